Source: an optimization exercise on an open RTL-to-GDS flow (aim: small area, a short achievable clock period and few clock cycles per item). Production flows keep margins and buffers that such runs may drop.
RTL that was checked went through simulation tests only; none was proved equivalent to the original.
Order is by start time. A run may have started before the one above it ended, and the first run may already hold edits.
Not every run is shown, and edits may drop behaviour that the tests do not exercise.
No functional check of the RTL was part of runs 5 to 9 and 13 to 17.
The clock port is modelled as an ideal driver; clocking choices that lean on that would not hold on a real chip.
Power and IR drop assume default switching activity.

File: flow/config.mk
export PLATFORM = sky130hd
export DESIGN_NAME = sha256_engine
export DESIGN_NICKNAME = sha256_engine
export VERILOG_FILES = /design/flow/design.v
export SDC_FILE = /design/flow/constraint.sdc
export NUM_CORES = 4
export LEC_CHECK = 0
export CAP_MARGIN = 20
export CORE_MARGIN = 2
export CORE_UTILIZATION = 40
export SLEW_MARGIN = 20
File: flow/constraint.sdc
create_clock -name core_clock -period 10.0 [get_ports {clk}]
set_input_delay 2.0000 -clock core_clock [delete_from_list [all_inputs] [get_ports {clk}]]
set_output_delay 2.0000 -clock core_clock [all_outputs]
set_load 0.01 [all_outputs]
File: flow/design.v
module sha256_engine (
    input  wire         clk,
    input  wire         rst,         
    input  wire         in_valid,
    output wire         in_ready,
    input  wire         in_first,
    input  wire [31:0]  in_data,
    output wire         out_valid,
    input  wire         out_ready,
    output wire [255:0] out_digest
);
    localparam [1:0] S_LOAD  = 2'd0,
                     S_RUN   = 2'd1,
                     S_FINAL = 2'd2,
                     S_OUT   = 2'd3;
    reg [1:0]  state;
    reg [3:0]  wcnt;
    reg [5:0]  rcnt;
    reg        first_q;
    reg [31:0] w [0:15];
    reg [31:0] a, b, c, d, e, f, g, h;
    reg [31:0] H0, H1, H2, H3, H4, H5, H6, H7;
    function [31:0] rotr(input [31:0] x, input integer n);
        rotr = (x >> n) | (x << (32 - n));
    endfunction
    function [31:0] bsig0(input [31:0] x);
        bsig0 = rotr(x, 2) ^ rotr(x, 13) ^ rotr(x, 22);
    endfunction
    function [31:0] bsig1(input [31:0] x);
        bsig1 = rotr(x, 6) ^ rotr(x, 11) ^ rotr(x, 25);
    endfunction
    function [31:0] ssig0(input [31:0] x);
        ssig0 = rotr(x, 7) ^ rotr(x, 18) ^ (x >> 3);
    endfunction
    function [31:0] ssig1(input [31:0] x);
        ssig1 = rotr(x, 17) ^ rotr(x, 19) ^ (x >> 10);
    endfunction
    localparam [31:0] IV0 = 32'h6a09e667, IV1 = 32'hbb67ae85,
                      IV2 = 32'h3c6ef372, IV3 = 32'ha54ff53a,
                      IV4 = 32'h510e527f, IV5 = 32'h9b05688c,
                      IV6 = 32'h1f83d9ab, IV7 = 32'h5be0cd19;
    reg [31:0] k_t;
    always @(*) begin
        case (rcnt)
            6'd0:  k_t = 32'h428a2f98; 6'd1:  k_t = 32'h71374491;
            6'd2:  k_t = 32'hb5c0fbcf; 6'd3:  k_t = 32'he9b5dba5;
            6'd4:  k_t = 32'h3956c25b; 6'd5:  k_t = 32'h59f111f1;
            6'd6:  k_t = 32'h923f82a4; 6'd7:  k_t = 32'hab1c5ed5;
            6'd8:  k_t = 32'hd807aa98; 6'd9:  k_t = 32'h12835b01;
            6'd10: k_t = 32'h243185be; 6'd11: k_t = 32'h550c7dc3;
            6'd12: k_t = 32'h72be5d74; 6'd13: k_t = 32'h80deb1fe;
            6'd14: k_t = 32'h9bdc06a7; 6'd15: k_t = 32'hc19bf174;
            6'd16: k_t = 32'he49b69c1; 6'd17: k_t = 32'hefbe4786;
            6'd18: k_t = 32'h0fc19dc6; 6'd19: k_t = 32'h240ca1cc;
            6'd20: k_t = 32'h2de92c6f; 6'd21: k_t = 32'h4a7484aa;
            6'd22: k_t = 32'h5cb0a9dc; 6'd23: k_t = 32'h76f988da;
            6'd24: k_t = 32'h983e5152; 6'd25: k_t = 32'ha831c66d;
            6'd26: k_t = 32'hb00327c8; 6'd27: k_t = 32'hbf597fc7;
            6'd28: k_t = 32'hc6e00bf3; 6'd29: k_t = 32'hd5a79147;
            6'd30: k_t = 32'h06ca6351; 6'd31: k_t = 32'h14292967;
            6'd32: k_t = 32'h27b70a85; 6'd33: k_t = 32'h2e1b2138;
            6'd34: k_t = 32'h4d2c6dfc; 6'd35: k_t = 32'h53380d13;
            6'd36: k_t = 32'h650a7354; 6'd37: k_t = 32'h766a0abb;
            6'd38: k_t = 32'h81c2c92e; 6'd39: k_t = 32'h92722c85;
            6'd40: k_t = 32'ha2bfe8a1; 6'd41: k_t = 32'ha81a664b;
            6'd42: k_t = 32'hc24b8b70; 6'd43: k_t = 32'hc76c51a3;
            6'd44: k_t = 32'hd192e819; 6'd45: k_t = 32'hd6990624;
            6'd46: k_t = 32'hf40e3585; 6'd47: k_t = 32'h106aa070;
            6'd48: k_t = 32'h19a4c116; 6'd49: k_t = 32'h1e376c08;
            6'd50: k_t = 32'h2748774c; 6'd51: k_t = 32'h34b0bcb5;
            6'd52: k_t = 32'h391c0cb3; 6'd53: k_t = 32'h4ed8aa4a;
            6'd54: k_t = 32'h5b9cca4f; 6'd55: k_t = 32'h682e6ff3;
            6'd56: k_t = 32'h748f82ee; 6'd57: k_t = 32'h78a5636f;
            6'd58: k_t = 32'h84c87814; 6'd59: k_t = 32'h8cc70208;
            6'd60: k_t = 32'h90befffa; 6'd61: k_t = 32'ha4506ceb;
            6'd62: k_t = 32'hbef9a3f7; default: k_t = 32'hc67178f2;
        endcase
    end
    wire [31:0] ch   = (e & f) ^ (~e & g);
    wire [31:0] maj  = (a & b) ^ (a & c) ^ (b & c);
    wire [31:0] t1   = h + bsig1(e) + ch + k_t + w[0];
    wire [31:0] t2   = bsig0(a) + maj;
    wire [31:0] wnew = ssig1(w[14]) + w[9] + ssig0(w[1]) + w[0];
    wire        start_new = (wcnt == 4'd0) ? in_first : first_q;
    assign in_ready   = (state == S_LOAD);
    assign out_valid  = (state == S_OUT);
    assign out_digest = {H0, H1, H2, H3, H4, H5, H6, H7};
    wire [31:0] wsel = (state == S_RUN) ? wnew : in_data;
    wire        wshift = (state == S_RUN) || (state == S_LOAD && in_valid);
    integer i;
    always @(posedge clk) begin
        if (rst) begin
            state <= S_LOAD;
            wcnt  <= 4'd0;
            rcnt  <= 6'd0;
        end else begin
            case (state)
                S_LOAD: begin
                    if (in_valid) begin
                        wcnt <= wcnt + 4'd1;
                        if (wcnt == 4'd15) begin
                            rcnt  <= 6'd0;
                            state <= S_RUN;
                        end
                    end
                end
                S_RUN: begin
                    rcnt <= rcnt + 6'd1;
                    if (rcnt == 6'd63)
                        state <= S_FINAL;
                end
                S_FINAL: begin
                    state <= S_OUT;
                end
                default: begin  
                    if (out_ready)
                        state <= S_LOAD;
                end
            endcase
        end
    end
    always @(posedge clk) begin
        if (wshift) begin
            for (i = 0; i < 15; i = i + 1)
                w[i] <= w[i + 1];
            w[15] <= wsel;
        end
        if (state == S_LOAD && in_valid && wcnt == 4'd0)
            first_q <= in_first;
        if (state == S_RUN) begin
            h <= g;
            g <= f;
            f <= e;
            e <= d + t1;
            d <= c;
            c <= b;
            b <= a;
            a <= t1 + t2;
        end else if (start_new) begin
            {a, b, c, d, e, f, g, h} <= {IV0, IV1, IV2, IV3, IV4, IV5, IV6, IV7};
        end else begin
            {a, b, c, d, e, f, g, h} <= {H0, H1, H2, H3, H4, H5, H6, H7};
        end
        if (state == S_FINAL) begin
            H0 <= H0 + a;
            H1 <= H1 + b;
            H2 <= H2 + c;
            H3 <= H3 + d;
            H4 <= H4 + e;
            H5 <= H5 + f;
            H6 <= H6 + g;
            H7 <= H7 + h;
        end else if (state == S_LOAD && in_valid && wcnt == 4'd15 && start_new) begin
            {H0, H1, H2, H3, H4, H5, H6, H7} <= {IV0, IV1, IV2, IV3, IV4, IV5, IV6, IV7};
        end
    end
endmodule
File: flow/run.sh
#!/bin/bash
# synth_recipe.tcl (not shown) runs the flow's synth.tcl, then flattens the netlist and writes it again
# the make line also repeats each setting of config.mk as NAME=value (left out here)
make -C /OpenROAD-flow-scripts/flow DESIGN_CONFIG=/design/flow/config.mk WORK_HOME=/design/flow/orfs CLKGATE_MAP_FILE= SYNTH_SCRIPT=/design/flow/synth_recipe.tcl finish
==> results of run 1 <==
-- through the flow --
stage | instance area [um^2] | worst slack [ns] | total power [mW] | instances | hold WS [ns]
after floorplan | 62900 | 0.740 | 14.3 | 6007 | 0.400
after global placement | 68000 | 2.10 | 17.2 | 8152 | 0.401
after detailed placement | 68000 | 2.13 | 17.2 | 8152 | 0.405
after CTS | 72200 | 2.08 | 22.0 | 8375 | 0.376
after global routing | 72200 | 1.40 | 23.7 | 8376 | 0.386
final | 72200 | 2.01 | 22.0 | 8377 | 0.391
-- worst max-delay path by stage --
stage,startpoint,to,cells past startpoint
5_1_grt,e[0],a[31],29
2_1_floorplan,in_first,H0[0],3
3_3_place_gp,e[0],a[31],28
4_1_cts,e[0],a[31],29
3_5_place_dp,e[0],a[31],29
6_report,e[0],a[31],29
-- kinds of logic (layout without fill, tap and decap cells) --
| kind of cell | Yosys count | count (layout) | synth area share, % |
|---|---|---|---|
| muxes | 70 | 70 | 1.19 |
| AOI/OAI and AO/OA | 1561 | 1561 | 16.2 |
| DFF | 1069 | 1069 | 46.3 |
| buffers and inverters | 684 | 995 | 4.09 |
| adders and majority gates | 593 | 593 | 14.1 |
| xor gates and xnor gates | 524 | 524 | 7.30 |
| and+or+nand+nor | 1506 | 1506 | 10.8 |
| other | 0 | 1 | 0 |
-- Yosys cell counts (60+ instances only) --
library cell  number  area (um^2)
a211oi_1          60          450
o21ai_0          417         2090
o21a_1            60          450
fa_1             195         3900
a21o_1           180         1350
dfxtp_1          300         6010
nand3_1           87          435
nor2_1           416         1560
clkbuf_1         234          878
nand2b_1          84          526
nor3_1           106          531
inv_1            421         1580
edfxtp_1         769        23100
ha_1             395         4940
xor2_1           165         1450
xnor2_1          359         3140
nand2_1          569         2140
a2bb2oi_1        107          937
a21oi_1          341         1710
-- layer usage --
metal | share of wire (%) | global-route usage, % | vias up
met2 | 45 | 41.8 | 1994
met5 | 0 | 0 | -
met4 | 2.8 | 7.07 | 0
li1 | - | - | 21900
met3 | 7.5 | 4.02 | 296
met1 | 45 | 38.1 | 23900
-- final cells by class --
| class | count | area (um^2) | area share (%) |
|---|---|---|---|
| inverter | 425 | 1600 | 2.22 |
| timing repair buffer | 347 | 3410 | 4.72 |
| clock buffer | 144 | 3230 | 4.48 |
| antenna | 1 | 2.50 | 0.00347 |
| multi-input combinational | 4254 | 31300 | 43.3 |
| clock inverter | 79 | 983 | 1.36 |
| tap | 2058 | 2570 | 3.57 |
| sequential | 1069 | 29100 | 40.3 |
-- report_power, final --
group          internal, mW  switching [mW]  leakage (nW)
combinational          4.89            7.13          16.5
sequential             4.99           0.275          9.84
clock                  2.73            1.99          2.06
-- critical path: cells and delay by family (launching register included) --
family	cells	cell delay (ns)
adders and majority gates	7	2.68
AOI/OAI and AO/OA	8	2.24
and+or+nand+nor	6	1.25
DFF	1	0.49
muxes	1	0.40
xor gates and xnor gates	2	0.39
buffers and inverters	5	0.35
==> flow_metrics.tcl, run 1 <==
set metrics [dict create \
    grt_max_degree 171 \
    min_to "w[6][26]" \
    synthesis.area_um2 62900 \
    die_h_um 400 \
    drc_errors 0 \
    cts_root_buf "clkbuf_16" \
    rows 145 \
    yosys_warnings 2 \
    grt_usage_pct 26.6 \
    drv_slew 0 \
    clock.fmax_mhz 125 \
    synth_ff_type "edfxtp_1" \
    setup_viol 0 \
    cts_tree "built" \
    antenna_found_initial 17 \
    async_flop_share_pct 0 \
    ir_drop_uv 411 \
    layout-drive-gt1-share_pct 5.51 \
    power.density_nw_per_um2 305 \
    synth-seq-area-share_pct 46.3 \
    fin_crit_ns 7.99 \
    io_pins 295 \
    cp-end-kind "register" \
    synth_seq_cells 1069 \
    dp_hpwl_um 167000 \
    fin_crit_sh_pct 79.9 \
    required_ns 10.61 \
    worstHoldStart "w[7][26]" \
    final_nets 6842 \
    synth-edff-count 769 \
    cp_slowest_stage_delay_ns 0.57 \
    clk_latency_ns 0.80 \
    rsz0062_at_grt "false" \
    ctsLongestPathBuffers 3 \
    worst_hold_path_type "reg -> reg" \
    path_clk_slew_ns 0.07 \
    postCtsSetupBuffers 0 \
    fill_cells 14600 \
    largest_reg_flops 512 \
    port_buffers 294 \
    path_class "reg -> reg" \
    critPathArrivalTime_ns 8.60 \
    route.vias.total 48100 \
    skew_ns 0.0486 \
    place.gp.congestion 0.978 \
    syn-instance-count 6007 \
    r2r-start "e[0]" \
    clock_sinks 1069 \
    final_hold_viol_count 0 \
    top_register "w" \
    crit_fanout 6 \
    wl_per_cell_um 26.1 \
    synthDistinctLibCells 84 \
    cts_resized 0 \
    h-tree-depth 3 \
    final_cell_mix "edfxtp_1, nand2_1, inv_1" \
    grt_pass1_wl_um 315000 \
    syn-num-nets 6634 \
    dieArea_um2 160000 \
    numCtsBuffers 118 \
    vias_per_cell 5.74 \
    grt_remaining_overflow 0 \
    postCtsHoldBufs 0 \
    area_delta_synth_final_pct 14.8 \
    status "timing/DRC/antenna clean" \
    reg2regPathDepth 29 \
    syn-mean-instance-area_um2 10.5 \
    drt_pre_antenna_iters 9 \
    final_common_cell "edfxtp_1" \
    die_w_um 400 \
    initial_core_util_pct 40.3 \
    routed_wl_um 219000 \
    hold_depth 0 \
    p_leak_nw 28.4 \
    rr_endpoint "a[31]" \
    grt_pass1_vias 45700 \
    critPathSlowestCell "a21boi_0" \
    core_um2 156000 \
    fin_util_pct 46.2 \
    cp-start-kind "register" \
    setup_tns_ns 0 \
    r2r_slack_ns 2.01 \
    ant_nets 0 \
    worstMarginPinSlew_ns 1.08 \
    first_iter_violations 5695 \
    drv_cap 0 \
    slew_headroom_pct 27.6 \
]
Testbench counts, summed over its fixed seeds: cycles 70,356, blocks 858.
==> inputs of run 2 (changes only) <==
==> flow/design.v (replaced) <==
module sha256_engine (
    input  wire         clk,
    input  wire         rst,         
    input  wire         in_valid,
    output wire         in_ready,
    input  wire         in_first,
    input  wire [31:0]  in_data,
    output wire         out_valid,
    input  wire         out_ready,
    output wire [255:0] out_digest
);
    reg        ld;         
    reg        run;        
    reg        fin;        
    reg        ov;         
    reg [3:0]  wcnt;       
    reg [5:0]  rn;         
    reg        first_q;    
    reg [31:0] w [0:15];
    reg [31:0] a, b, c, d, e, f, g, h;
    reg [31:0] ra [0:3];
    reg [31:0] re [0:3];
    function [31:0] rotr(input [31:0] x, input integer n);
        rotr = (x >> n) | (x << (32 - n));
    endfunction
    function [31:0] bsig0(input [31:0] x);
        bsig0 = rotr(x, 2) ^ rotr(x, 13) ^ rotr(x, 22);
    endfunction
    function [31:0] bsig1(input [31:0] x);
        bsig1 = rotr(x, 6) ^ rotr(x, 11) ^ rotr(x, 25);
    endfunction
    function [31:0] ssig0(input [31:0] x);
        ssig0 = rotr(x, 7) ^ rotr(x, 18) ^ (x >> 3);
    endfunction
    function [31:0] ssig1(input [31:0] x);
        ssig1 = rotr(x, 17) ^ rotr(x, 19) ^ (x >> 10);
    endfunction
    function [31:0] csa_s(input [31:0] x, input [31:0] y, input [31:0] z);
        csa_s = x ^ y ^ z;
    endfunction
    function [31:0] csa_c(input [31:0] x, input [31:0] y, input [31:0] z);
        csa_c = ((x & y) | (x & z) | (y & z)) << 1;
    endfunction
    localparam [31:0] IV0 = 32'h6a09e667, IV1 = 32'hbb67ae85,
                      IV2 = 32'h3c6ef372, IV3 = 32'ha54ff53a,
                      IV4 = 32'h510e527f, IV5 = 32'h9b05688c,
                      IV6 = 32'h1f83d9ab, IV7 = 32'h5be0cd19;
    reg [31:0] k_t;
    always @(*) begin
        case (rn)
            6'd0:  k_t = 32'h428a2f98; 6'd1:  k_t = 32'h71374491;
            6'd2:  k_t = 32'hb5c0fbcf; 6'd3:  k_t = 32'he9b5dba5;
            6'd4:  k_t = 32'h3956c25b; 6'd5:  k_t = 32'h59f111f1;
            6'd6:  k_t = 32'h923f82a4; 6'd7:  k_t = 32'hab1c5ed5;
            6'd8:  k_t = 32'hd807aa98; 6'd9:  k_t = 32'h12835b01;
            6'd10: k_t = 32'h243185be; 6'd11: k_t = 32'h550c7dc3;
            6'd12: k_t = 32'h72be5d74; 6'd13: k_t = 32'h80deb1fe;
            6'd14: k_t = 32'h9bdc06a7; 6'd15: k_t = 32'hc19bf174;
            6'd16: k_t = 32'he49b69c1; 6'd17: k_t = 32'hefbe4786;
            6'd18: k_t = 32'h0fc19dc6; 6'd19: k_t = 32'h240ca1cc;
            6'd20: k_t = 32'h2de92c6f; 6'd21: k_t = 32'h4a7484aa;
            6'd22: k_t = 32'h5cb0a9dc; 6'd23: k_t = 32'h76f988da;
            6'd24: k_t = 32'h983e5152; 6'd25: k_t = 32'ha831c66d;
            6'd26: k_t = 32'hb00327c8; 6'd27: k_t = 32'hbf597fc7;
            6'd28: k_t = 32'hc6e00bf3; 6'd29: k_t = 32'hd5a79147;
            6'd30: k_t = 32'h06ca6351; 6'd31: k_t = 32'h14292967;
            6'd32: k_t = 32'h27b70a85; 6'd33: k_t = 32'h2e1b2138;
            6'd34: k_t = 32'h4d2c6dfc; 6'd35: k_t = 32'h53380d13;
            6'd36: k_t = 32'h650a7354; 6'd37: k_t = 32'h766a0abb;
            6'd38: k_t = 32'h81c2c92e; 6'd39: k_t = 32'h92722c85;
            6'd40: k_t = 32'ha2bfe8a1; 6'd41: k_t = 32'ha81a664b;
            6'd42: k_t = 32'hc24b8b70; 6'd43: k_t = 32'hc76c51a3;
            6'd44: k_t = 32'hd192e819; 6'd45: k_t = 32'hd6990624;
            6'd46: k_t = 32'hf40e3585; 6'd47: k_t = 32'h106aa070;
            6'd48: k_t = 32'h19a4c116; 6'd49: k_t = 32'h1e376c08;
            6'd50: k_t = 32'h2748774c; 6'd51: k_t = 32'h34b0bcb5;
            6'd52: k_t = 32'h391c0cb3; 6'd53: k_t = 32'h4ed8aa4a;
            6'd54: k_t = 32'h5b9cca4f; 6'd55: k_t = 32'h682e6ff3;
            6'd56: k_t = 32'h748f82ee; 6'd57: k_t = 32'h78a5636f;
            6'd58: k_t = 32'h84c87814; 6'd59: k_t = 32'h8cc70208;
            6'd60: k_t = 32'h90befffa; 6'd61: k_t = 32'ha4506ceb;
            6'd62: k_t = 32'hbef9a3f7; default: k_t = 32'hc67178f2;
        endcase
    end
    wire [31:0] ch  = (e & f) ^ (~e & g);
    wire [31:0] maj = (a & b) ^ (a & c) ^ (b & c);
    wire [31:0] s1e = bsig1(e);
    wire [31:0] s0a = bsig0(a);
    wire [31:0] x_s = csa_s(h, k_t, w[15]);
    wire [31:0] x_c = csa_c(h, k_t, w[15]);
    wire [31:0] y_s = csa_s(x_s, x_c, d);
    wire [31:0] y_c = csa_c(x_s, x_c, d);
    wire [31:0] e1_s = csa_s(s1e, ch, y_s);
    wire [31:0] e1_c = csa_c(s1e, ch, y_s);
    wire [31:0] e2_s = csa_s(e1_s, e1_c, y_c);
    wire [31:0] e2_c = csa_c(e1_s, e1_c, y_c);
    wire [31:0] e_new = e2_s + e2_c;
    wire [31:0] p_s = csa_s(s1e, ch, s0a);
    wire [31:0] p_c = csa_c(s1e, ch, s0a);
    wire [31:0] q_s = csa_s(maj, x_s, x_c);
    wire [31:0] q_c = csa_c(maj, x_s, x_c);
    wire [31:0] m_s = csa_s(p_s, p_c, q_s);
    wire [31:0] m_c = csa_c(p_s, p_c, q_s);
    wire [31:0] n_s = csa_s(m_s, m_c, q_c);
    wire [31:0] n_c = csa_c(m_s, m_c, q_c);
    wire [31:0] a_new = n_s + n_c;
    wire [31:0] u0_s = csa_s(ssig1(w[14]), w[9], ssig0(w[1]));
    wire [31:0] u0_c = csa_c(ssig1(w[14]), w[9], ssig0(w[1]));
    wire [31:0] u1_s = csa_s(u0_s, u0_c, w[0]);
    wire [31:0] u1_c = csa_c(u0_s, u0_c, w[0]);
    wire [31:0] wnew = u1_s + u1_c;
    wire take   = ld && in_valid;                        
    wire ffwd   = run && (rn >= 6'd61);                   
    wire stall  = ffwd && ov;                             
    wire rstep  = (run && !stall) || (take && wcnt != 4'd0);   
    wire init   = take && wcnt == 4'd0;                  
    wire wshift = (run && !stall) || take;
    wire fstep  = (ffwd && !ov) || fin;                   
    reg [31:0] iva, ive;
    always @(*) begin
        case (rn[1:0])
            2'd1:    begin iva = IV3; ive = IV7; end
            2'd2:    begin iva = IV2; ive = IV6; end
            2'd3:    begin iva = IV1; ive = IV5; end
            default: begin iva = IV0; ive = IV4; end
        endcase
    end
    wire [31:0] fa_sum = (first_q ? iva : ra[0]) + a;
    wire [31:0] fe_sum = (first_q ? ive : re[0]) + e;
    assign in_ready   = ld;
    assign out_valid  = ov;
    assign out_digest = {ra[3], ra[2], ra[1], ra[0], re[3], re[2], re[1], re[0]};
    integer i;
    always @(posedge clk) begin
        if (rst) begin
            ld   <= 1'b1;
            run  <= 1'b0;
            fin  <= 1'b0;
            ov   <= 1'b0;
            wcnt <= 4'd0;
        end else begin
            fin <= 1'b0;
            if (take) begin
                wcnt <= wcnt + 4'd1;
                if (wcnt == 4'd15) begin
                    ld  <= 1'b0;
                    run <= 1'b1;
                end
            end
            if (run && !stall && rn == 6'd63) begin
                run <= 1'b0;
                fin <= 1'b1;
                ld  <= 1'b1;
            end
            if (fin)
                ov <= 1'b1;
            else if (ov && out_ready)
                ov <= 1'b0;
        end
    end
    always @(posedge clk) begin
        if (init)
            rn <= 6'd0;
        else if (rstep)
            rn <= rn + 6'd1;
        if (init)
            first_q <= in_first;
        if (wshift) begin
            for (i = 0; i < 15; i = i + 1)
                w[i] <= w[i + 1];
            w[15] <= ld ? in_data : wnew;
        end
        if (init && in_first) begin
            {a, b, c, d, e, f, g, h} <= {IV0, IV1, IV2, IV3, IV4, IV5, IV6, IV7};
        end else if (rstep) begin
            h <= g;
            g <= f;
            f <= e;
            e <= e_new;
            d <= c;
            c <= b;
            b <= a;
            a <= a_new;
        end else if (fin) begin
            {a, b, c, d} <= {fa_sum, ra[3], ra[2], ra[1]};
            {e, f, g, h} <= {fe_sum, re[3], re[2], re[1]};
        end
        if (fstep) begin
            ra[0] <= ra[1]; ra[1] <= ra[2]; ra[2] <= ra[3]; ra[3] <= fa_sum;
            re[0] <= re[1]; re[1] <= re[2]; re[2] <= re[3]; re[3] <= fe_sum;
        end
    end
endmodule
==> flow_metrics.tcl, run 2 <==
set metrics [dict create \
    critPathSlowestCell "xnor2_1" \
    fill_cells 12800 \
    area_delta_synth_final_pct 15.0 \
    status "timing/DRC/antenna clean" \
    worstMarginPinSlew_ns 1.14 \
    syn-mean-instance-area_um2 12.1 \
    clock.fmax_mhz 152 \
    antenna_found_initial 6 \
    grt_usage_pct 26.6 \
    setup_ws_ns 3.41 \
    final_cell_mix "edfxtp_1, inv_1, xnor2_1" \
    reg.largest.list "w (512), ra (128), re (128)" \
    cts_root_buf "clkbuf_16" \
    grt_max_degree 207 \
    rows 138 \
    setup_viol 0 \
    drv_cap 0 \
    final_hold_viol_count 0 \
    yosysTopAreaCellShare_pct 40.5 \
    cts_tree "built" \
    port_buffers 294 \
    wl_per_cell_um 28.4 \
    worst_hold_path_type "reg -> reg" \
    yosysTopAreaCell "edfxtp_1" \
    critPathArrivalTime_ns 7.23 \
    postCtsHoldBufs 0 \
    grt_pass1_vias 38200 \
    cp-start-kind "register" \
    crit_fanout 7 \
    cp_slowest_stage_delay_ns 0.81 \
    drc_errors 0 \
    cts_resized 0 \
    grt_remaining_overflow 0 \
    final_common_cell "edfxtp_1" \
    final_nets 5457 \
    synth_common_cells "edfxtp_1, inv_1, xnor2_1" \
    slew_headroom_pct 23.2 \
    yosys_warnings 4 \
    synth.most_common_cell "edfxtp_1" \
    postCtsSetupBuffers 0 \
    drt_pre_antenna_iters 5 \
    path_clk_slew_ns 0.06 \
    synth-seq-area-share_pct 51.2 \
    route.vias.total 38300 \
    h-tree-depth 3 \
    syn-instance-count 4724 \
    syn-num-nets 5249 \
    ant_nets 0 \
    initial_core_util_pct 40.3 \
    critical_path.top_delay_family "compound AO/OA/AOI/OAI gates" \
    synth-edff-count 769 \
    layout-drive-gt1-share_pct 6.46 \
    synthesis.area_um2 57000 \
    clock_sinks 1071 \
    grt_pass1_wl_um 278000 \
    cp-end-kind "register" \
    fin_util_pct 46.3 \
    dp_hpwl_um 149000 \
    die_h_um 381 \
    synthDistinctLibCells 93 \
    crit_chain "xnor2_1, xnor2_1, fa_1, inv_1, fa_1, inv_1, fa_1, ha_1, fa_1, a21o_1, a21oi_1, o21ai_0, nand2b_1, a211oi_1, o32a_1, a311oi_1, o21ai_0, xor2_1, o221a_2" \
    fin_crit_ns 6.59 \
    dieArea_um2 145000 \
    rsz0062_at_grt "false" \
    synth_seq_cells 1071 \
    first_iter_violations 3109 \
    top_register "w" \
    place.gp.congestion 0.978 \
    drv_slew 0 \
    largest_reg_flops 512 \
    fin_crit_sh_pct 65.9 \
    routed_wl_um 197000 \
    core_um2 141000 \
    numCtsBuffers 114 \
    vias_per_cell 5.53 \
    path_buf_inv 2 \
    skew_ns 0.0314 \
    synth_area_leaders "edfxtp_1, dfxtp_1, fa_1" \
    crit_path_frequent_cell "fa_1" \
    async_flop_share_pct 0 \
    required_ns 10.65 \
    pre_cts_slack_ns 3.45 \
    ctsLongestPathBuffers 3 \
    io_pins 295 \
    synth_ff_type "edfxtp_1" \
    path_class "reg -> reg" \
    clk_latency_ns 0.75 \
    die_w_um 381 \
]
-- run 2: logic make-up (layout without fill, tap and decap cells) --
group | after synthesis | in the layout | share of synthesized area, %
DFF | 1071 | 1071 | 51.2
other | 0 | 2 | 0
xor gates and xnor gates | 425 | 425 | 6.56
and+or+nand+nor | 786 | 786 | 6.06
AOI/OAI and AO/OA | 1073 | 1073 | 12.7
buffers and inverters | 602 | 910 | 4.11
adders and majority gates | 504 | 504 | 14.7
muxes | 263 | 263 | 4.72
-- run 2: path summary, 6_finish.rpt --
path         endpoint     from  slack, ns  cells past startpoint
max             a[30]    e[27]       3.41                     19
min           w[1][2]  w[2][2]       0.41                      0
max reg2reg     a[30]    e[27]       3.41                     19
min reg2reg   w[1][2]  w[2][2]       0.41                      0
-- run 2: cell type report --
cell class | count | area, um^2 | share of cell area [%]
antenna | 2 | 5.00 | 0.00764
clock buffer | 152 | 3040 | 4.63
clock inverter | 64 | 694 | 1.06
inverter | 344 | 1300 | 1.98
multi-input combinational | 3051 | 25500 | 39.0
sequential | 1071 | 29100 | 44.5
tap | 1890 | 2360 | 3.61
timing repair buffer | 350 | 3420 | 5.22
-- run 2: stage by stage --
| stage | instance area (um^2) | hold slack (ns) | instances | TNS, ns |
|---|---|---|---|---|
| after floorplan | 57000 | 0.400 | 4724 | -247.63 |
| after global placement | 61800 | 0.400 | 6706 | 0 |
| after detailed placement | 61800 | 0.405 | 6706 | 0 |
| after CTS | 65500 | 0.412 | 6922 | 0 |
| after global routing | 65500 | 0.412 | 6922 | 0 |
| final | 65500 | 0.413 | 6924 | 0 |
-- run 2: metal layers --
metal  routed length, um  track usage, %  vias to the layer above
met5                   0               0                        -
met4               12000            14.1                        0
met3                9380            3.59                      325
met2               95600            44.8                     1176
met1               79600            33.3                    19500
li1                    -               -                    17300
Testbench counts for the RTL of run 2, summed over its fixed seeds: cycles 55,786, blocks 858.
Power of run 2 is not shown: default switching activity piles up to over one toggle a cycle in this logic, so the estimate is an artifact.
==> inputs of run 3 (changes only) <==
--- a/flow/config.mk
+++ b/flow/config.mk
@@ -9,3 +9,4 @@
 export CORE_MARGIN = 2
 export CORE_UTILIZATION = 40
+export SETUP_SLACK_MARGIN = 4
 export SLEW_MARGIN = 20
==> flow_metrics.tcl, run 3 <==
set metrics [dict create \
    status "timing/DRC/antenna clean" \
    worstMarginPinSlew_ns 1.20 \
    synth_ff_type "edfxtp_1" \
    initial_core_util_pct 40.3 \
    die_h_um 381 \
    dp_hpwl_um 149000 \
    grt_pass1_wl_um 277000 \
    dieArea_um2 145000 \
    synthesis.area_um2 57000 \
    worst_hold_path_type "reg -> reg" \
    syn-instance-count 4724 \
    pre_cts_slack_ns 3.60 \
    fin_crit_sh_pct 59.0 \
    vias_per_cell 5.55 \
    ant_nets 0 \
    layout-drive-gt1-share_pct 7.16 \
    io_pins 295 \
    h-tree-depth 3 \
    instances_no_fill 6933 \
    required_ns 10.65 \
    setup_viol 0 \
    drv_cap 0 \
    die_w_um 381 \
    fin_crit_ns 5.90 \
    slew_headroom_pct 19.9 \
    yosys_warnings 4 \
    cts_tree "built" \
    rsz0062_at_grt "false" \
    dp_cells 6709 \
    area_delta_synth_final_pct 15.5 \
    core_um2 141000 \
    drt_pre_antenna_iters 6 \
    rows 138 \
    final_nets 5464 \
    drc_errors 0 \
    skew_ns 0.0271 \
    place.gp.congestion 0.964 \
    route.vias.total 38500 \
    routed_wl_um 195000 \
    async_flop_share_pct 0 \
    wl_per_cell_um 28.2 \
    synthDistinctLibCells 93 \
    grt_max_degree 195 \
    cts_root_buf "clkbuf_16" \
    yosysTopAreaCell "edfxtp_1" \
    antenna_found_initial 5 \
    final_common_cell "edfxtp_1" \
    synth_common_cells "edfxtp_1, inv_1, xnor2_1" \
    clock.fmax_mhz 169 \
    ctsLongestPathBuffers 3 \
    reg.largest.list "w (512), ra (128), re (128)" \
    largest_reg_flops 512 \
    cp-start-kind "register" \
    yosysTopAreaCellShare_pct 40.5 \
    first_iter_violations 3272 \
    numCtsBuffers 115 \
    fill_cells 12800 \
    clk_latency_ns 0.77 \
    final_hold_viol_count 0 \
    path_clk_slew_ns 0.07 \
    grt_pass1_vias 38300 \
    final_cell_mix "edfxtp_1, inv_1, xnor2_1" \
    path_class "reg -> reg" \
    crit_fanout 7 \
    clock_sinks 1071 \
    port_buffers 294 \
    grt_usage_pct 26.5 \
    synth.most_common_cell "edfxtp_1" \
    synth-seq-area-share_pct 51.2 \
    synth_seq_cells 1071 \
    top_register "w" \
    drv_slew 0 \
    syn-num-nets 5249 \
    setup_ws_ns 4.10 \
    synth_area_leaders "edfxtp_1, dfxtp_1, fa_1" \
    critPathArrivalTime_ns 6.55 \
    syn-mean-instance-area_um2 12.1 \
    synth-edff-count 769 \
    cp-end-kind "register" \
    setup_tns_ns 0 \
    grt_remaining_overflow 0 \
]
[run 3: cell counts after synthesis]
Identical to the previous run, type by type.
[run 3: cell type report]
type | instances | area (um^2) | area share [%]
Sequential cell | 1071 | 29100 | 44.3
Tap cell | 1890 | 2360 | 3.60
Timing Repair Buffer | 356 | 3450 | 5.24
Multi-Input combinational cell | 3051 | 25600 | 39.0
Clock buffer | 142 | 3020 | 4.59
Antenna cell | 2 | 5.00 | 0.00761
Clock inverter | 77 | 855 | 1.30
Inverter | 344 | 1290 | 1.97
[run 3: worst paths after layout]
path	slack (ns)	depth (start not counted)	startpoint	end
setup / recovery	4.10	17	e[19]	a[30]
hold reg to reg	0.41	0	w[7][1]	w[6][1]
hold / removal	0.41	0	w[7][1]	w[6][1]
setup reg to reg	4.10	17	e[19]	a[30]
[run 3: stage by stage]
step                      hold WS, ns  utilization, %  instance area [um^2]
after floorplan                 0.400               -                 57000
after global placement          0.400            43.7                 61800
after detailed placement        0.405            43.7                 61800
after CTS                       0.414            46.5                 65700
after global routing            0.418            46.5                 65800
final                           0.410            46.5                 65800
[run 3: logic make-up (layout without fill, tap and decap cells)]
| kind of cell | after synthesis | after routing | synth area share, % |
|---|---|---|---|
| fa+ha+maj | 504 | 504 | 14.7 |
| xor+xnor | 425 | 425 | 6.56 |
| mux | 263 | 263 | 4.72 |
| buf+inv | 602 | 919 | 4.11 |
| other cells | 0 | 2 | 0 |
| compound gates | 1073 | 1073 | 12.7 |
| simple gates | 786 | 786 | 6.06 |
| flops | 1071 | 1071 | 51.2 |
[run 3: layer usage]
metal	up-vias	GRT usage [%]	wire length [um]
met4	4	14.5	12600
met1	19600	33.3	79700
met3	336	3.46	8850
met2	1173	44.2	94200
met5	-	0	27
li1	17300	-	-
[run 3: what timing repair did]
action | CTS | global route
endpoints found under the setup margin | 3 | 9
endpoints found under the hold margin | 0 | 0
gates resized for setup | 8 | 9
hold buffers | 0 | 0
pin swaps | 2 | 0
setup buffers | 3 | 0
[run 3: worst max-delay path, cell delays in order (launching register included)]
cell and delay (ns):
dfxtp_1 0.55, xnor2_1 0.17, xnor2_1 0.69, fa_1 0.57, inv_1 0.09, fa_1 0.41
inv_1 0.08, fa_1 0.41, ha_1 0.26, a21oi_1 0.18, nor2b_1 0.08, nor4_1 0.59
a211oi_1 0.29, o32a_1 0.47, a311oi_2 0.37, o21ai_0 0.16, xor2_1 0.16, o221a_2 0.25
Power of run 3 is left out for the same reason.
==> inputs of run 4 (changes only) <==
--- a/flow/config.mk
+++ b/flow/config.mk
@@ -6,4 +6,5 @@
 export NUM_CORES = 4
 export LEC_CHECK = 0
+export ABC_CLOCK_PERIOD_IN_PS = 4000
 export CAP_MARGIN = 20
 export CORE_MARGIN = 2
==> flow_metrics.tcl, run 4 <==
set metrics [dict create \
    skew_ns 0.0271 \
    yosys_warnings 4 \
    route.vias.total 38500 \
    clock_sinks 1071 \
    first_iter_violations 3272 \
    fin_crit_ns 5.90 \
    required_ns 10.65 \
    synth-seq-area-share_pct 51.2 \
    min_to "w[6][1]" \
    drv_slew 0 \
    h-tree-depth 3 \
    r2r-start "e[19]" \
    grt_max_degree 195 \
    hold_depth 0 \
    clock.fmax_mhz 169 \
    path_clk_slew_ns 0.07 \
    cp-end-kind "register" \
    cts_tree "built" \
    yosysTopAreaCellShare_pct 40.5 \
    drt_pre_antenna_iters 6 \
    crit_fanout 7 \
    status "timing/DRC/antenna clean" \
    async_flop_share_pct 0 \
    core_um2 141000 \
    synthDistinctLibCells 93 \
    worstMarginPinSlew_ns 1.20 \
    ant_nets 0 \
    fin_util_pct 46.5 \
    top_register "w" \
    final_common_cell "edfxtp_1" \
    drc_errors 0 \
    worstHoldStart "w[7][1]" \
    grt_pass1_vias 38300 \
    dp_cells 6709 \
    r2r_slack_ns 4.10 \
    postCtsHoldBufs 0 \
    synth_common_cells "edfxtp_1, inv_1, xnor2_1" \
    place.gp.congestion 0.964 \
    dieArea_um2 145000 \
    clk_latency_ns 0.77 \
    cp-start-kind "register" \
    synth_area_leaders "edfxtp_1, dfxtp_1, fa_1" \
    die_w_um 381 \
    port_buffers 294 \
    place_area_um2 61800 \
    critPathArrivalTime_ns 6.55 \
    reg.largest.list "w (512), ra (128), re (128)" \
    largest_reg_flops 512 \
    ctsLongestPathBuffers 3 \
    grt_usage_pct 26.5 \
    instances_no_fill 6933 \
    fill_cells 12800 \
    final_nets 5464 \
    numCtsBuffers 115 \
    final_area_um2 65800 \
    routed_wl_um 195000 \
    io_pins 295 \
    dp_hpwl_um 149000 \
    rr_endpoint "a[30]" \
    syn-mean-instance-area_um2 12.1 \
    reg2regPathDepth 17 \
    setup_viol 0 \
    wl_per_cell_um 28.2 \
    synth_ff_type "edfxtp_1" \
    fin_crit_sh_pct 59.0 \
    final_hold_viol_count 0 \
    synth_seq_cells 1071 \
    layout-drive-gt1-share_pct 7.16 \
    grt_remaining_overflow 0 \
    synth-edff-count 769 \
    synthesis.area_um2 57000 \
    final_cell_mix "edfxtp_1, inv_1, xnor2_1" \
    syn-instance-count 4724 \
    area_delta_synth_final_pct 15.5 \
    worst_hold_path_type "reg -> reg" \
    cts_root_buf "clkbuf_16" \
    path_class "reg -> reg" \
    drv_cap 0 \
    syn-num-nets 5249 \
    initial_core_util_pct 40.3 \
    antenna_found_initial 5 \
    slew_headroom_pct 19.9 \
    die_h_um 381 \
    rows 138 \
    grt_pass1_wl_um 277000 \
    vias_per_cell 5.55 \
    fin_hold_ws_ns 0.410 \
    yosysTopAreaCell "edfxtp_1" \
    rsz0062_at_grt "false" \
    synth.most_common_cell "edfxtp_1" \
]
==> run 4: cell counts in the layout (fill, tap and decap cells not counted) <==
No cell type changed its count.
==> run 4: logic make-up after synthesis <==
kind of cell    after synthesis  share of synthesized area (%)
mux                         263                           4.72
xor+xnor                    425                           6.56
fa+ha+maj                   504                           14.7
simple gates                786                           6.06
compound gates             1073                           12.7
buf+inv                     602                           4.11
flops                      1071                           51.2
==> run 4: per-layer routing <==
| metal | global-route usage, % | share of wire (%) |
|---|---|---|
| met1 | 33.3 | 41 |
| met2 | 44.2 | 48 |
| met3 | 3.46 | 4.5 |
| met4 | 14.5 | 6.5 |
| met5 | 0 | 0.014 |
==> run 4: cell type report <==
class,count,area (um^2),share of cell area [%]
Tap cell,1890,2360,3.60
Sequential cell,1071,29100,44.3
Antenna cell,2,5.00,0.00761
Multi-Input combinational cell,3051,25600,39.0
Inverter,344,1290,1.97
Clock inverter,77,855,1.30
Timing Repair Buffer,356,3450,5.24
Clock buffer,142,3020,4.59
==> run 4: worst max path at each step <==
| stage | startpoint | slack (ns) | cells after the start | end |
|---|---|---|---|---|
| detailed placement | e[27] | 3.60 | 19 | a[30] |
| finish | e[19] | 4.10 | 17 | a[30] |
| CTS | h[2] | 4.03 | 20 | a[30] |
| floorplan | in_valid | -0.48 | 4 | w[0][0] |
| global placement | e[27] | 3.58 | 19 | a[30] |
| global route | h[2] | 4.00 | 19 | e[26] |
==> run 4: critical path: stages, from the launching register on <==
cell and delay [ns]:
dfxtp_1 0.55, xnor2_1 0.17, xnor2_1 0.69, fa_1 0.57, inv_1 0.09, fa_1 0.41
inv_1 0.08, fa_1 0.41, ha_1 0.26, a21oi_1 0.18, nor2b_1 0.08, nor4_1 0.59
a211oi_1 0.29, o32a_1 0.47, a311oi_2 0.37, o21ai_0 0.16, xor2_1 0.16, o221a_2 0.25
==> run 4: repair_timing <==
item | CTS | global route
setup buffers | 3 | 0
resized for setup | 8 | 9
pin swaps | 2 | 0
setup endpoints to repair | 3 | 9
==> run 4: metrics by stage <==
step,setup TNS (ns),worst slack [ns]
floorplan,-247.63,-0.484
global placement,0,3.58
detailed placement,0,3.60
CTS,0,4.03
global route,0,4.00
finish,0,4.10
Power of run 4 is left out for the same reason.
==> inputs of run 5 (changes only) <==
--- a/flow/design.v
+++ b/flow/design.v
@@ -11,4 +11,6 @@
 );
     reg        ld;         
+    reg        rdy;        
+    reg [3:0]  lag;        
     reg        run;        
     reg        fin;        
@@ -110,11 +112,15 @@
     wire [31:0] u1_c = csa_c(u0_s, u0_c, w[0]);
     wire [31:0] wnew = u1_s + u1_c;
-    wire take   = ld && in_valid;                        
+    wire take   = rdy && in_valid;                       
     wire ffwd   = run && (rn >= 6'd61);                   
-    wire stall  = ffwd && ov;                             
-    wire rstep  = (run && !stall) || (take && wcnt != 4'd0);   
+    wire rstep  = run || (take && wcnt != 4'd0);          
     wire init   = take && wcnt == 4'd0;                  
-    wire wshift = (run && !stall) || take;
-    wire fstep  = (ffwd && !ov) || fin;                   
+    wire fstep  = ffwd || fin;                            
+    wire last   = run && rn == 6'd63;
+    wire [3:0] wcnt_n = take ? wcnt + 4'd1 : wcnt;
+    wire       ld_n   = (take && wcnt == 4'd15) ? 1'b0 : (last ? 1'b1 : ld);
+    wire [3:0] lag_n  = (!ld_n || wcnt_n == 4'd0 || take) ? 4'd0 : lag + 4'd1;
+    wire       ov_n   = fin ? 1'b1 : (ov && !out_ready ? 1'b1 : 1'b0);
+    wire       rdy_n  = ld_n && lag_n == 4'd0 && !(wcnt_n == 4'd15 && ov_n);
     reg [31:0] iva, ive;
     always @(*) begin
@@ -128,5 +134,5 @@
     wire [31:0] fa_sum = (first_q ? iva : ra[0]) + a;
     wire [31:0] fe_sum = (first_q ? ive : re[0]) + e;
-    assign in_ready   = ld;
+    assign in_ready   = rdy;
     assign out_valid  = ov;
     assign out_digest = {ra[3], ra[2], ra[1], ra[0], re[3], re[2], re[1], re[0]};
@@ -135,4 +141,6 @@
         if (rst) begin
             ld   <= 1'b1;
+            rdy  <= 1'b1;
+            lag  <= 4'd0;
             run  <= 1'b0;
             fin  <= 1'b0;
@@ -140,21 +148,14 @@
             wcnt <= 4'd0;
         end else begin
-            fin <= 1'b0;
-            if (take) begin
-                wcnt <= wcnt + 4'd1;
-                if (wcnt == 4'd15) begin
-                    ld  <= 1'b0;
-                    run <= 1'b1;
-                end
-            end
-            if (run && !stall && rn == 6'd63) begin
+            ld   <= ld_n;
+            rdy  <= rdy_n;
+            lag  <= lag_n;
+            wcnt <= wcnt_n;
+            ov   <= ov_n;
+            fin  <= last;
+            if (take && wcnt == 4'd15)
+                run <= 1'b1;
+            else if (last)
                 run <= 1'b0;
-                fin <= 1'b1;
-                ld  <= 1'b1;
-            end
-            if (fin)
-                ov <= 1'b1;
-            else if (ov && out_ready)
-                ov <= 1'b0;
         end
     end
@@ -166,9 +167,7 @@
         if (init)
             first_q <= in_first;
-        if (wshift) begin
-            for (i = 0; i < 15; i = i + 1)
-                w[i] <= w[i + 1];
-            w[15] <= ld ? in_data : wnew;
-        end
+        for (i = 0; i < 15; i = i + 1)
+            w[i] <= w[i + 1];
+        w[15] <= take ? in_data : (run ? wnew : w[0]);
         if (init && in_first) begin
             {a, b, c, d, e, f, g, h} <= {IV0, IV1, IV2, IV3, IV4, IV5, IV6, IV7};
--- a/flow/config.mk
+++ b/flow/config.mk
@@ -6,8 +6,6 @@
 export NUM_CORES = 4
 export LEC_CHECK = 0
-export ABC_CLOCK_PERIOD_IN_PS = 4000
 export CAP_MARGIN = 20
 export CORE_MARGIN = 2
 export CORE_UTILIZATION = 40
-export SETUP_SLACK_MARGIN = 4
 export SLEW_MARGIN = 20
==> flow_metrics.tcl, run 5 <==
set metrics [dict create \
    ctsLongestPathBuffers 3 \
    dp_hpwl_um 142000 \
    ant_nets 0 \
    cp_slowest_stage_delay_ns 0.65 \
    critPathSlowestCell "dfxtp_1" \
    pre_cts_slack_ns 3.52 \
    syn-mean-instance-area_um2 10.7 \
    port_buffers 294 \
    final_hold_viol_count 0 \
    slew_headroom_pct 24.5 \
    fill_cells 12300 \
    postCtsHoldBufs 0 \
    cts_tree "built" \
    core_um2 131000 \
    multi_input_area_um2 26300 \
    grt_usage_pct 27.1 \
    fin_crit_sh_pct 63.1 \
    fin_util_pct 46.7 \
    syn-num-nets 5493 \
    synth_ff_type "dfxtp_1" \
    h-tree-depth 3 \
    grt_pass1_wl_um 267000 \
    min_to "w[3][5]" \
    worstHoldStart "w[4][5]" \
    area_delta_synth_final_pct 15.8 \
    grt_remaining_overflow 0 \
    die_w_um 368 \
    status "timing/DRC/antenna clean" \
    yosysTopAreaCell "dfxtp_1" \
    dieArea_um2 136000 \
    synthDistinctLibCells 97 \
    place.gp.congestion 0.959 \
    reg2regPathDepth 18 \
    rows 133 \
    path_clk_slew_ns 0.06 \
    cts_root_buf "clkbuf_16" \
    synth_seq_cells 1076 \
    critical_path.top_delay_family "compound AO/OA/AOI/OAI gates" \
    setup_tns_ns 0 \
    r2r-start "e[28]" \
    cp-start-kind "register" \
    reg.largest.list "w (512), ra (128), re (128)" \
    fin_crit_ns 6.31 \
    async_flop_share_pct 0 \
    antenna_found_initial 5 \
    rsz0062_at_grt "false" \
    final_cell_mix "dfxtp_1, inv_1, nand2_1" \
    grt_max_degree 144 \
    worst_hold_path_type "reg -> reg" \
    drt_pre_antenna_iters 6 \
    drv_slew 0 \
    grt_pass1_vias 37600 \
    io_pins 295 \
    yosys_warnings 4 \
    synthesis.area_um2 53000 \
    instances_no_fill 7002 \
    first_iter_violations 3492 \
    synth_common_cells "dfxtp_1, inv_1, nand2_1" \
    skew_ns 0.0641 \
    synth-edff-count 257 \
    largest_reg_flops 512 \
    hold_depth 0 \
    route.vias.total 38400 \
    top_register "w" \
    drc_errors 0 \
    layout-drive-gt1-share_pct 6.52 \
    crit_fanout 7 \
    drv_cap 0 \
    required_ns 10.60 \
    routed_wl_um 186000 \
    syn-instance-count 4967 \
    path_class "reg -> reg" \
    synth.most_common_cell "dfxtp_1" \
    cp-end-kind "register" \
    final_common_cell "dfxtp_1" \
    register_area_um2 24100 \
    path_buf_inv 2 \
    vias_per_cell 5.48 \
    dp_cells 6793 \
    setup_ws_ns 3.69 \
    critPathArrivalTime_ns 6.91 \
    clock.fmax_mhz 159 \
    wl_per_cell_um 26.6 \
    crit_chain "xnor2_1, xnor2_1, fa_1, inv_1, fa_1, fa_1, inv_1, ha_1, a211oi_1, o31ai_1, a41oi_1, o22ai_1, a211oi_1, o21ai_0, nand4_1, a31oi_1, xnor2_1, o21ai_0" \
    postCtsSetupBuffers 0 \
    initial_core_util_pct 40.3 \
    final_nets 5677 \
    worstMarginPinSlew_ns 1.12 \
    numCtsBuffers 111 \
    r2r_slack_ns 3.69 \
    die_h_um 368 \
    crit_path_start "e[28]" \
    synth_area_leaders "dfxtp_1, edfxtp_1, fa_1" \
    cts_resized 0 \
    clk_latency_ns 0.78 \
    clock_sinks 1076 \
    rr_endpoint "a[31]" \
    synth-seq-area-share_pct 45.5 \
    setup_viol 0 \
    yosysTopAreaCellShare_pct 30.9 \
]
==> run 5: changes by cell type after synthesis, sizes merged, moves of 23 or more <==
cell and change:
edfxtp -512, nor2 +55, o21ai +43, dfxtp +517, nor3 +23, inv +53
==> run 5: how the worst max path moves through the flow <==
stage | endpoint | depth (start not counted)
after global placement | k_t[15] | 14
after CTS | a[31] | 18
after floorplan | ra[0][0] | 5
final | a[31] | 18
after detailed placement | k_t[17] | 15
after global routing | a[31] | 18
==> run 5: area by class of cell <==
type | count | share of cell area, %
multi-input cells | 3209 | 42.9
flip-flops and latches | 1076 | 39.3
repair buffers | 357 | 5.62
clock buffers | 150 | 5.20
well taps | 1755 | 3.58
inverters | 396 | 2.42
clock inverters | 58 | 1.04
diodes | 1 | 0.00407
==> run 5: cell families after synthesis <==
| kind of cell | after synthesis | share of synthesized area, % |
|---|---|---|
| compound gates | 1126 | 14.1 |
| xor+xnor | 422 | 6.98 |
| fa+ha+maj | 505 | 15.8 |
| buf+inv | 682 | 4.99 |
| flops | 1076 | 45.5 |
| mux | 283 | 5.45 |
| simple gates | 873 | 7.25 |
==> run 5: stage by stage <==
stage	cell area, um^2	hold slack [ns]
2_1_floorplan	53000	0.310
3_3_place_gp	57600	0.310
3_5_place_dp	57600	0.312
4_1_cts	61400	0.291
5_1_grt	61400	0.300
6_report	61400	0.292
==> run 5: layer usage <==
| layer | vias up | wire length [um] | GRT usage [%] |
|---|---|---|---|
| met5 | - | 12 | 0 |
| li1 | 17500 | - | - |
| met4 | 2 | 9170 | 11.9 |
| met2 | 1326 | 86400 | 43.4 |
| met1 | 19200 | 78100 | 35.7 |
| met3 | 302 | 12600 | 5.03 |
Power of run 5 is left out for the same reason.
==> inputs of run 6 (changes only) <==
--- a/flow/config.mk
+++ b/flow/config.mk
@@ -9,3 +9,4 @@
 export CORE_MARGIN = 2
 export CORE_UTILIZATION = 40
+export SETUP_SLACK_MARGIN = 5
 export SLEW_MARGIN = 20
==> flow_metrics.tcl, run 6 <==
set metrics [dict create \
    critPathArrivalTime_ns 5.96 \
    status "timing/DRC/antenna clean" \
    final_cell_mix "dfxtp_1, inv_1, nand2_1" \
    drc_errors 0 \
    place.gp.congestion 0.958 \
    clock.fmax_mhz 189 \
    top_register "w" \
    instances_no_fill 7047 \
    grt_remaining_overflow 0 \
    required_ns 10.66 \
    antenna_found_initial 8 \
    fill_cells 12100 \
    path_class "in -> reg" \
    pre_cts_slack_ns 2.99 \
    cts_tree "built" \
    synthesis.area_um2 53000 \
    syn-mean-instance-area_um2 10.7 \
    grt_usage_pct 27.4 \
    final_nets 5716 \
    area_delta_synth_final_pct 19.3 \
    grt_max_degree 107 \
    fin_hold_ws_ns 0.301 \
    final_hold_viol_count 0 \
    crit_fanout 69 \
    clk_latency_ns 0.78 \
    rsz0062_at_grt "true" \
    wl_per_cell_um 27.0 \
    fin_crit_ns 5.29 \
    synth-edff-count 257 \
    grt_pass1_vias 37900 \
    met2_usage_pct 44.6 \
    async_flop_share_pct 0 \
    synth_ff_type "dfxtp_1" \
    critPathSlowestCell "clkdlybuf4s50_1" \
    synth-seq-area-share_pct 45.5 \
    layout-drive-gt1-share_pct 11.7 \
    synth_area_leaders "dfxtp_1, edfxtp_1, fa_1" \
    drv_cap 0 \
    port_buffers 294 \
    io_pins 295 \
    core_um2 131000 \
    h-tree-depth 3 \
    worstMarginPinSlew_ns 1.17 \
    cp-start-kind "primary input" \
    initial_core_util_pct 40.3 \
    syn-instance-count 4967 \
    ant_nets 0 \
    yosysTopAreaCell "dfxtp_1" \
    routed_wl_um 190000 \
    drt_pre_antenna_iters 6 \
    die_h_um 368 \
    dieArea_um2 136000 \
    synth_common_cells "dfxtp_1, inv_1, nand2_1" \
    drv_slew 0 \
    path_buf_inv 4 \
    dp_cells 6791 \
    reg.largest.list "w (512), ra (128), re (128)" \
    slew_headroom_pct 21.7 \
    grt_use_met1_pct 35.3 \
    met3_usage_pct 5.06 \
    setup_tns_ns 0 \
    largest_reg_flops 512 \
    yosys_warnings 4 \
    yosysTopAreaCellShare_pct 30.9 \
    vias_per_cell 5.47 \
    synthDistinctLibCells 97 \
    grt_pass1_wl_um 269000 \
    cp-end-kind "register" \
    cp_slowest_stage_delay_ns 0.53 \
    clock_sinks 1076 \
    path_clk_slew_ns 0.07 \
    final_common_cell "dfxtp_1" \
    setup_ws_ns 4.71 \
    rows 133 \
    numCtsBuffers 112 \
    dp_hpwl_um 144000 \
    grt.busiest_layer "met2" \
    first_iter_violations 3515 \
    critical_path.top_delay_family "compound AO/OA/AOI/OAI gates" \
    worst_hold_path_type "reg -> reg" \
    syn-num-nets 5493 \
    fin_crit_sh_pct 52.9 \
    route.vias.total 38500 \
    synth_seq_cells 1076 \
    crit_chain "clkdlybuf4s50_1, and2_4, buf_12, a21o_4, a21oi_2, o21ai_4, buf_4, buf_8, nor2_2, a21oi_1, o21ai_1, o21ai_0, nand2_1, a31o_1" \
    die_w_um 368 \
    setup_viol 0 \
    synth.most_common_cell "dfxtp_1" \
    ctsLongestPathBuffers 3 \
    skew_ns 0.0608 \
    cts_root_buf "clkbuf_16" \
]
[run 6: changes by cell type in the layout (fill, tap and decap cells not counted), sizes merged]
cell / before / now
bufinv: 5 / 13
a21o: 93 / 94
clkbuf: 150 / 156
clkinv: 35 / 29
a21oi: 232 / 233
buf: 63 / 99
diode: 1 / 4
clkinvlp: 6 / 8
inv: 408 / 402
[run 6: cell families after synthesis]
kind of cell,after synthesis,share of synthesized area (%)
AO/OA/AOI/OAI,1126,14.1
multiplexers,283,5.45
XOR/XNOR,422,6.98
AND/OR/NAND/NOR,873,7.25
buffers and inverters,682,4.99
flip-flops,1076,45.5
adder cells (fa/ha/maj),505,15.8
[run 6: final cells by class]
cell class | instances | area, um^2 | area share, %
Antenna cell | 4 | 10.0 | 0.0158
Clock buffer | 156 | 3310 | 5.23
Clock inverter | 56 | 786 | 1.24
Inverter | 396 | 1520 | 2.41
Multi-Input combinational cell | 3211 | 27400 | 43.3
Sequential cell | 1076 | 24200 | 38.3
Tap cell | 1755 | 2200 | 3.47
Timing Repair Buffer | 393 | 3790 | 5.99
[run 6: worst register-to-register path: stages, from the launching register on]
cell and delay [ns]:
dfxtp_2 0.33, inv_2 0.04, fa_1 0.57, inv_2 0.07, ha_4 0.28, xor2_2 0.18
fa_1 0.45, fa_1 0.49, ha_4 0.20, fa_2 0.36, a211o_1 0.32, a21o_1 0.22
a31oi_1 0.21, nor2_1 0.08, o21a_1 0.19, or4_4 0.44, a31oi_4 0.27, xnor2_2 0.15
nand2_2 0.11, o211ai_1 0.13
[run 6: routing by layer]
layer  routed length, um  up-vias
li1                    -    17600
met1               78300    19200
met2               89000     1397
met3               12900      329
met4                9730        4
met5                  27        -
[run 6: timing repair]
item	4_1_cts	5_1_grt
setup endpoints to repair	149	81
gates resized for setup	165	165
hold buffers	0	0
pin swaps	66	86
setup buffers	18	20
gates cloned	2	0
[run 6: final timing paths]
| path | from | endpoint | slack (ns) | cells after the start |
|---|---|---|---|---|
| worst max-delay path | in_valid | k_t[29] | 4.71 | 14 |
| worst max register to register | w[15][2] | e[18] | 4.79 | 19 |
| worst min-delay path | w[4][12] | w[3][12] | 0.30 | 0 |
| worst min register to register | w[4][12] | w[3][12] | 0.30 | 0 |
[run 6: stage by stage]
stage | util (%) | area, um^2
global route | 48.1 | 63300
global placement | 43.8 | 57600
floorplan | - | 53000
CTS | 47.5 | 62400
detailed placement | 43.8 | 57600
finish | 48.1 | 63300
Power of run 6 is left out for the same reason.
==> inputs of run 7 (changes only) <==
--- a/flow/design.v
+++ b/flow/design.v
@@ -17,8 +17,9 @@
     reg        ov;         
     reg [3:0]  wcnt;       
-    reg [5:0]  rn;         
+    reg [5:0]  kn;         
     reg        first_q;    
     reg [31:0] w [0:15];
     reg [31:0] a, b, c, d, e, f, g, h;
+    reg [31:0] p;
     reg [31:0] ra [0:3];
     reg [31:0] re [0:3];
@@ -43,4 +44,26 @@
     function [31:0] csa_c(input [31:0] x, input [31:0] y, input [31:0] z);
         csa_c = ((x & y) | (x & z) | (y & z)) << 1;
+    endfunction
+    function [31:0] add_bk(input [31:0] x, input [31:0] y);
+        reg [31:0] gg, pp, hs;
+        integer l, i;
+        begin
+            gg = x & y;
+            pp = x ^ y;
+            hs = pp;
+            for (l = 0; l < 5; l = l + 1) begin
+                for (i = (2 << l) - 1; i < 32; i = i + (2 << l)) begin
+                    gg[i] = gg[i] | (pp[i] & gg[i - (1 << l)]);
+                    pp[i] = pp[i] & pp[i - (1 << l)];
+                end
+            end
+            for (l = 3; l >= 0; l = l - 1) begin
+                for (i = (3 << l) - 1; i < 32; i = i + (2 << l)) begin
+                    gg[i] = gg[i] | (pp[i] & gg[i - (1 << l)]);
+                    pp[i] = pp[i] & pp[i - (1 << l)];
+                end
+            end
+            add_bk = hs ^ {gg[30:0], 1'b0};
+        end
     endfunction
     localparam [31:0] IV0 = 32'h6a09e667, IV1 = 32'hbb67ae85,
@@ -50,5 +73,5 @@
     reg [31:0] k_t;
     always @(*) begin
-        case (rn)
+        case (kn)
             6'd0:  k_t = 32'h428a2f98; 6'd1:  k_t = 32'h71374491;
             6'd2:  k_t = 32'hb5c0fbcf; 6'd3:  k_t = 32'he9b5dba5;
@@ -85,37 +108,36 @@
         endcase
     end
+    wire take   = rdy && in_valid;                       
+    wire init   = take && wcnt == 4'd0;                  
+    wire pstep  = run || (take && wcnt != 4'd0);          
+    wire rstep  = run || (take && wcnt[3:1] != 3'd0);     
+    wire last   = run && kn == 6'd0;                      
+    wire ffwd   = run && (kn[5:1] == 5'd31 || kn == 6'd0);  
+    wire fstep  = ffwd || fin;                            
     wire [31:0] ch  = (e & f) ^ (~e & g);
     wire [31:0] maj = (a & b) ^ (a & c) ^ (b & c);
     wire [31:0] s1e = bsig1(e);
     wire [31:0] s0a = bsig0(a);
-    wire [31:0] x_s = csa_s(h, k_t, w[15]);
-    wire [31:0] x_c = csa_c(h, k_t, w[15]);
-    wire [31:0] y_s = csa_s(x_s, x_c, d);
-    wire [31:0] y_c = csa_c(x_s, x_c, d);
-    wire [31:0] e1_s = csa_s(s1e, ch, y_s);
-    wire [31:0] e1_c = csa_c(s1e, ch, y_s);
-    wire [31:0] e2_s = csa_s(e1_s, e1_c, y_c);
-    wire [31:0] e2_c = csa_c(e1_s, e1_c, y_c);
-    wire [31:0] e_new = e2_s + e2_c;
-    wire [31:0] p_s = csa_s(s1e, ch, s0a);
-    wire [31:0] p_c = csa_c(s1e, ch, s0a);
-    wire [31:0] q_s = csa_s(maj, x_s, x_c);
-    wire [31:0] q_c = csa_c(maj, x_s, x_c);
-    wire [31:0] m_s = csa_s(p_s, p_c, q_s);
-    wire [31:0] m_c = csa_c(p_s, p_c, q_s);
-    wire [31:0] n_s = csa_s(m_s, m_c, q_c);
-    wire [31:0] n_c = csa_c(m_s, m_c, q_c);
-    wire [31:0] a_new = n_s + n_c;
+    wire [31:0] v_s  = csa_s(ch, p, d);
+    wire [31:0] v_c  = csa_c(ch, p, d);
+    wire [31:0] e1_s = csa_s(s1e, v_s, v_c);
+    wire [31:0] e1_c = csa_c(s1e, v_s, v_c);
+    wire [31:0] e_new = add_bk(e1_s, e1_c);
+    wire [31:0] u_s  = csa_s(ch, maj, p);
+    wire [31:0] u_c  = csa_c(ch, maj, p);
+    wire [31:0] a1_s = csa_s(s1e, s0a, u_s);
+    wire [31:0] a1_c = csa_c(s1e, s0a, u_s);
+    wire [31:0] a2_s = csa_s(a1_s, a1_c, u_c);
+    wire [31:0] a2_c = csa_c(a1_s, a1_c, u_c);
+    wire [31:0] a_new = add_bk(a2_s, a2_c);
+    wire [31:0] hn    = rstep ? g : h;
+    wire [31:0] pn_s  = csa_s(hn, k_t, w[15]);
+    wire [31:0] pn_c  = csa_c(hn, k_t, w[15]);
+    wire [31:0] p_new = add_bk(pn_s, pn_c);
     wire [31:0] u0_s = csa_s(ssig1(w[14]), w[9], ssig0(w[1]));
     wire [31:0] u0_c = csa_c(ssig1(w[14]), w[9], ssig0(w[1]));
     wire [31:0] u1_s = csa_s(u0_s, u0_c, w[0]);
     wire [31:0] u1_c = csa_c(u0_s, u0_c, w[0]);
-    wire [31:0] wnew = u1_s + u1_c;
-    wire take   = rdy && in_valid;                       
-    wire ffwd   = run && (rn >= 6'd61);                   
-    wire rstep  = run || (take && wcnt != 4'd0);          
-    wire init   = take && wcnt == 4'd0;                  
-    wire fstep  = ffwd || fin;                            
-    wire last   = run && rn == 6'd63;
+    wire [31:0] wnew = add_bk(u1_s, u1_c);
     wire [3:0] wcnt_n = take ? wcnt + 4'd1 : wcnt;
     wire       ld_n   = (take && wcnt == 4'd15) ? 1'b0 : (last ? 1'b1 : ld);
@@ -125,13 +147,13 @@
     reg [31:0] iva, ive;
     always @(*) begin
-        case (rn[1:0])
-            2'd1:    begin iva = IV3; ive = IV7; end
-            2'd2:    begin iva = IV2; ive = IV6; end
-            2'd3:    begin iva = IV1; ive = IV5; end
+        case (kn[1:0])
+            2'd2:    begin iva = IV3; ive = IV7; end
+            2'd3:    begin iva = IV2; ive = IV6; end
+            2'd0:    begin iva = IV1; ive = IV5; end
             default: begin iva = IV0; ive = IV4; end
         endcase
     end
-    wire [31:0] fa_sum = (first_q ? iva : ra[0]) + a;
-    wire [31:0] fe_sum = (first_q ? ive : re[0]) + e;
+    wire [31:0] fa_sum = add_bk(first_q ? iva : ra[0], a);
+    wire [31:0] fe_sum = add_bk(first_q ? ive : re[0], e);
     assign in_ready   = rdy;
     assign out_valid  = ov;
@@ -162,7 +184,7 @@
     always @(posedge clk) begin
         if (init)
-            rn <= 6'd0;
-        else if (rstep)
-            rn <= rn + 6'd1;
+            kn <= 6'd0;
+        else if (pstep)
+            kn <= kn + 6'd1;
         if (init)
             first_q <= in_first;
@@ -170,4 +192,6 @@
             w[i] <= w[i + 1];
         w[15] <= take ? in_data : (run ? wnew : w[0]);
+        if (pstep)
+            p <= p_new;
         if (init && in_first) begin
             {a, b, c, d, e, f, g, h} <= {IV0, IV1, IV2, IV3, IV4, IV5, IV6, IV7};
==> flow_metrics.tcl, run 7 <==
set metrics [dict create \
    synth_seq_cells 1108 \
    synth-seq-area-share_pct 47.2 \
    critPathSlowestCell "fa_1" \
    clock_sinks 1108 \
    synth.most_common_cell "dfxtp_1" \
    worst_hold_path_type "reg -> reg" \
    grt_pass1_vias 36800 \
    syn-mean-instance-area_um2 11.1 \
    dp_hpwl_um 127000 \
    first_iter_violations 3169 \
    route.vias.total 37200 \
    final_cell_mix "dfxtp_1, inv_1, nand2_1" \
    crit_chain "buf_8, and2_4, a21oi_4, buf_6, buf_12, buf_16, mux2i_4, fa_1, inv_2, ha_4, a21o_1, a21o_1, a21oi_2, o21ai_4, a2111oi_4, o31ai_2, a31o_2, fa_2, xnor2_2, xnor2_1, xnor2_1" \
    cts_tree "built" \
    clk_latency_ns 0.77 \
    initial_core_util_pct 40.4 \
    yosysTopAreaCellShare_pct 30.8 \
    path_clk_slew_ns 0.07 \
    synthesis.area_um2 53200 \
    slew_headroom_pct 21.7 \
    drv_cap 0 \
    syn-instance-count 4800 \
    postCtsHoldBufs 0 \
    antenna_found_initial 6 \
    place.gp.congestion 0.920 \
    grt_usage_pct 25.2 \
    synth_common_cells "dfxtp_1, inv_1, nand2_1" \
    grt_remaining_overflow 0 \
    crit_fanout 7 \
    core_um2 132000 \
    ctsLongestPathBuffers 3 \
    final_nets 5655 \
    largest_reg_flops 512 \
    fin_crit_sh_pct 55.8 \
    yosysTopAreaCell "dfxtp_1" \
    fin_hold_ws_ns 0.300 \
    setup_viol 0 \
    numCtsBuffers 113 \
    layout-drive-gt1-share_pct 12.9 \
    routed_wl_um 173000 \
    dieArea_um2 136000 \
    drt_pre_antenna_iters 5 \
    rsz0062_at_grt "true" \
    path_class "in -> reg" \
    final_common_cell "dfxtp_1" \
    io_pins 295 \
    cp-start-kind "primary input" \
    cp_slowest_stage_delay_ns 0.56 \
    top_register "w" \
    grt_pass1_wl_um 251000 \
    status "timing/DRC/antenna clean" \
    clock.fmax_mhz 179 \
    setup_tns_ns 0 \
    skew_ns 0.0549 \
    required_ns 10.51 \
    area_delta_synth_final_pct 20.5 \
    reg.largest.list "w (512), ra (128), re (128)" \
    yosys_warnings 4 \
    ant_nets 0 \
    cp-end-kind "register" \
    drv_slew 0 \
    fin_util_pct 48.7 \
    worstMarginPinSlew_ns 1.16 \
    die_h_um 369 \
    h-tree-depth 3 \
    cts_root_buf "clkbuf_16" \
    port_buffers 294 \
    rows 133 \
    async_flop_share_pct 0 \
    synth_ff_type "dfxtp_1" \
    synth_area_leaders "dfxtp_1, edfxtp_1, fa_1" \
    critPathArrivalTime_ns 6.09 \
    synth-edff-count 289 \
    wl_per_cell_um 25.0 \
    vias_per_cell 5.36 \
    drc_errors 0 \
    synthDistinctLibCells 86 \
    syn-num-nets 5377 \
    fin_crit_ns 5.58 \
    die_w_um 369 \
    grt_max_degree 134 \
    final_hold_viol_count 0 \
]
==> run 7: cell count changes after synthesis, sizes merged, moves of 32 or more <==
cell,change
a21oi,-87
edfxtp,+32
fa,+56
inv,+122
mux2i,+52
nand2,+57
nor2,-58
o21ai,-69
xnor2,-32
==> run 7: logic make-up after synthesis <==
kind of cell / count (synthesis) / synth area share [%]
AO/OA/AOI/OAI: 910 / 11.6
XOR/XNOR: 360 / 5.93
adder cells (fa/ha/maj): 541 / 17.5
buffers and inverters: 785 / 5.74
flip-flops: 1108 / 47.2
multiplexers: 303 / 5.72
AND/OR/NAND/NOR: 793 / 6.33
==> run 7: final timing paths <==
path | startpoint | end | slack, ns | depth (start not counted)
max | in_valid | p[31] | 4.42 | 21
min | w[8][30] | w[7][30] | 0.30 | 0
max reg2reg | e[2] | a[31] | 4.43 | 21
min reg2reg | w[8][30] | w[7][30] | 0.30 | 0
==> run 7: worst max-delay path: cells and delay by family <==
| kind | cells | cell delay (ns) |
|---|---|---|
| muxes | 1 | 0.18 |
| buffers and inverters | 5 | 0.58 |
| adders and majority gates | 3 | 1.12 |
| xor gates and xnor gates | 3 | 0.40 |
| and+or+nand+nor | 1 | 0.20 |
| AOI/OAI and AO/OA | 8 | 1.57 |
==> run 7: final cells by class <==
class	count	area (um^2)
timing repair buffer	426	4190
clock inverter	73	935
fill	11900	67600
inverter	520	1990
tap	1755	2200
antenna	2	5.00
clock buffer	141	3120
sequential	1108	25300
multi-input combinational	2909	26300
==> run 7: layer usage <==
layer	wire length (um)	global-route usage [%]	vias up
met2	77400	38.4	1299
met3	13200	4.49	241
li1	-	-	16800
met4	6140	9.27	0
met5	0	0	-
met1	76600	35.8	18800
==> run 7: stage by stage <==
step,area (um^2),instances,worst slack (ns)
after CTS,63300,6898,4.35
after detailed placement,57900,6632,2.68
final,64100,6934,4.42
after floorplan,53500,4800,3.96
after global routing,64100,6932,4.18
after global placement,57900,6632,2.80
==> run 7: what timing repair did <==
action                     in CTS  in global routing
setup endpoints to repair     137                 58
gates cloned                    6                  0
gates resized for setup       248                143
setup buffers                  46                 34
pin swaps                      57                 48
Power of run 7 is left out for the same reason.
==> inputs of run 8 (changes only) <==
--- a/flow/design.v
+++ b/flow/design.v
@@ -44,26 +44,4 @@
     function [31:0] csa_c(input [31:0] x, input [31:0] y, input [31:0] z);
         csa_c = ((x & y) | (x & z) | (y & z)) << 1;
-    endfunction
-    function [31:0] add_bk(input [31:0] x, input [31:0] y);
-        reg [31:0] gg, pp, hs;
-        integer l, i;
-        begin
-            gg = x & y;
-            pp = x ^ y;
-            hs = pp;
-            for (l = 0; l < 5; l = l + 1) begin
-                for (i = (2 << l) - 1; i < 32; i = i + (2 << l)) begin
-                    gg[i] = gg[i] | (pp[i] & gg[i - (1 << l)]);
-                    pp[i] = pp[i] & pp[i - (1 << l)];
-                end
-            end
-            for (l = 3; l >= 0; l = l - 1) begin
-                for (i = (3 << l) - 1; i < 32; i = i + (2 << l)) begin
-                    gg[i] = gg[i] | (pp[i] & gg[i - (1 << l)]);
-                    pp[i] = pp[i] & pp[i - (1 << l)];
-                end
-            end
-            add_bk = hs ^ {gg[30:0], 1'b0};
-        end
     endfunction
     localparam [31:0] IV0 = 32'h6a09e667, IV1 = 32'hbb67ae85,
@@ -123,5 +101,5 @@
     wire [31:0] e1_s = csa_s(s1e, v_s, v_c);
     wire [31:0] e1_c = csa_c(s1e, v_s, v_c);
-    wire [31:0] e_new = add_bk(e1_s, e1_c);
+    wire [31:0] e_new = e1_s + e1_c;
     wire [31:0] u_s  = csa_s(ch, maj, p);
     wire [31:0] u_c  = csa_c(ch, maj, p);
@@ -130,14 +108,14 @@
     wire [31:0] a2_s = csa_s(a1_s, a1_c, u_c);
     wire [31:0] a2_c = csa_c(a1_s, a1_c, u_c);
-    wire [31:0] a_new = add_bk(a2_s, a2_c);
+    wire [31:0] a_new = a2_s + a2_c;
     wire [31:0] hn    = rstep ? g : h;
     wire [31:0] pn_s  = csa_s(hn, k_t, w[15]);
     wire [31:0] pn_c  = csa_c(hn, k_t, w[15]);
-    wire [31:0] p_new = add_bk(pn_s, pn_c);
+    wire [31:0] p_new = pn_s + pn_c;
     wire [31:0] u0_s = csa_s(ssig1(w[14]), w[9], ssig0(w[1]));
     wire [31:0] u0_c = csa_c(ssig1(w[14]), w[9], ssig0(w[1]));
     wire [31:0] u1_s = csa_s(u0_s, u0_c, w[0]);
     wire [31:0] u1_c = csa_c(u0_s, u0_c, w[0]);
-    wire [31:0] wnew = add_bk(u1_s, u1_c);
+    wire [31:0] wnew = u1_s + u1_c;
     wire [3:0] wcnt_n = take ? wcnt + 4'd1 : wcnt;
     wire       ld_n   = (take && wcnt == 4'd15) ? 1'b0 : (last ? 1'b1 : ld);
@@ -154,6 +132,6 @@
         endcase
     end
-    wire [31:0] fa_sum = add_bk(first_q ? iva : ra[0], a);
-    wire [31:0] fe_sum = add_bk(first_q ? ive : re[0], e);
+    wire [31:0] fa_sum = (first_q ? iva : ra[0]) + a;
+    wire [31:0] fe_sum = (first_q ? ive : re[0]) + e;
     assign in_ready   = rdy;
     assign out_valid  = ov;
==> flow_metrics.tcl, run 8 <==
set metrics [dict create \
    cts_tree "built" \
    synthesis.area_um2 54500 \
    async_flop_share_pct 0 \
    ctsLongestPathBuffers 3 \
    port_buffers 294 \
    synth-edff-count 289 \
    routed_wl_um 185000 \
    synth_common_cells "dfxtp_1, inv_1, nand2_1" \
    synth_ff_type "dfxtp_1" \
    multi_input_area_um2 27200 \
    min_to "w[4][12]" \
    grt_pass1_wl_um 268000 \
    drc_errors 0 \
    yosys_warnings 4 \
    grt_usage_pct 26.1 \
    crit_path_start "in_valid" \
    path_clk_slew_ns 0.06 \
    cts_root_buf "clkbuf_16" \
    syn-mean-instance-area_um2 10.5 \
    wl_per_cell_um 25.3 \
    dp_hpwl_um 138000 \
    ant_nets 0 \
    final_common_cell "dfxtp_1" \
    area_delta_synth_final_pct 19.0 \
    grt_max_degree 96 \
    hold_depth 0 \
    drv_slew 0 \
    fin_crit_ns 5.29 \
    clock_sinks 1108 \
    slew_headroom_pct 25.9 \
    r2r_slack_ns 5.01 \
    layout-drive-gt1-share_pct 10.6 \
    clock.fmax_mhz 189 \
    numCtsBuffers 114 \
    reg2regPathDepth 17 \
    synth.most_common_cell "dfxtp_1" \
    yosysTopAreaCellShare_pct 30.1 \
    worstMarginPinSlew_ns 1.11 \
    synthDistinctLibCells 91 \
    syn-instance-count 5191 \
    syn-num-nets 5688 \
    grt_pass1_vias 38300 \
    synth_area_leaders "dfxtp_1, edfxtp_1, fa_1" \
    die_w_um 373 \
    h-tree-depth 3 \
    fill_cells 12500 \
    cp-start-kind "primary input" \
    worst_hold_path_type "reg -> reg" \
    r2r-start "a[16]" \
    crit_fanout 6 \
    fin_util_pct 47.9 \
    route.vias.total 40200 \
    yosysTopAreaCell "dfxtp_1" \
    rows 135 \
    place.gp.congestion 0.918 \
    critPathArrivalTime_ns 5.79 \
    synth_seq_cells 1108 \
    fin_crit_sh_pct 52.9 \
    antenna_found_initial 12 \
    top_register "w" \
    skew_ns 0.0959 \
    critPathSlowestCell "fa_1" \
    grt_remaining_overflow 0 \
    path_class "in -> reg" \
    die_h_um 373 \
    worstHoldStart "w[5][12]" \
    initial_core_util_pct 40.3 \
    status "timing/DRC/antenna clean" \
    final_nets 5939 \
    cp-end-kind "register" \
    clk_latency_ns 0.80 \
    final_area_um2 64800 \
    rr_endpoint "a[27]" \
    first_iter_violations 3826 \
    synth-seq-area-share_pct 46.0 \
    crit_path_frequent_cell "inv_2" \
    final_hold_viol_count 0 \
    required_ns 10.51 \
    dieArea_um2 139000 \
    reg.largest.list "w (512), ra (128), re (128)" \
    cp_slowest_stage_delay_ns 0.56 \
    final_cell_mix "dfxtp_1, inv_1, nand2_1" \
    setup_tns_ns 0 \
    io_pins 295 \
    place_area_um2 59000 \
    vias_per_cell 5.49 \
    drt_pre_antenna_iters 6 \
    largest_reg_flops 512 \
    register_area_um2 25200 \
    drv_cap 0 \
    core_um2 135000 \
    setup_viol 0 \
    rsz0062_at_grt "true" \
    crit_chain "buf_6, and2_4, a21oi_4, buf_12, mux2i_4, fa_1, inv_2, ha_4, inv_2, fa_2, nor2b_2, o2111ai_2, a21oi_2, o22a_2, a311oi_4, o21ai_2, o41ai_4, buf_4, nor3_2, o22ai_1, xnor2_1" \
]
==> run 8: changes by cell type in the layout (fill, tap and decap cells not counted), moves of 22 or more <==
cell,change
xnor2_1,+79
nor2_1,+56
dfxtp_4,-22
nand2_1,-33
fa_1,-67
o21ai_0,+78
a21oi_1,+91
dfxtp_1,+36
==> run 8: critical path: cells and delay by family <==
| kind | cells | cell delay [ns] |
|---|---|---|
| buffers and inverters | 5 | 0.56 |
| AOI/OAI and AO/OA | 8 | 1.86 |
| adders and majority gates | 3 | 0.92 |
| muxes | 1 | 0.08 |
| and+or+nand+nor | 3 | 0.26 |
| xor gates and xnor gates | 1 | 0.09 |
==> run 8: cells by family after synthesis <==
family / synth area share, %
buffers and inverters: 5.76
muxes: 5.51
DFF: 46.0
and+or+nand+nor: 7.20
AOI/OAI and AO/OA: 14.5
xor gates and xnor gates: 6.95
adders and majority gates: 14.0
==> run 8: worst max path at each step <==
stage / cells past startpoint / end
floorplan: 22 / p[29]
global placement: 19 / p[29]
detailed placement: 19 / p[29]
CTS: 21 / p[31]
global route: 19 / p[31]
finish: 21 / p[31]
==> run 8: per-stage QoR <==
stage | instances | hold WS, ns | worst slack (ns)
global placement | 7037 | 0.310 | 2.50
floorplan | 5191 | 0.310 | 3.93
finish | 7330 | 0.283 | 4.71
CTS | 7295 | 0.268 | 4.76
global route | 7325 | 0.274 | 4.54
detailed placement | 7037 | 0.312 | 2.46
==> run 8: metal layers <==
metal  track usage, %  routed length (um)  vias to the layer above
met2             39.1               80600                     1570
met1             38.1               83700                    20000
met4             8.37                5810                        4
met3             4.34               15200                      234
li1                 -                   -                    18400
met5                0                  26                        -
==> run 8: area by class of cell <==
type / instances / share of cell area (%)
multi-input combinational: 3273 / 42.0
sequential: 1108 / 38.9
timing repair buffer: 417 / 6.34
clock buffer: 148 / 4.83
tap: 1781 / 3.44
inverter: 528 / 3.09
clock inverter: 70 / 1.36
antenna: 5 / 0.0193
==> run 8: what timing repair did <==
item | in CTS | in global routing
setup buffers | 33 | 30
cloned | 7 | 0
endpoints found under the setup margin | 104 | 79
pin swaps | 29 | 57
hold buffers | 0 | 0
resized for setup | 161 | 149
Power of run 8 is left out for the same reason.
==> inputs of run 9 (changes only) <==
--- a/flow/design.v
+++ b/flow/design.v
@@ -44,4 +44,26 @@
     function [31:0] csa_c(input [31:0] x, input [31:0] y, input [31:0] z);
         csa_c = ((x & y) | (x & z) | (y & z)) << 1;
+    endfunction
+    function [31:0] add_bk(input [31:0] x, input [31:0] y);
+        reg [31:0] gg, pp, hs;
+        integer l, i;
+        begin
+            gg = x & y;
+            pp = x ^ y;
+            hs = pp;
+            for (l = 0; l < 5; l = l + 1) begin
+                for (i = (2 << l) - 1; i < 32; i = i + (2 << l)) begin
+                    gg[i] = gg[i] | (pp[i] & gg[i - (1 << l)]);
+                    pp[i] = pp[i] & pp[i - (1 << l)];
+                end
+            end
+            for (l = 3; l >= 0; l = l - 1) begin
+                for (i = (3 << l) - 1; i < 32; i = i + (2 << l)) begin
+                    gg[i] = gg[i] | (pp[i] & gg[i - (1 << l)]);
+                    pp[i] = pp[i] & pp[i - (1 << l)];
+                end
+            end
+            add_bk = hs ^ {gg[30:0], 1'b0};
+        end
     endfunction
     localparam [31:0] IV0 = 32'h6a09e667, IV1 = 32'hbb67ae85,
@@ -109,13 +131,13 @@
     wire [31:0] a2_c = csa_c(a1_s, a1_c, u_c);
     wire [31:0] a_new = a2_s + a2_c;
-    wire [31:0] hn    = rstep ? g : h;
+    wire [31:0] hn    = (ld && wcnt == 4'd1) ? h : g;
     wire [31:0] pn_s  = csa_s(hn, k_t, w[15]);
     wire [31:0] pn_c  = csa_c(hn, k_t, w[15]);
-    wire [31:0] p_new = pn_s + pn_c;
+    wire [31:0] p_new = add_bk(pn_s, pn_c);
     wire [31:0] u0_s = csa_s(ssig1(w[14]), w[9], ssig0(w[1]));
     wire [31:0] u0_c = csa_c(ssig1(w[14]), w[9], ssig0(w[1]));
     wire [31:0] u1_s = csa_s(u0_s, u0_c, w[0]);
     wire [31:0] u1_c = csa_c(u0_s, u0_c, w[0]);
-    wire [31:0] wnew = u1_s + u1_c;
+    wire [31:0] wnew = add_bk(u1_s, u1_c);
     wire [3:0] wcnt_n = take ? wcnt + 4'd1 : wcnt;
     wire       ld_n   = (take && wcnt == 4'd15) ? 1'b0 : (last ? 1'b1 : ld);
@@ -132,6 +154,6 @@
         endcase
     end
-    wire [31:0] fa_sum = (first_q ? iva : ra[0]) + a;
-    wire [31:0] fe_sum = (first_q ? ive : re[0]) + e;
+    wire [31:0] fa_sum = add_bk(first_q ? iva : ra[0], a);
+    wire [31:0] fe_sum = add_bk(first_q ? ive : re[0], e);
     assign in_ready   = rdy;
     assign out_valid  = ov;
==> flow_metrics.tcl, run 9 <==
set metrics [dict create \
    multi_input_area_um2 26400 \
    wl_per_cell_um 25.3 \
    clock_sinks 1108 \
    fin_crit_ns 5.15 \
    final_common_cell "dfxtp_1" \
    layout-drive-gt1-share_pct 11.0 \
    synth_ff_type "dfxtp_1" \
    clock.fmax_mhz 194 \
    io_pins 295 \
    cts_tree "built" \
    synthesis.area_um2 53700 \
    rsz0062_at_grt "true" \
    largest_reg_flops 512 \
    route.vias.total 38100 \
    fin_crit_sh_pct 51.5 \
    muxShareOfSynthArea_pct 6.00 \
    r2r-start "w[14][23]" \
    grt_pass1_vias 37100 \
    critPathSlowestCell "fa_1" \
    vias_per_cell 5.38 \
    synth-xor-area-share_pct 6.13 \
    synth_area_leaders "dfxtp_1, edfxtp_1, fa_1" \
    syn-mean-instance-area_um2 10.8 \
    drv_slew 0 \
    routed_wl_um 179000 \
    final_nets 5764 \
    synth.most_common_cell "dfxtp_1" \
    hold_depth 0 \
    cp-start-kind "register" \
    synthAdderAreaFrac_pct 16.3 \
    critical_path.top_delay_family "compound AO/OA/AOI/OAI gates" \
    yosys_warnings 4 \
    rr_endpoint "w[15][31]" \
    yosysTopAreaCell "dfxtp_1" \
    path_clk_slew_ns 0.07 \
    setup_viol 0 \
    fill_cells 12400 \
    final_cell_mix "dfxtp_1, inv_1, nand2_1" \
    yosysTopAreaCellShare_pct 30.5 \
    worstMarginPinSlew_ns 1.12 \
    async_flop_share_pct 0 \
    dp_hpwl_um 134000 \
    register_area_um2 25200 \
    top_register "w" \
    ant_nets 0 \
    drc_errors 0 \
    worst_hold_path_type "reg -> reg" \
    synth-simple-area-share_pct 6.77 \
    synth-compound-area-share_pct 12.1 \
    grt_pass1_wl_um 259000 \
    initial_core_util_pct 40.3 \
    setup_tns_ns 0 \
    cp_slowest_stage_delay_ns 0.48 \
    rows 134 \
    required_ns 10.62 \
    final_hold_viol_count 0 \
    core_um2 133000 \
    cp-end-kind "register" \
    min_to "w[1][0]" \
    area_delta_synth_final_pct 18.9 \
    synth_comb_area_leader "adder cells" \
    grt_usage_pct 25.8 \
    path_class "reg -> reg" \
    status "timing/DRC/antenna clean" \
    numCtsBuffers 114 \
    slew_headroom_pct 25.6 \
    synthDistinctLibCells 90 \
    drt_pre_antenna_iters 6 \
    grt_remaining_overflow 0 \
    path_buf_inv 0 \
    synth_common_cells "dfxtp_1, inv_1, nand2_1" \
    grt_max_degree 137 \
    syn-instance-count 4962 \
    drv_cap 0 \
    critPathArrivalTime_ns 5.77 \
    r2r_slack_ns 4.85 \
    crit_chain "xnor2_1, xnor2_2, fa_1, fa_1, ha_1, a2111o_1, a21oi_2, o32ai_4, a21bo_4, a211oi_4, o2111ai_2, a21o_1, a21o_1, fa_2, xor2_1, xnor2_1, xnor2_1, nand2_1, xor2_1, o21ai_1" \
    reg2regPathDepth 20 \
    synth_seq_cells 1108 \
    h-tree-depth 3 \
    crit_path_frequent_cell "xnor2_1" \
    cts_root_buf "clkbuf_16" \
    skew_ns 0.0679 \
    ctsLongestPathBuffers 3 \
    place.gp.congestion 0.940 \
    worstHoldStart "w[2][0]" \
    synth-edff-count 289 \
    reg.largest.list "w (512), ra (128), re (128)" \
    crit_fanout 4 \
    die_w_um 371 \
    antenna_found_initial 5 \
    syn-num-nets 5511 \
    first_iter_violations 3295 \
    dieArea_um2 137000 \
    postCtsHoldBufs 0 \
    synth-seq-area-share_pct 46.7 \
    die_h_um 371 \
    port_buffers 294 \
    clk_latency_ns 0.79 \
]
-- run 9: cell types whose count changed after synthesis, sizes merged, moves of 21 or more --
cell and delta:
a21oi -72, inv +44, nor2 -21, fa +58, o21ai -58, xor2 -43
-- run 9: kinds of logic (layout without fill, tap and decap cells) --
logic type | after synthesis | after routing
DFF | 1108 | 1108
AOI/OAI and AO/OA | 967 | 967
buffers and inverters | 842 | 1192
and+or+nand+nor | 835 | 835
adders and majority gates | 513 | 513
xor gates and xnor gates | 376 | 376
muxes | 321 | 321
other | 0 | 5
-- run 9: worst reg2reg max path: stages (launching register included) --
cell       delay [ns]
dfxtp_2          0.44
xnor2_1          0.13
xnor2_2          0.25
fa_1             0.48
fa_1             0.48
ha_1             0.22
a2111o_1         0.44
a21oi_2          0.19
o32ai_4          0.13
a21bo_4          0.26
a211oi_4         0.24
o2111ai_2        0.18
a21o_1           0.18
a21o_1           0.17
fa_2             0.34
xor2_1           0.17
xnor2_1          0.15
xnor2_1          0.22
nand2_1          0.10
xor2_1           0.18
o21ai_1          0.07
-- run 9: worst max path at each step --
stage,start,to,slack [ns],cells after the start
6_report,w[14][23],w[15][31],4.85,20
4_1_cts,w[14][0],w[15][31],4.87,21
3_5_place_dp,kn[0],e[31],3.34,21
5_1_grt,w[1][9],w[15][31],4.63,20
3_3_place_gp,kn[0],e[31],3.41,20
2_1_floorplan,wcnt[3],p[25],5.00,20
-- run 9: through the flow --
| stage | std cells | setup slack [ns] | instance area, um^2 | hold WS [ns] | util (%) |
|---|---|---|---|---|---|
| finish | 7085 | 4.85 | 63900 | 0.301 | 47.9 |
| global route | 7082 | 4.63 | 63900 | 0.321 | 47.9 |
| CTS | 7051 | 4.87 | 63200 | 0.307 | 47.3 |
| detailed placement | 6816 | 3.34 | 58300 | 0.312 | 43.7 |
| global placement | 6816 | 3.41 | 58300 | 0.310 | 43.7 |
| floorplan | 4962 | 5.00 | 53700 | 0.310 | - |
-- run 9: area by class of cell --
class	count	share of cell area, %
well taps	1768	3.46
clock inverters	75	1.44
repair buffers	403	6.03
multi-input cells	3012	41.3
inverters	576	3.44
flip-flops and latches	1108	39.5
diodes	5	0.0196
clock buffers	138	4.81
-- run 9: timing repair --
item,4_1_cts,5_1_grt
pin swaps,44,50
resized for setup,179,130
cloned,0,0
endpoints found under the setup margin,119,64
setup buffers,22,29
-- run 9: layer usage --
metal | GRT usage (%) | vias to the layer above | share of wire (%)
met2 | 38.9 | 1291 | 44
met1 | 37.5 | 19200 | 46
met4 | 7.75 | 2 | 3.0
met5 | 0 | - | 0.0072
li1 | - | 17300 | -
met3 | 4.71 | 233 | 7.4
Power of run 9 is left out for the same reason.
==> inputs of run 10 (changes only) <==
--- a/flow/design.v
+++ b/flow/design.v
@@ -19,4 +19,6 @@
     reg [5:0]  kn;         
     reg        first_q;    
+    reg        ff_first;   
+    reg        early;      
     reg [31:0] w [0:15];
     reg [31:0] a, b, c, d, e, f, g, h;
@@ -131,5 +133,6 @@
     wire [31:0] a2_c = csa_c(a1_s, a1_c, u_c);
     wire [31:0] a_new = a2_s + a2_c;
-    wire [31:0] hn    = (ld && wcnt == 4'd1) ? h : g;
+    wire [31:0] h0    = fin ? (first_q ? IV7 : re[1]) : h;
+    wire [31:0] hn    = (ld && wcnt == 4'd1) ? h0 : g;
     wire [31:0] pn_s  = csa_s(hn, k_t, w[15]);
     wire [31:0] pn_c  = csa_c(hn, k_t, w[15]);
@@ -141,5 +144,6 @@
     wire [31:0] wnew = add_bk(u1_s, u1_c);
     wire [3:0] wcnt_n = take ? wcnt + 4'd1 : wcnt;
-    wire       ld_n   = (take && wcnt == 4'd15) ? 1'b0 : (last ? 1'b1 : ld);
+    wire       ld_n   = (take && wcnt == 4'd15) ? 1'b0 :
+                        ((run && kn == 6'd63) ? 1'b1 : ld);
     wire [3:0] lag_n  = (!ld_n || wcnt_n == 4'd0 || take) ? 4'd0 : lag + 4'd1;
     wire       ov_n   = fin ? 1'b1 : (ov && !out_ready ? 1'b1 : 1'b0);
@@ -147,13 +151,13 @@
     reg [31:0] iva, ive;
     always @(*) begin
-        case (kn[1:0])
-            2'd2:    begin iva = IV3; ive = IV7; end
-            2'd3:    begin iva = IV2; ive = IV6; end
-            2'd0:    begin iva = IV1; ive = IV5; end
+        case ({fin, kn[1:0]})
+            3'b010:  begin iva = IV3; ive = IV7; end
+            3'b011:  begin iva = IV2; ive = IV6; end
+            3'b000:  begin iva = IV1; ive = IV5; end
             default: begin iva = IV0; ive = IV4; end
         endcase
     end
-    wire [31:0] fa_sum = add_bk(first_q ? iva : ra[0], a);
-    wire [31:0] fe_sum = add_bk(first_q ? ive : re[0], e);
+    wire [31:0] fa_sum = add_bk(ff_first ? iva : ra[0], a);
+    wire [31:0] fe_sum = add_bk(ff_first ? ive : re[0], e);
     assign in_ready   = rdy;
     assign out_valid  = ov;
@@ -189,4 +193,7 @@
         if (init)
             first_q <= in_first;
+        if (take && wcnt == 4'd15)
+            ff_first <= first_q;
+        early <= init && run;
         for (i = 0; i < 15; i = i + 1)
             w[i] <= w[i + 1];
@@ -194,7 +201,5 @@
         if (pstep)
             p <= p_new;
-        if (init && in_first) begin
-            {a, b, c, d, e, f, g, h} <= {IV0, IV1, IV2, IV3, IV4, IV5, IV6, IV7};
-        end else if (rstep) begin
+        if (rstep) begin
             h <= g;
             g <= f;
@@ -205,4 +210,6 @@
             b <= a;
             a <= a_new;
+        end else if ((init && in_first) || (fin && early && first_q)) begin
+            {a, b, c, d, e, f, g, h} <= {IV0, IV1, IV2, IV3, IV4, IV5, IV6, IV7};
         end else if (fin) begin
             {a, b, c, d} <= {fa_sum, ra[3], ra[2], ra[1]};
==> flow_metrics.tcl, run 10 <==
set metrics [dict create \
    core_um2 132000 \
    route.vias.total 36600 \
    synthDistinctLibCells 92 \
    critPathArrivalTime_ns 5.75 \
    synth-seq-area-share_pct 52.0 \
    layout-drive-gt1-share_pct 13.4 \
    synth_seq_cells 1110 \
    h-tree-depth 3 \
    clock.fmax_mhz 197 \
    die_w_um 369 \
    largest_reg_flops 512 \
    syn-mean-instance-area_um2 11.8 \
    final_cell_mix "inv_1, edfxtp_1, dfxtp_1" \
    synth.most_common_cell "inv_1" \
    ctsLongestPathBuffers 3 \
    async_flop_share_pct 0 \
    drc_errors 0 \
    grt_pass1_vias 35800 \
    status "timing/DRC/antenna clean" \
    grt_pass1_wl_um 248000 \
    path_clk_slew_ns 0.07 \
    fin_crit_ns 5.07 \
    synth_comb_area_leader "adder cells" \
    fin_crit_sh_pct 50.7 \
    grt_usage_pct 25.2 \
    reg.largest.list "w (512), ra (128), re (128)" \
    cts_root_buf "clkbuf_16" \
    port_buffers 294 \
    synth_common_cells "inv_1, dfxtp_1, edfxtp_1" \
    yosysTopAreaCell "edfxtp_1" \
    path_class "reg -> reg" \
    final_nets 5480 \
    top_register "w" \
    critPathSlowestCell "fa_2" \
    cp_slowest_stage_delay_ns 0.63 \
    crit_chain "xnor2_2, fa_2, fa_2, ha_2, a211oi_2, o21ai_2, o211ai_1, buf_4, a31oi_4, nand4_1, a21boi_2, o41a_1, a21boi_2, o21ai_2, fa_2, xor2_2, xnor2_1, xnor2_1, nand2_1, xor2_1, o21ai_2" \
    cp-start-kind "register" \
    grt_max_degree 183 \
    synth-xor-area-share_pct 6.25 \
    ant_nets 0 \
    skew_ns 0.0535 \
    synthesis.area_um2 53200 \
    synth-compound-area-share_pct 12.7 \
    crit_fanout 4 \
    setup_viol 0 \
    dp_hpwl_um 126000 \
    synth-edff-count 546 \
    synthAdderAreaFrac_pct 16.3 \
    rsz0062_at_grt "true" \
    clock_sinks 1110 \
    synth_ff_type "dfxtp_1" \
    yosys_warnings 4 \
    vias_per_cell 5.40 \
    area_delta_synth_final_pct 22.1 \
    antenna_found_initial 10 \
    place.gp.congestion 0.938 \
    setup_tns_ns 0 \
    cp-end-kind "register" \
    yosysTopAreaCellShare_pct 30.8 \
    synth-simple-area-share_pct 5.44 \
    dieArea_um2 136000 \
    synth_area_leaders "edfxtp_1, dfxtp_1, fa_1" \
    drv_slew 0 \
    worst_hold_path_type "reg -> reg" \
    slew_headroom_pct 20.2 \
    grt_remaining_overflow 0 \
    syn-num-nets 5072 \
    drv_cap 0 \
    postCtsHoldBufs 0 \
    final_common_cell "inv_1" \
    muxShareOfSynthArea_pct 1.46 \
    rows 133 \
    clk_latency_ns 0.76 \
    io_pins 295 \
    die_h_um 369 \
    initial_core_util_pct 40.4 \
    fin_hold_ws_ns 0.311 \
    syn-instance-count 4526 \
    drt_pre_antenna_iters 5 \
    required_ns 10.67 \
    first_iter_violations 3903 \
    wl_per_cell_um 25.8 \
    routed_wl_um 175000 \
    final_hold_viol_count 0 \
    worstMarginPinSlew_ns 1.20 \
    numCtsBuffers 116 \
    cts_tree "built" \
]
==> run 10: changes by cell type after synthesis, moves of 34 or more <==
cell / previous run / this run
nand2_1: 331 / 262
nor2_1: 276 / 183
a211oi_1: 138 / 36
a21oi_1: 161 / 209
o21ai_0: 190 / 228
a22o_1: 0 / 80
o211ai_1: 162 / 31
o22a_1: 1 / 100
mux2i_1: 313 / 74
a21o_1: 100 / 66
clkbuf_1: 211 / 164
dfxtp_1: 819 / 564
edfxtp_1: 289 / 546
==> run 10: what timing repair did <==
action                                  in CTS  in global routing
setup buffers                               79                 81
resized for setup                          249                157
gates cloned                                 4                  4
endpoints found under the setup margin     231                 65
pin swaps                                   64                 79
==> run 10: worst max-delay path, delay by kind of cell (launching register included) <==
| kind | cells | cell delay [ns] |
|---|---|---|
| adder cells (fa/ha/maj) | 4 | 1.61 |
| AO/OA/AOI/OAI | 9 | 1.52 |
| XOR/XNOR | 5 | 0.94 |
| flip-flops | 1 | 0.55 |
| AND/OR/NAND/NOR | 2 | 0.21 |
| buffers and inverters | 1 | 0.16 |
==> run 10: final timing paths <==
kind,from,to,slack [ns],cells after the start
setup / recovery,w[14][11],w[15][31],4.93,21
hold / removal,w[11][12],w[10][12],0.31,0
setup reg to reg,w[14][11],w[15][31],4.93,21
hold reg to reg,w[11][12],w[10][12],0.31,0
==> run 10: logic make-up (layout without fill, tap and decap cells) <==
family          count (synthesis)  after routing
compound gates               1007           1007
buf+inv                       795           1295
fa+ha+maj                     510            510
flops                        1110           1110
xor+xnor                      380            380
mux                            76             76
other cells                     0              2
simple gates                  648            649
==> run 10: routing by layer <==
layer	up-vias	global-route usage (%)	wire length, um
met2	1623	37.6	76900
met4	10	8.53	6320
li1	16300	-	-
met3	261	7.27	17800
met1	18400	34.8	74100
met5	-	0	63
==> run 10: area by class of cell <==
type                            count  area (um^2)
Timing Repair Buffer              502         4910
Fill cell                       11800        66800
Sequential cell                  1110        27800
Antenna cell                        2         5.00
Clock inverter                     64          673
Multi-Input combinational cell   2622        24100
Inverter                          582         2230
Clock buffer                      147         3110
Tap cell                         1755         2200
==> run 10: per-stage QoR <==
stage,instance area (um^2),util (%),worst slack (ns),instances
3_3_place_gp,57900,43.9,3.14,6402
5_1_grt,65000,49.3,4.75,6782
3_5_place_dp,57900,43.9,3.14,6402
6_report,65000,49.3,4.93,6784
2_1_floorplan,53200,-,5.02,4526
4_1_cts,63500,48.2,4.80,6696
Testbench counts for the RTL of run 10, summed over its fixed seeds: cycles 55,794, blocks 858.
Power of run 10 is not shown: the default activity estimate is doubtful for this run.
==> inputs of run 11 (changes only) <==
--- a/flow/config.mk
+++ b/flow/config.mk
@@ -9,4 +9,7 @@
 export CORE_MARGIN = 2
 export CORE_UTILIZATION = 40
+export CTS_BUF_LIST = sky130_fd_sc_hd__clkbuf_16
+export CTS_CLUSTER_DIAMETER = 100
+export CTS_CLUSTER_SIZE = 24
 export SETUP_SLACK_MARGIN = 5
 export SLEW_MARGIN = 20
==> flow_metrics.tcl, run 11 <==
set metrics [dict create \
    crit_chain "buf_6, buf_4, xnor2_1, xnor2_1, fa_1, fa_2, ha_4, a21oi_2, o21ai_1, nand2b_1, a31oi_4, nand4_1, a21boi_2, o41a_1, a21boi_2, o21ai_2, fa_2, xor2_2, xnor2_1, xnor2_1, nand2_1, xor2_1, o21ai_2" \
    yosysTopAreaCellShare_pct 30.8 \
    fin_crit_ns 5.08 \
    final_cell_mix "inv_1, edfxtp_1, dfxtp_1" \
    muxShareOfSynthArea_pct 1.46 \
    synth.most_common_cell "inv_1" \
    io_pins 295 \
    vias_per_cell 5.43 \
    initial_core_util_pct 40.4 \
    drv_slew 0 \
    rsz0062_at_grt "true" \
    grt_usage_pct 24.9 \
    drv_cap 0 \
    grt_max_degree 183 \
    rr_endpoint "w[15][31]" \
    largest_reg_flops 512 \
    fill_cells 12000 \
    yosys_warnings 4 \
    required_ns 10.64 \
    clock_sinks 1110 \
    route.vias.total 36100 \
    synthAdderAreaFrac_pct 16.3 \
    status "timing/DRC/antenna clean" \
    die_h_um 369 \
    syn-instance-count 4526 \
    port_buffers 294 \
    slew_headroom_pct 20.8 \
    register_area_um2 27800 \
    numCtsBuffers 57 \
    async_flop_share_pct 0 \
    die_w_um 369 \
    syn-num-nets 5072 \
    top_register "w" \
    final_hold_viol_count 0 \
    final_nets 5410 \
    crit_fanout 4 \
    synth-compound-area-share_pct 12.7 \
    cp-start-kind "register" \
    r2r_slack_ns 4.92 \
    synth-simple-area-share_pct 5.44 \
    cp_slowest_stage_delay_ns 0.56 \
    grt_pass1_vias 35400 \
    setup_viol 0 \
    rows 133 \
    met3_usage_pct 6.79 \
    skew_ns 0.0429 \
    synth-seq-area-share_pct 52.0 \
    grt.busiest_layer "met2" \
    synth_comb_area_leader "adder cells" \
    wl_per_cell_um 26.1 \
    clock.fmax_mhz 197 \
    drt_pre_antenna_iters 5 \
    synth_seq_cells 1110 \
    cp-end-kind "register" \
    synth-edff-count 546 \
    grt_use_met1_pct 34.6 \
    clk_latency_ns 0.72 \
    crit_path_frequent_cell "xnor2_1" \
    routed_wl_um 174000 \
    synth_area_leaders "edfxtp_1, dfxtp_1, fa_1" \
    worstMarginPinSlew_ns 1.19 \
    first_iter_violations 3902 \
    area_delta_synth_final_pct 18.0 \
    worst_hold_path_type "reg -> reg" \
    ctsLongestPathBuffers 3 \
    cts_root_buf "clkbuf_16" \
    antenna_found_initial 7 \
    cts_tree "built" \
    synthesis.area_um2 53200 \
    synth_ff_type "dfxtp_1" \
    core_um2 132000 \
    reg.largest.list "w (512), ra (128), re (128)" \
    syn-mean-instance-area_um2 11.8 \
    fin_crit_sh_pct 50.8 \
    critPathSlowestCell "fa_2" \
    critPathArrivalTime_ns 5.72 \
    synth-xor-area-share_pct 6.25 \
    grt_remaining_overflow 0 \
    layout-drive-gt1-share_pct 11.3 \
    drc_errors 0 \
    grt_pass1_wl_um 246000 \
    setup_tns_ns 0 \
    final_common_cell "inv_1" \
    yosysTopAreaCell "edfxtp_1" \
    reg2regPathDepth 23 \
    path_class "reg -> reg" \
    path_clk_slew_ns 0.10 \
    place.gp.congestion 0.938 \
    multi_input_area_um2 24100 \
    synth_common_cells "inv_1, dfxtp_1, edfxtp_1" \
    endpoint "w[15][31]" \
    h-tree-depth 2 \
    ant_nets 0 \
    met2_usage_pct 37.6 \
    dieArea_um2 136000 \
    dp_hpwl_um 126000 \
    crit_path_start "w[14][21]" \
    r2r-start "w[14][21]" \
    synthDistinctLibCells 92 \
]
## run 11: area by class of cell
type	count	share of cell area (%)
sequential	1110	44.2
clock inverter	26	0.460
tap	1755	3.50
multi-input combinational	2622	38.3
inverter	582	3.54
antenna	5	0.0199
clock buffer	57	2.27
timing repair buffer	491	7.64
## run 11: worst min path at each step
stage	from	endpoint	cells after the start
4_1_cts	w[2][21]	w[1][21]	0
3_3_place_gp	w[6][11]	w[5][11]	0
5_1_grt	w[5][18]	w[4][18]	0
2_1_floorplan	w[11][0]	w[10][0]	0
3_5_place_dp	w[2][3]	w[1][3]	0
6_report	w[5][18]	w[4][18]	0
## run 11: logic make-up (layout without fill, tap and decap cells)
family | count (synthesis) | after routing
buf+inv | 795 | 1156
xor+xnor | 380 | 380
other cells | 0 | 5
mux | 76 | 76
flops | 1110 | 1110
simple gates | 648 | 649
compound gates | 1007 | 1007
fa+ha+maj | 510 | 510
## run 11: metrics by stage
stage	setup slack [ns]	hold slack, ns	area, um^2	cells	utilization, %
finish	4.92	0.321	62800	6648	47.7
floorplan	5.02	0.310	53200	4526	-
global route	4.71	0.321	62800	6643	47.6
detailed placement	3.14	0.312	57900	6402	43.9
CTS	4.83	0.322	61400	6571	46.6
global placement	3.14	0.310	57900	6402	43.9
## run 11: timing repair
action / in CTS / in global routing
endpoints found under the setup margin: 236 / 99
gates cloned: 3 / 3
setup buffers: 83 / 68
pin swaps: 61 / 76
resized for setup: 249 / 151
hold buffers: 0 / 0
hold endpoints to repair: 0 / 0
## run 11: critical path, delay by kind of cell (launching register included)
| family | cells | cell delay, ns |
|---|---|---|
| buffers and inverters | 2 | 0.26 |
| and+or+nand+nor | 3 | 0.36 |
| AOI/OAI and AO/OA | 8 | 1.21 |
| DFF | 1 | 0.38 |
| xor gates and xnor gates | 6 | 1.18 |
| adders and majority gates | 4 | 1.60 |
## run 11: routing by layer
| metal | wire length, um | share of wire, % |
|---|---|---|
| met5 | 27 | 0.016 |
| met4 | 6180 | 3.6 |
| met3 | 17700 | 10 |
| met2 | 76200 | 44 |
| met1 | 73500 | 42 |
Power of run 11 is not shown: the default activity estimate is doubtful for this run.
==> inputs of run 12 (changes only) <==
--- a/flow/design.v
+++ b/flow/design.v
@@ -142,5 +142,5 @@
     wire [31:0] u1_s = csa_s(u0_s, u0_c, w[0]);
     wire [31:0] u1_c = csa_c(u0_s, u0_c, w[0]);
-    wire [31:0] wnew = add_bk(u1_s, u1_c);
+    wire [31:0] wnew = u1_s + u1_c;
     wire [3:0] wcnt_n = take ? wcnt + 4'd1 : wcnt;
     wire       ld_n   = (take && wcnt == 4'd15) ? 1'b0 :
==> flow_metrics.tcl, run 12 <==
set metrics [dict create \
    status "timing/DRC/antenna clean" \
    ctsLongestPathBuffers 3 \
    die_w_um 370 \
    initial_core_util_pct 40.2 \
    grt_pass1_wl_um 251000 \
    clock_sinks 1110 \
    setup_ws_ns 5.09 \
    required_ns 10.48 \
    port_buffers 294 \
    yosysTopAreaCellShare_pct 30.7 \
    first_iter_violations 3866 \
    final_common_cell "inv_1" \
    worst_hold_path_type "reg -> reg" \
    wl_per_cell_um 26.3 \
    synthesis.area_um2 53500 \
    die_h_um 370 \
    synthDistinctLibCells 91 \
    synth-edff-count 546 \
    rows 134 \
    place.gp.congestion 0.955 \
    skew_ns 0.0934 \
    synth_seq_cells 1110 \
    clock.fmax_mhz 204 \
    yosys_warnings 4 \
    register_area_um2 27700 \
    final_hold_viol_count 0 \
    synth-seq-area-share_pct 51.8 \
    setup_tns_ns 0 \
    critPathArrivalTime_ns 5.39 \
    h-tree-depth 2 \
    io_pins 295 \
    drv_cap 0 \
    dieArea_um2 137000 \
    top_register "w" \
    grt_max_degree 165 \
    drv_slew 0 \
    synth.most_common_cell "dfxtp_1" \
    path_class "reg -> reg" \
    synth_ff_type "dfxtp_1" \
    cts_tree "built" \
    crit_fanout 5 \
    dp_hpwl_um 129000 \
    layout-drive-gt1-share_pct 8.01 \
    fin_crit_sh_pct 49.1 \
    pre_cts_slack_ns 2.92 \
    drt_pre_antenna_iters 6 \
    ant_nets 0 \
    route.vias.total 36700 \
    final_nets 5401 \
    setup_viol 0 \
    syn-num-nets 5129 \
    syn-mean-instance-area_um2 11.6 \
    final_cell_mix "inv_1, dfxtp_1, edfxtp_1" \
    syn-instance-count 4596 \
    grt_pass1_vias 35300 \
    vias_per_cell 5.51 \
    synth_common_cells "dfxtp_1, inv_1, edfxtp_1" \
    core_um2 133000 \
    yosysTopAreaCell "edfxtp_1" \
    fill_cells 12200 \
    grt_usage_pct 25.1 \
    async_flop_share_pct 0 \
    slew_headroom_pct 29.3 \
    reg.largest.list "w (512), ra (128), re (128)" \
    cp-end-kind "register" \
    multi_input_area_um2 23800 \
    rsz0062_at_grt "true" \
    drc_errors 0 \
    antenna_found_initial 5 \
    clk_latency_ns 0.75 \
    grt_remaining_overflow 0 \
    postCtsHoldBufs 0 \
    cp-start-kind "register" \
    area_delta_synth_final_pct 15.4 \
    path_clk_slew_ns 0.10 \
    worstMarginPinSlew_ns 1.06 \
    fin_crit_ns 4.91 \
    numCtsBuffers 56 \
    largest_reg_flops 512 \
    cts_root_buf "clkbuf_16" \
    fin_util_pct 46.4 \
    synth_area_leaders "edfxtp_1, dfxtp_1, fa_1" \
    routed_wl_um 175000 \
]
[run 12: cell count changes after synthesis, moves of 14 or more]
cell / previous run / this run
o21ai_0: 228 / 209
nand2_1: 262 / 243
nand3_1: 37 / 52
a21oi_1: 209 / 231
o21a_1: 30 / 45
inv_1: 578 / 558
nor2_1: 183 / 226
fa_1: 309 / 295
[run 12: cell families (layout without fill, tap and decap cells)]
family / Yosys count / in the layout / share of synthesized area, %
buffers and inverters: 781 / 1076 / 5.61
XOR/XNOR: 390 / 390 / 6.43
AND/OR/NAND/NOR: 689 / 690 / 5.75
adder cells (fa/ha/maj): 497 / 497 / 15.8
flip-flops: 1110 / 1110 / 51.8
multiplexers: 69 / 69 / 1.34
other: 0 / 2 / 0
AO/OA/AOI/OAI: 1060 / 1060 / 13.3
[run 12: path summary, 6_finish.rpt]
kind	from	end	slack (ns)	cells past startpoint
setup / recovery	a[28]	a[29]	5.09	15
setup reg to reg	a[28]	a[29]	5.09	15
hold / removal	w[12][27]	w[11][27]	0.26	0
hold reg to reg	w[12][27]	w[11][27]	0.26	0
[run 12: final cells by class]
cell class	instances	area share [%]
Sequential cell	1110	44.9
Multi-Input combinational cell	2706	38.6
Timing Repair Buffer	429	6.67
Tap cell	1768	3.58
Inverter	565	3.46
Clock buffer	57	2.31
Clock inverter	25	0.509
Antenna cell	2	0.00811
[run 12: critical path: stages, from the launching register on]
cell       delay [ns]
edfxtp_1         0.59
xnor2_1          0.23
xnor2_1          0.50
fa_1             0.53
fa_1             0.44
ha_1             0.36
or4_1            0.43
o21ai_2          0.12
a2111oi_4        0.08
buf_4            0.18
o31a_1           0.31
o2111a_2         0.29
o31ai_4          0.23
a21boi_2         0.10
mux2i_1          0.17
a21oi_1          0.08
[run 12: layer usage]
metal,GRT usage [%],routed length [um],vias up
met5,0,20,-
met1,36.7,77000,18800
met3,4.58,14700,184
met4,6.43,4700,2
met2,38.4,78400,1453
li1,-,-,16300
[run 12: what timing repair did]
item | 4_1_cts | 5_1_grt
pin swaps | 12 | 35
setup buffers | 51 | 33
gates cloned | 4 | 0
gates resized for setup | 111 | 112
endpoints found under the setup margin | 461 | 73
[run 12: metrics by stage]
stage,std cells,cell area (um^2),hold slack [ns]
2_1_floorplan,4596,53500,0.310
3_3_place_gp,6490,58200,0.310
5_1_grt,6660,61700,0.263
3_5_place_dp,6490,58200,0.312
6_report,6662,61700,0.264
4_1_cts,6627,60900,0.260
Testbench counts for the RTL of run 12, summed over its fixed seeds: cycles 55,794, blocks 858.
Power of run 12 is not shown: the default activity estimate is doubtful for this run.
==> inputs of run 13 (changes only) <==
--- a/flow/design.v
+++ b/flow/design.v
@@ -24,4 +24,5 @@
     reg [31:0] a, b, c, d, e, f, g, h;
     reg [31:0] p;
+    reg [31:0] k_q;        
     reg [31:0] ra [0:3];
     reg [31:0] re [0:3];
@@ -73,39 +74,40 @@
                       IV4 = 32'h510e527f, IV5 = 32'h9b05688c,
                       IV6 = 32'h1f83d9ab, IV7 = 32'h5be0cd19;
-    reg [31:0] k_t;
+    wire [5:0] kn1 = kn + 6'd1;
+    reg [31:0] k_nx;
     always @(*) begin
-        case (kn)
-            6'd0:  k_t = 32'h428a2f98; 6'd1:  k_t = 32'h71374491;
-            6'd2:  k_t = 32'hb5c0fbcf; 6'd3:  k_t = 32'he9b5dba5;
-            6'd4:  k_t = 32'h3956c25b; 6'd5:  k_t = 32'h59f111f1;
-            6'd6:  k_t = 32'h923f82a4; 6'd7:  k_t = 32'hab1c5ed5;
-            6'd8:  k_t = 32'hd807aa98; 6'd9:  k_t = 32'h12835b01;
-            6'd10: k_t = 32'h243185be; 6'd11: k_t = 32'h550c7dc3;
-            6'd12: k_t = 32'h72be5d74; 6'd13: k_t = 32'h80deb1fe;
-            6'd14: k_t = 32'h9bdc06a7; 6'd15: k_t = 32'hc19bf174;
-            6'd16: k_t = 32'he49b69c1; 6'd17: k_t = 32'hefbe4786;
-            6'd18: k_t = 32'h0fc19dc6; 6'd19: k_t = 32'h240ca1cc;
-            6'd20: k_t = 32'h2de92c6f; 6'd21: k_t = 32'h4a7484aa;
-            6'd22: k_t = 32'h5cb0a9dc; 6'd23: k_t = 32'h76f988da;
-            6'd24: k_t = 32'h983e5152; 6'd25: k_t = 32'ha831c66d;
-            6'd26: k_t = 32'hb00327c8; 6'd27: k_t = 32'hbf597fc7;
-            6'd28: k_t = 32'hc6e00bf3; 6'd29: k_t = 32'hd5a79147;
-            6'd30: k_t = 32'h06ca6351; 6'd31: k_t = 32'h14292967;
-            6'd32: k_t = 32'h27b70a85; 6'd33: k_t = 32'h2e1b2138;
-            6'd34: k_t = 32'h4d2c6dfc; 6'd35: k_t = 32'h53380d13;
-            6'd36: k_t = 32'h650a7354; 6'd37: k_t = 32'h766a0abb;
-            6'd38: k_t = 32'h81c2c92e; 6'd39: k_t = 32'h92722c85;
-            6'd40: k_t = 32'ha2bfe8a1; 6'd41: k_t = 32'ha81a664b;
-            6'd42: k_t = 32'hc24b8b70; 6'd43: k_t = 32'hc76c51a3;
-            6'd44: k_t = 32'hd192e819; 6'd45: k_t = 32'hd6990624;
-            6'd46: k_t = 32'hf40e3585; 6'd47: k_t = 32'h106aa070;
-            6'd48: k_t = 32'h19a4c116; 6'd49: k_t = 32'h1e376c08;
-            6'd50: k_t = 32'h2748774c; 6'd51: k_t = 32'h34b0bcb5;
-            6'd52: k_t = 32'h391c0cb3; 6'd53: k_t = 32'h4ed8aa4a;
-            6'd54: k_t = 32'h5b9cca4f; 6'd55: k_t = 32'h682e6ff3;
-            6'd56: k_t = 32'h748f82ee; 6'd57: k_t = 32'h78a5636f;
-            6'd58: k_t = 32'h84c87814; 6'd59: k_t = 32'h8cc70208;
-            6'd60: k_t = 32'h90befffa; 6'd61: k_t = 32'ha4506ceb;
-            6'd62: k_t = 32'hbef9a3f7; default: k_t = 32'hc67178f2;
+        case (kn1)
+            6'd0:  k_nx = 32'h428a2f98; 6'd1:  k_nx = 32'h71374491;
+            6'd2:  k_nx = 32'hb5c0fbcf; 6'd3:  k_nx = 32'he9b5dba5;
+            6'd4:  k_nx = 32'h3956c25b; 6'd5:  k_nx = 32'h59f111f1;
+            6'd6:  k_nx = 32'h923f82a4; 6'd7:  k_nx = 32'hab1c5ed5;
+            6'd8:  k_nx = 32'hd807aa98; 6'd9:  k_nx = 32'h12835b01;
+            6'd10: k_nx = 32'h243185be; 6'd11: k_nx = 32'h550c7dc3;
+            6'd12: k_nx = 32'h72be5d74; 6'd13: k_nx = 32'h80deb1fe;
+            6'd14: k_nx = 32'h9bdc06a7; 6'd15: k_nx = 32'hc19bf174;
+            6'd16: k_nx = 32'he49b69c1; 6'd17: k_nx = 32'hefbe4786;
+            6'd18: k_nx = 32'h0fc19dc6; 6'd19: k_nx = 32'h240ca1cc;
+            6'd20: k_nx = 32'h2de92c6f; 6'd21: k_nx = 32'h4a7484aa;
+            6'd22: k_nx = 32'h5cb0a9dc; 6'd23: k_nx = 32'h76f988da;
+            6'd24: k_nx = 32'h983e5152; 6'd25: k_nx = 32'ha831c66d;
+            6'd26: k_nx = 32'hb00327c8; 6'd27: k_nx = 32'hbf597fc7;
+            6'd28: k_nx = 32'hc6e00bf3; 6'd29: k_nx = 32'hd5a79147;
+            6'd30: k_nx = 32'h06ca6351; 6'd31: k_nx = 32'h14292967;
+            6'd32: k_nx = 32'h27b70a85; 6'd33: k_nx = 32'h2e1b2138;
+            6'd34: k_nx = 32'h4d2c6dfc; 6'd35: k_nx = 32'h53380d13;
+            6'd36: k_nx = 32'h650a7354; 6'd37: k_nx = 32'h766a0abb;
+            6'd38: k_nx = 32'h81c2c92e; 6'd39: k_nx = 32'h92722c85;
+            6'd40: k_nx = 32'ha2bfe8a1; 6'd41: k_nx = 32'ha81a664b;
+            6'd42: k_nx = 32'hc24b8b70; 6'd43: k_nx = 32'hc76c51a3;
+            6'd44: k_nx = 32'hd192e819; 6'd45: k_nx = 32'hd6990624;
+            6'd46: k_nx = 32'hf40e3585; 6'd47: k_nx = 32'h106aa070;
+            6'd48: k_nx = 32'h19a4c116; 6'd49: k_nx = 32'h1e376c08;
+            6'd50: k_nx = 32'h2748774c; 6'd51: k_nx = 32'h34b0bcb5;
+            6'd52: k_nx = 32'h391c0cb3; 6'd53: k_nx = 32'h4ed8aa4a;
+            6'd54: k_nx = 32'h5b9cca4f; 6'd55: k_nx = 32'h682e6ff3;
+            6'd56: k_nx = 32'h748f82ee; 6'd57: k_nx = 32'h78a5636f;
+            6'd58: k_nx = 32'h84c87814; 6'd59: k_nx = 32'h8cc70208;
+            6'd60: k_nx = 32'h90befffa; 6'd61: k_nx = 32'ha4506ceb;
+            6'd62: k_nx = 32'hbef9a3f7; default: k_nx = 32'hc67178f2;
         endcase
     end
@@ -135,6 +137,6 @@
     wire [31:0] h0    = fin ? (first_q ? IV7 : re[1]) : h;
     wire [31:0] hn    = (ld && wcnt == 4'd1) ? h0 : g;
-    wire [31:0] pn_s  = csa_s(hn, k_t, w[15]);
-    wire [31:0] pn_c  = csa_c(hn, k_t, w[15]);
+    wire [31:0] pn_s  = csa_s(hn, k_q, w[15]);
+    wire [31:0] pn_c  = csa_c(hn, k_q, w[15]);
     wire [31:0] p_new = add_bk(pn_s, pn_c);
     wire [31:0] u0_s = csa_s(ssig1(w[14]), w[9], ssig0(w[1]));
@@ -187,8 +189,11 @@
     end
     always @(posedge clk) begin
-        if (init)
-            kn <= 6'd0;
-        else if (pstep)
-            kn <= kn + 6'd1;
+        if (init) begin
+            kn  <= 6'd0;
+            k_q <= 32'h428a2f98;
+        end else if (pstep) begin
+            kn  <= kn1;
+            k_q <= k_nx;
+        end
         if (init)
             first_q <= in_first;
==> flow/flow/run.sh (new file) <==
#!/bin/bash
# Layout flow: the standard synthesis and layout, with
#  - port buffers of sky130_fd_sc_hd__buf_2,
#  - a clock tree built from clkbuf_16 leaf clusters of up to 24 sinks and
#    no dummy balancing loads.

# Each tool's output goes to a log file in the work folder.
set -euo pipefail
export BUFFER_PORTS_ARGS="-buffer_cell sky130_fd_sc_hd__buf_2"
export CTS_ARGS="-sink_clustering_enable -repair_clock_nets -sink_clustering_size 24 -sink_clustering_max_diameter 100 -buf_list sky130_fd_sc_hd__clkbuf_16 -dont_use_dummy_load"

bash standard.sh synth > synth.log 2>&1
bash standard.sh finish > layout.log 2>&1
==> flow/standard.sh (new file) <==
#!/bin/bash
# synth_recipe.tcl (not shown) runs the flow's synth.tcl, then flattens the netlist and writes it again
# the make line also repeats each setting of config.mk as NAME=value (left out here)
make -C /OpenROAD-flow-scripts/flow DESIGN_CONFIG=/design/flow/config.mk WORK_HOME=/design/flow/orfs CLKGATE_MAP_FILE= SYNTH_SCRIPT=/design/flow/synth_recipe.tcl "${@:-finish}"
--- a/flow/config.mk
+++ b/flow/config.mk
@@ -9,7 +9,4 @@
 export CORE_MARGIN = 2
 export CORE_UTILIZATION = 40
-export CTS_BUF_LIST = sky130_fd_sc_hd__clkbuf_16
-export CTS_CLUSTER_DIAMETER = 100
-export CTS_CLUSTER_SIZE = 24
 export SETUP_SLACK_MARGIN = 5
 export SLEW_MARGIN = 20
removed: flow/run.sh
==> flow_metrics.tcl, run 13 <==
set metrics [dict create \
    status "timing/DRC/antenna clean" \
    crit_path_start "e[16]" \
    synth-seq-area-share_pct 51.4 \
    yosysTopAreaCell "edfxtp_1" \
    synth_area_leaders "edfxtp_1, dfxtp_1, fa_1" \
    syn-mean-instance-area_um2 11.5 \
    required_ns 10.54 \
    reg.largest.list "w (512), ra (128), re (128)" \
    fin_crit_ns 5.02 \
    place_area_um2 57300 \
    place.gp.congestion 0.973 \
    path_class "reg -> reg" \
    clock.fmax_mhz 199 \
    ctsLongestPathBuffers 3 \
    drc_errors 0 \
    final_hold_viol_count 0 \
    synthesis.area_um2 53800 \
    yosysTopAreaCellShare_pct 30.5 \
    rsz0062_at_grt "true" \
    antenna_found_initial 8 \
    layout-drive-gt1-share_pct 13.2 \
    numCtsBuffers 57 \
    r2r-start "e[16]" \
    cp-start-kind "register" \
    pre_cts_slack_ns 3.35 \
    final_common_cell "dfxtp_1" \
    largest_reg_flops 512 \
    skew_ns 0.0938 \
    clk_latency_ns 0.73 \
    critPathArrivalTime_ns 5.57 \
    grt_max_degree 150 \
    cp-end-kind "register" \
    postCtsHoldBufs 0 \
    io_pins 295 \
    initial_core_util_pct 40.3 \
    final_nets 5459 \
    reg2regPathDepth 15 \
    wl_per_cell_um 26.5 \
    ant_nets 0 \
    top_register "w" \
    grt_remaining_overflow 0 \
    drv_cap 0 \
    route.vias.total 37100 \
    vias_per_cell 5.54 \
    synth_common_cells "dfxtp_1, inv_1, edfxtp_1" \
    core_um2 133000 \
    rr_endpoint "a[31]" \
    synth_seq_cells 1110 \
    crit_fanout 6 \
    area_delta_synth_final_pct 12.0 \
    path_clk_slew_ns 0.11 \
    setup_viol 0 \
    async_flop_share_pct 0 \
    fin_crit_sh_pct 50.2 \
    yosys_warnings 4 \
    h-tree-depth 2 \
    grt_usage_pct 25.2 \
    clock_sinks 1110 \
    synth_ff_type "dfxtp_1" \
    synth-edff-count 546 \
    final_cell_mix "dfxtp_1, inv_1, edfxtp_1" \
    worst_hold_path_type "reg -> reg" \
    cts_root_buf "clkbuf_16" \
    grt_pass1_wl_um 251000 \
    drv_slew 0 \
    dp_hpwl_um 131000 \
    first_iter_violations 3787 \
    r2r_slack_ns 4.98 \
    syn-num-nets 5198 \
    worstMarginPinSlew_ns 1.01 \
    final_area_um2 60300 \
    synth.most_common_cell "dfxtp_1" \
    port_buffers 294 \
    fill_cells 12400 \
    dieArea_um2 138000 \
    slew_headroom_pct 32.4 \
    die_w_um 371 \
    syn-instance-count 4665 \
    grt_pass1_vias 35500 \
    setup_ws_ns 4.98 \
    rows 134 \
    fin_hold_ws_ns 0.268 \
    setup_tns_ns 0 \
    die_h_um 371 \
    endpoint "a[31]" \
    cts_tree "built" \
    routed_wl_um 178000 \
    synthDistinctLibCells 82 \
    drt_pre_antenna_iters 5 \
]
## run 13: cell count changes after synthesis, moves of 12 or more
cell       delta
a211oi_1     +21
a311oi_1     +15
and3_1       +17
buf_1        +18
buf_2        -24
clkbuf_1     +31
nor2b_1      +14
o211ai_1     +15
o21a_1       -12
o21ai_0      +19
o22ai_1      -24
o2bb2ai_1    +13
## run 13: timing repair
item / in CTS / in global routing
endpoints found under the setup margin: 106 / 39
resized for setup: 93 / 90
cloned: 2 / 3
setup buffers: 66 / 25
pin swaps: 13 / 46
## run 13: layout make-up
class	count	area (um^2)	area share (%)
Sequential cell	1110	27700	45.9
Multi-Input combinational cell	2763	24100	39.9
Timing Repair Buffer	437	2790	4.62
Tap cell	1768	2210	3.67
Inverter	557	2120	3.52
Clock buffer	57	1430	2.36
Antenna cell	5	12.5	0.0207
## run 13: layer usage
layer	share of wire (%)	wire length (um)	GRT usage [%]	vias up
met2	44	77600	38.1	1628
met4	3.5	6160	7.58	2
li1	-	-	-	16600
met1	44	77800	37.0	18600
met3	9.0	16000	4.22	244
met5	0.0073	13	0	-
## run 13: per-stage QoR
step | util, % | std cells
floorplan | - | 4665
global placement | 42.9 | 6538
detailed placement | 42.9 | 6539
CTS | 44.7 | 6664
global route | 45.2 | 6692
finish | 45.2 | 6697
## run 13: logic make-up after synthesis
group | Yosys count | share of synthesized area (%)
AO/OA/AOI/OAI | 1088 | 13.8
XOR/XNOR | 380 | 6.18
adder cells (fa/ha/maj) | 498 | 15.7
buffers and inverters | 793 | 5.54
flip-flops | 1110 | 51.4
multiplexers | 64 | 1.24
AND/OR/NAND/NOR | 732 | 6.17
## run 13: critical path, stage by stage, from the launching register on
cell and delay [ns]:
edfxtp_1 0.49, mux2i_4 0.27, fa_1 0.56, inv_2 0.04, fa_1 0.49, fa_1 0.60, ha_4 0.24, and3_4 0.18
a221o_1 0.33, a221o_1 0.36, a21oi_4 0.18, o211a_4 0.22, a21oi_4 0.07, o311a_4 0.40, a2111o_1 0.38, nand3_1 0.07
## run 13: worst min path at each step
stage,start,to,slack (ns),cells past startpoint
finish,w[2][29],w[1][29],0.27,0
global route,w[2][2],w[1][2],0.27,0
CTS,w[2][2],w[1][2],0.27,0
detailed placement,w[11][0],w[10][0],0.31,0
global placement,w[10][19],w[9][19],0.31,0
floorplan,w[11][0],w[10][0],0.31,0
Power of run 13 is not shown: the default activity estimate is doubtful for this run.
==> inputs of run 14 (changes only) <==
--- a/flow/design.v
+++ b/flow/design.v
@@ -139,5 +139,5 @@
     wire [31:0] pn_s  = csa_s(hn, k_q, w[15]);
     wire [31:0] pn_c  = csa_c(hn, k_q, w[15]);
-    wire [31:0] p_new = add_bk(pn_s, pn_c);
+    wire [31:0] p_new = pn_s + pn_c;
     wire [31:0] u0_s = csa_s(ssig1(w[14]), w[9], ssig0(w[1]));
     wire [31:0] u0_c = csa_c(ssig1(w[14]), w[9], ssig0(w[1]));
==> flow_metrics.tcl, run 14 <==
set metrics [dict create \
    yosysTopAreaCell "edfxtp_1" \
    drv_slew 0 \
    core_um2 134000 \
    drt_pre_antenna_iters 9 \
    final_nets 5543 \
    crit_path_start "kn[1]" \
    cp-end-kind "register" \
    grt_max_degree 100 \
    endpoint "a[31]" \
    async_flop_share_pct 0 \
    final_common_cell "dfxtp_1" \
    grt_remaining_overflow 0 \
    worstMarginPinSlew_ns 1.05 \
    yosys_warnings 4 \
    layout-drive-gt1-share_pct 14.8 \
    h-tree-depth 2 \
    vias_per_cell 5.50 \
    syn-num-nets 5246 \
    port_buffers 294 \
    synth-seq-area-share_pct 51.4 \
    grt_usage_pct 25.5 \
    synthDistinctLibCells 72 \
    largest_reg_flops 512 \
    synth-edff-count 546 \
    synthesis.area_um2 53900 \
    initial_core_util_pct 40.3 \
    antenna_found_initial 9 \
    grt_pass1_wl_um 253000 \
    r2r-start "kn[1]" \
    path_class "reg -> reg" \
    io_pins 295 \
    synthAdderAreaFrac_pct 15.2 \
    yosysTopAreaCellShare_pct 30.4 \
    instances_no_fill 6790 \
    final_hold_viol_count 0 \
    r2r_slack_ns 4.88 \
    fin_crit_ns 5.12 \
    syn-instance-count 4724 \
    rows 134 \
    muxShareOfSynthArea_pct 0.985 \
    die_h_um 371 \
    cp-start-kind "register" \
    slew_headroom_pct 30.2 \
    fin_crit_sh_pct 51.2 \
    final_cell_mix "dfxtp_1, edfxtp_1, inv_1" \
    routed_wl_um 180000 \
    synth_ff_type "dfxtp_1" \
    crit_fanout 8 \
    numCtsBuffers 58 \
    reg.largest.list "w (512), ra (128), re (128)" \
    reg2regPathDepth 23 \
    synth_area_leaders "edfxtp_1, dfxtp_1, fa_1" \
    synth_seq_cells 1110 \
    clock.fmax_mhz 196 \
    wl_per_cell_um 26.5 \
    synth-compound-area-share_pct 14.4 \
    place.gp.congestion 0.976 \
    cts_tree "built" \
    drv_cap 0 \
    rr_endpoint "a[31]" \
    multi_input_area_um2 24300 \
    status "timing/DRC/antenna clean" \
    top_register "w" \
    ctsLongestPathBuffers 3 \
    drc_errors 0 \
    die_w_um 371 \
    rsz0062_at_grt "true" \
    clock_sinks 1110 \
    setup_tns_ns 0 \
    dp_cells 6581 \
    required_ns 10.44 \
    hold_depth 0 \
    path_clk_slew_ns 0.10 \
    dieArea_um2 138000 \
    worst_hold_path_type "reg -> reg" \
    synth.most_common_cell "dfxtp_1" \
    synth-simple-area-share_pct 5.83 \
    clk_latency_ns 0.72 \
    fill_cells 12300 \
    grt_pass1_vias 35600 \
    first_iter_violations 3683 \
    critPathArrivalTime_ns 5.55 \
    synth_common_cells "dfxtp_1, edfxtp_1, inv_1" \
    ant_nets 0 \
    synth-xor-area-share_pct 6.68 \
    area_delta_synth_final_pct 12.8 \
    cts_root_buf "clkbuf_16" \
    dp_hpwl_um 136000 \
    syn-mean-instance-area_um2 11.4 \
    synth_comb_area_leader "adder cells" \
    setup_viol 0 \
    register_area_um2 27700 \
    route.vias.total 37300 \
    skew_ns 0.106 \
]
-- run 14: changes by cell type after synthesis, sizes merged, moves of 16 or more --
| cell | delta |
|---|---|
| o21ai | +33 |
| a21o | +30 |
| a21oi | +30 |
| a211oi | -25 |
| xnor2 | +25 |
| clkbuf | +20 |
| o2bb2ai | -16 |
-- run 14: how the worst min path moves through the flow --
stage,startpoint,endpoint,slack (ns)
after floorplan,w[11][0],w[10][0],0.31
after global placement,w[5][9],w[4][9],0.31
after detailed placement,w[13][7],w[12][7],0.31
after CTS,w[4][3],w[3][3],0.27
after global routing,w[11][2],w[10][2],0.28
final,w[4][3],w[3][3],0.29
-- run 14: kinds of logic after synthesis --
kind of cell	Yosys count
compound gates	1161
xor+xnor	411
fa+ha+maj	486
buf+inv	795
flops	1110
mux	53
simple gates	708
-- run 14: per-stage QoR --
stage | util (%) | cell area, um^2 | setup slack [ns] | hold WS (ns)
after CTS | 44.7 | 59800 | 4.90 | 0.268
after global placement | 42.8 | 57100 | 3.32 | 0.310
final | 45.5 | 60800 | 4.88 | 0.288
after detailed placement | 42.8 | 57100 | 3.23 | 0.312
after global routing | 45.5 | 60800 | 4.78 | 0.280
after floorplan | - | 54000 | 5.00 | 0.310
-- run 14: final cells by class --
cell class,instances,share of cell area [%]
flip-flops and latches,1110,45.6
multi-input cells,2820,39.9
repair buffers,482,4.98
well taps,1768,3.64
inverters,548,3.42
clock buffers,58,2.39
diodes,3,0.0124
repair inverters,1,0.0103
-- run 14: what timing repair did --
item	4_1_cts	5_1_grt
pin swaps	30	88
endpoints found under the setup margin	388	138
gates cloned	1	2
hold buffers	0	0
setup buffers	95	50
gates resized for setup	121	123
-- run 14: critical path, stage by stage, from the launching register on --
cell and delay (ns):
dfxtp_4 0.45, buf_6 0.13, ha_4 0.13, buf_12 0.13, nor3_4 0.05, or3_4 0.40, nor2_4 0.34, nor2_2 0.07
ha_1 0.29, nor2b_2 0.15, o21ai_2 0.07, a21boi_2 0.20, o32ai_4 0.13, o31ai_2 0.22, a21oi_2 0.15, o31ai_2 0.31
a31oi_2 0.18, nor2b_1 0.13, o21ai_1 0.10, a211o_1 0.31, fa_2 0.39, xor2_1 0.15, xnor2_1 0.16, a22o_1 0.24
-- run 14: layer usage --
metal  wire length (um)  GRT usage, %  up-vias
met5                 34             0        -
met2              78200          38.4     1490
met1              81200          37.5    18800
met4               6870          8.33        6
met3              14000          4.09      243
li1                   -             -    16800
Power of run 14 is not shown: the default activity estimate is doubtful for this run.
==> inputs of run 15 (changes only) <==
==> flow/flow/run.sh (replaced) <==
#!/bin/bash
# Layout flow: the standard synthesis and layout, with
#  - port buffers of sky130_fd_sc_hd__buf_2,
#  - a clock tree built from clkbuf_16 leaf clusters of up to 24 sinks and
#    no dummy balancing loads,
#  - timing repair that aims at 6 ns of setup slack on the worst 5% of paths.
# Each tool's output goes to a log file in the work folder.
set -euo pipefail
export BUFFER_PORTS_ARGS="-buffer_cell sky130_fd_sc_hd__buf_2"
export CTS_ARGS="-sink_clustering_enable -repair_clock_nets -sink_clustering_size 24 -sink_clustering_max_diameter 100 -buf_list sky130_fd_sc_hd__clkbuf_16 -dont_use_dummy_load"
export SETUP_SLACK_MARGIN=6
bash standard.sh synth > synth.log 2>&1
bash standard.sh finish > layout.log 2>&1
--- a/flow/config.mk
+++ b/flow/config.mk
@@ -9,4 +9,4 @@
 export CORE_MARGIN = 2
 export CORE_UTILIZATION = 40
-export SETUP_SLACK_MARGIN = 5
 export SLEW_MARGIN = 20
+export TNS_END_PERCENT = 5
==> flow_metrics.tcl, run 15 <==
set metrics [dict create \
    die_h_um 371 \
    synth_ff_type "dfxtp_1" \
    drv_slew 0 \
    dp_cells 6581 \
    synth_seq_cells 1110 \
    grt_pass1_wl_um 258000 \
    fin_crit_ns 5.10 \
    routed_wl_um 184000 \
    final_cell_mix "edfxtp_1, inv_1, dfxtp_1" \
    r2r-start "kn[0]" \
    dp_hpwl_um 133000 \
    worstHoldStart "w[3][29]" \
    async_flop_share_pct 0 \
    clock_sinks 1110 \
    drt_pre_antenna_iters 8 \
    rsz0062_at_grt "true" \
    die_w_um 371 \
    cp-end-kind "register" \
    reg.largest.list "w (512), ra (128), re (128)" \
    syn-instance-count 4724 \
    layout-drive-gt1-share_pct 20.0 \
    cts_tree "built" \
    synth_common_cells "dfxtp_1, edfxtp_1, inv_1" \
    area_delta_synth_final_pct 17.1 \
    drc_errors 0 \
    path_class "reg -> reg" \
    core_um2 134000 \
    clk_latency_ns 0.73 \
    critPathArrivalTime_ns 5.57 \
    initial_core_util_pct 40.3 \
    grt_usage_pct 26.0 \
    port_buffers 294 \
    final_common_cell "edfxtp_1" \
    rr_endpoint "a[31]" \
    skew_ns 0.0796 \
    synth-edff-count 546 \
    fin_crit_sh_pct 51.0 \
    instances_no_fill 6884 \
    final_nets 5639 \
    path_buf_inv 4 \
    antenna_found_initial 8 \
    critPathSlowestCell "fa_2" \
    synth.most_common_cell "dfxtp_1" \
    crit_fanout 6 \
    r2r_slack_ns 4.90 \
    path_clk_slew_ns 0.11 \
    cp-start-kind "register" \
    rows 134 \
    yosysTopAreaCellShare_pct 30.4 \
    first_iter_violations 4296 \
    slew_headroom_pct 27.5 \
    dieArea_um2 138000 \
    top_register "w" \
    largest_reg_flops 512 \
    grt_pass1_vias 36100 \
    yosysTopAreaCell "edfxtp_1" \
    io_pins 295 \
    syn-num-nets 5246 \
    cp_num_cells 26 \
    h-tree-depth 2 \
    synth-seq-area-share_pct 51.4 \
    synth_area_leaders "edfxtp_1, dfxtp_1, fa_1" \
    place.gp.congestion 0.972 \
    final_hold_viol_count 0 \
    ant_nets 0 \
    synthesis.area_um2 53900 \
    cts_root_buf "clkbuf_16" \
    numCtsBuffers 59 \
    required_ns 10.47 \
    setup_viol 0 \
    synthDistinctLibCells 72 \
    clock.fmax_mhz 196 \
    route.vias.total 38300 \
    worstMarginPinSlew_ns 1.09 \
    reg2regPathDepth 26 \
    yosys_warnings 4 \
    grt_max_degree 165 \
    grt_remaining_overflow 0 \
    hold_depth 0 \
    min_to "w[2][29]" \
    status "timing/DRC/antenna clean" \
    cp_slowest_stage_delay_ns 0.38 \
    worst_hold_path_type "reg -> reg" \
    syn-mean-instance-area_um2 11.4 \
    drv_cap 0 \
    vias_per_cell 5.56 \
    critical_path.top_delay_family "compound AO/OA/AOI/OAI gates" \
    postCtsHoldBufs 0 \
    setup_tns_ns 0 \
    wl_per_cell_um 26.7 \
    ctsLongestPathBuffers 3 \
]
-- run 15: cell counts after synthesis --
Identical to the previous run, type by type.
-- run 15: worst reg2reg max path, stage by stage, from the launching register on --
cell	delay, ns
dfxtp_4	0.35
clkinvlp_4	0.18
ha_4	0.23
buf_12	0.14
nor3_4	0.18
or3_4	0.15
nor2_2	0.03
buf_6	0.15
nor2_4	0.10
ha_4	0.13
inv_2	0.03
fa_2	0.38
nor2b_4	0.12
o21ai_2	0.09
a21boi_2	0.22
o32ai_4	0.13
o31ai_4	0.29
a21oi_4	0.12
o31ai_4	0.30
a31oi_4	0.14
nor2b_1	0.14
o21ai_1	0.08
a211o_1	0.30
fa_2	0.36
xor2_1	0.15
xnor2_1	0.17
a22o_1	0.22
-- run 15: how the worst max path moves through the flow --
stage / start / endpoint / slack, ns
after floorplan: kn[0] / e[31] / 4.71
after global placement: kn[0] / a[31] / 3.28
after detailed placement: kn[0] / a[31] / 3.18
after CTS: fin / p[31] / 4.87
after global routing: kn[0] / a[31] / 4.75
final: kn[0] / a[31] / 4.90
-- run 15: timing repair --
| item | CTS | global route |
|---|---|---|
| gates resized for setup | 245 | 312 |
| setup endpoints to repair | 762 | 652 |
| cloned | 8 | 2 |
| setup buffers | 160 | 73 |
| pin swaps | 114 | 144 |
-- run 15: cells by family (layout without fill, tap and decap cells) --
family / count (synthesis) / count (layout) / share of synthesized area [%]
AO/OA/AOI/OAI: 1161 / 1161 / 14.4
adder cells (fa/ha/maj): 486 / 486 / 15.2
AND/OR/NAND/NOR: 708 / 710 / 5.83
flip-flops: 1110 / 1110 / 51.4
XOR/XNOR: 411 / 411 / 6.68
multiplexers: 53 / 53 / 0.985
buffers and inverters: 795 / 1184 / 5.54
other: 0 / 1 / 0
-- run 15: cell type report --
cell class / instances / area, um^2
Fill cell: 12100 / 70600
Timing Repair Buffer: 576 / 4050
Antenna cell: 1 / 2.50
Tap cell: 1768 / 2210
Clock buffer: 59 / 1480
Inverter: 548 / 2080
Timing Repair inverter: 1 / 5.00
Multi-Input combinational cell: 2821 / 25400
Sequential cell: 1110 / 27800
-- run 15: per-stage QoR --
step                setup slack (ns)  hold slack (ns)  instance area, um^2  utilization (%)
floorplan                       4.71            0.310                54000                -
global placement                3.28            0.310                57200             42.8
detailed placement              3.18            0.312                57200             42.8
CTS                             4.87            0.276                61100             45.7
global route                    4.75            0.290                63100             47.2
finish                          4.90            0.273                63100             47.2
-- run 15: layer usage --
layer	wire, um	global-route usage (%)
met1	81400	38.1
met3	15200	4.12
met5	27	0
met4	6610	8.19
met2	80600	39.3
Power of run 15 is not shown: the default activity estimate is doubtful for this run.
==> inputs of run 16 (changes only) <==
--- a/flow/design.v
+++ b/flow/design.v
@@ -21,4 +21,5 @@
     reg        ff_first;   
     reg        early;      
+    reg [1:0]  fj;         
     reg [31:0] w [0:15];
     reg [31:0] a, b, c, d, e, f, g, h;
@@ -153,8 +154,8 @@
     reg [31:0] iva, ive;
     always @(*) begin
-        case ({fin, kn[1:0]})
-            3'b010:  begin iva = IV3; ive = IV7; end
-            3'b011:  begin iva = IV2; ive = IV6; end
-            3'b000:  begin iva = IV1; ive = IV5; end
+        case (fj)
+            2'd0:    begin iva = IV3; ive = IV7; end
+            2'd1:    begin iva = IV2; ive = IV6; end
+            2'd2:    begin iva = IV1; ive = IV5; end
             default: begin iva = IV0; ive = IV4; end
         endcase
@@ -201,4 +202,5 @@
             ff_first <= first_q;
         early <= init && run;
+        fj    <= (run && kn == 6'd61) ? 2'd0 : fj + 2'd1;
         for (i = 0; i < 15; i = i + 1)
             w[i] <= w[i + 1];
==> flow/flow/run.sh (replaced) <==
#!/bin/bash
# Layout flow: the standard synthesis and layout, with
#  - port buffers of sky130_fd_sc_hd__buf_2,
#  - a clock tree built from clkbuf_16 leaf clusters of up to 24 sinks and
#    no dummy balancing loads.

# Each tool's output goes to a log file in the work folder.
set -euo pipefail
export BUFFER_PORTS_ARGS="-buffer_cell sky130_fd_sc_hd__buf_2"
export CTS_ARGS="-sink_clustering_enable -repair_clock_nets -sink_clustering_size 24 -sink_clustering_max_diameter 100 -buf_list sky130_fd_sc_hd__clkbuf_16 -dont_use_dummy_load"

bash standard.sh synth > synth.log 2>&1
bash standard.sh finish > layout.log 2>&1
--- a/flow/config.mk
+++ b/flow/config.mk
@@ -9,4 +9,4 @@
 export CORE_MARGIN = 2
 export CORE_UTILIZATION = 40
+export SETUP_SLACK_MARGIN = 5
 export SLEW_MARGIN = 20
-export TNS_END_PERCENT = 5
==> flow_metrics.tcl, run 16 <==
set metrics [dict create \
    synthDistinctLibCells 90 \
    status "timing/DRC/antenna clean" \
    first_iter_violations 3956 \
    grt_usage_pct 25.8 \
    required_ns 10.43 \
    dp_hpwl_um 137000 \
    postCtsHoldBufs 0 \
    synth-seq-area-share_pct 51.2 \
    critPathArrivalTime_ns 5.55 \
    hold_depth 0 \
    crit_fanout 6 \
    clock.fmax_mhz 195 \
    cts_root_buf "clkbuf_16" \
    rsz0062_at_grt "true" \
    place.gp.congestion 0.962 \
    fin_crit_ns 5.13 \
    ant_nets 0 \
    final_common_cell "inv_1" \
    die_h_um 372 \
    final_nets 5564 \
    antenna_found_initial 5 \
    synth_common_cells "inv_1, dfxtp_1, edfxtp_1" \
    routed_wl_um 182000 \
    drt_pre_antenna_iters 6 \
    yosysTopAreaCellShare_pct 30.3 \
    grt_max_degree 159 \
    cp-end-kind "register" \
    yosys_warnings 4 \
    fin_crit_sh_pct 51.3 \
    skew_ns 0.0730 \
    vias_per_cell 5.56 \
    drv_slew 0 \
    path_class "reg -> reg" \
    fill_cells 12600 \
    synth.most_common_cell "inv_1" \
    grt_pass1_wl_um 257000 \
    core_um2 135000 \
    reg.largest.list "w (512), ra (128), re (128)" \
    setup_viol 0 \
    die_w_um 372 \
    final_hold_viol_count 0 \
    synthesis.area_um2 54200 \
    clock_sinks 1112 \
    final_cell_mix "inv_1, edfxtp_1, dfxtp_1" \
    drv_cap 0 \
    path_clk_slew_ns 0.10 \
    grt_remaining_overflow 0 \
    grt_pass1_vias 36500 \
    top_register "w" \
    layout-drive-gt1-share_pct 14.0 \
    drc_errors 0 \
    io_pins 295 \
    worst_hold_path_type "reg -> reg" \
    port_buffers 294 \
    numCtsBuffers 59 \
    syn-mean-instance-area_um2 11.4 \
    yosysTopAreaCell "edfxtp_1" \
    route.vias.total 37900 \
    async_flop_share_pct 0 \
    syn-num-nets 5275 \
    cts_tree "built" \
    cp-start-kind "register" \
    dieArea_um2 138000 \
    synth_ff_type "dfxtp_1" \
    synth-edff-count 546 \
    reg2regPathDepth 16 \
    synth_seq_cells 1112 \
    largest_reg_flops 512 \
    setup_tns_ns 0 \
    ctsLongestPathBuffers 3 \
    area_delta_synth_final_pct 12.1 \
    synth_area_leaders "edfxtp_1, dfxtp_1, fa_1" \
    rows 135 \
    clk_latency_ns 0.72 \
    initial_core_util_pct 40.2 \
    worstMarginPinSlew_ns 1.07 \
    h-tree-depth 2 \
    syn-instance-count 4746 \
    wl_per_cell_um 26.7 \
    slew_headroom_pct 27.9 \
]
## run 16: cell count changes in the layout (fill, tap and decap cells not counted), sizes merged, moves of 15 or more
cell	before	now
nor2	225	240
xnor2	347	327
xor2	64	84
nand3	42	57
inv	542	579
a21o	107	84
a21oi	270	229
buf	569	466
## run 16: logic make-up after synthesis
kind of cell	Yosys count	synth area share, %
simple gates	729	5.96
buf+inv	825	5.74
compound gates	1111	14.0
flops	1112	51.2
fa+ha+maj	493	15.3
xor+xnor	411	6.66
mux	65	1.25
## run 16: critical path, stage by stage (launching register included)
cell and delay (ns):
edfxtp_1 0.77, xnor2_1 0.16, xnor2_1 0.36, fa_1 0.51, fa_1 0.57, ha_4 0.23, a2111oi_4 0.39, o21ai_2 0.12
a31o_2 0.27, a21oi_4 0.16, o221ai_4 0.21, nand2_2 0.14, o21ai_2 0.08, or4_1 0.42, a31oi_2 0.17, xor2_1 0.18
a22oi_1 0.08
## run 16: path summary, 6_finish.rpt
check	from	endpoint	slack (ns)
max	e[31]	a[30]	4.87
min reg2reg	w[12][20]	w[11][20]	0.28
min	w[12][20]	w[11][20]	0.28
max reg2reg	e[31]	a[30]	4.87
## run 16: cell type report
cell class                      instances  area [um^2]  area share (%)
Antenna cell                            2         5.00         0.00824
Clock buffer                           59         1480            2.43
Inverter                              583         2190            3.61
Multi-Input combinational cell       2811        24200            39.8
Sequential cell                      1112        27800            45.7
Tap cell                             1781         2230            3.67
Timing Repair Buffer                  468         2960            4.86
## run 16: metal layers
metal | track usage, % | part of all wire [%]
met5 | 0 | 0
met2 | 40.8 | 45
met1 | 34.3 | 41
met4 | 13.5 | 6.1
met3 | 3.67 | 7.5
## run 16: repair_timing
item	4_1_cts	5_1_grt
setup buffers	99	28
setup endpoints to repair	96	174
pin swaps	30	40
cloned	3	1
resized for setup	83	86
## run 16: per-stage QoR
step	util [%]	area [um^2]	setup WS [ns]	std cells	hold slack, ns
6_report	45.0	60800	4.87	6816	0.279
3_5_place_dp	42.6	57500	3.89	6624	0.312
5_1_grt	45.0	60800	4.69	6814	0.290
4_1_cts	44.6	60200	4.92	6785	0.288
2_1_floorplan	-	54200	5.02	4746	0.310
3_3_place_gp	42.6	57500	3.89	6624	0.310
Power of run 16 is not shown: the default activity estimate is doubtful for this run.
==> inputs of run 17 (changes only) <==
--- a/flow/config.mk
+++ b/flow/config.mk
@@ -8,5 +8,5 @@
 export CAP_MARGIN = 20
 export CORE_MARGIN = 2
-export CORE_UTILIZATION = 40
+export CORE_UTILIZATION = 60
 export SETUP_SLACK_MARGIN = 5
 export SLEW_MARGIN = 20
==> flow_metrics.tcl, run 17 <==
set metrics [dict create \
    status "timing/DRC/antenna clean" \
    routed_wl_um 175000 \
    cp-end-kind "register" \
    reg.largest.list "w (512), ra (128), re (128)" \
    drv_cap 0 \
    ctsLongestPathBuffers 3 \
    fin_crit_sh_pct 53.0 \
    r2r_slack_ns 4.70 \
    die_h_um 305 \
    clock.fmax_mhz 189 \
    clk_latency_ns 0.72 \
    crit_path_start "e[22]" \
    area_delta_synth_final_pct 10.5 \
    syn-num-nets 5275 \
    reg2regPathDepth 14 \
    synth.most_common_cell "inv_1" \
    synth-edff-count 546 \
    grt_pass1_wl_um 248000 \
    yosysTopAreaCellShare_pct 30.3 \
    skew_ns 0.114 \
    final_common_cell "inv_1" \
    synth_common_cells "inv_1, dfxtp_1, edfxtp_1" \
    worstMarginPinSlew_ns 1.07 \
    required_ns 10.44 \
    multi_input_area_um2 24300 \
    largest_reg_flops 512 \
    rr_endpoint "a[30]" \
    h-tree-depth 2 \
    slew_headroom_pct 28.6 \
    syn-instance-count 4746 \
    final_hold_viol_count 0 \
    synthesis.area_um2 54200 \
    synth_area_leaders "edfxtp_1, dfxtp_1, fa_1" \
    syn-mean-instance-area_um2 11.4 \
    route.vias.total 38000 \
    ant_nets 0 \
    synth_seq_cells 1112 \
    synth-seq-area-share_pct 51.2 \
    cts_root_buf "clkbuf_16" \
    hold_depth 0 \
    grt_max_degree 135 \
    worstHoldStart "w[2][7]" \
    final_nets 5531 \
    grt_remaining_overflow 0 \
    core_um2 89700 \
    die_w_um 305 \
    crit_fanout 7 \
    clock_sinks 1112 \
    dieArea_um2 92700 \
    antenna_found_initial 7 \
    r2r-start "e[22]" \
    postCtsHoldBufs 0 \
    drt_pre_antenna_iters 6 \
    setup_tns_ns 0 \
    place.gp.congestion 0.990 \
    yosysTopAreaCell "edfxtp_1" \
    yosys_warnings 4 \
    async_flop_share_pct 0 \
    path_class "reg -> reg" \
    cp-start-kind "register" \
    setup_viol 0 \
    rows 110 \
    fin_crit_ns 5.30 \
    port_buffers 294 \
    first_iter_violations 4181 \
    grt_usage_pct 36.9 \
    drc_errors 0 \
    instances_no_fill 6180 \
    fill_cells 6909 \
    numCtsBuffers 55 \
    min_to "w[1][7]" \
    synthDistinctLibCells 90 \
    rsz0062_at_grt "true" \
    drv_slew 0 \
    path_clk_slew_ns 0.10 \
    io_pins 295 \
    vias_per_cell 6.15 \
    grt_pass1_vias 36400 \
    dp_cells 6013 \
    worst_hold_path_type "reg -> reg" \
    dp_hpwl_um 129000 \
    wl_per_cell_um 28.2 \
    synth_ff_type "dfxtp_1" \
    register_area_um2 27700 \
    initial_core_util_pct 60.4 \
    critPathArrivalTime_ns 5.74 \
    final_cell_mix "inv_1, dfxtp_1, edfxtp_1" \
    layout-drive-gt1-share_pct 13.5 \
    cts_tree "built" \
    top_register "w" \
]
run 17: per-layer routing:
metal / global-route usage, % / up-vias / part of all wire (%)
met3: 5.46 / 420 / 8.7
li1: - / 16700 / -
met2: 59.2 / 1991 / 46
met1: 49.0 / 18900 / 38
met5: 0 / - / 0.0074
met4: 19.6 / 2 / 6.5
run 17: how the worst max path moves through the flow:
stage                 end  slack (ns)  cells past startpoint
floorplan           a[31]        5.02                     21
global placement    e[31]        3.47                     23
detailed placement  e[31]        3.37                     23
CTS                 a[20]        4.85                     19
global route        a[30]        4.62                     19
finish              a[30]        4.70                     14
run 17: timing repair:
action | CTS | global route
cloned | 4 | 4
endpoints found under the setup margin | 396 | 277
pin swaps | 24 | 38
setup buffers | 71 | 29
gates resized for setup | 121 | 79
run 17: logic make-up after synthesis:
family	Yosys count	share of synthesized area [%]
DFF	1112	51.2
AOI/OAI and AO/OA	1111	14.0
buffers and inverters	825	5.74
and+or+nand+nor	729	5.96
adders and majority gates	493	15.3
xor gates and xnor gates	411	6.66
muxes	65	1.25
run 17: layout make-up:
type / count / share of cell area, %
well taps: 1176 / 2.46
flip-flops and latches: 1112 / 46.3
diodes: 4 / 0.0167
multi-input cells: 2812 / 40.6
clock buffers: 55 / 2.30
repair buffers: 438 / 4.64
inverters: 583 / 3.68
run 17: critical path: stages, from the launching register on:
cell	delay, ns
edfxtp_1	0.73
mux2i_1	0.75
fa_1	0.53
inv_1	0.09
fa_1	0.40
fa_1	0.52
ha_1	0.37
nor3_1	0.45
nor2_1	0.16
nand2_2	0.12
o21ai_2	0.08
or4_4	0.44
a31oi_4	0.15
xor2_1	0.18
a22oi_1	0.09
run 17: metrics by stage:
step                      util [%]  setup WS, ns  hold WS, ns  area, um^2
final                         66.7          4.70        0.288       59900
after global routing          66.7          4.62        0.289       59900
after CTS                     66.0          4.85        0.296       59200
after detailed placement      63.2          3.37        0.312       56700
after global placement        63.2          3.47        0.310       56700
after floorplan                  -          5.02        0.310       54200
Power of run 17 is not shown: the default activity estimate is doubtful for this run.
==> inputs of run 18 (changes only) <==
--- a/flow/design.v
+++ b/flow/design.v
@@ -208,5 +208,7 @@
         if (pstep)
             p <= p_new;
-        if (rstep) begin
+        if ((init && in_first && !run) || (fin && early && first_q)) begin
+            {a, b, c, d, e, f, g, h} <= {IV0, IV1, IV2, IV3, IV4, IV5, IV6, IV7};
+        end else if (rstep) begin
             h <= g;
             g <= f;
@@ -217,6 +219,4 @@
             b <= a;
             a <= a_new;
-        end else if ((init && in_first) || (fin && early && first_q)) begin
-            {a, b, c, d, e, f, g, h} <= {IV0, IV1, IV2, IV3, IV4, IV5, IV6, IV7};
         end else if (fin) begin
             {a, b, c, d} <= {fa_sum, ra[3], ra[2], ra[1]};
--- a/flow/config.mk
+++ b/flow/config.mk
@@ -8,5 +8,5 @@
 export CAP_MARGIN = 20
 export CORE_MARGIN = 2
-export CORE_UTILIZATION = 60
+export CORE_UTILIZATION = 40
 export SETUP_SLACK_MARGIN = 5
 export SLEW_MARGIN = 20
==> flow_metrics.tcl, run 18 <==
set metrics [dict create \
    drv_cap 0 \
    postCtsHoldBufs 0 \
    place.gp.congestion 0.964 \
    cp-start-kind "register" \
    async_flop_share_pct 0 \
    reg.largest.list "w (512), ra (128), re (128)" \
    grt_usage_pct 24.8 \
    hold_depth 0 \
    cp-end-kind "register" \
    rr_endpoint "a[31]" \
    initial_core_util_pct 40.4 \
    die_h_um 375 \
    yosys_warnings 4 \
    ant_nets 0 \
    synth_area_leaders "dfxtp_1, edfxtp_1, fa_1" \
    cts_root_buf "clkbuf_16" \
    ctsLongestPathBuffers 3 \
    reg2regPathDepth 17 \
    fin_crit_ns 4.97 \
    top_register "w" \
    path_clk_slew_ns 0.10 \
    register_area_um2 25200 \
    drv_slew 0 \
    routed_wl_um 181000 \
    clock_sinks 1112 \
    final_common_cell "dfxtp_1" \
    synth_common_cells "dfxtp_1, inv_1, nor2_1" \
    slew_headroom_pct 26.2 \
    h-tree-depth 2 \
    clk_latency_ns 0.72 \
    syn-num-nets 5860 \
    grt_pass1_vias 37500 \
    synth_ff_type "dfxtp_1" \
    wl_per_cell_um 24.9 \
    port_buffers 294 \
    setup_viol 0 \
    grt_max_degree 173 \
    critPathArrivalTime_ns 5.57 \
    vias_per_cell 5.53 \
    dp_hpwl_um 136000 \
    syn-instance-count 5332 \
    layout-drive-gt1-share_pct 11.0 \
    syn-mean-instance-area_um2 10.3 \
    io_pins 295 \
    setup_tns_ns 0 \
    worst_hold_path_type "reg -> reg" \
    clock.fmax_mhz 201 \
    first_iter_violations 4299 \
    grt_remaining_overflow 0 \
    final_hold_viol_count 0 \
    numCtsBuffers 55 \
    antenna_found_initial 5 \
    synth-seq-area-share_pct 45.8 \
    largest_reg_flops 512 \
    synth-edff-count 290 \
    path_class "reg -> reg" \
    crit_fanout 7 \
    synth.most_common_cell "dfxtp_1" \
    core_um2 136000 \
    required_ns 10.60 \
    yosysTopAreaCellShare_pct 30.0 \
    worstMarginPinSlew_ns 1.11 \
    multi_input_area_um2 27100 \
    worstHoldStart "w[5][4]" \
    min_to "w[4][4]" \
    fill_cells 12900 \
    status "timing/DRC/antenna clean" \
    grt_pass1_wl_um 259000 \
    final_cell_mix "dfxtp_1, inv_1, nor2_1" \
    synthDistinctLibCells 78 \
    dieArea_um2 140000 \
    drt_pre_antenna_iters 6 \
    skew_ns 0.106 \
    r2r_slack_ns 5.03 \
    area_delta_synth_final_pct 10.2 \
    rsz0062_at_grt "true" \
    cts_tree "built" \
    final_nets 5996 \
    r2r-start "a[21]" \
    synth_seq_cells 1112 \
    die_w_um 375 \
    yosysTopAreaCell "dfxtp_1" \
    rows 135 \
    route.vias.total 40100 \
    fin_crit_sh_pct 49.7 \
    drc_errors 0 \
    synthesis.area_um2 54900 \
]
run 18: cell types whose count changed in the layout (fill, tap and decap cells not counted), sizes merged, moves of 51 or more:
cell    before  now
buf        433  376
nor2       240  394
edfxtp     546  290
o211ai      38  139
o22a       100    1
a22o        79    0
mux2i       62  233
a21oi      229  280
nand2      243  362
dfxtp      566  822
a211oi      49  179
run 18: per-layer routing:
layer  share of wire (%)  GRT usage, %  up-vias
met5              0.0066             0        -
met1                  45          36.6    19800
li1                    -             -    18300
met4                 3.3          6.88        2
met2                  43          37.3     1709
met3                 8.4          4.26      248
run 18: cells by family (layout without fill, tap and decap cells):
family | Yosys count | after routing | synth area share (%)
simple gates | 1036 | 1036 | 8.18
flops | 1112 | 1112 | 45.8
xor+xnor | 405 | 405 | 6.46
compound gates | 1167 | 1167 | 14.0
other cells | 0 | 1 | 0
fa+ha+maj | 492 | 492 | 15.0
buf+inv | 879 | 1013 | 6.03
mux | 241 | 241 | 4.45
run 18: worst max path at each step:
| stage | slack [ns] | end | depth (start not counted) | startpoint |
|---|---|---|---|---|
| floorplan | 5.22 | a[30] | 19 | a[2] |
| global placement | 3.66 | a[30] | 20 | fj[0] |
| detailed placement | 3.77 | a[21] | 10 | in_valid |
| CTS | 4.96 | a[30] | 22 | fj[1] |
| global route | 4.84 | a[31] | 17 | a[20] |
| finish | 5.03 | a[31] | 17 | a[21] |
run 18: per-stage QoR:
stage / setup slack (ns) / util (%) / hold slack, ns / instance area (um^2) / cells
floorplan: 5.22 / - / 0.310 / 54900 / 5332
global placement: 3.66 / 42.7 / 0.310 / 58000 / 7151
detailed placement: 3.77 / 42.7 / 0.312 / 58000 / 7152
CTS: 4.96 / 44.1 / 0.267 / 59900 / 7219
global route: 4.84 / 44.6 / 0.271 / 60500 / 7247
finish: 5.03 / 44.6 / 0.266 / 60500 / 7248
run 18: cell type report:
| class | instances | area share [%] |
|---|---|---|
| Tap cell | 1781 | 3.68 |
| Clock buffer | 55 | 2.27 |
| Timing Repair Buffer | 383 | 4.02 |
| Inverter | 575 | 3.58 |
| Antenna cell | 1 | 0.00413 |
| Sequential cell | 1112 | 41.7 |
| Multi-Input combinational cell | 3341 | 44.7 |
run 18: timing repair:
item / 4_1_cts / 5_1_grt
pin swaps: 6 / 26
gates cloned: 1 / 6
setup endpoints to repair: 197 / 41
setup buffers: 11 / 22
hold endpoints to repair: 0 / 0
resized for setup: 88 / 96
run 18: worst max-delay path, cell delays in order (launching register included):
cell and delay [ns]:
dfxtp_1 0.65, a21o_1 0.13, o21ai_0 0.20, fa_1 0.57, inv_1 0.06, fa_1 0.54, fa_1 0.42, ha_1 0.39
and2_1 0.21, and4_1 0.23, a31oi_1 0.16, o21ai_0 0.13, a31oi_2 0.33, o31ai_2 0.17, nor3_1 0.16, o21bai_1 0.10
xnor2_1 0.14, a221oi_1 0.27
Testbench counts for the RTL of run 18, summed over its fixed seeds: cycles 55,794, blocks 858.
Power of run 18 is not shown: default switching activity piles up to over one toggle a cycle in this logic, so the estimate is an artifact.
==> inputs of run 19 (changes only) <==
==> flow/flow/run.sh (replaced) <==
#!/bin/bash
# Layout flow: the standard synthesis and layout, with
#  - port buffers of sky130_fd_sc_hd__buf_1,
#  - a clock tree built from clkbuf_16 leaf clusters of up to 24 sinks and
#    no dummy balancing loads.

# Each tool's output goes to a log file in the work folder.
set -euo pipefail
export BUFFER_PORTS_ARGS="-buffer_cell sky130_fd_sc_hd__buf_1"
export CTS_ARGS="-sink_clustering_enable -repair_clock_nets -sink_clustering_size 24 -sink_clustering_max_diameter 100 -buf_list sky130_fd_sc_hd__clkbuf_16 -dont_use_dummy_load"

bash standard.sh synth > synth.log 2>&1
bash standard.sh finish > layout.log 2>&1
--- a/flow/config.mk
+++ b/flow/config.mk
@@ -8,5 +8,5 @@
 export CAP_MARGIN = 20
 export CORE_MARGIN = 2
-export CORE_UTILIZATION = 40
+export CORE_UTILIZATION = 30
 export SETUP_SLACK_MARGIN = 5
 export SLEW_MARGIN = 20
==> flow_metrics.tcl, run 19 <==
set metrics [dict create \
    drt_pre_antenna_iters 6 \
    fin_crit_sh_pct 49.1 \
    syn-num-nets 5860 \
    grt_usage_pct 19.6 \
    clock_sinks 1112 \
    clk_latency_ns 0.77 \
    async_flop_share_pct 0 \
    synth.most_common_cell "dfxtp_1" \
    synth-edff-count 290 \
    route.vias.total 39600 \
    ctsLongestPathBuffers 3 \
    critPathSlowestCell "dfxtp_1" \
    reg2regPathDepth 17 \
    postCtsHoldBufs 0 \
    core_um2 182000 \
    skew_ns 0.160 \
    final_hold_viol_count 0 \
    synth_seq_cells 1112 \
    dp_hpwl_um 143000 \
    wl_met1_um 81500 \
    rows 157 \
    critPathArrivalTime_ns 5.47 \
    synthDistinctLibCells 78 \
    synth_ff_type "dfxtp_1" \
    cts_root_buf "clkbuf_16" \
    cp-end-kind "register" \
    io_pins 295 \
    synthesis.area_um2 54900 \
    r2r_slack_ns 5.09 \
    fin_crit_ns 4.91 \
    h-tree-depth 2 \
    numCtsBuffers 57 \
    drv_slew 0 \
    cp_slowest_stage_delay_ns 0.65 \
    setup_viol 0 \
    rr_endpoint "a[31]" \
    first_iter_violations 3016 \
    syn-mean-instance-area_um2 10.3 \
    crit_chain "inv_1, nand2_1, o21ai_0, fa_1, inv_1, fa_1, fa_1, ha_1, and4_1, a31oi_1, o21ai_1, a31oi_4, o31ai_2, nor3_2, o21bai_1, xnor2_1, a221oi_1" \
    critical_path.top_delay_family "adder cells" \
    grt_max_degree 161 \
    clock.fmax_mhz 204 \
    path_class "reg -> reg" \
    grt_remaining_overflow 0 \
    crit_fanout 7 \
    syn-instance-count 5332 \
    die_h_um 432 \
    ant_nets 0 \
    wl_per_cell_um 23.9 \
    final_nets 6015 \
    reg.largest.list "w (512), ra (128), re (128)" \
    rsz0062_at_grt "true" \
    required_ns 10.57 \
    top_register "w" \
    area_delta_synth_final_pct 11.2 \
    yosysTopAreaCell "dfxtp_1" \
    antenna_found_initial 7 \
    top_layer_used "met5" \
    cp-start-kind "register" \
    yosysTopAreaCellShare_pct 30.0 \
    path_clk_slew_ns 0.10 \
    yosys_warnings 4 \
    synth_area_leaders "dfxtp_1, edfxtp_1, fa_1" \
    min_to "w[4][19]" \
    wl_met3_um 10500 \
    path_buf_inv 2 \
    port_buffers 294 \
    setup_tns_ns 0 \
    status "timing/DRC/antenna clean" \
    grt_pass1_vias 38000 \
    synth-seq-area-share_pct 45.8 \
    die_w_um 432 \
    met2WireLength_um 88000 \
    vias_per_cell 5.04 \
    drc_errors 0 \
    worstMarginPinSlew_ns 1.09 \
    place.gp.congestion 0.933 \
    final_common_cell "dfxtp_1" \
    worst_hold_path_type "reg -> reg" \
    layout-drive-gt1-share_pct 6.16 \
    grt_pass1_wl_um 270000 \
    slew_headroom_pct 27.1 \
    fill_cells 18400 \
    hold_depth 0 \
    largest_reg_flops 512 \
    dieArea_um2 187000 \
    cts_tree "built" \
    routed_wl_um 188000 \
    final_cell_mix "dfxtp_1, inv_1, nor2_1" \
    synth_common_cells "dfxtp_1, inv_1, nor2_1" \
    worstHoldStart "w[5][19]" \
    crit_path_frequent_cell "fa_1" \
    initial_core_util_pct 30.1 \
    drv_cap 0 \
    r2r-start "a[22]" \
]
==> run 19: worst max path at each step <==
| stage | from | end | depth (start not counted) |
|---|---|---|---|
| finish | a[22] | a[31] | 17 |
| CTS | e[16] | a[31] | 16 |
| floorplan | a[2] | a[30] | 19 |
| detailed placement | in_valid | a[6] | 8 |
| global placement | in_valid | a[6] | 8 |
| global route | a[18] | a[31] | 18 |
==> run 19: logic make-up after synthesis <==
group	Yosys count	synth area share [%]
buffers and inverters	879	6.03
XOR/XNOR	405	6.46
adder cells (fa/ha/maj)	492	15.0
AO/OA/AOI/OAI	1167	14.0
multiplexers	241	4.45
AND/OR/NAND/NOR	1036	8.18
flip-flops	1112	45.8
==> run 19: routing by layer <==
| layer | vias to the layer above | GRT usage, % |
|---|---|---|
| met1 | 19700 | 26.5 |
| met3 | 251 | 2.31 |
| met4 | 4 | 6.93 |
| met5 | - | 0 |
| met2 | 1326 | 32.3 |
| li1 | 18300 | - |
==> run 19: cell type report <==
| cell class | count | area (um^2) | area share (%) |
|---|---|---|---|
| Inverter | 575 | 2170 | 3.55 |
| Timing Repair Buffer | 398 | 2060 | 3.38 |
| Sequential cell | 1112 | 25300 | 41.4 |
| Multi-Input combinational cell | 3342 | 27100 | 44.4 |
| Timing Repair inverter | 1 | 7.51 | 0.0123 |
| Tap cell | 2385 | 2980 | 4.89 |
| Antenna cell | 2 | 5.00 | 0.00820 |
| Clock buffer | 57 | 1430 | 2.34 |
==> run 19: timing repair <==
item | CTS | global route
endpoints found under the setup margin | 118 | 134
gates resized for setup | 91 | 111
setup buffers | 16 | 36
pin swaps | 11 | 17
cloned | 3 | 1
==> run 19: through the flow <==
stage / instance area, um^2 / util (%) / hold WS (ns) / setup slack (ns) / instances
after floorplan: 54900 / - / 0.310 / 5.22 / 5332
after global placement: 58400 / 32.0 / 0.310 / 3.91 / 7757
after detailed placement: 58400 / 32.0 / 0.312 / 3.83 / 7757
after CTS: 60400 / 33.1 / 0.277 / 4.88 / 7833
after global routing: 61100 / 33.5 / 0.285 / 4.86 / 7870
final: 61100 / 33.5 / 0.272 / 5.09 / 7872
Power of run 19 is left out for the same reason.
==> inputs of run 20 (changes only) <==
--- a/flow/config.mk
+++ b/flow/config.mk
@@ -9,4 +9,5 @@
 export CORE_MARGIN = 2
 export CORE_UTILIZATION = 30
+export PLACE_DENSITY = 0.75
 export SETUP_SLACK_MARGIN = 5
 export SLEW_MARGIN = 20
==> flow_metrics.tcl, run 20 <==
set metrics [dict create \
    ctsLongestPathBuffers 3 \
    yosysTopAreaCellShare_pct 30.0 \
    rr_endpoint "a[31]" \
    clock_sinks 1112 \
    fin_crit_ns 4.94 \
    route.vias.total 40700 \
    cp-start-kind "register" \
    syn-instance-count 5332 \
    dieArea_um2 187000 \
    first_iter_violations 4329 \
    port_buffers 294 \
    synth_area_leaders "dfxtp_1, edfxtp_1, fa_1" \
    ant_nets 0 \
    grt_pass1_wl_um 267000 \
    crit_fanout 7 \
    synthDistinctLibCells 78 \
    syn-mean-instance-area_um2 10.3 \
    skew_ns 0.149 \
    h-tree-depth 2 \
    setup_viol 0 \
    setup_tns_ns 0 \
    dp_hpwl_um 142000 \
    rows 157 \
    largest_reg_flops 512 \
    reg2regPathDepth 17 \
    routed_wl_um 187000 \
    async_flop_share_pct 0 \
    vias_per_cell 5.19 \
    cts_tree "built" \
    fin_crit_sh_pct 49.4 \
    clk_latency_ns 0.73 \
    core_um2 182000 \
    worstMarginPinSlew_ns 1.06 \
    numCtsBuffers 57 \
    area_delta_synth_final_pct 10.5 \
    clock.fmax_mhz 202 \
    syn-num-nets 5860 \
    synth.most_common_cell "dfxtp_1" \
    r2r-start "a[21]" \
    final_hold_viol_count 0 \
    die_w_um 432 \
    synth_seq_cells 1112 \
    drc_errors 0 \
    synth-edff-count 290 \
    wl_per_cell_um 23.8 \
    required_ns 10.58 \
    synth-seq-area-share_pct 45.8 \
    initial_core_util_pct 30.1 \
    r2r_slack_ns 5.06 \
    cts_root_buf "clkbuf_16" \
    yosys_warnings 4 \
    min_to "w[11][4]" \
    grt_usage_pct 19.3 \
    hold_depth 0 \
    worstHoldStart "w[12][4]" \
    antenna_found_initial 10 \
    grt_remaining_overflow 0 \
    synth_common_cells "dfxtp_1, inv_1, nor2_1" \
    grt_max_degree 181 \
    drt_pre_antenna_iters 7 \
    die_h_um 432 \
    io_pins 295 \
    final_cell_mix "dfxtp_1, inv_1, nor2_1" \
    drv_slew 0 \
    rsz0062_at_grt "true" \
    worst_hold_path_type "reg -> reg" \
    reg.largest.list "w (512), ra (128), re (128)" \
    final_nets 5987 \
    path_class "reg -> reg" \
    cp-end-kind "register" \
    final_area_um2 60700 \
    postCtsHoldBufs 0 \
    path_clk_slew_ns 0.11 \
    place.gp.congestion 0.952 \
    final_common_cell "dfxtp_1" \
    drv_cap 0 \
    synth_ff_type "dfxtp_1" \
    top_register "w" \
    status "timing/DRC/antenna clean" \
    grt_pass1_vias 38600 \
    critPathArrivalTime_ns 5.52 \
    yosysTopAreaCell "dfxtp_1" \
    layout-drive-gt1-share_pct 5.39 \
    slew_headroom_pct 29.6 \
    synthesis.area_um2 54900 \
    place_area_um2 58400 \
]
## run 20: changes by cell type in the layout (fill, tap and decap cells not counted), moves of 3 or more
cell     previous run  this run
mux2i_4            10         4
buf_12              9         5
o21ai_0           206       210
mux2i_2             9        15
o21ai_1            16        11
dfxtp_2            31        28
dfxtp_1           772       777
buf_4              88        65
## run 20: routing by layer
metal	share of wire, %	vias to the layer above	wire length [um]	GRT usage, %
li1	-	18300	-	-
met1	41	20200	76400	25.4
met2	47	1878	87300	31.7
met3	7.1	361	13300	2.46
met4	5.1	8	9600	8.31
met5	0.031	-	58	0
## run 20: final cells by class
cell class / count / area, um^2
fillers: 18300 / 122000
repair inverters: 1 / 7.51
flip-flops and latches: 1112 / 25300
clock buffers: 57 / 1430
multi-input cells: 3341 / 27000
repair buffers: 371 / 1850
diodes: 4 / 10.0
well taps: 2385 / 2980
inverters: 575 / 2160
## run 20: stage by stage
stage / worst slack, ns / hold WS [ns] / util, % / std cells
3_5_place_dp: 4.03 / 0.312 / 32.0 / 7753
6_report: 5.06 / 0.278 / 33.2 / 7846
5_1_grt: 4.83 / 0.287 / 33.2 / 7843
2_1_floorplan: 5.22 / 0.310 / - / 5332
4_1_cts: 4.94 / 0.284 / 33.0 / 7823
3_3_place_gp: 4.17 / 0.310 / 32.0 / 7753
## run 20: logic make-up (layout without fill, tap and decap cells)
family / after synthesis / count (layout) / synth area share (%)
other: 0 / 4 / 0
buffers and inverters: 879 / 1004 / 6.03
AO/OA/AOI/OAI: 1167 / 1167 / 14.0
AND/OR/NAND/NOR: 1036 / 1036 / 8.18
flip-flops: 1112 / 1112 / 45.8
multiplexers: 241 / 241 / 4.45
adder cells (fa/ha/maj): 492 / 492 / 15.0
XOR/XNOR: 405 / 405 / 6.46
## run 20: worst max path at each step
stage	startpoint	end	cells past startpoint	slack (ns)
floorplan	a[2]	a[30]	19	5.22
global placement	in_valid	a[21]	9	4.17
detailed placement	ff_first	a[31]	22	4.03
CTS	e[20]	a[31]	16	4.94
global route	fj[0]	e[31]	21	4.83
finish	a[21]	a[31]	17	5.06
## run 20: worst max-delay path: stages, from the launching register on
cell,delay (ns)
dfxtp_1,0.67
a21o_1,0.13
o21ai_0,0.20
fa_1,0.57
inv_1,0.06
fa_1,0.55
fa_1,0.41
ha_1,0.38
and2_1,0.22
and4_1,0.25
a31oi_1,0.17
o21ai_0,0.15
a31oi_4,0.25
o31ai_2,0.13
nor3_1,0.16
o21bai_1,0.10
xnor2_1,0.14
a221oi_1,0.29
## run 20: what timing repair did
action,4_1_cts,5_1_grt
endpoints found under the setup margin,42,35
resized for setup,66,96
pin swaps,9,15
setup buffers,10,19
gates cloned,3,0
Power of run 20 is left out for the same reason.
==> inputs of run 21 (changes only) <==
==> flow/flow/run.sh (replaced) <==
#!/bin/bash
# Layout flow: the standard synthesis and layout, with
#  - port buffers of sky130_fd_sc_hd__buf_1,
#  - a clock tree built from clkbuf_16 leaf clusters of up to 30 sinks and
#    no dummy balancing loads.

# Each tool's output goes to a log file in the work folder.
set -euo pipefail
export BUFFER_PORTS_ARGS="-buffer_cell sky130_fd_sc_hd__buf_1"
export CTS_ARGS="-sink_clustering_enable -repair_clock_nets -sink_clustering_size 30 -sink_clustering_max_diameter 100 -buf_list sky130_fd_sc_hd__clkbuf_16 -dont_use_dummy_load"

bash standard.sh synth > synth.log 2>&1
bash standard.sh finish > layout.log 2>&1
--- a/flow/config.mk
+++ b/flow/config.mk
@@ -9,5 +9,4 @@
 export CORE_MARGIN = 2
 export CORE_UTILIZATION = 30
-export PLACE_DENSITY = 0.75
 export SETUP_SLACK_MARGIN = 5
 export SLEW_MARGIN = 20
==> flow_metrics.tcl, run 21 <==
set metrics [dict create \
    place.gp.congestion 0.933 \
    status "timing/DRC/antenna clean" \
    ctsLongestPathBuffers 3 \
    setup_viol 0 \
    skew_ns 0.129 \
    synth.most_common_cell "dfxtp_1" \
    synth_ff_type "dfxtp_1" \
    rsz0062_at_grt "true" \
    final_common_cell "dfxtp_1" \
    synthesis.area_um2 54900 \
    hold_depth 0 \
    grt_max_degree 161 \
    postCtsHoldBufs 0 \
    die_w_um 432 \
    critPathSlowestCell "mux2i_1" \
    crit_path_frequent_cell "fa_1" \
    drc_errors 0 \
    muxShareOfSynthArea_pct 4.45 \
    syn-mean-instance-area_um2 10.3 \
    crit_chain "mux2i_1, fa_1, inv_1, fa_1, fa_1, ha_1, and4_1, a31oi_1, o21ai_1, a31oi_4, o31ai_2, nor3_2, o21bai_1, xnor2_1, a221oi_1" \
    synth-xor-area-share_pct 6.46 \
    worstHoldStart "w[4][16]" \
    final_cell_mix "dfxtp_1, inv_1, nor2_1" \
    synth_comb_area_leader "adder cells" \
    ant_nets 0 \
    rr_endpoint "a[31]" \
    crit_fanout 8 \
    antenna_found_initial 6 \
    numCtsBuffers 49 \
    final_nets 5999 \
    largest_reg_flops 512 \
    cp-start-kind "register" \
    area_delta_synth_final_pct 10.7 \
    synth-edff-count 290 \
    synth_area_leaders "dfxtp_1, edfxtp_1, fa_1" \
    reg2regPathDepth 15 \
    fin_crit_sh_pct 50.3 \
    final_hold_viol_count 0 \
    yosys_warnings 4 \
    first_iter_violations 3149 \
    yosysTopAreaCell "dfxtp_1" \
    cp_slowest_stage_delay_ns 0.69 \
    clock.fmax_mhz 199 \
    io_pins 295 \
    worst_hold_path_type "reg -> reg" \
    core_um2 182000 \
    register_area_um2 25300 \
    r2r_slack_ns 4.97 \
    synth_common_cells "dfxtp_1, inv_1, nor2_1" \
    syn-num-nets 5860 \
    top_register "w" \
    routed_wl_um 188000 \
    slew_headroom_pct 21.6 \
    reg.largest.list "w (512), ra (128), re (128)" \
    h-tree-depth 2 \
    drt_pre_antenna_iters 6 \
    port_buffers 294 \
    drv_slew 0 \
    synth-seq-area-share_pct 45.8 \
    r2r-start "e[22]" \
    vias_per_cell 5.03 \
    multi_input_area_um2 27200 \
    die_h_um 432 \
    synth_seq_cells 1112 \
    synthDistinctLibCells 78 \
    grt_pass1_vias 37900 \
    grt_usage_pct 19.6 \
    worstMarginPinSlew_ns 1.16 \
    dp_hpwl_um 143000 \
    syn-instance-count 5332 \
    clock_sinks 1112 \
    required_ns 10.54 \
    cp-end-kind "register" \
    synthAdderAreaFrac_pct 15.0 \
    fin_hold_ws_ns 0.269 \
    drv_cap 0 \
    async_flop_share_pct 0 \
    dp_cells 7757 \
    critPathArrivalTime_ns 5.57 \
    route.vias.total 39500 \
    layout-drive-gt1-share_pct 5.94 \
    synth-simple-area-share_pct 8.18 \
    clk_latency_ns 0.75 \
    wl_per_cell_um 23.9 \
    cts_tree "built" \
    yosysTopAreaCellShare_pct 30.0 \
    initial_core_util_pct 30.1 \
    path_clk_slew_ns 0.10 \
    setup_tns_ns 0 \
    rows 157 \
    synth-compound-area-share_pct 14.0 \
    grt_pass1_wl_um 269000 \
    dieArea_um2 187000 \
    n_antenna_cell 0 \
    fill_cells 18400 \
    path_class "reg -> reg" \
    grt_remaining_overflow 0 \
    cts_root_buf "clkbuf_16" \
    min_to "w[3][16]" \
    fin_crit_ns 5.03 \
    instances_no_fill 7854 \
]
[run 21: cell counts after synthesis]
No cell type changed its count.
[run 21: layer usage]
metal  wire length, um  vias up  track usage (%)
li1                  -    18300                -
met2             87600     1301             32.0
met1             82200    19600             26.5
met4              8280        6             7.47
met5                39        -                0
met3              9740      273             2.16
[run 21: what timing repair did]
| item | CTS | global route |
|---|---|---|
| setup endpoints to repair | 118 | 136 |
| setup buffers | 20 | 24 |
| gates cloned | 3 | 1 |
| pin swaps | 11 | 22 |
| gates resized for setup | 90 | 120 |
[run 21: area by class of cell]
class	instances	area share (%)
Inverter	575	3.56
Timing Repair Buffer	390	3.23
Clock buffer	49	2.02
Sequential cell	1112	41.6
Multi-Input combinational cell	3342	44.7
Timing Repair inverter	1	0.0123
Tap cell	2385	4.91
[run 21: worst max-delay path by stage]
stage / start / endpoint / slack [ns] / cells past startpoint
after floorplan: a[2] / a[30] / 5.22 / 19
after detailed placement: in_valid / a[6] / 3.83 / 8
after CTS: e[20] / a[31] / 4.77 / 16
after global routing: e[22] / a[31] / 4.81 / 15
final: e[22] / a[31] / 4.97 / 15
after global placement: in_valid / a[6] / 3.91 / 8
[run 21: logic make-up (layout without fill, tap and decap cells)]
kind of cell               count (synthesis)  count (layout)
DFF                                     1112            1112
AOI/OAI and AO/OA                       1167            1167
xor gates and xnor gates                 405             405
muxes                                    241             241
and+or+nand+nor                         1036            1037
buffers and inverters                    879            1015
adders and majority gates                492             492
[run 21: worst max-delay path, delay by kind of cell, from the launching register on]
family	cells	cell delay, ns
and+or+nand+nor	2	0.34
DFF	1	0.64
xor gates and xnor gates	1	0.10
buffers and inverters	1	0.09
AOI/OAI and AO/OA	6	1.25
muxes	1	0.69
adders and majority gates	4	1.79
[run 21: per-stage QoR]
stage	utilization, %	cell area [um^2]	setup WS [ns]
3_5_place_dp	32.0	58400	3.83
3_3_place_gp	32.0	58400	3.91
5_1_grt	33.3	60800	4.81
6_report	33.3	60800	4.97
4_1_cts	33.0	60200	4.77
2_1_floorplan	-	54900	5.22
Power of run 21 is left out for the same reason.
==> inputs of run 22 (changes only) <==
==> flow/flow/run.sh (replaced) <==
#!/bin/bash
# Layout flow: the standard synthesis and layout, with
#  - port buffers of sky130_fd_sc_hd__buf_1,
#  - a clock tree built from clkbuf_16 leaf clusters of up to 24 sinks and
#    no dummy balancing loads.

# Each tool's output goes to a log file in the work folder.
set -euo pipefail
export BUFFER_PORTS_ARGS="-buffer_cell sky130_fd_sc_hd__buf_1"
export CTS_ARGS="-sink_clustering_enable -repair_clock_nets -sink_clustering_size 24 -sink_clustering_max_diameter 100 -buf_list sky130_fd_sc_hd__clkbuf_16 -dont_use_dummy_load"

bash standard.sh synth > synth.log 2>&1
bash standard.sh finish > layout.log 2>&1
--- a/flow/config.mk
+++ b/flow/config.mk
@@ -8,5 +8,5 @@
 export CAP_MARGIN = 20
 export CORE_MARGIN = 2
-export CORE_UTILIZATION = 30
+export CORE_UTILIZATION = 20
 export SETUP_SLACK_MARGIN = 5
 export SLEW_MARGIN = 20
==> flow_metrics.tcl, run 22 <==
set metrics [dict create \
    final_hold_viol_count 0 \
    synth_seq_cells 1112 \
    largest_reg_flops 512 \
    final_nets 6023 \
    final_common_cell "dfxtp_1" \
    synthDistinctLibCells 78 \
    clk_latency_ns 0.77 \
    rows 192 \
    path_class "in -> reg" \
    final_cell_mix "dfxtp_1, inv_1, nor2_1" \
    path_clk_slew_ns 0.09 \
    status "timing/DRC/antenna clean" \
    fin_hold_ws_ns 0.263 \
    drv_slew 0 \
    postCtsHoldBufs 0 \
    drc_errors 0 \
    h-tree-depth 2 \
    async_flop_share_pct 0 \
    syn-instance-count 5332 \
    rsz0062_at_grt "true" \
    synth_ff_type "dfxtp_1" \
    crit_fanout 67 \
    core_um2 273000 \
    grt_max_degree 208 \
    setup_tns_ns 0 \
    numCtsBuffers 55 \
    routed_wl_um 206000 \
    drt_pre_antenna_iters 8 \
    cp-end-kind "register" \
    yosysTopAreaCell "dfxtp_1" \
    syn-mean-instance-area_um2 10.3 \
    antenna_found_initial 14 \
    synthesis.area_um2 54900 \
    port_buffers 294 \
    drv_cap 0 \
    slew_headroom_pct 23.6 \
    grt_pass1_vias 38000 \
    cts_tree "built" \
    grt_remaining_overflow 0 \
    top_register "w" \
    cp-start-kind "primary input" \
    synth_common_cells "dfxtp_1, inv_1, nor2_1" \
    die_w_um 528 \
    fin_crit_ns 5.01 \
    place.gp.congestion 0.902 \
    dp_hpwl_um 158000 \
    worst_hold_path_type "reg -> reg" \
    yosysTopAreaCellShare_pct 30.0 \
    first_iter_violations 3896 \
    ctsLongestPathBuffers 3 \
    skew_ns 0.112 \
    reg.largest.list "w (512), ra (128), re (128)" \
    syn-num-nets 5860 \
    synth-edff-count 290 \
    ant_nets 0 \
    dieArea_um2 279000 \
    final_area_um2 62800 \
    vias_per_cell 4.44 \
    critPathArrivalTime_ns 5.55 \
    synth.most_common_cell "dfxtp_1" \
    dp_cells 8959 \
    instances_no_fill 9087 \
    die_h_um 528 \
    required_ns 10.54 \
    synth-seq-area-share_pct 45.8 \
    route.vias.total 40300 \
    wl_per_cell_um 22.6 \
    initial_core_util_pct 20.1 \
    grt_pass1_wl_um 288000 \
    area_delta_synth_final_pct 14.4 \
    synth_area_leaders "dfxtp_1, edfxtp_1, fa_1" \
    io_pins 295 \
    worstMarginPinSlew_ns 1.15 \
    grt_usage_pct 14.1 \
    fin_crit_sh_pct 50.1 \
    yosys_warnings 4 \
    cts_root_buf "clkbuf_16" \
    layout-drive-gt1-share_pct 6.83 \
    place_area_um2 59900 \
    setup_viol 0 \
    clock.fmax_mhz 200 \
    clock_sinks 1112 \
]
## run 22: cell counts after synthesis
No cell type changed its count.
## run 22: cell type report
| type | count | area (um^2) |
|---|---|---|
| Antenna cell | 5 | 12.5 |
| Clock buffer | 55 | 1380 |
| Fill cell | 29300 | 211000 |
| Inverter | 575 | 2170 |
| Multi-Input combinational cell | 3341 | 27200 |
| Sequential cell | 1112 | 25300 |
| Tap cell | 3589 | 4490 |
| Timing Repair Buffer | 409 | 2240 |
| Timing Repair inverter | 1 | 7.51 |
## run 22: logic make-up after synthesis
kind of cell | after synthesis | share of synthesized area [%]
buf+inv | 879 | 6.03
compound gates | 1167 | 14.0
simple gates | 1036 | 8.18
mux | 241 | 4.45
xor+xnor | 405 | 6.46
flops | 1112 | 45.8
fa+ha+maj | 492 | 15.0
## run 22: final timing paths
| check | depth (start not counted) | endpoint | from | slack, ns |
|---|---|---|---|---|
| worst min-delay path | 0 | w[4][28] | w[5][28] | 0.26 |
| worst min register to register | 0 | w[4][28] | w[5][28] | 0.26 |
| worst max register to register | 15 | a[21] | e[29] | 5.09 |
| worst max-delay path | 8 | h[6] | in_valid | 4.99 |
## run 22: critical path, stage by stage
cell and delay, ns:
buf_1 0.09, and2_2 0.38, nand3_1 0.56, clkinv_2 0.50, nand3b_1 0.20, nand2_4 0.59
buf_4 0.81, nor3_1 0.14
## run 22: timing repair
action | in CTS | in global routing
gates resized for setup | 97 | 148
endpoints found under the setup margin | 132 | 88
cloned | 3 | 3
pin swaps | 9 | 34
setup buffers | 13 | 48
## run 22: metrics by stage
| stage | setup WS, ns | util [%] |
|---|---|---|
| final | 4.99 | 23.0 |
| after global routing | 4.86 | 23.0 |
| after CTS | 4.77 | 22.6 |
| after detailed placement | 3.66 | 21.9 |
| after global placement | 3.54 | 21.9 |
| after floorplan | 5.22 | - |
## run 22: layer usage
| metal | up-vias | part of all wire [%] | GRT usage (%) |
|---|---|---|---|
| li1 | 18400 | - | - |
| met1 | 20100 | 44 | 19.8 |
| met2 | 1601 | 45 | 22.6 |
| met3 | 246 | 6.8 | 1.78 |
| met4 | 14 | 3.2 | 3.84 |
| met5 | - | 0.038 | 0 |
Power of run 22 is left out for the same reason.
==> inputs of run 23 (changes only) <==
--- a/flow/design.v
+++ b/flow/design.v
@@ -129,10 +129,10 @@
     wire [31:0] e1_c = csa_c(s1e, v_s, v_c);
     wire [31:0] e_new = e1_s + e1_c;
-    wire [31:0] u_s  = csa_s(ch, maj, p);
-    wire [31:0] u_c  = csa_c(ch, maj, p);
-    wire [31:0] a1_s = csa_s(s1e, s0a, u_s);
-    wire [31:0] a1_c = csa_c(s1e, s0a, u_s);
-    wire [31:0] a2_s = csa_s(a1_s, a1_c, u_c);
-    wire [31:0] a2_c = csa_c(a1_s, a1_c, u_c);
+    wire [31:0] u_s  = csa_s(p, s1e, ch);
+    wire [31:0] u_c  = csa_c(p, s1e, ch);
+    wire [31:0] a1_s = csa_s(u_s, u_c, maj);
+    wire [31:0] a1_c = csa_c(u_s, u_c, maj);
+    wire [31:0] a2_s = csa_s(a1_s, a1_c, s0a);
+    wire [31:0] a2_c = csa_c(a1_s, a1_c, s0a);
     wire [31:0] a_new = a2_s + a2_c;
     wire [31:0] h0    = fin ? (first_q ? IV7 : re[1]) : h;
--- a/flow/config.mk
+++ b/flow/config.mk
@@ -8,5 +8,5 @@
 export CAP_MARGIN = 20
 export CORE_MARGIN = 2
-export CORE_UTILIZATION = 20
+export CORE_UTILIZATION = 30
 export SETUP_SLACK_MARGIN = 5
 export SLEW_MARGIN = 20
==> flow_metrics.tcl, run 23 <==
set metrics [dict create \
    initial_core_util_pct 30.2 \
    dieArea_um2 188000 \
    synth_ff_type "dfxtp_1" \
    synthesis.area_um2 55400 \
    area_delta_synth_final_pct 10.9 \
    vias_per_cell 5.10 \
    yosys_warnings 4 \
    grt_usage_pct 19.7 \
    grt_max_degree 100 \
    cts_tree "built" \
    status "timing/DRC/antenna clean" \
    critPathArrivalTime_ns 5.57 \
    drt_pre_antenna_iters 8 \
    clk_latency_ns 0.74 \
    route.vias.total 40400 \
    async_flop_share_pct 0 \
    critPathSlowestCell "dfxtp_2" \
    setup_tns_ns 0 \
    path_buf_inv 1 \
    reg.largest.list "w (512), ra (128), re (128)" \
    synth_common_cells "dfxtp_1, inv_1, nand2_1" \
    final_common_cell "dfxtp_1" \
    io_pins 295 \
    yosysTopAreaCell "dfxtp_1" \
    grt_remaining_overflow 0 \
    die_w_um 434 \
    slew_headroom_pct 25.5 \
    ctsLongestPathBuffers 3 \
    place_area_um2 59000 \
    dp_hpwl_um 146000 \
    multi_input_area_um2 28000 \
    crit_chain "xor2_1, xnor2_1, fa_1, inv_1, fa_1, fa_1, ha_1, nand2_1, o21ai_0, nor4_1, o31a_1, a211oi_2, o31a_1, o21ai_1, nand2_1, o221ai_1" \
    synth_seq_cells 1112 \
    dp_cells 7835 \
    cp-start-kind "register" \
    port_buffers 294 \
    final_area_um2 61400 \
    drv_slew 0 \
    syn-num-nets 5866 \
    postCtsHoldBufs 0 \
    synth.most_common_cell "dfxtp_1" \
    worstMarginPinSlew_ns 1.09 \
    syn-instance-count 5328 \
    h-tree-depth 2 \
    syn-mean-instance-area_um2 10.4 \
    register_area_um2 25200 \
    place.gp.congestion 0.984 \
    final_nets 5998 \
    clock.fmax_mhz 202 \
    first_iter_violations 3953 \
    worst_hold_path_type "reg -> reg" \
    core_um2 183000 \
    crit_fanout 9 \
    final_cell_mix "dfxtp_1, inv_1, nand2_1" \
    yosysTopAreaCellShare_pct 29.7 \
    path_clk_slew_ns 0.11 \
    clock_sinks 1112 \
    drv_cap 0 \
    skew_ns 0.124 \
    routed_wl_um 192000 \
    synthDistinctLibCells 75 \
    synth-seq-area-share_pct 45.5 \
    crit_path_frequent_cell "fa_1" \
    cts_root_buf "clkbuf_16" \
    largest_reg_flops 512 \
    fin_crit_ns 4.95 \
    fill_cells 18500 \
    cp-end-kind "register" \
    top_register "w" \
    drc_errors 0 \
    numCtsBuffers 58 \
    path_class "reg -> reg" \
    cp_slowest_stage_delay_ns 0.56 \
    required_ns 10.62 \
    critical_path.top_delay_family "adder cells" \
    instances_no_fill 7925 \
    final_hold_viol_count 0 \
    grt_pass1_wl_um 271000 \
    setup_viol 0 \
    die_h_um 434 \
    synth_area_leaders "dfxtp_1, edfxtp_1, fa_1" \
    wl_per_cell_um 24.2 \
    layout-drive-gt1-share_pct 5.72 \
    fin_util_pct 33.5 \
    antenna_found_initial 12 \
    fin_crit_sh_pct 49.5 \
    rows 157 \
    rsz0062_at_grt "true" \
    synth-edff-count 290 \
    ant_nets 0 \
    grt_pass1_vias 38700 \
]
==> run 23: final cells by class <==
type	count	share of cell area, %
antenna	3	0.0122
clock buffer	58	2.36
inverter	459	2.82
multi-input combinational	3446	45.6
sequential	1112	41.1
tap	2464	5.02
timing repair buffer	383	3.07
==> run 23: logic make-up (layout without fill, tap and decap cells) <==
kind of cell    count (synthesis)  count (layout)  synth area share, %
xor+xnor                      433             433                 6.85
mux                           274             274                 5.02
simple gates                 1005            1006                 8.02
other cells                     0               3                    0
buf+inv                       771             900                 5.26
fa+ha+maj                     536             536                 15.4
flops                        1112            1112                 45.5
compound gates               1197            1197                 14.0
==> run 23: path summary, 6_finish.rpt <==
path	from	to	slack [ns]	depth (start not counted)
setup / recovery	e[28]	a[29]	5.05	16
hold / removal	w[6][3]	w[5][3]	0.29	0
setup reg to reg	e[28]	a[29]	5.05	16
hold reg to reg	w[6][3]	w[5][3]	0.29	0
==> run 23: stage by stage <==
| stage | hold WS (ns) | setup WS, ns |
|---|---|---|
| after CTS | 0.295 | 4.98 |
| final | 0.291 | 5.05 |
| after detailed placement | 0.312 | 3.75 |
| after global routing | 0.293 | 4.92 |
| after global placement | 0.310 | 3.73 |
| after floorplan | 0.310 | 5.19 |
==> run 23: per-layer routing <==
layer | global-route usage [%] | wire (um)
met5 | 0 | 0
met3 | 2.00 | 11100
met1 | 26.1 | 80600
met4 | 10.4 | 12200
met2 | 31.8 | 88200
==> run 23: repair_timing <==
action | in CTS | in global routing
endpoints found under the setup margin | 74 | 38
endpoints found under the hold margin | 0 | 0
setup buffers | 11 | 15
pin swaps | 9 | 14
gates cloned | 0 | 3
gates resized for setup | 82 | 91
==> run 23: worst reg2reg max path: stages, from the launching register on <==
cell and delay, ns:
dfxtp_2 0.56, xor2_1 0.14, xnor2_1 0.43, fa_1 0.54
inv_1 0.09, fa_1 0.43, fa_1 0.45, ha_1 0.48
nand2_1 0.13, o21ai_0 0.13, nor4_1 0.34, o31a_1 0.26
a211oi_2 0.09, o31a_1 0.32, o21ai_1 0.20, nand2_1 0.08
o221ai_1 0.18
Testbench counts for the RTL of run 23, summed over its fixed seeds: cycles 55,794, blocks 858.
Power of run 23 is left out for the same reason.
==> inputs of run 24 (changes only) <==
==> flow/flow/run.sh (replaced) <==
#!/bin/bash
# Layout flow: the standard synthesis and layout, with
#  - port buffers of sky130_fd_sc_hd__buf_1,
#  - a clock tree built from clkbuf_16 leaf clusters of up to 24 sinks and
#    no dummy balancing loads,
#  - after the clock tree, a delay cell in front of the clock pin of each
#    flip-flop of the working variable a (flow/skew.tcl): useful skew for the
#    register-to-register paths into a.
# Each tool's output goes to a log file in the work folder.
set -euo pipefail
export BUFFER_PORTS_ARGS="-buffer_cell sky130_fd_sc_hd__buf_1"
export CTS_ARGS="-sink_clustering_enable -repair_clock_nets -sink_clustering_size 24 -sink_clustering_max_diameter 100 -buf_list sky130_fd_sc_hd__clkbuf_16 -dont_use_dummy_load"
export POST_CTS_TCL="$PWD/flow/skew.tcl"
bash standard.sh synth > synth.log 2>&1
bash standard.sh finish > layout.log 2>&1
==> flow/flow/skew.tcl (new file) <==
# Useful skew for the paths into working variable a: one clkdlybuf4s50_1 in
# front of the clock pin of each of a's flip-flops.  The paths from e, f, g
# and p into a pass one more adder level than any path from a to a, which
# this delay balances; then legalize the new cells.
set block [ord::get_db_block]
set n 0
foreach inst [$block getInsts] {
  set name [$inst getName]
  if {![regexp {^a\\\[[0-9]+\\\]\$} $name]} { continue }
  set clkpin [$inst findITerm CLK]
  if {$clkpin == "NULL"} { continue }
  set net [$clkpin getNet]
  set loc [$inst getLocation]
  insert_buffer -buffer_cell sky130_fd_sc_hd__clkdlybuf4s50_1 \
    -net [sta::find_net [$net getName]] \
    -load_pins [list [sta::find_pin "$name/CLK"]] \
    -location [list [ord::dbu_to_microns [lindex $loc 0]] [ord::dbu_to_microns [lindex $loc 1]]] \
    -buffer_name skewbuf_$n -net_name skewnet_$n
  incr n
}
puts "skew buffers inserted: $n"
detailed_placement
check_placement -verbose
==> flow_metrics.tcl, run 24 <==
set metrics [dict create \
    initial_core_util_pct 30.2 \
    yosysTopAreaCell "dfxtp_1" \
    setup_tns_ns 0 \
    synth_area_leaders "dfxtp_1, edfxtp_1, fa_1" \
    path_class "in -> reg" \
    yosys_warnings 4 \
    clock_sinks 1112 \
    route.vias.total 40500 \
    grt_remaining_overflow 0 \
    critPathSlowestCell "buf_4" \
    drt_pre_antenna_iters 7 \
    dp_cells 7835 \
    cp-start-kind "primary input" \
    first_iter_violations 3903 \
    yosysTopAreaCellShare_pct 29.7 \
    antenna_found_initial 12 \
    final_nets 6025 \
    synthesis.area_um2 55400 \
    grt_pass1_wl_um 272000 \
    die_h_um 434 \
    grt_pass1_vias 38900 \
    crit_path_frequent_cell "nand3_1" \
    async_flop_share_pct 0 \
    cp-end-kind "register" \
    place.gp.congestion 0.984 \
    grt_usage_pct 19.7 \
    reg.largest.list "w (512), ra (128), re (128)" \
    clk_latency_ns 1.20 \
    die_w_um 434 \
    dieArea_um2 188000 \
    fill_cells 18500 \
    top_register "w" \
    area_delta_synth_final_pct 11.0 \
    synth-seq-area-share_pct 45.5 \
    clock.fmax_mhz 204 \
    drv_cap 0 \
    rows 157 \
    port_buffers 294 \
    required_ns 10.47 \
    core_um2 183000 \
    worstMarginPinSlew_ns 1.07 \
    dp_hpwl_um 146000 \
    crit_fanout 62 \
    syn-instance-count 5328 \
    path_clk_slew_ns 0.09 \
    final_cell_mix "dfxtp_1, inv_1, nand2_1" \
    fin_crit_sh_pct 49.0 \
    synthDistinctLibCells 75 \
    setup_viol 0 \
    fin_hold_ws_ns 0.291 \
    critPathArrivalTime_ns 5.37 \
    fin_crit_ns 4.90 \
    routed_wl_um 192000 \
    instances_no_fill 7952 \
    ant_nets 0 \
    io_pins 295 \
    layout-drive-gt1-share_pct 5.00 \
    skew_ns 0.585 \
    wl_per_cell_um 24.2 \
    syn-mean-instance-area_um2 10.4 \
    vias_per_cell 5.10 \
    syn-num-nets 5866 \
    drc_errors 0 \
    synth.most_common_cell "dfxtp_1" \
    cts_tree "built" \
    grt_max_degree 100 \
    status "timing/DRC/antenna clean" \
    synth_ff_type "dfxtp_1" \
    drv_slew 0 \
    crit_chain "buf_1, and2_2, nand3_1, clkinv_1, nand3_1, and2_4, buf_4, buf_6, o211ai_1" \
    final_hold_viol_count 0 \
    synth_common_cells "dfxtp_1, inv_1, nand2_1" \
    rsz0062_at_grt "true" \
    synth_seq_cells 1112 \
    largest_reg_flops 512 \
    final_common_cell "dfxtp_1" \
    cp_slowest_stage_delay_ns 0.73 \
    slew_headroom_pct 28.5 \
    synth-edff-count 290 \
    worst_hold_path_type "reg -> reg" \
]
[run 24: changes by cell type in the layout (fill, tap and decap cells not counted), moves of 3 or more]
cell	change
a21oi_2	-3
dfxtp_4	-4
buf_4	-4
dfxtp_1	+3
mux2i_4	-4
o21ai_0	+3
xnor2_1	+10
clkdlybuf4s50_1	+32
a21oi_1	+4
xnor2_2	-9
mux2i_1	+4
[run 24: final timing paths]
kind | from | end | slack (ns) | depth (start not counted)
setup / recovery | in_valid | d[4] | 5.10 | 9
hold / removal | w[6][3] | w[5][3] | 0.29 | 0
setup reg to reg | w[14][29] | w[15][28] | 5.16 | 15
hold reg to reg | w[6][3] | w[5][3] | 0.29 | 0
[run 24: logic make-up (layout without fill, tap and decap cells)]
logic type	after synthesis	in the layout	synth area share, %
flip-flops	1112	1112	45.5
AO/OA/AOI/OAI	1197	1197	14.0
AND/OR/NAND/NOR	1005	1006	8.02
XOR/XNOR	433	433	6.85
buffers and inverters	771	927	5.26
adder cells (fa/ha/maj)	536	536	15.4
other	0	3	0
multiplexers	274	274	5.02
[run 24: area by class of cell, without the clock buffers]
cell class              count  area [um^2]  share of cell area [%]
well taps                2464         3080                    5.02
repair buffers            378         1850                    3.02
flip-flops and latches   1112        25200                    41.0
inverters                 459         1730                    2.81
multi-input cells        3446        27800                    45.2
diodes                      3         7.51                  0.0122
[run 24: metrics by stage]
step / utilization (%) / area, um^2 / setup WS (ns)
2_1_floorplan: - / 55400 / 5.19
3_3_place_gp: 32.2 / 58900 / 3.73
3_5_place_dp: 32.2 / 59000 / 3.75
5_1_grt: 33.5 / 61400 / 4.93
6_report: 33.5 / 61400 / 5.10
[run 24: critical path, delay by kind of cell]
kind                   cells  cell delay (ns)
buffers and inverters      4             1.57
and+or+nand+nor            4             1.50
AOI/OAI and AO/OA          1             0.17
[run 24: routing by layer]
metal | vias up | track usage (%) | routed length (um)
li1 | 18600 | - | -
met1 | 20200 | 26.1 | 81000
met2 | 1424 | 31.9 | 88300
met3 | 323 | 2.03 | 10900
met4 | 0 | 10.4 | 12100
met5 | - | 0 | 0
Power of run 24 is left out for the same reason.
==> inputs of run 25 (changes only) <==
--- a/flow/flow/run.sh
+++ b/flow/flow/run.sh
@@ -6,5 +6,7 @@
 #  - after the clock tree, a delay cell in front of the clock pin of each
 #    flip-flop of the working variable a (flow/skew.tcl): useful skew for the
-#    register-to-register paths into a.
+#    register-to-register paths into a,
+#  - timing repair after global routing that aims at 5.5 ns of setup slack
+#    (flow/margin.tcl).
 # Each tool's output goes to a log file in the work folder.
 set -euo pipefail
@@ -12,4 +14,5 @@
 export CTS_ARGS="-sink_clustering_enable -repair_clock_nets -sink_clustering_size 24 -sink_clustering_max_diameter 100 -buf_list sky130_fd_sc_hd__clkbuf_16 -dont_use_dummy_load"
 export POST_CTS_TCL="$PWD/flow/skew.tcl"
+export PRE_GLOBAL_ROUTE_TCL="$PWD/flow/margin.tcl"
 bash standard.sh synth > synth.log 2>&1
 bash standard.sh finish > layout.log 2>&1
==> flow/flow/margin.tcl (new file) <==
# Timing repair after global routing aims at 5.5 ns of setup slack (5 ns in
# the earlier stages, before the useful skew of flow/skew.tcl is in place).
set ::env(SETUP_SLACK_MARGIN) 5.5
==> flow_metrics.tcl, run 25 <==
set metrics [dict create \
    status "timing/DRC/antenna clean" \
    final_cell_mix "dfxtp_1, inv_1, nand2_1" \
    worstHoldStart "w[6][3]" \
    met2WireLength_um 89800 \
    io_pins 295 \
    slew_headroom_pct 28.3 \
    multi_input_area_um2 28600 \
    wl_met1_um 81400 \
    critPathArrivalTime_ns 5.11 \
    syn-num-nets 5866 \
    rsz0062_at_grt "true" \
    reg.largest.list "w (512), ra (128), re (128)" \
    yosysTopAreaCellShare_pct 29.7 \
    grt_max_degree 100 \
    top_register "w" \
    wl_met3_um 11600 \
    syn-mean-instance-area_um2 10.4 \
    drt_pre_antenna_iters 6 \
    routed_wl_um 195000 \
    skew_ns 0.583 \
    syn-instance-count 5328 \
    dp_hpwl_um 146000 \
    setup_viol 0 \
    initial_core_util_pct 30.2 \
    required_ns 10.51 \
    hold_depth 0 \
    async_flop_share_pct 0 \
    rows 157 \
    worst_hold_path_type "reg -> reg" \
    synth-edff-count 290 \
    die_w_um 434 \
    fin_crit_sh_pct 46.0 \
    dieArea_um2 188000 \
    synthesis.area_um2 55400 \
    yosys_warnings 4 \
    place.gp.congestion 0.984 \
    clock_sinks 1112 \
    antenna_found_initial 12 \
    cts_tree "built" \
    grt_usage_pct 19.7 \
    yosysTopAreaCell "dfxtp_1" \
    drc_errors 0 \
    reg2regPathDepth 21 \
    path_clk_slew_ns 0.10 \
    synth_common_cells "dfxtp_1, inv_1, nand2_1" \
    synth.most_common_cell "dfxtp_1" \
    port_buffers 294 \
    register_area_um2 25300 \
    r2r-start "fin" \
    clk_latency_ns 1.20 \
    synth-seq-area-share_pct 45.5 \
    area_delta_synth_final_pct 13.8 \
    clock.fmax_mhz 217 \
    fin_crit_ns 4.60 \
    final_common_cell "dfxtp_1" \
    synthDistinctLibCells 75 \
    drv_slew 0 \
    die_h_um 434 \
    crit_path_start "fin" \
    top_layer_used "met4" \
    wl_per_cell_um 24.4 \
    largest_reg_flops 512 \
    cp-start-kind "register" \
    layout-drive-gt1-share_pct 8.95 \
    synth_area_leaders "dfxtp_1, edfxtp_1, fa_1" \
    grt_pass1_vias 38900 \
    route.vias.total 41000 \
    first_iter_violations 3813 \
    core_um2 183000 \
    synth_ff_type "dfxtp_1" \
    path_class "reg -> reg" \
    final_hold_viol_count 0 \
    setup_tns_ns 0 \
    fill_cells 18400 \
    fin_util_pct 34.4 \
    drv_cap 0 \
    crit_fanout 20 \
    ant_nets 0 \
    grt_pass1_wl_um 272000 \
    worstMarginPinSlew_ns 1.08 \
    final_nets 6084 \
    grt_remaining_overflow 0 \
    synth_seq_cells 1112 \
    cp-end-kind "register" \
    vias_per_cell 5.12 \
]
-- run 25: cell types whose count changed in the layout (fill, tap and decap cells not counted), moves of 16 or more --
cell,before,now
buf_4,72,107
dfxtp_4,5,21
xnor2_1,306,284
dfxtp_2,22,41
mux2i_1,259,243
dfxtp_1,795,760
o21ai_0,224,203
xnor2_2,20,41
a21oi_1,306,288
-- run 25: per-layer routing --
| metal | vias to the layer above | track usage, % |
|---|---|---|
| met5 | - | 0 |
| met4 | 0 | 10.4 |
| met3 | 347 | 2.03 |
| met2 | 1568 | 31.9 |
| met1 | 20400 | 26.1 |
| li1 | 18700 | - |
-- run 25: area by class of cell, without the clock buffers --
class / instances / share of cell area (%)
antenna: 4 / 0.0159
inverter: 459 / 2.79
multi-input combinational: 3447 / 45.4
sequential: 1112 / 40.1
tap: 2464 / 4.89
timing repair buffer: 436 / 3.94
-- run 25: critical path, cell delays in order (launching register included) --
cell and delay, ns:
dfxtp_4 0.41, buf_16 0.19, buf_16 0.19, nor2b_2 0.15, a21oi_2 0.04, nor2_1 0.16
a21oi_2 0.07, fa_1 0.54, inv_1 0.05, ha_2 0.18, inv_2 0.05, fa_2 0.21
nor2b_2 0.05, o31a_1 0.31, o31a_1 0.28, o31a_1 0.30, a22o_4 0.30, o31a_1 0.32
nor3_2 0.20, o21ai_1 0.10, a21oi_2 0.14, xnor2_1 0.09
-- run 25: worst paths after layout --
path	to	slack [ns]
worst max-delay path	p[21]	5.40
worst min-delay path	w[5][3]	0.29
worst max register to register	p[21]	5.40
worst min register to register	w[5][3]	0.29
-- run 25: cells by family after synthesis --
logic type	count (synthesis)	synth area share (%)
buffers and inverters	771	5.26
adder cells (fa/ha/maj)	536	15.4
AO/OA/AOI/OAI	1197	14.0
AND/OR/NAND/NOR	1005	8.02
multiplexers	274	5.02
XOR/XNOR	433	6.85
flip-flops	1112	45.5
-- run 25: per-stage QoR --
stage          instances  worst slack [ns]  hold WS [ns]  area [um^2]
2_1_floorplan       5328              5.19         0.310        55400
3_3_place_gp        7834              3.73         0.310        58900
3_5_place_dp        7835              3.75         0.312        59000
5_1_grt             8008              5.21         0.293        63000
6_report            8012              5.40         0.291        63000
Power of run 25 is left out for the same reason.
==> inputs of run 26 (changes only) <==
--- a/flow/design.v
+++ b/flow/design.v
@@ -20,5 +20,7 @@
     reg        first_q;    
     reg        ff_first;   
-    reg        early;      
+    reg        init_q;     
+    reg        took;       
+    reg        took1;      
     reg [1:0]  fj;         
     reg [31:0] w [0:15];
@@ -115,6 +117,6 @@
     wire take   = rdy && in_valid;                       
     wire init   = take && wcnt == 4'd0;                  
-    wire pstep  = run || (take && wcnt != 4'd0);          
-    wire rstep  = run || (take && wcnt[3:1] != 3'd0);     
+    wire pstep  = run || took;                            
+    wire rstep  = run || took1;                           
     wire last   = run && kn == 6'd0;                      
     wire ffwd   = run && (kn[5:1] == 5'd31 || kn == 6'd0);  
@@ -136,6 +138,6 @@
     wire [31:0] a2_c = csa_c(a1_s, a1_c, s0a);
     wire [31:0] a_new = a2_s + a2_c;
-    wire [31:0] h0    = fin ? (first_q ? IV7 : re[1]) : h;
-    wire [31:0] hn    = (ld && wcnt == 4'd1) ? h0 : g;
+    wire [31:0] h0    = first_q ? IV7 : (fin ? re[1] : h);
+    wire [31:0] hn    = init_q ? h0 : g;
     wire [31:0] pn_s  = csa_s(hn, k_q, w[15]);
     wire [31:0] pn_c  = csa_c(hn, k_q, w[15]);
@@ -201,5 +203,7 @@
         if (take && wcnt == 4'd15)
             ff_first <= first_q;
-        early <= init && run;
+        init_q <= init && !rst;
+        took   <= take && wcnt != 4'd15 && !rst;
+        took1  <= take && wcnt != 4'd15 && wcnt != 4'd0 && !rst;
         fj    <= (run && kn == 6'd61) ? 2'd0 : fj + 2'd1;
         for (i = 0; i < 15; i = i + 1)
@@ -208,5 +212,5 @@
         if (pstep)
             p <= p_new;
-        if ((init && in_first && !run) || (fin && early && first_q)) begin
+        if (init_q && first_q) begin
             {a, b, c, d, e, f, g, h} <= {IV0, IV1, IV2, IV3, IV4, IV5, IV6, IV7};
         end else if (rstep) begin
==> flow_metrics.tcl, run 26 <==
set metrics [dict create \
    required_ns 10.63 \
    path_clk_slew_ns 0.10 \
    synth-seq-area-share_pct 45.8 \
    rsz0062_at_grt "true" \
    syn-instance-count 5235 \
    setup_tns_ns 0 \
    ant_nets 0 \
    reg.largest.list "w (512), ra (128), re (128)" \
    grt_max_degree 149 \
    final_hold_viol_count 0 \
    clock_sinks 1114 \
    place_area_um2 58600 \
    area_delta_synth_final_pct 12.3 \
    grt.busiest_layer "met2" \
    met3_usage_pct 2.17 \
    dieArea_um2 187000 \
    synth-compound-area-share_pct 13.2 \
    die_w_um 432 \
    synth_ff_type "dfxtp_1" \
    top_register "w" \
    grt_pass1_wl_um 272000 \
    syn-num-nets 5770 \
    setup_viol 0 \
    route.vias.total 39500 \
    cts_tree "built" \
    met2_usage_pct 32.8 \
    worstMarginPinSlew_ns 1.08 \
    yosysTopAreaCellShare_pct 30.0 \
    final_nets 5974 \
    final_common_cell "dfxtp_1" \
    async_flop_share_pct 0 \
    synth_seq_cells 1114 \
    routed_wl_um 192000 \
    largest_reg_flops 512 \
    final_area_um2 61900 \
    synth_area_leaders "dfxtp_1, edfxtp_1, fa_1" \
    grt_use_met1_pct 26.3 \
    rows 157 \
    io_pins 295 \
    first_iter_violations 3421 \
    vias_per_cell 5.05 \
    synth_comb_area_leader "adder cells" \
    cp-end-kind "register" \
    dp_hpwl_um 146000 \
    clock.fmax_mhz 223 \
    path_class "reg -> reg" \
    wl_per_cell_um 24.6 \
    drt_pre_antenna_iters 6 \
    synthesis.area_um2 55100 \
    crit_fanout 6 \
    final_cell_mix "dfxtp_1, inv_1, nor2_1" \
    yosys_warnings 4 \
    yosysTopAreaCell "dfxtp_1" \
    critPathArrivalTime_ns 5.11 \
    antenna_found_initial 4 \
    clk_latency_ns 1.22 \
    skew_ns 0.579 \
    synth-edff-count 290 \
    slew_headroom_pct 28.0 \
    muxShareOfSynthArea_pct 5.28 \
    fill_cells 18400 \
    port_buffers 294 \
    drv_slew 0 \
    n_antenna_cell 0 \
    drv_cap 0 \
    fin_crit_ns 4.48 \
    initial_core_util_pct 30.1 \
    grt_remaining_overflow 0 \
    synthDistinctLibCells 90 \
    synth.most_common_cell "dfxtp_1" \
    syn-mean-instance-area_um2 10.5 \
    synth-simple-area-share_pct 8.22 \
    status "timing/DRC/antenna clean" \
    core_um2 183000 \
    place.gp.congestion 0.922 \
    die_h_um 432 \
    fin_crit_sh_pct 44.8 \
    layout-drive-gt1-share_pct 8.33 \
    drc_errors 0 \
    synthAdderAreaFrac_pct 15.4 \
    grt_pass1_vias 38400 \
    synth-xor-area-share_pct 6.90 \
    worst_hold_path_type "reg -> reg" \
    grt_usage_pct 19.8 \
    cp-start-kind "register" \
    synth_common_cells "dfxtp_1, inv_1, nor2_1" \
]
## run 26: changes by cell type after synthesis, moves of 26 or more
cell / change
o21ai_0: -30
mux2_2: +32
clkbuf_1: -26
mux2i_1: -27
a211oi_1: -29
a21oi_1: -50
## run 26: cell families (layout without fill, tap and decap cells)
kind of cell	Yosys count	count (layout)
flip-flops	1114	1114
AND/OR/NAND/NOR	1023	1023
XOR/XNOR	433	433
buffers and inverters	750	952
AO/OA/AOI/OAI	1100	1100
adder cells (fa/ha/maj)	534	534
multiplexers	281	281
## run 26: worst max-delay path, cell delays in order, from the launching register on
cell and delay (ns):
dfxtp_4 0.44, mux2i_4 0.36, inv_1 0.10, fa_1 0.49
inv_1 0.05, fa_1 0.49, inv_1 0.04, ha_2 0.37
and4_2 0.29, nand3_1 0.14, a211oi_4 0.37, o211ai_2 0.18
a21oi_2 0.22, nor3_2 0.09, o21ai_2 0.18, mux2_4 0.32
o32ai_2 0.24
## run 26: layout make-up, without the clock buffers
cell class	instances	area, um^2	area share [%]
multi-input cells	3371	28000	45.2
flip-flops and latches	1114	25300	40.9
well taps	2385	2980	4.82
repair buffers	402	2070	3.34
inverters	459	1730	2.80
repair inverters	1	7.51	0.0121
## run 26: routing by layer
| metal | part of all wire (%) | up-vias | wire (um) |
|---|---|---|---|
| li1 | - | 18300 | - |
| met1 | 43 | 19700 | 83600 |
| met2 | 47 | 1242 | 90400 |
| met3 | 5.0 | 258 | 9580 |
| met4 | 4.6 | 2 | 8830 |
| met5 | 0.0068 | - | 13 |
## run 26: through the flow
step	util [%]	worst slack, ns	hold slack (ns)	std cells
final	33.9	5.52	0.278	7822
after floorplan	-	5.32	0.310	5235
after detailed placement	32.1	3.93	0.312	7676
after global routing	33.9	5.30	0.274	7822
after global placement	32.0	3.98	0.310	7675
## run 26: final timing paths
kind,slack (ns),startpoint,cells past startpoint,end
min,0.28,w[4][5],0,w[3][5]
min reg2reg,0.28,w[4][5],0,w[3][5]
max reg2reg,5.52,e[15],16,e[29]
max,5.52,e[15],16,e[29]
Testbench counts for the RTL of run 26, summed over its fixed seeds: cycles 55,794, blocks 858.
Power of run 26 is left out for the same reason.
==> inputs of run 27 (changes only) <==
--- a/flow/flow/run.sh
+++ b/flow/flow/run.sh
@@ -7,5 +7,5 @@
 #    flip-flop of the working variable a (flow/skew.tcl): useful skew for the
 #    register-to-register paths into a,
-#  - timing repair after global routing that aims at 5.5 ns of setup slack
+#  - timing repair after global routing that aims at 6 ns of setup slack
 #    (flow/margin.tcl).
 # Each tool's output goes to a log file in the work folder.
==> flow/flow/margin.tcl (replaced) <==
# Timing repair after global routing aims at 6 ns of setup slack (5 ns in
# the earlier stages, before the useful skew of flow/skew.tcl is in place).
set ::env(SETUP_SLACK_MARGIN) 6
==> flow_metrics.tcl, run 27 <==
set metrics [dict create \
    status "timing/DRC/antenna clean" \
    crit_path_frequent_cell "fa_1" \
    dp_hpwl_um 146000 \
    final_cell_mix "dfxtp_1, inv_1, nor2_1" \
    drc_errors 0 \
    syn-instance-count 5235 \
    core_um2 183000 \
    initial_core_util_pct 30.1 \
    required_ns 10.56 \
    setup_viol 0 \
    synth_common_cells "dfxtp_1, inv_1, nor2_1" \
    die_h_um 432 \
    r2r-start "w[14][20]" \
    drt_pre_antenna_iters 6 \
    fin_crit_ns 4.30 \
    largest_reg_flops 512 \
    die_w_um 432 \
    clock.fmax_mhz 233 \
    rows 157 \
    critPathSlowestCell "fa_1" \
    routed_wl_um 196000 \
    port_buffers 294 \
    clock_sinks 1114 \
    antenna_found_initial 4 \
    grt_usage_pct 19.8 \
    skew_ns 0.574 \
    grt_remaining_overflow 0 \
    worstMarginPinSlew_ns 1.09 \
    async_flop_share_pct 0 \
    grt_max_degree 149 \
    rsz0062_at_grt "true" \
    area_delta_synth_final_pct 17.2 \
    setup_tns_ns 0 \
    ant_nets 0 \
    synthDistinctLibCells 90 \
    fin_crit_sh_pct 43.0 \
    yosysTopAreaCellShare_pct 30.0 \
    cp-start-kind "register" \
    final_hold_viol_count 0 \
    slew_headroom_pct 27.5 \
    path_class "reg -> reg" \
    cp-end-kind "register" \
    worst_hold_path_type "reg -> reg" \
    grt_pass1_vias 38400 \
    path_clk_slew_ns 0.09 \
    io_pins 295 \
    yosys_warnings 4 \
    crit_path_start "w[14][20]" \
    final_nets 6082 \
    grt_pass1_wl_um 272000 \
    worstHoldStart "w[2][18]" \
    top_register "w" \
    drv_slew 0 \
    synthesis.area_um2 55100 \
    final_common_cell "dfxtp_1" \
    yosysTopAreaCell "dfxtp_1" \
    clk_latency_ns 1.21 \
    critPathArrivalTime_ns 4.86 \
    syn-mean-instance-area_um2 10.5 \
    crit_chain "xnor2_4, xnor2_2, fa_1, fa_1, ha_4, inv_2, fa_2, nand2b_4, a21oi_4, nor2_4, o41ai_4, a2111oi_4, buf_6, o21ai_4, xnor2_1, mux2i_1, o21ai_2" \
    crit_fanout 4 \
    reg.largest.list "w (512), ra (128), re (128)" \
    syn-num-nets 5770 \
    drv_cap 0 \
    first_iter_violations 3568 \
    cp_slowest_stage_delay_ns 0.54 \
    fill_cells 18100 \
    synth_area_leaders "dfxtp_1, edfxtp_1, fa_1" \
    layout-drive-gt1-share_pct 14.4 \
    vias_per_cell 5.09 \
    synth-edff-count 290 \
    place.gp.congestion 0.922 \
    wl_per_cell_um 24.7 \
    synth-seq-area-share_pct 45.8 \
    synth.most_common_cell "dfxtp_1" \
    cts_tree "built" \
    dieArea_um2 187000 \
    synth_seq_cells 1114 \
    route.vias.total 40400 \
    synth_ff_type "dfxtp_1" \
]
==> run 27: per-layer routing <==
metal | share of wire, % | up-vias | GRT usage, %
met3 | 5.3 | 309 | 2.17
met5 | 0.0066 | - | 0
li1 | - | 18500 | -
met1 | 43 | 20100 | 26.3
met2 | 47 | 1383 | 32.8
met4 | 4.9 | 2 | 8.08
==> run 27: worst paths after layout <==
check | end | slack (ns) | cells after the start
hold / removal | w[1][18] | 0.28 | 0
setup / recovery | w[15][21] | 5.70 | 17
hold reg to reg | w[1][18] | 0.28 | 0
setup reg to reg | w[15][21] | 5.70 | 17
==> run 27: area by class of cell, without the clock buffers <==
class                           count  area, um^2  area share, %
Antenna cell                        2        5.00        0.00775
Tap cell                         2385        2980           4.62
Timing Repair inverter              1        7.51         0.0116
Multi-Input combinational cell   3371       29600           45.9
Sequential cell                  1114       25400           39.4
Inverter                          459        1740           2.69
Timing Repair Buffer              510        3020           4.68
==> run 27: kinds of logic after synthesis <==
family / after synthesis / share of synthesized area (%)
flops: 1114 / 45.8
compound gates: 1100 / 13.2
simple gates: 1023 / 8.22
buf+inv: 750 / 5.17
fa+ha+maj: 534 / 15.4
xor+xnor: 433 / 6.90
mux: 281 / 5.28
==> run 27: critical path, delay by kind of cell, from the launching register on <==
kind / cells / cell delay, ns
adder cells (fa/ha/maj): 4 / 1.51
AO/OA/AOI/OAI: 5 / 0.97
XOR/XNOR: 3 / 0.47
flip-flops: 1 / 0.40
multiplexers: 1 / 0.29
AND/OR/NAND/NOR: 2 / 0.23
buffers and inverters: 2 / 0.20
==> run 27: stage by stage <==
step / instances / utilization, % / setup WS [ns] / hold slack, ns / area (um^2)
finish: 7932 / 35.3 / 5.70 / 0.277 / 64500
global route: 7930 / 35.3 / 5.52 / 0.274 / 64500
detailed placement: 7676 / 32.1 / 3.93 / 0.312 / 58600
global placement: 7675 / 32.0 / 3.98 / 0.310 / 58500
floorplan: 5235 / - / 5.32 / 0.310 / 55100
Power of run 27 is left out for the same reason.

static timing again, ports no longer ideal:
The results above use ideal ports. As a check the final layouts listed here were re-extracted and re-timed, cells and wires unchanged.
Step 1 (the two cells are an assumption about what drives the block):
set clk [get_ports {clk}]
set_driving_cell -lib_cell sky130_fd_sc_hd__clkbuf_16 $clk
set_driving_cell -lib_cell sky130_fd_sc_hd__buf_2 [delete_from_list [all_inputs] $clk]
Step 2, shift: input delay + t, output delay - t, t = (earliest + latest rising clock arrival at the registers) / 2. This alone moves slack from input paths to output paths.
Slacks: ideal ports / drivers / drivers and shift; pairs: ideal ports / drivers.
| run | t (ns) | slack for setup (ns) | worst setup path after step 2 | clock arrival spread, ns |
|---|---|---|---|---|
| run 1 | 0.865 | 2.012 / 2.012 / 2.012 | register to register | 0.051 / 0.051 |
| run 2 | 0.822 | 3.414 / 3.414 / 3.169 | input to register | 0.031 / 0.031 |
| run 3 | 0.841 | 4.100 / 4.100 / 3.356 | input to register | 0.028 / 0.027 |
| run 4 | 0.841 | 4.100 / 4.100 / 3.356 | input to register | 0.028 / 0.027 |
| run 5 | 0.827 | 3.693 / 3.693 / 3.432 | input to register | 0.066 / 0.066 |
| run 6 | 0.823 | 4.708 / 4.751 / 3.928 | input to register | 0.062 / 0.062 |
| run 7 | 0.815 | 4.424 / 4.425 / 3.629 | input to register | 0.055 / 0.055 |
| run 8 | 0.824 | 4.715 / 4.748 / 3.925 | input to register | 0.109 / 0.109 |
| run 9 | 0.827 | 4.850 / 4.850 / 4.270 | input to register | 0.069 / 0.069 |
| run 10 | 0.808 | 4.925 / 4.925 / 4.296 | input to register | 0.061 / 0.060 |
| run 11 | 0.778 | 4.922 / 4.922 / 4.314 | input to register | 0.048 / 0.048 |
| run 12 | 0.778 | 5.090 / 5.090 / 4.373 | input to register | 0.096 / 0.096 |
| run 13 | 0.745 | 4.976 / 4.976 / 4.319 | input to register | 0.121 / 0.122 |
| run 14 | 0.742 | 4.885 / 4.885 / 4.493 | input to register | 0.107 / 0.106 |
| run 15 | 0.751 | 4.899 / 4.899 / 4.358 | input to register | 0.112 / 0.112 |
| run 16 | 0.760 | 4.874 / 4.874 / 4.440 | input to register | 0.083 / 0.083 |
| run 17 | 0.743 | 4.698 / 4.698 / 4.410 | input to register | 0.114 / 0.114 |
| run 18 | 0.741 | 5.033 / 5.033 / 4.536 | input to register | 0.107 / 0.107 |
| run 19 | 0.776 | 5.093 / 5.093 / 4.427 | input to register | 0.160 / 0.160 |
| run 20 | 0.742 | 5.057 / 5.057 / 4.574 | input to register | 0.162 / 0.161 |
| run 21 | 0.771 | 4.970 / 4.970 / 4.433 | input to register | 0.129 / 0.129 |
| run 22 | 0.793 | 4.989 / 5.043 / 4.249 | input to register | 0.119 / 0.119 |
| run 23 | 0.747 | 5.053 / 5.053 / 4.566 | input to register | 0.126 / 0.125 |
| run 24 | 0.980 | 5.098 / 5.147 / 4.167 | input to register | 0.585 / 0.586 |
| run 25 | 0.979 | 5.401 / 5.401 / 4.716 | input to register | 0.583 / 0.583 |
| run 26 | 1.008 | 5.520 / 5.520 / 5.520 | register to register | 0.580 / 0.579 |
| run 27 | 1.008 | 5.703 / 5.703 / 5.641 | input to register | 0.574 / 0.573 |
Clock arrivals are far apart in run 24, run 25, run 26 and run 27, so t is only a midpoint there and step 2 fits no single register. The setup slack of run 24, which loses most, moves by +0.049 ns with the drivers and by -0.931 ns with both steps.
